Context: an optimization exercise on an open-source flow, tuned for small area, a short achievable clock period and few clock cycles per item. The choices shown serve that exercise and are no tape-out recipe.
Where RTL was checked, it was by simulation tests only, not by an equivalence proof against the original.
Runs are listed by start time; runs that overlapped did not see each other's results, and the first one shown may already differ from the original design.
Not every run is shown, and edits may drop behaviour that the tests do not exercise.
Only the layout flow was run in runs 5 to 8; the RTL was not checked for function there.
Power figures rest on the tool's default switching activity, not on a simulated workload.

==> config.mk <==
export PLATFORM = sky130hd
export DESIGN_NAME = div_unit
export DESIGN_NICKNAME = div_unit
export VERILOG_FILES = /design/flow/design.v
export SDC_FILE = /design/flow/constraint.sdc
export NUM_CORES = 4
export LEC_CHECK = 0
export CAP_MARGIN = 20
export CORE_MARGIN = 2
export CORE_UTILIZATION = 40
export SLEW_MARGIN = 20
==> constraint.sdc <==
create_clock -name core_clock -period 10.0 [get_ports {clk}]
set_input_delay 2.0000 -clock core_clock [delete_from_list [all_inputs] [get_ports {clk}]]
set_output_delay 2.0000 -clock core_clock [all_outputs]
set_load 0.01 [all_outputs]
==> design.v <==
module div_unit (
    input  wire        clk,
    input  wire        rst,
    input  wire        start,
    input  wire [1:0]  op,       
    input  wire [63:0] a,        
    input  wire [63:0] b,        
    output wire        ready,
    output reg         done,
    output reg  [63:0] quot,
    output reg  [63:0] rem
);
    localparam S_IDLE = 2'd0, S_RUN = 2'd1, S_FIX = 2'd2;
    reg [1:0]   state;
    reg [6:0]   count;           
    reg [63:0]  dvd;             
    reg [63:0]  dvs;             
    reg [63:0]  part;            
    reg [63:0]  qbits;           
    reg         neg_q, neg_r;    
    reg         is32, is_signed;
    reg         div0, ovf;
    reg [63:0]  a_ext;           
    assign ready = (state == S_IDLE);
    wire        sgn   = ~op[0];
    wire        w32   = op[1];
    wire [63:0] a_x   = w32 ? (sgn ? {{32{a[31]}}, a[31:0]} : {32'd0, a[31:0]}) : a;
    wire [63:0] b_x   = w32 ? (sgn ? {{32{b[31]}}, b[31:0]} : {32'd0, b[31:0]}) : b;
    wire        a_neg = sgn & a_x[63];
    wire        b_neg = sgn & b_x[63];
    wire [63:0] a_mag = a_neg ? (64'd0 - a_x) : a_x;
    wire [63:0] b_mag = b_neg ? (64'd0 - b_x) : b_x;
    wire        b_zero = (b_x == 64'd0);
    wire        a_min  = w32 ? (a_x == 64'hFFFFFFFF80000000) : (a_x == 64'h8000000000000000);
    wire        b_m1   = (b_x == 64'hFFFFFFFFFFFFFFFF);
    wire [64:0] trial = {part, dvd[63]} - {1'b0, dvs};
    wire        fits  = ~trial[64];
    wire [63:0] q_mag = qbits;
    wire [63:0] r_mag = part;
    wire [63:0] q_s   = neg_q ? (64'd0 - q_mag) : q_mag;
    wire [63:0] r_s   = neg_r ? (64'd0 - r_mag) : r_mag;
    always @(posedge clk) begin
        if (rst) begin
            state <= S_IDLE;
            done  <= 1'b0;
        end else begin
            done <= 1'b0;
            case (state)
                S_IDLE: begin
                    if (start) begin
                        dvd       <= w32 ? {a_mag[31:0], 32'd0} : a_mag;
                        dvs       <= b_mag;
                        part      <= 64'd0;
                        qbits     <= 64'd0;
                        neg_q     <= a_neg ^ b_neg;
                        neg_r     <= a_neg;
                        is32      <= w32;
                        is_signed <= sgn;
                        div0      <= b_zero;
                        ovf       <= sgn & a_min & b_m1;
                        a_ext     <= a_x;
                        count     <= w32 ? 7'd32 : 7'd64;
                        state     <= S_RUN;
                    end
                end
                S_RUN: begin
                    part  <= fits ? trial[63:0] : {part[62:0], dvd[63]};
                    dvd   <= {dvd[62:0], 1'b0};
                    qbits <= {qbits[62:0], fits};
                    count <= count - 7'd1;
                    if (count == 7'd1) state <= S_FIX;
                end
                default: begin   
                    if (div0) begin
                        quot <= 64'hFFFFFFFFFFFFFFFF;
                        rem  <= a_ext;
                    end else if (ovf) begin
                        quot <= a_ext;
                        rem  <= 64'd0;
                    end else if (is32) begin
                        quot <= is_signed ? {{32{q_s[31]}}, q_s[31:0]} : {32'd0, q_s[31:0]};
                        rem  <= is_signed ? {{32{r_s[31]}}, r_s[31:0]} : {32'd0, r_s[31:0]};
                    end else begin
                        quot <= q_s;
                        rem  <= r_s;
                    end
                    done  <= 1'b1;
                    state <= S_IDLE;
                end
            endcase
        end
    end
endmodule
==> run.sh <==
#!/bin/bash
# synth_recipe.tcl (not shown) runs the flow's synth.tcl, then flattens the netlist and writes it again
# the make line also repeats each setting of config.mk as NAME=value (left out here)
make -C /OpenROAD-flow-scripts/flow DESIGN_CONFIG=/design/flow/config.mk WORK_HOME=/design/flow/orfs CLKGATE_MAP_FILE= SYNTH_SCRIPT=/design/flow/synth_recipe.tcl finish
==> out/qor.tcl, run 1 <==
set qor(synth_comb_area_leader) {simple AND/OR/NAND/NOR gates}
set qor(clock_tree_from_tritoncts) {built}
set qor(combinationalPowerShare) 0.176
set qor(critical_path.startpoint_type) {input port}
set qor(ctsResizeCount) 0
set qor(wl_per_cell_um) 24.2
set qor(io_buffers) 262
set qor(globalRouteOverflowTotal) 0
set qor(power_density_relative_to_cell_area_nw_per_um2) 159
set qor(synth.yosys.seq_area_share) 0.489
set qor(synth_edf_count) 461
set qor(fmax_mhz) 176
set qor(critPathMaxStageDelay_ps) 690
set qor(design.core.area_um2) 70100
set qor(placement_rows) 97
set qor(p_leak_uw) 0.0121
set qor(via_count) 24284
set qor(worst_path_max_delay_cell) {sky130_fd_sc_hd__or4_1}
set qor(ys_dominant_reg_cell) {sky130_fd_sc_hd__edfxtp_1}
set qor(critPathLaunch) {a[14]}
set qor(crit_path_cell_trace) {clkdlybuf4s50_1, or4_4, or4_4, or4_1, or4b_4, nor3_4, and2_4, nand2_2, nor3b_2, mux2i_1, o22ai_2}
set qor(tightestPinTransition_ps) 1080
set qor(hold_class) {reg -> reg}
set qor(post_synth_mux_area_share) 0.00845
set qor(end_kind) {flip-flop}
set qor(post_drt_via_cell_ratio) 5.82
set qor(synth_fp_nets) 3197
set qor(cts_htree_levels) 2
set qor(relSlewSlack) 0.278
set qor(setup.worst_path.class) {in -> reg}
set qor(ys_warn_count) 1
set qor(yosysTopAreaCell) {sky130_fd_sc_hd__edfxtp_1}
set qor(run_status) {timing/DRC/antenna clean}
set qor(synth_compound_gate_area_share) 0.164
set qor(fin_setup_tns_ps) 0
set qor(num_io_pins) 263
set qor(postRouteAntennaNets) 0
set qor(seq_power_share) 0.442
set qor(floorplan.initialDensity) 0.405
set qor(fraction_of_layout_cells_with_a_size_suffix_above_1) 0.0452
set qor(drc) 0
set qor(holdBufCountCts) 0
set qor(cell_at_the_root_of_the_clock_tree) {sky130_fd_sc_hd__clkbuf_16}
set qor(synthesis.area_um2) 28400
set qor(grt_use_total) 0.269
set qor(wire_length_of_the_first_global_routing_pass_um) 150000
set qor(hold_viol) 0
set qor(detailedPlacementHpwl_um) 76500
set qor(drt-pass1-iter-count) 5
set qor(grt_max_degree) 88
set qor(async_reset_ff_frac) 0
set qor(postCtsSetupRepairBufs) 0
set qor(min_from) {dvd[58]}
set qor(chipWidth_um) 271
set qor(final_core_util) 0.481
set qor(path_common_cell) {sky130_fd_sc_hd__or4_4}
set qor(ir_worst_vdd_mv) 0.107
set qor(yosys.area_share.adder) 0.0320
set qor(cts_buffers) 54
set qor(minimum_clock_period_ps) 5690
set qor(yosys.area_share.xor_xnor) 0.0893
set qor(timing_max_transition_violations_final) 0
set qor(switchingPower_uw) 1540
set qor(final-setup-viol-count) 0
set qor(antenna_found_initial) 6
set qor(cap_violations) 0
set qor(globalplace.congestion) 0.938
set qor(synthDistinctLibCells) 77
set qor(synth.top_cell.area_share) 0.487
set qor(buffers_from_clock_root_to_sink_at_most) 3
set qor(synth_seq_cells) 464
set qor(first_iter_violations) 2892
set qor(netlist_instances) 2992
set qor(crit_path_max_fanout) 6
set qor(floorplan.die_area_um2) 73200
set qor(synth_area_leaders) {sky130_fd_sc_hd__edfxtp_1, sky130_fd_sc_hd__nand2_1, sky130_fd_sc_hd__xnor2_1}
set qor(cell_internal_pwr_uw) 3820
set qor(post_synth_most_frequent_cells) {sky130_fd_sc_hd__edfxtp_1, sky130_fd_sc_hd__nand2_1, sky130_fd_sc_hd__nor2_1, sky130_fd_sc_hd__o21ai_0, sky130_fd_sc_hd__a21oi_1}
set qor(dpl-instance-area_um2) 31900
set qor(postRouteWirelength_um) 101000
set qor(synthSimpleGateAreaFrac) 0.180
set qor(crit_required_ps) 10330
set qor(postSynthAreaPerCell_um2) 9.50
set qor(tritoncts_num_sinks) 464
set qor(pwr-share-clk) 0.383
set qor(yosysMostFrequentCell) {sky130_fd_sc_hd__edfxtp_1}
set qor(grt_setup_unrepaired) {false}
set qor(vias_in_the_first_global_route) 23064
set qor(final.setup_skew_ps) 17.2
set qor(swShare) 0.287
set qor(die_h_um) 271
set qor(cp.arrival_ps) 6020
set qor(layout.nets) 3393
set qor(finalCritPeriodShare) 0.569
set qor(r2r-start) {dvd[63]}
set qor(path_clk_slew_ps) 60
set qor(finish.instance_area_um2) 33800
set qor(later_pin_clock_latency_in_the_skew_report_ps) 620
set qor(area_delta_synth_final_pct) 18.8
per-stage QoR:
stage               setup slack [ps]  total power [uW]  cells  hold WS (ps)
floorplan                       20.8              2980   2992           484
global placement                3830              3320   4071           494
detailed placement              3770              3330   4071           500
CTS                             4410              5370   4168           513
global route                    4190              5550   4173           535
finish                          4310              5360   4174           513
cell families (layout without fill, tap and decap cells):
group / after synthesis / count (layout)
buffers and inverters: 285 / 522
adder cells (fa/ha/maj): 72 / 72
AO/OA/AOI/OAI: 759 / 759
XOR/XNOR: 290 / 290
multiplexers: 24 / 24
flip-flops: 464 / 464
AND/OR/NAND/NOR: 1098 / 1098
other: 0 / 5
sequential cells by signal, summed over array words and instances, names as in the netlist:
name,count
ovf,1
neg_q,1
a_ext,64
rem,64
part,64
div0,1
qbits,64
dvd,64
count,7
is32,1
neg_r,1
state,2
is_signed,1
quot,64
done,1
dvs,64
cell usage in the layout (no fill, tap or decap), types with 22 or more instances in the layout:
master                            netlist  final
sky130_fd_sc_hd__edfxtp_1             461    461
sky130_fd_sc_hd__nand2_1              426    425
sky130_fd_sc_hd__nor2_1               274    272
sky130_fd_sc_hd__clkdlybuf4s50_1        0    261
sky130_fd_sc_hd__o21ai_0              238    238
sky130_fd_sc_hd__a21oi_1              218    216
sky130_fd_sc_hd__xnor2_1              156    156
sky130_fd_sc_hd__xor2_1               134    134
sky130_fd_sc_hd__inv_1                129    128
sky130_fd_sc_hd__ha_1                  71     71
sky130_fd_sc_hd__and2_1                64     64
sky130_fd_sc_hd__o31ai_1               59     59
sky130_fd_sc_hd__nor3_1                58     57
sky130_fd_sc_hd__clkbuf_16              0     55
sky130_fd_sc_hd__nand3_1               54     54
sky130_fd_sc_hd__nor4_1                42     42
sky130_fd_sc_hd__nand4_1               41     41
sky130_fd_sc_hd__a21o_1                41     41
sky130_fd_sc_hd__buf_4                  0     32
sky130_fd_sc_hd__o22a_1                30     30
sky130_fd_sc_hd__or3_1                 28     28
sky130_fd_sc_hd__or4_1                 24     24
sky130_fd_sc_hd__mux2i_1               24     24
sky130_fd_sc_hd__o41ai_1               23     23
sky130_fd_sc_hd__o211ai_1              22     22
routing by layer:
metal / wire length [um] / share of wire / GRT usage
met1: 44300 / 0.44 / 0.385
met2: 45000 / 0.45 / 0.413
met3: 8240 / 0.082 / 0.0409
met4: 3450 / 0.034 / 0.0944
met5: 0 / 0 / 0
cell type report:
cell class / count / area, um2
Inverter: 131 / 492
Antenna cell: 5 / 12.5
Sequential cell: 464 / 13900
Clock inverter: 34 / 388
Fill cell: 6640 / 36400
Clock buffer: 63 / 1410
Timing Repair Buffer: 294 / 2870
Tap cell: 940 / 1180
Multi-Input combinational cell: 2243 / 13500
critical path, delay by kind of cell:
kind	cells	cell delay [ps]
AO/OA/AOI/OAI	1	90
multiplexers	1	250
buffers and inverters	1	530
AND/OR/NAND/NOR	8	3130
worst paths after layout:
path / end / slack, ps / depth (start not counted)
worst max-delay path: dvd[51] / 4310 / 11
worst min-delay path: dvd[59] / 510 / 2
worst max register to register: part[6] / 4670 / 14
worst min register to register: dvd[59] / 510 / 2
power by group through the flow:
stage | Clock, uW | Sequential, uW | Combinational, uW
finish | 2050 | 2370 | 941
global route | 2140 | 2370 | 1030
CTS | 2080 | 2360 | 929
detailed placement | 0 | 2400 | 924
global placement | 0 | 2400 | 916
floorplan | 0 | 2370 | 617
Testbench counts, summed over its fixed seeds: cycles 1,195,712, ops 24,000.
==> run 2, diff against run 1 <==
==> design.v (replaced) <==
module div_unit (
    input  wire        clk,
    input  wire        rst,
    input  wire        start,
    input  wire [1:0]  op,       
    input  wire [63:0] a,        
    input  wire [63:0] b,        
    output wire        ready,
    output reg         done,
    output wire [63:0] quot,
    output wire [63:0] rem
);
    localparam S_IDLE = 2'd0, S_ALIGN = 2'd1, S_ITER = 2'd2;
    reg [1:0]   state;
    reg [5:0]   count;           
    reg         sgn, w32;        
    reg [63:0]  r;               
    reg [63:0]  z;               
    reg [63:0]  zm;              
    reg [64:0]  y;               
    reg         cin;             
    reg         dneg;            
    reg         qneg;            
    wire last = (count == 6'd0);
    assign ready = (state == S_IDLE) | ((state == S_ITER) & last);
    assign quot  = z;
    assign rem   = r;
    wire        t_sgn = ~op[0];
    wire        t_w32 = op[1];
    wire [63:0] a_x = t_w32 ? {{32{t_sgn & a[31]}}, a[31:0]} : a;
    wire [63:0] b_x = t_w32 ? {{32{t_sgn & b[31]}}, b[31:0]} : b;
    wire        an = sgn & zm[63];
    wire        bn = sgn & y[63];
    wire [63:0] xa = an ? ~zm : zm;
    wire [63:0] xb = bn ? ~y[63:0] : y[63:0];
    function [6:0] msb7;         
        input [63:0] v;
        integer i;
        begin
            msb7 = 7'h7f;
            for (i = 0; i < 64; i = i + 1)
                if (v[i]) msb7 = i;
        end
    endfunction
    wire        a_p2 = ~|(zm[62:0] & ~zm[63:1]);
    wire [7:0]  ma   = {msb7(xa)} ;
    wire [7:0]  msa  = {ma[6], ma[6:0]} + {7'd0, an & a_p2};
    wire [7:0]  msbb = {msb7(xb)};
    wire [7:0]  msb_b = {msbb[6], msbb[6:0]};
    wire [7:0]  k    = msa - msb_b;
    wire        b0   = ~bn & (y[63:0] == 64'd0);
    wire        imm  = k[7] | b0;
    wire [5:0]  ks   = k[5:0] | {6{k[6]}};
    wire [64:0] bsh  = {bn, y[63:0]} << ks;
    wire        sub  = (an == bn);
    wire        ovf32 = w32 & sgn & (zm[31:0] == 32'h80000000) & (y[31:0] == 32'hFFFFFFFF);
    wire [64:0] x    = {dneg & r[63], r};
    wire [64:0] t    = x + y + {64'd0, cin};
    wire [64:0] zc   = {x[63:0] | y[63:0], cin};
    wire        t0   = ((x ^ y) == zc);
    wire        q    = dneg ? (t[64] | t0) : ~t[64];
    always @(posedge clk) begin
        if (rst) begin
            state <= S_IDLE;
            done  <= 1'b0;
        end else begin
            done <= 1'b0;
            case (state)
                S_ALIGN: begin
                    if (imm) begin
                        done  <= 1'b1;
                        state <= S_IDLE;
                    end else begin
                        state <= S_ITER;
                    end
                end
                S_ITER: begin
                    if (last) begin
                        done  <= 1'b1;
                        state <= start ? S_ALIGN : S_IDLE;
                    end
                end
                default: begin
                    if (start) state <= S_ALIGN;
                end
            endcase
        end
    end
    always @(posedge clk) begin
        if (ready) begin
            zm  <= a_x;
            y   <= {1'b0, b_x};
            sgn <= t_sgn;
            w32 <= t_w32;
        end
        case (state)
            S_ALIGN: begin
                r     <= zm;
                z     <= {64{b0}};
                zm    <= 64'hFFFFFFFFFFFFFFFF;
                y     <= sub ? ~bsh : bsh;
                cin   <= sub;
                dneg  <= an;
                qneg  <= (an ^ bn) | ovf32;
                count <= ks;
            end
            S_ITER: begin
                if (q) r <= t[63:0];
                z  <= (q & qneg) ? {zm[62:0], 1'b1} : {z[62:0], q};
                if (!last) begin
                    zm <= {zm[62:0], ~q};
                    y  <= {y[64], y[64:1]};
                    count <= count - 6'd1;
                end
            end
            default: ;
        endcase
    end
endmodule
==> run 2 against run 1 <==
- hold slack better by 33 ps
- via count is 29% higher
- critical path depth increased by 12
- wire length increased by 35%
- clock skew increased by 16 ps
- core utilization is 1.7 points lower
- critical endpoint is now y[64]
==> out/qor.tcl, run 2 <==
set qor(ys_warn_count) 1 ;# unchanged
set qor(final-setup-viol-count) 0 ;# unchanged
set qor(later_pin_clock_latency_in_the_skew_report_ps) 590 ;# -30 ps
set qor(holdBufCountCts) 0 ;# unchanged
set qor(tritoncts_num_sinks) 271 ;# -42%
set qor(synth_fp_nets) 3990 ;# +25%
set qor(cell_at_the_root_of_the_clock_tree) {sky130_fd_sc_hd__clkbuf_16}
set qor(timing_max_transition_violations_final) 0 ;# unchanged
set qor(fraction_of_layout_cells_with_a_size_suffix_above_1) 0.0552 ;# +0.00994
set qor(postCtsSetupRepairBufs) 0 ;# unchanged
set qor(area_delta_synth_final_pct) 15.5
set qor(globalplace.congestion) 1.03 ;# +9.5%
set qor(floorplan.initialDensity) 0.402 ;# -0.00326
set qor(synth.yosys.seq_area_share) 0.243 ;# -0.246
set qor(yosysTopAreaCell) {sky130_fd_sc_hd__edfxtp_1}
set qor(crit_path_max_fanout) 29 ;# +23
set qor(buffers_from_clock_root_to_sink_at_most) 3 ;# unchanged
set qor(netlist_instances) 3709 ;# +24%
set qor(grt_max_degree) 73 ;# -17%
set qor(antenna_found_initial) 3 ;# -3
set qor(drc) 0 ;# unchanged
set qor(cp.arrival_ps) 8900 ;# +2880 ps
set qor(largest_register_ff_count) 65
set qor(setup.worst_path.class) {reg -> reg}
set qor(largest_register) {y}
set qor(synth_area_leaders) {sky130_fd_sc_hd__edfxtp_1, sky130_fd_sc_hd__dfxtp_1, sky130_fd_sc_hd__mux2i_1}
set qor(post_drt_via_cell_ratio) 6.66 ;# +14%
set qor(grt_setup_unrepaired) {false}
set qor(drt-pass1-iter-count) 6 ;# +1
set qor(vias_in_the_first_global_route) 27997 ;# +21%
set qor(critical_path.startpoint_type) {flip-flop}
set qor(synthDistinctLibCells) 96 ;# +25%
set qor(fin_setup_tns_ps) 0 ;# unchanged
set qor(wire_length_of_the_first_global_routing_pass_um) 196000 ;# +31%
set qor(yosysMostFrequentCell) {sky130_fd_sc_hd__a21oi_1}
set qor(post-route-worst-setup-slack_ps) 1420 ;# -2890 ps
set qor(wl_per_cell_um) 29.1 ;# +20%
set qor(synth.top_cell.area_share) 0.150 ;# -0.337
set qor(cts_htree_levels) 2 ;# unchanged
set qor(cts_buffers) 38 ;# -30%
set qor(synthesis.area_um2) 28100 ;# -1.3%
set qor(die_h_um) 269 ;# -0.65%
set qor(minimum_clock_period_ps) 8580 ;# +2890 ps
set qor(fillerInstances) 7027 ;# +5.8%
set qor(hold_class) {reg -> reg}
set qor(floorplan.die_area_um2) 72300 ;# -1.3%
set qor(chipWidth_um) 269 ;# -0.65%
set qor(postSynthAreaPerCell_um2) 7.56 ;# -20%
set qor(relSlewSlack) 0.223 ;# -0.0554
set qor(end_kind) {flip-flop}
set qor(synth_edf_count) 140 ;# -70%
set qor(synth_seq_cells) 271 ;# -42%
set qor(hold_viol) 0 ;# unchanged
set qor(fmax_mhz) 117 ;# -34%
set qor(num_io_pins) 263 ;# unchanged
set qor(clock_tree_from_tritoncts) {built}
set qor(via_count) 31262 ;# +29%
set qor(design.core.area_um2) 69800 ;# -0.52%
set qor(detailedPlace.worstSlack_ps) 1790 ;# -1990 ps
set qor(async_reset_ff_frac) 0 ;# unchanged
set qor(run_status) {timing/DRC/antenna clean}
set qor(globalRouteOverflowTotal) 0 ;# unchanged
set qor(postRouteAntennaNets) 0 ;# unchanged
set qor(finalCritPeriodShare) 0.858 ;# +0.289
set qor(tightestPinTransition_ps) 1160 ;# +78.7 ps
set qor(ctsResizeCount) 0 ;# unchanged
set qor(final.setup_skew_ps) 32.9 ;# +15.7 ps
set qor(path_clk_slew_ps) 60 ;# about the same
set qor(detailedPlacementHpwl_um) 102000 ;# +34%
set qor(grt_use_total) 0.364 ;# +0.0953
set qor(layout.nets) 4004 ;# +18%
set qor(commonest_non_fill_non_tap_cell_in_the_layout) {sky130_fd_sc_hd__a21oi_1}
set qor(placement_rows) 97 ;# unchanged
set qor(first_iter_violations) 4632 ;# +60%
set qor(crit_required_ps) 10320 ;# about the same
set qor(post_synth_most_frequent_cells) {sky130_fd_sc_hd__a21oi_1, sky130_fd_sc_hd__nand2_1, sky130_fd_sc_hd__clkbuf_1, sky130_fd_sc_hd__o21ai_0, sky130_fd_sc_hd__inv_1}
set qor(ys_dominant_reg_cell) {sky130_fd_sc_hd__edfxtp_1}
set qor(postRouteWirelength_um) 137000 ;# +35%
set qor(hold_slack_ps) 547 ;# +33.2 ps
set qor(io_buffers) 262 ;# unchanged
set qor(cap_violations) 0 ;# unchanged
set qor(layout_common_cells) {sky130_fd_sc_hd__a21oi_1, sky130_fd_sc_hd__nand2_1, sky130_fd_sc_hd__clkdlybuf4s50_1}
-- run 2: cell types whose count changed after synthesis, moves of 79 or more --
| cell | before | now |
|---|---|---|
| sky130_fd_sc_hd__a311oi_1 | 5 | 132 |
| sky130_fd_sc_hd__edfxtp_1 | 461 | 140 |
| sky130_fd_sc_hd__nand3_1 | 54 | 146 |
| sky130_fd_sc_hd__xor2_1 | 134 | 49 |
| sky130_fd_sc_hd__a21oi_1 | 218 | 363 |
| sky130_fd_sc_hd__nor2_1 | 274 | 195 |
| sky130_fd_sc_hd__nand2_1 | 426 | 324 |
| sky130_fd_sc_hd__clkbuf_1 | 138 | 277 |
| sky130_fd_sc_hd__mux2i_1 | 24 | 216 |
| sky130_fd_sc_hd__dfxtp_1 | 3 | 131 |
| sky130_fd_sc_hd__inv_1 | 129 | 231 |
-- run 2: worst paths after layout --
check / slack, ps / from / cells past startpoint / end
worst max-delay path: 1420 / y[63] / 23 / y[64]
worst min-delay path: 550 / state[0] / 2 / state[0]
worst max register to register: 1420 / y[63] / 23 / y[64]
worst min register to register: 550 / state[0] / 2 / state[0]
-- run 2: through the flow --
step / utilization / instance area (um2) / instances
6_report: 0.464 / 32400 / 4695
5_1_grt: 0.464 / 32400 / 4693
4_1_cts: 0.464 / 32400 / 4693
3_5_place_dp: 0.446 / 31100 / 4623
3_3_place_gp: 0.446 / 31100 / 4623
2_1_floorplan: - / 28100 / 3709
-- run 2: per-layer routing --
metal	routed length (um)	GRT usage	vias to the layer above
met5	23	0	-
met4	5860	0.139	4
met3	14800	0.0815	290
met2	58400	0.545	1983
met1	57700	0.508	15084
li1	-	-	13901
-- run 2: cell type report --
class	count	area, um2	area share
inverters	234	880	0.0271
well taps	940	1180	0.0363
diodes	2	5.00	0.000154
flip-flops and latches	271	6830	0.211
multi-input cells	2838	19000	0.587
clock inverters	18	170	0.00525
clock buffers	52	1110	0.0342
repair buffers	340	3210	0.0990
-- run 2: critical path, cell delays in order, from the launching register on --
cell,delay (ps)
sky130_fd_sc_hd__dfxtp_1,580
sky130_fd_sc_hd__nand2_1,670
sky130_fd_sc_hd__o311ai_0,290
sky130_fd_sc_hd__a32oi_1,150
sky130_fd_sc_hd__o22ai_1,270
sky130_fd_sc_hd__a222oi_1,110
sky130_fd_sc_hd__nor4_1,550
sky130_fd_sc_hd__o211ai_1,240
sky130_fd_sc_hd__a21oi_1,230
sky130_fd_sc_hd__nor3_1,60
sky130_fd_sc_hd__o32ai_1,280
sky130_fd_sc_hd__ha_1,320
sky130_fd_sc_hd__fa_1,740
sky130_fd_sc_hd__and4b_1,270
sky130_fd_sc_hd__or3_4,450
sky130_fd_sc_hd__nor3_4,830
sky130_fd_sc_hd__buf_4,550
sky130_fd_sc_hd__mux2i_1,350
sky130_fd_sc_hd__mux2i_1,150
sky130_fd_sc_hd__mux2i_1,370
sky130_fd_sc_hd__mux2i_1,170
sky130_fd_sc_hd__a22oi_1,260
sky130_fd_sc_hd__mux2i_1,270
sky130_fd_sc_hd__nand3_1,90
-- run 2: cells by family (layout without fill, tap and decap cells) --
family | count (synthesis) | in the layout | share of synthesized area
AO/OA/AOI/OAI | 1292 | 1292 | 0.303
XOR/XNOR | 146 | 146 | 0.0456
adder cells (fa/ha/maj) | 148 | 148 | 0.0668
buffers and inverters | 600 | 644 | 0.0844
flip-flops | 271 | 271 | 0.243
multiplexers | 235 | 235 | 0.0851
other | 0 | 2 | 0
AND/OR/NAND/NOR | 1017 | 1017 | 0.172
Testbench counts for the RTL of run 2, summed over its fixed seeds: cycles 209,522, ops 24,000.
Power of run 2 is not shown: default switching activity piles up to over one toggle a cycle in this logic, so the estimate is an artifact.
==> run 3, diff against run 2 <==
--- a/config.mk
+++ b/config.mk
@@ -7,2 +7,3 @@
 export LEC_CHECK = 0
+export ABC_CLOCK_PERIOD_IN_PS = 5000
 export CAP_MARGIN = 20
@@ -10,2 +11,3 @@
 export CORE_UTILIZATION = 40
+export SETUP_SLACK_MARGIN = 5
 export SLEW_MARGIN = 20
==> run 3 against run 2 <==
- highest routed layer unchanged
- core utilization increased by 6.4 points
- design area up 14%
- final cell count up 4.7%
- critical path type unchanged
==> out/qor.tcl, run 3 <==
set qor(post_synth_most_frequent_cells) {sky130_fd_sc_hd__a21oi_1, sky130_fd_sc_hd__nand2_1, sky130_fd_sc_hd__clkbuf_1, sky130_fd_sc_hd__o21ai_0, sky130_fd_sc_hd__inv_1}
set qor(synthesis.area_um2) 28100 ;# unchanged
set qor(postRouteWirelength_um) 145000 ;# +5.9%
set qor(relSlewSlack) 0.219 ;# -0.00351
set qor(cp.arrival_ps) 7200 ;# -1700 ps
set qor(commonest_non_fill_non_tap_cell_in_the_layout) {sky130_fd_sc_hd__a21oi_1}
set qor(floorplan.die_area_um2) 72300 ;# unchanged
set qor(floorplan.initialDensity) 0.402 ;# unchanged
set qor(synth_area_leaders) {sky130_fd_sc_hd__edfxtp_1, sky130_fd_sc_hd__dfxtp_1, sky130_fd_sc_hd__mux2i_1}
set qor(hold_class) {reg -> reg}
set qor(first_iter_violations) 4948 ;# +6.8%
set qor(global_route.peak_usage_layer) {met2}
set qor(largest_register) {y}
set qor(setup.worst_path.class) {reg -> reg}
set qor(run_status) {timing/DRC/antenna clean}
set qor(grt_setup_unrepaired) {true}
set qor(ys_dominant_reg_cell) {sky130_fd_sc_hd__edfxtp_1}
set qor(synth_fp_nets) 3990 ;# unchanged
set qor(post_drt_via_cell_ratio) 6.73 ;# +1.1%
set qor(final_core_util) 0.529 ;# +0.0645
set qor(grt_use_total) 0.376 ;# +0.0119
set qor(largest_register_ff_count) 65 ;# unchanged
set qor(num_io_pins) 263 ;# unchanged
set qor(tritoncts_num_sinks) 271 ;# unchanged
set qor(io_buffers) 262 ;# unchanged
set qor(end_kind) {flip-flop}
set qor(finalCritPeriodShare) 0.675 ;# -0.183
set qor(buffers_from_clock_root_to_sink_at_most) 3 ;# unchanged
set qor(timing_max_transition_violations_final) 0 ;# unchanged
set qor(layout.nets) 4227 ;# +5.6%
set qor(synth_seq_cells) 271 ;# unchanged
set qor(detailedPlacementHpwl_um) 102000 ;# +0.19%
set qor(path_common_cell) {sky130_fd_sc_hd__buf_4}
set qor(globalRouteMet1Util) 0.522 ;# +0.0142
set qor(fmax_mhz) 148 ;# +27%
set qor(yosysTopAreaCell) {sky130_fd_sc_hd__edfxtp_1}
set qor(postSynthAreaPerCell_um2) 7.56 ;# unchanged
set qor(fillerInstances) 6616 ;# -5.8%
set qor(wl_per_cell_um) 29.4 ;# +1.1%
set qor(critPathMaxStageDelay_ps) 820 ;# about the same
set qor(final-setup-viol-count) 0 ;# unchanged
set qor(die_h_um) 269 ;# unchanged
set qor(groute.layer.met3.usage) 0.0909 ;# +0.00941
set qor(globalplace.congestion) 1.04 ;# +1.6%
set qor(clock_tree_from_tritoncts) {built}
set qor(critical_path.startpoint_type) {flip-flop}
set qor(synthDistinctLibCells) 96 ;# unchanged
set qor(via_count) 33115 ;# +5.9%
set qor(vias_in_the_first_global_route) 29120 ;# +4.0%
set qor(ys_warn_count) 1 ;# unchanged
set qor(synth.yosys.seq_area_share) 0.243 ;# unchanged
set qor(later_pin_clock_latency_in_the_skew_report_ps) 580 ;# about the same
set qor(cap_violations) 0 ;# unchanged
set qor(grt_use_met2) 0.552 ;# +0.00745
set qor(synth.top_cell.area_share) 0.150 ;# unchanged
set qor(grt_max_degree) 72 ;# -1.4%
set qor(cell_at_the_root_of_the_clock_tree) {sky130_fd_sc_hd__clkbuf_16}
set qor(chipWidth_um) 269 ;# unchanged
set qor(crit_required_ps) 10440 ;# +120 ps
set qor(crit_path_max_fanout) 10 ;# -66%
set qor(globalRouteOverflowTotal) 0 ;# unchanged
set qor(area_delta_synth_final_pct) 31.5
set qor(layout_common_cells) {sky130_fd_sc_hd__a21oi_1, sky130_fd_sc_hd__nand2_1, sky130_fd_sc_hd__clkdlybuf4s50_1}
set qor(antenna_found_initial) 4 ;# +1
set qor(postRouteAntennaNets) 0 ;# unchanged
set qor(placement_rows) 97 ;# unchanged
set qor(wire_length_of_the_first_global_routing_pass_um) 202000 ;# +3.1%
set qor(design.core.area_um2) 69800 ;# unchanged
set qor(holdBufCountCts) 0 ;# unchanged
set qor(fraction_of_layout_cells_with_a_size_suffix_above_1) 0.184 ;# +0.129
set qor(drt-pass1-iter-count) 6 ;# unchanged
set qor(drc) 0 ;# unchanged
set qor(worst_path_max_delay_cell) {sky130_fd_sc_hd__dfxtp_1}
set qor(fin_setup_tns_ps) 0 ;# unchanged
set qor(yosysMostFrequentCell) {sky130_fd_sc_hd__a21oi_1}
set qor(crit_path_cell_trace) {inv_1, o32ai_1, nand2_1, a21boi_1, o21bai_1, a211oi_1, ha_1, ha_2, a211o_4, a211oi_4, a211oi_4, buf_4, clkbuf_16, buf_4, buf_4, nand4_1, nand3_1, a31oi_4, a222oi_1, buf_4, or3_1, a31oi_1, a21oi_1}
set qor(cts_htree_levels) 2 ;# unchanged
set qor(minimum_clock_period_ps) 6750 ;# -1830 ps
set qor(path_clk_slew_ps) 70 ;# about the same
set qor(cts_buffers) 37 ;# -2.6%
set qor(synth_edf_count) 140 ;# unchanged
set qor(netlist_instances) 3709 ;# unchanged
set qor(final.setup_skew_ps) 23.2 ;# -9.70 ps
set qor(async_reset_ff_frac) 0 ;# unchanged
set qor(hold_viol) 0 ;# unchanged
set qor(tightestPinTransition_ps) 1160 ;# -1.15 ps
==> run 3: path summary, 6_finish.rpt <==
path	from	endpoint	slack [ps]	depth (start not counted)
worst min register to register	state[0]	state[0]	560	2
worst min-delay path	state[0]	state[0]	560	2
worst max-delay path	y[30]	y[28]	3250	23
worst max register to register	y[30]	y[28]	3250	23
==> run 3: cell families (layout without fill, tap and decap cells) <==
group	after synthesis	in the layout	share of synthesized area
compound gates	1292	1292	0.303
xor+xnor	146	146	0.0456
fa+ha+maj	148	148	0.0668
buf+inv	600	859	0.0844
flops	271	271	0.243
mux	235	235	0.0851
other cells	0	4	0
simple gates	1017	1022	0.172
==> run 3: area by class of cell <==
cell class,instances,area (um2),area share
Inverter,234,890,0.0241
Clock inverter,15,103,0.00278
Antenna cell,4,10.0,0.000271
Timing Repair Buffer,559,5620,0.152
Sequential cell,271,6870,0.186
Tap cell,940,1180,0.0319
Multi-Input combinational cell,2843,21200,0.575
Clock buffer,51,1010,0.0273
==> run 3: critical path: cells and delay by family, from the launching register on <==
kind / cells / cell delay, ps
flops: 1 / 820
simple gates: 4 / 900
compound gates: 11 / 3030
buf+inv: 6 / 1180
fa+ha+maj: 2 / 640
==> run 3: layer usage <==
layer / vias to the layer above / share of wire
li1: 14350 / -
met1: 15924 / 0.40
met2: 2367 / 0.42
met3: 468 / 0.12
met4: 6 / 0.055
met5: - / 0.00087
==> run 3: what timing repair did <==
item,CTS,global route
cloned,14,4
resized for setup,324,218
pin swaps,72,117
endpoints found under the hold margin,0,0
setup buffers,117,99
endpoints found under the setup margin,202,195
==> run 3: stage by stage <==
stage	area, um2	setup WS (ps)	hold WS, ps	cells
after floorplan	28300	4500	480	3709
after global placement	31100	1650	536	4613
after detailed placement	31100	1540	539	4613
after CTS	35000	3640	550	4810
after global routing	36900	3190	606	4915
final	36900	3250	556	4917
Power of run 3 is left out for the same reason.
==> run 4, diff against run 3 <==
--- a/config.mk
+++ b/config.mk
@@ -7,3 +7,3 @@
 export LEC_CHECK = 0
-export ABC_CLOCK_PERIOD_IN_PS = 5000
+export ABC_CLOCK_PERIOD_IN_PS = 2000
 export CAP_MARGIN = 20
==> run 4 against run 3 <==
- still clean
- synthesized area is the same
- die area unchanged
- count of clock-buffer cells in the layout is the same
- global-route usage unchanged
- flip-flop and latch count unchanged
- design area stayed put
- critical path depth is the same
- non-clock buffer count unchanged
- core utilization is the same
- critical endpoint unchanged
- largest cell class unchanged
==> out/qor.tcl, run 4 <==
set qor(postSynthAreaPerCell_um2) 7.56 ;# unchanged
set qor(crit_path_max_fanout) 10 ;# unchanged
set qor(layout.nets) 4227 ;# unchanged
set qor(synth_seq_cells) 271 ;# unchanged
set qor(wl_per_cell_um) 29.4 ;# unchanged
set qor(chipWidth_um) 269 ;# unchanged
set qor(finish.instance_area_um2) 36900 ;# unchanged
set qor(async_reset_ff_frac) 0 ;# unchanged
set qor(timing_max_transition_violations_final) 0 ;# unchanged
set qor(r2r_cells) 23 ;# unchanged
set qor(largest_register_ff_count) 65 ;# unchanged
set qor(cap_violations) 0 ;# unchanged
set qor(crit_required_ps) 10440 ;# about the same
set qor(groute.layer.met3.usage) 0.0909 ;# unchanged
set qor(tightestPinTransition_ps) 1160 ;# unchanged
set qor(dpl-instance-area_um2) 31100 ;# unchanged
set qor(end_kind) {flip-flop}
set qor(vias_in_the_first_global_route) 29120 ;# unchanged
set qor(holdBufCountCts) 0 ;# unchanged
set qor(hold_class) {reg -> reg}
set qor(fraction_of_layout_cells_with_a_size_suffix_above_1) 0.184 ;# unchanged
set qor(setup.worst_path.class) {reg -> reg}
set qor(wire_length_of_the_first_global_routing_pass_um) 202000 ;# unchanged
set qor(global_route.peak_usage_layer) {met2}
set qor(final-setup-viol-count) 0 ;# unchanged
set qor(placement_rows) 97 ;# unchanged
set qor(floorplan.die_area_um2) 72300 ;# unchanged
set qor(layout_common_cells) {sky130_fd_sc_hd__a21oi_1, sky130_fd_sc_hd__nand2_1, sky130_fd_sc_hd__clkdlybuf4s50_1}
set qor(finalCritPeriodShare) 0.675 ;# unchanged
set qor(synth_edf_count) 140 ;# unchanged
set qor(later_pin_clock_latency_in_the_skew_report_ps) 580 ;# about the same
set qor(globalRouteMet1Util) 0.522 ;# unchanged
set qor(synth.yosys.seq_area_share) 0.243 ;# unchanged
set qor(globalRouteOverflowTotal) 0 ;# unchanged
set qor(critical_path.startpoint_type) {flip-flop}
set qor(drt-pass1-iter-count) 6 ;# unchanged
set qor(die_h_um) 269 ;# unchanged
set qor(run_status) {timing/DRC/antenna clean}
set qor(synth.top_cell.area_share) 0.150 ;# unchanged
set qor(cell_at_the_root_of_the_clock_tree) {sky130_fd_sc_hd__clkbuf_16}
set qor(hold_path_depth) 2 ;# unchanged
set qor(fmax_mhz) 148 ;# unchanged
set qor(final.setup_skew_ps) 23.2 ;# unchanged
set qor(first_iter_violations) 4948 ;# unchanged
set qor(cp.arrival_ps) 7200 ;# about the same
set qor(largest_register) {y}
set qor(via_count) 33115 ;# unchanged
set qor(ys_warn_count) 1 ;# unchanged
set qor(path_clk_slew_ps) 70 ;# about the same
set qor(hold_viol) 0 ;# unchanged
set qor(post_drt_via_cell_ratio) 6.73 ;# unchanged
set qor(yosysTopAreaCell) {sky130_fd_sc_hd__edfxtp_1}
set qor(buffers_from_clock_root_to_sink_at_most) 3 ;# unchanged
set qor(antenna_found_initial) 4 ;# unchanged
set qor(relSlewSlack) 0.219 ;# unchanged
set qor(detailedPlacementHpwl_um) 102000 ;# unchanged
set qor(synth_fp_nets) 3990 ;# unchanged
set qor(grt_max_degree) 72 ;# unchanged
set qor(netlist_instances) 3709 ;# unchanged
set qor(synthDistinctLibCells) 96 ;# unchanged
set qor(post_synth_most_frequent_cells) {sky130_fd_sc_hd__a21oi_1, sky130_fd_sc_hd__nand2_1, sky130_fd_sc_hd__clkbuf_1, sky130_fd_sc_hd__o21ai_0, sky130_fd_sc_hd__inv_1}
set qor(design.core.area_um2) 69800 ;# unchanged
set qor(num_io_pins) 263 ;# unchanged
set qor(commonest_non_fill_non_tap_cell_in_the_layout) {sky130_fd_sc_hd__a21oi_1}
set qor(synth_area_leaders) {sky130_fd_sc_hd__edfxtp_1, sky130_fd_sc_hd__dfxtp_1, sky130_fd_sc_hd__mux2i_1}
set qor(minimum_clock_period_ps) 6750 ;# unchanged
set qor(postRouteWirelength_um) 145000 ;# unchanged
set qor(fin_setup_tns_ps) 0 ;# unchanged
set qor(drc) 0 ;# unchanged
set qor(area_delta_synth_final_pct) 31.5 ;# unchanged
set qor(yosysMostFrequentCell) {sky130_fd_sc_hd__a21oi_1}
set qor(grt_setup_unrepaired) {true}
set qor(clock_tree_from_tritoncts) {built}
set qor(postRouteAntennaNets) 0 ;# unchanged
set qor(grt_use_met2) 0.552 ;# unchanged
set qor(floorplan.initialDensity) 0.402 ;# unchanged
set qor(cts_htree_levels) 2 ;# unchanged
set qor(synthesis.area_um2) 28100 ;# unchanged
set qor(globalplace.congestion) 1.04 ;# unchanged
set qor(tritoncts_num_sinks) 271 ;# unchanged
set qor(cts_buffers) 37 ;# unchanged
set qor(ys_dominant_reg_cell) {sky130_fd_sc_hd__edfxtp_1}
set qor(io_buffers) 262 ;# unchanged
set qor(grt_use_total) 0.376 ;# unchanged
==> run 4: cell counts after synthesis <==
Identical to the previous run, type by type.
==> run 4: layout make-up <==
cell class	count	area, um2
diodes	4	10.0
clock buffers	51	1010
inverters	234	890
multi-input cells	2843	21200
clock inverters	15	103
well taps	940	1180
repair buffers	559	5620
flip-flops and latches	271	6870
fillers	6616	32900
==> run 4: timing repair <==
action,4_1_cts,5_1_grt
endpoints found under the hold margin,0,0
setup buffers,117,99
pin swaps,72,117
endpoints found under the setup margin,202,195
resized for setup,324,218
cloned,14,4
==> run 4: worst max-delay path: stages, from the launching register on <==
cell	delay (ps)
sky130_fd_sc_hd__dfxtp_1	820
sky130_fd_sc_hd__inv_1	390
sky130_fd_sc_hd__o32ai_1	740
sky130_fd_sc_hd__nand2_1	270
sky130_fd_sc_hd__a21boi_1	300
sky130_fd_sc_hd__o21bai_1	90
sky130_fd_sc_hd__a211oi_1	350
sky130_fd_sc_hd__ha_1	310
sky130_fd_sc_hd__ha_2	330
sky130_fd_sc_hd__a211o_4	420
sky130_fd_sc_hd__a211oi_4	370
sky130_fd_sc_hd__a211oi_4	90
sky130_fd_sc_hd__buf_4	170
sky130_fd_sc_hd__clkbuf_16	140
sky130_fd_sc_hd__buf_4	130
sky130_fd_sc_hd__buf_4	160
sky130_fd_sc_hd__nand4_1	120
sky130_fd_sc_hd__nand3_1	200
sky130_fd_sc_hd__a31oi_4	310
sky130_fd_sc_hd__a222oi_1	100
sky130_fd_sc_hd__buf_4	190
sky130_fd_sc_hd__or3_1	310
sky130_fd_sc_hd__a31oi_1	180
sky130_fd_sc_hd__a21oi_1	80
==> run 4: path summary, 6_finish.rpt <==
check,start,end,slack [ps]
setup / recovery,y[30],y[28],3250
hold / removal,state[0],state[0],560
setup reg to reg,y[30],y[28],3250
hold reg to reg,state[0],state[0],560
==> run 4: cell families (layout without fill, tap and decap cells) <==
logic type               count (synthesis)  after routing  synth area share
adder cells (fa/ha/maj)                148            148            0.0668
XOR/XNOR                               146            146            0.0456
flip-flops                             271            271             0.243
multiplexers                           235            235            0.0851
AND/OR/NAND/NOR                       1017           1022             0.172
AO/OA/AOI/OAI                         1292           1292             0.303
buffers and inverters                  600            859            0.0844
other                                    0              4                 0
==> run 4: per-layer routing <==
layer  vias up  wire (um)
met5         -        126
met4         6       8010
met2      2367      60500
met1     15924      58100
li1      14350          -
met3       468      18000
==> run 4: metrics by stage <==
stage	hold slack (ps)	cells	setup WS, ps	utilization
floorplan	480	3709	4500	-
global placement	536	4613	1650	0.446
detailed placement	539	4613	1540	0.446
CTS	550	4810	3640	0.501
global route	606	4915	3190	0.529
finish	556	4917	3250	0.529
Power of run 4 is left out for the same reason.
==> run 5, diff against run 4 <==
==> design.v (replaced) <==
module div_unit (
    input  wire        clk,
    input  wire        rst,
    input  wire        start,
    input  wire [1:0]  op,       
    input  wire [63:0] a,        
    input  wire [63:0] b,        
    output wire        ready,
    output reg         done,
    output wire [63:0] quot,
    output wire [63:0] rem
);
    localparam S_IDLE = 3'd0, S_SIZE = 3'd1, S_ALIGN = 3'd2, S_ITER = 3'd3,
               S_FIX = 3'd4;
    reg [2:0]   state;
    reg [5:0]   count;           
    reg [64:0]  r;               
    reg [63:0]  z;               
    reg [63:0]  zm;              
    reg [64:0]  y;               
    reg         cin;             
    reg         g;               
    reg         first;           
    reg         an, bn;          
    reg         b0;              
    reg         imm;             
    reg         ovf32;           
    reg         dneg;            
    reg         qneg;            
    reg [6:0]   ma, mb;          
    wire last = (count == 6'd0);
    assign ready = (state == S_IDLE) | (state == S_FIX) | ((state == S_SIZE) & imm);
    assign quot  = z;
    assign rem   = r[63:0];
    wire        t_sgn = ~op[0];
    wire        t_w32 = op[1];
    wire [63:0] a_x  = t_w32 ? {{32{t_sgn & a[31]}}, a[31:0]} : a;
    wire [63:0] b_x  = t_w32 ? {{32{t_sgn & b[31]}}, b[31:0]} : b;
    wire        an_t = t_sgn & a_x[63];
    wire        bn_t = t_sgn & b_x[63];
    wire [63:0] s_t  = an_t ? {~a_x[62:0], 1'b1} : a_x;
    wire [63:0] u_t  = bn_t ? ~b_x : b_x;
    wire [3:0]  ga, gb;
    genvar gi;
    generate for (gi = 0; gi < 4; gi = gi + 1) begin : grp
        assign ga[gi] = |s_t[16*gi+15:16*gi];
        assign gb[gi] = |u_t[16*gi+15:16*gi];
    end endgenerate
    wire        b0_t  = ~|b_x;
    wire        imm_t = b0_t | (gb[3] & ~ga[3]) |
                        (gb[2] & ~|ga[3:2]) | (gb[1] & ~|ga[3:1]);
    wire        ovf_t = t_w32 & t_sgn & (a_x[31:0] == 32'h80000000) &
                        (b_x[31:0] == 32'hFFFFFFFF);
    function [6:0] msb7;
        input [63:0] v;
        reg [31:0] v5; reg [15:0] v4; reg [7:0] v3; reg [3:0] v2; reg [1:0] v1;
        begin
            msb7[6] = ~|v;
            msb7[5] = |v[63:32];
            v5 = msb7[5] ? v[63:32] : v[31:0];
            msb7[4] = |v5[31:16];
            v4 = msb7[4] ? v5[31:16] : v5[15:0];
            msb7[3] = |v4[15:8];
            v3 = msb7[3] ? v4[15:8] : v4[7:0];
            msb7[2] = |v3[7:4];
            v2 = msb7[2] ? v3[7:4] : v3[3:0];
            msb7[1] = |v2[3:2];
            v1 = msb7[1] ? v2[3:2] : v2[1:0];
            msb7[0] = v1[1];
            if (msb7[6]) msb7[5:0] = 6'h3f;
        end
    endfunction
    wire [64:0] a_h  = an ? {2'b11, ~zm[63:1]} : {1'b0, zm};
    wire [7:0]  k    = {ma[6], ma} - {mb[6], mb};
    wire [5:0]  ks   = k[5:0] | {6{k[6]}};
    wire [64:0] ush  = {1'b0, y[63:0]} << ks;
    wire [64:0] msk  = ~({65{1'b1}} << ks);
    wire [64:0] bsh  = ush | (msk & {65{bn}});
    wire        sub  = (an == bn);            
    wire [64:0] yo   = g ? y : ~y;
    wire        co   = g ? cin : ~cin;
    wire [65:0] tc   = {r, 1'b1} + {yo, co};     
    wire [64:0] t    = tc[65:1];
    wire        t0   = ((r ^ yo) == {r[63:0] | yo[63:0], co});
    wire        tg   = dneg ? (t[64] | t0) : ~t[64];
    always @(posedge clk) begin
        if (rst) begin
            state <= S_IDLE;
            done  <= 1'b0;
        end else begin
            done <= 1'b0;
            case (state)
                S_SIZE: begin
                    if (imm) begin
                        done  <= 1'b1;
                        state <= start ? S_SIZE : S_IDLE;
                    end else begin
                        state <= S_ALIGN;
                    end
                end
                S_ALIGN: begin
                    if (k[7]) begin
                        done  <= 1'b1;
                        state <= S_IDLE;
                    end else begin
                        state <= S_ITER;
                    end
                end
                S_ITER: if (last) state <= S_FIX;
                S_FIX: begin
                    done  <= 1'b1;
                    state <= start ? S_SIZE : S_IDLE;
                end
                default: if (start) state <= S_SIZE;
            endcase
        end
    end
    always @(posedge clk) begin
        if (ready) begin
            zm    <= s_t;
            y     <= {1'b0, u_t};
            an    <= an_t;
            bn    <= bn_t;
            b0    <= b0_t;
            imm   <= imm_t;
            ovf32 <= ovf_t;
        end
        case (state)
            S_SIZE: begin
                r  <= a_h;
                z  <= {64{b0}};
                ma <= msb7(zm);
                mb <= msb7(y[63:0]);
            end
            S_ALIGN: begin
                zm    <= 64'hFFFFFFFFFFFFFFFF;
                y     <= (sub ^ bn) ? ~bsh : bsh;
                cin   <= sub;
                g     <= 1'b1;
                first <= 1'b1;
                dneg  <= an;
                qneg  <= (an ^ bn) | ovf32;
                count <= ks;
            end
            S_ITER: begin
                r     <= t;
                g     <= tg;
                first <= 1'b0;
                if (!first) begin
                    z  <= (g & qneg) ? {zm[62:0], 1'b1} : {z[62:0], g};
                    zm <= {zm[62:0], ~g};
                end
                if (!last) begin
                    y     <= {y[64], y[64:1]};
                    count <= count - 6'd1;
                end
            end
            S_FIX: begin
                if (!g) r <= t;
                z <= (g & qneg) ? {zm[62:0], 1'b1} : {z[62:0], g};
            end
            default: ;
        endcase
    end
endmodule
--- a/config.mk
+++ b/config.mk
@@ -7,3 +7,2 @@
 export LEC_CHECK = 0
-export ABC_CLOCK_PERIOD_IN_PS = 2000
 export CAP_MARGIN = 20
==> run 5 against run 4 <==
- still clean on timing, DRC and antenna
- die area up 3.9%
- maximum frequency up 37%
- register-to-register slack better by 1800 ps
- count of clock-buffer cells in the layout up 11
- highest routed layer unchanged
==> out/qor.tcl, run 5 <==
set qor(wire_length_of_the_first_global_routing_pass_um) 194000 ;# -4.2%
set qor(globalRouteOverflowTotal) 0 ;# unchanged
set qor(critical_path_buf_inv_count) 1 ;# -5
set qor(cts_htree_levels) 2 ;# unchanged
set qor(io_buffers) 262 ;# unchanged
set qor(multi_input_comb_area_um2) 19200 ;# -9.5%
set qor(async_reset_ff_frac) 0 ;# unchanged
set qor(detailedPlacementHpwl_um) 101000 ;# -1.6%
set qor(ys_dominant_reg_cell) {sky130_fd_sc_hd__edfxtp_1}
set qor(hold_class) {reg -> reg}
set qor(run_status) {timing/DRC/antenna clean}
set qor(post-route-worst-setup-slack_ps) 5080 ;# +1830 ps
set qor(synthesis.area_um2) 29200 ;# +4.0%
set qor(synth_compound_gate_area_share) 0.258 ;# -0.0447
set qor(minimum_clock_period_ps) 4920 ;# -1830 ps
set qor(area_delta_synth_final_pct) 14.5
set qor(layout.nets) 4143 ;# -2.0%
set qor(yosysTopAreaCell) {sky130_fd_sc_hd__edfxtp_1}
set qor(buffers_from_clock_root_to_sink_at_most) 3 ;# unchanged
set qor(layout_common_cells) {sky130_fd_sc_hd__nand2_1, sky130_fd_sc_hd__a21oi_1, sky130_fd_sc_hd__o21ai_0}
set qor(synth_seq_cells) 292 ;# +7.7%
set qor(fin_setup_tns_ps) 0 ;# unchanged
set qor(ys_warn_count) 1 ;# unchanged
set qor(synth_area_leaders) {sky130_fd_sc_hd__edfxtp_1, sky130_fd_sc_hd__dfxtp_1, sky130_fd_sc_hd__nand2_1}
set qor(crit_required_ps) 10300 ;# -140 ps
set qor(grt_setup_unrepaired) {false}
set qor(path_clk_slew_ps) 60 ;# about the same
set qor(grt_max_degree) 103 ;# +43%
set qor(synthDistinctLibCells) 90 ;# -6.3%
set qor(num_io_pins) 263 ;# unchanged
set qor(tritoncts_num_sinks) 292 ;# +7.7%
set qor(design.core.area_um2) 72600 ;# +4.0%
set qor(synth_comb_area_leader) {compound AO/OA/AOI/OAI gates}
set qor(finalCritPeriodShare) 0.492 ;# -0.183
set qor(vias_in_the_first_global_route) 27805 ;# -4.5%
set qor(via_count) 30863 ;# -6.8%
set qor(crit_path_cell_trace) {ha_1, fa_2, or4b_2, nand3_1, a211oi_4, clkbuf_8, mux2i_1, mux2i_1, mux2i_1, a22oi_1, o211ai_1, a21oi_1, xor2_1, o22ai_1}
set qor(floorplan.die_area_um2) 75100 ;# +3.9%
set qor(placement_rows) 99 ;# +2.1%
set qor(cap_violations) 0 ;# unchanged
set qor(drc) 0 ;# unchanged
set qor(clock_tree_from_tritoncts) {built}
set qor(cell_at_the_root_of_the_clock_tree) {sky130_fd_sc_hd__clkbuf_16}
set qor(final.setup_skew_ps) 54.7 ;# +31.5 ps
set qor(cp.arrival_ps) 5220 ;# -1980 ps
set qor(fmax_mhz) 203 ;# +37%
set qor(synth.top_cell.area_share) 0.165 ;# +0.0149
set qor(commonest_non_fill_non_tap_cell_in_the_layout) {sky130_fd_sc_hd__nand2_1}
set qor(critPathMaxStageDelay_ps) 730 ;# -90 ps
set qor(fraction_of_layout_cells_with_a_size_suffix_above_1) 0.0584 ;# -0.125
set qor(tightestPinTransition_ps) 1130 ;# -30.1 ps
set qor(crit_path_max_fanout) 74 ;# +64
set qor(critical_path.startpoint_type) {flip-flop}
set qor(setup.worst_path.class) {reg -> reg}
set qor(worst_path_max_delay_cell) {sky130_fd_sc_hd__fa_2}
set qor(yosys.area_share.adder) 0.0597 ;# -0.00710
set qor(synth_fp_nets) 4178 ;# +4.7%
set qor(timing_max_transition_violations_final) 0 ;# unchanged
set qor(drt-pass1-iter-count) 9 ;# +3
set qor(postSynthAreaPerCell_um2) 7.47 ;# -1.3%
set qor(critical-path-top-delay-family) {multiplexers}
set qor(antenna_found_initial) 7 ;# +3
set qor(final-setup-viol-count) 0 ;# unchanged
set qor(finish.instance_area_um2) 33400 ;# -9.5%
set qor(netlist_instances) 3907 ;# +5.3%
set qor(post_synth_mux_area_share) 0.0706 ;# -0.0145
set qor(yosysMostFrequentCell) {sky130_fd_sc_hd__nand2_1}
set qor(path_common_cell) {sky130_fd_sc_hd__mux2i_1}
set qor(dp_cells) 4785 ;# +3.7%
set qor(relSlewSlack) 0.239 ;# +0.0203
set qor(critical_path_depth) 14 ;# -39%
set qor(grt_use_total) 0.347 ;# -0.0294
set qor(end_kind) {flip-flop}
set qor(first_iter_violations) 4391 ;# -11%
set qor(postRouteWirelength_um) 136000 ;# -6.3%
set qor(post_drt_via_cell_ratio) 6.34 ;# -5.8%
set qor(dpl-instance-area_um2) 31800 ;# +2.2%
set qor(hold_viol) 0 ;# unchanged
set qor(synth_edf_count) 160 ;# +14%
set qor(detailedPlace.worstSlack_ps) 4630 ;# +3080 ps
set qor(post_synth_most_frequent_cells) {sky130_fd_sc_hd__nand2_1, sky130_fd_sc_hd__a21oi_1, sky130_fd_sc_hd__clkbuf_1, sky130_fd_sc_hd__nor2_1, sky130_fd_sc_hd__o21ai_0}
set qor(chipWidth_um) 274 ;# +1.9%
set qor(postRouteAntennaNets) 0 ;# unchanged
set qor(later_pin_clock_latency_in_the_skew_report_ps) 620 ;# +40 ps
set qor(holdBufCountCts) 0 ;# unchanged
set qor(floorplan.initialDensity) 0.402 ;# about the same
set qor(synthSimpleGateAreaFrac) 0.182 ;# +0.00966
set qor(largestRegisters) {r: 65 flops, y: 65 flops}
set qor(cts_buffers) 41 ;# +11%
set qor(yosys.area_share.xor_xnor) 0.0817 ;# +0.0361
set qor(layout.cells.non_filler) 4867 ;# -1.0%
set qor(fillerInstances) 7346 ;# +11%
set qor(wl_per_cell_um) 27.9 ;# -5.3%
set qor(synth.yosys.seq_area_share) 0.255 ;# +0.0120
set qor(globalplace.congestion) 1.10 ;# +5.4%
set qor(r2r_cells) 14 ;# -39%
set qor(hold_path_depth) 1 ;# -1
set qor(die_h_um) 274 ;# +1.9%
set qor(sequential_cell_area_um2) 7450 ;# +8.4%
-- run 5: cell types whose count changed after synthesis, sizes merged, moves of 45 or more --
cell,change
nor2,+86
nand3,-91
a31oi,+45
buf,+49
nand2,+217
a311oi,-128
xnor2,+103
a211oi,+67
a21oi,-64
-- run 5: layer usage --
metal,global-route usage,share of wire,vias to the layer above
met2,0.499,0.41,1956
met4,0.156,0.051,4
met5,0,0.00021,-
li1,-,-,13852
met3,0.0878,0.12,352
met1,0.484,0.41,14699
-- run 5: stage by stage --
step | util | hold WS (ps)
floorplan | - | 424
global placement | 0.438 | 486
detailed placement | 0.438 | 490
CTS | 0.459 | 504
global route | 0.460 | 517
finish | 0.460 | 504
-- run 5: cell type report --
cell class | instances | share of cell area
Clock buffer | 62 | 0.0387
Antenna cell | 3 | 0.000225
Tap cell | 959 | 0.0359
Inverter | 193 | 0.0218
Sequential cell | 292 | 0.223
Clock inverter | 14 | 0.00434
Multi-Input combinational cell | 2989 | 0.575
Timing Repair Buffer | 355 | 0.101
-- run 5: worst paths after layout --
kind              start     to  slack (ps)
setup / recovery  mb[0]  y[64]        5080
hold / removal    ovf32   qneg         500
setup reg to reg  mb[0]  y[64]        5080
hold reg to reg   ovf32   qneg         500
-- run 5: logic make-up (layout without fill, tap and decap cells) --
group,Yosys count,in the layout
compound gates,1180,1180
xor+xnor,272,272
fa+ha+maj,138,138
buf+inv,626,624
flops,292,292
mux,204,204
other cells,0,3
simple gates,1195,1195
-- run 5: timing repair --
action,CTS,global route
setup buffers,0,2
setup endpoints to repair,25,37
gates resized for setup,10,14
pin swaps,0,1
Power of run 5 is not shown: the default activity estimate is doubtful for this run.
==> run 6, diff against run 5 <==
--- a/config.mk
+++ b/config.mk
@@ -10,3 +10,3 @@
 export CORE_UTILIZATION = 40
-export SETUP_SLACK_MARGIN = 5
+export SETUP_SLACK_MARGIN = 2
 export SLEW_MARGIN = 20
==> run 6 against run 5 <==
- global-route usage increased by 1.0 points
- core utilization decreased by 0.34 points
- count of clock-buffer cells in the layout decreased by 5
- first-iteration DRC count grew 1.7%
- non-clock buffer count is 2 lower
- clock skew decreased by 7.9 ps
- wire length up 2.4%
- sequential share of layout area up 0.17 points
- synthesized cell count did not move
- critical path depth decreased by 2
- die area did not move
- critical endpoint is now y[48]
- largest cell class unchanged
==> out/qor.tcl, run 6 <==
set qor(largestRegisters) {r: 65 flops, y: 65 flops}
set qor(area_delta_synth_final_pct) 13.7
set qor(crit_path_cell_trace) {ha_1, fa_1, nand2b_2, a21o_1, a211oi_4, buf_4, mux2i_1, mux2i_1, o21ai_1, a2111oi_0, nor3_1, a211o_1}
set qor(tritoncts_num_sinks) 292 ;# unchanged
set qor(minimum_clock_period_ps) 5820 ;# +905 ps
set qor(final.setup_skew_ps) 46.8 ;# -7.93 ps
set qor(placement_rows) 99 ;# unchanged
set qor(relSlewSlack) 0.284 ;# +0.0442
set qor(hold_slack_ps) 573 ;# +68.3 ps
set qor(async_reset_ff_frac) 0 ;# unchanged
set qor(postSynthAreaPerCell_um2) 7.47 ;# unchanged
set qor(postRouteWirelength_um) 139000 ;# +2.4%
set qor(chipWidth_um) 274 ;# unchanged
set qor(globalRouteMet1Util) 0.493 ;# +0.00959
set qor(buffers_from_clock_root_to_sink_at_most) 3 ;# unchanged
set qor(commonest_non_fill_non_tap_cell_in_the_layout) {sky130_fd_sc_hd__nand2_1}
set qor(antenna_found_initial) 6 ;# -1
set qor(hold_viol) 0 ;# unchanged
set qor(design.core.area_um2) 72600 ;# unchanged
set qor(fin_setup_tns_ps) 0 ;# unchanged
set qor(yosysTopAreaCell) {sky130_fd_sc_hd__edfxtp_1}
set qor(crit_required_ps) 10470 ;# +170 ps
set qor(vias_in_the_first_global_route) 27909 ;# +0.37%
set qor(groute.layer.met3.usage) 0.107 ;# +0.0194
set qor(min_from) {ovf32}
set qor(layout_common_cells) {sky130_fd_sc_hd__nand2_1, sky130_fd_sc_hd__a21oi_1, sky130_fd_sc_hd__nor2_1, sky130_fd_sc_hd__o21ai_0, sky130_fd_sc_hd__clkdlybuf4s50_1}
set qor(globalplace.congestion) 1.04 ;# -5.9%
set qor(cell_at_the_root_of_the_clock_tree) {sky130_fd_sc_hd__clkbuf_16}
set qor(drt-pass1-iter-count) 6 ;# -3
set qor(post_synth_most_frequent_cells) {sky130_fd_sc_hd__nand2_1, sky130_fd_sc_hd__a21oi_1, sky130_fd_sc_hd__clkbuf_1, sky130_fd_sc_hd__nor2_1, sky130_fd_sc_hd__o21ai_0}
set qor(netlist_instances) 3907 ;# unchanged
set qor(worst_path_max_delay_cell) {sky130_fd_sc_hd__a2111oi_0}
set qor(detailedPlacementHpwl_um) 103000 ;# +2.0%
set qor(grt_use_met2) 0.520 ;# +0.0203
set qor(io_buffers) 262 ;# unchanged
set qor(synth_fp_nets) 4178 ;# unchanged
set qor(grt_setup_unrepaired) {false}
set qor(post_drt_via_cell_ratio) 6.34 ;# about the same
set qor(synth.top_cell.area_share) 0.165 ;# unchanged
set qor(path_common_cell) {sky130_fd_sc_hd__mux2i_1}
set qor(hold_class) {reg -> reg}
set qor(fraction_of_layout_cells_with_a_size_suffix_above_1) 0.0544 ;# -0.00400
set qor(synth_area_leaders) {sky130_fd_sc_hd__edfxtp_1, sky130_fd_sc_hd__dfxtp_1, sky130_fd_sc_hd__nand2_1}
set qor(globalRouteOverflowTotal) 0 ;# unchanged
set qor(tightestPinTransition_ps) 1050 ;# -83.0 ps
set qor(final-setup-viol-count) 0 ;# unchanged
set qor(fillerInstances) 7345 ;# -0.014%
set qor(grt_max_degree) 137 ;# +33%
set qor(synth.yosys.seq_area_share) 0.255 ;# unchanged
set qor(run_status) {timing/DRC/antenna clean}
set qor(ys_warn_count) 1 ;# unchanged
set qor(floorplan.die_area_um2) 75100 ;# unchanged
set qor(path_clk_slew_ps) 60 ;# about the same
set qor(fmax_mhz) 172 ;# -16%
set qor(global_route.peak_usage_layer) {met2}
set qor(later_pin_clock_latency_in_the_skew_report_ps) 620 ;# about the same
set qor(critical_path.startpoint_type) {flip-flop}
set qor(layout.nets) 4139 ;# -0.097%
set qor(finalCritPeriodShare) 0.582 ;# +0.0905
set qor(cp.arrival_ps) 6300 ;# +1080 ps
set qor(ctsResizeCount) 0 ;# -10
set qor(setup.worst_path.class) {reg -> reg}
set qor(crit_path_max_fanout) 67 ;# -9.5%
set qor(cts_buffers) 39 ;# -4.9%
set qor(postCtsSetupRepairBufs) 0 ;# unchanged
set qor(critPathLaunch) {mb[0]}
set qor(critPathMaxStageDelay_ps) 940 ;# +210 ps
set qor(cts_htree_levels) 2 ;# unchanged
set qor(synthesis.area_um2) 29200 ;# unchanged
set qor(drc) 0 ;# unchanged
set qor(via_count) 30826 ;# -0.12%
set qor(ys_dominant_reg_cell) {sky130_fd_sc_hd__edfxtp_1}
set qor(end_kind) {flip-flop}
set qor(synthDistinctLibCells) 90 ;# unchanged
set qor(grt_use_total) 0.357 ;# +0.00996
set qor(postRouteAntennaNets) 0 ;# unchanged
set qor(wl_per_cell_um) 28.6 ;# +2.5%
set qor(synth_edf_count) 160 ;# unchanged
set qor(first_iter_violations) 4464 ;# +1.7%
set qor(wire_length_of_the_first_global_routing_pass_um) 198000 ;# +2.5%
set qor(cap_violations) 0 ;# unchanged
set qor(timing_max_transition_violations_final) 0 ;# unchanged
set qor(r2r-start) {mb[0]}
set qor(synth_seq_cells) 292 ;# unchanged
set qor(floorplan.initialDensity) 0.402 ;# unchanged
set qor(yosysMostFrequentCell) {sky130_fd_sc_hd__nand2_1}
set qor(holdBufCountCts) 0 ;# unchanged
set qor(num_io_pins) 263 ;# unchanged
set qor(clock_tree_from_tritoncts) {built}
set qor(die_h_um) 274 ;# unchanged
[run 6: changes by cell type in the layout (fill, tap and decap cells not counted), moves of 2 or more]
| cell | delta |
|---|---|
| sky130_fd_sc_hd__clkinv_1 | +2 |
| sky130_fd_sc_hd__clkinv_4 | -2 |
| sky130_fd_sc_hd__nand2_2 | -2 |
| sky130_fd_sc_hd__a221oi_1 | +2 |
| sky130_fd_sc_hd__a221oi_2 | -2 |
| sky130_fd_sc_hd__clkbuf_16 | -8 |
| sky130_fd_sc_hd__nor2_2 | -2 |
| sky130_fd_sc_hd__nand2_1 | +2 |
| sky130_fd_sc_hd__nor2_1 | +2 |
| sky130_fd_sc_hd__buf_4 | +2 |
| sky130_fd_sc_hd__diode_2 | +2 |
[run 6: path summary, 6_finish.rpt]
check        cells past startpoint  slack (ps)    end
max reg2reg                     12        4180  y[48]
min reg2reg                      1         570   qneg
min                              1         570   qneg
max                             12        4180  y[48]
[run 6: critical path, delay by kind of cell (launching register included)]
kind                     cells  cell delay [ps]
AND/OR/NAND/NOR              2              570
flip-flops                   1              370
adder cells (fa/ha/maj)      2              660
buffers and inverters        1              790
multiplexers                 2              740
AO/OA/AOI/OAI                5             2560
[run 6: cell type report]
cell class,count,area [um2],area share
multi-input combinational,2989,19200,0.578
inverter,193,726,0.0219
tap,959,1200,0.0362
clock inverter,14,151,0.00457
timing repair buffer,353,3330,0.100
sequential,292,7450,0.225
antenna,5,12.5,0.000377
clock buffer,57,1130,0.0342
[run 6: per-stage QoR]
stage                     std cells  worst slack, ps  utilization  instance area [um2]
final                          4862             4180        0.457                33200
after global routing           4859             3790        0.457                33200
after CTS                      4856             4340        0.456                33100
after detailed placement       4785             4350        0.438                31800
after global placement         4785             4410        0.438                31800
after floorplan                3907             3470            -                29200
[run 6: layer usage]
layer	vias to the layer above	routed length, um
met5	-	90
met4	6	5980
met3	355	17000
met2	1884	57700
met1	14746	58100
li1	13835	-
[run 6: cell families after synthesis]
| family | share of synthesized area |
|---|---|
| adders and majority gates | 0.0597 |
| xor gates and xnor gates | 0.0817 |
| muxes | 0.0706 |
| AOI/OAI and AO/OA | 0.258 |
| and+or+nand+nor | 0.182 |
| DFF | 0.255 |
| buffers and inverters | 0.0930 |
Power of run 6 is not shown: the default activity estimate is doubtful for this run.
==> run 7, diff against run 6 <==
--- a/design.v
+++ b/design.v
@@ -30,2 +30,3 @@
     reg [6:0]   ma, mb;          
+    reg         ahi;             
     wire last = (count == 6'd0);
@@ -42,11 +43,13 @@
     wire [63:0] u_t  = bn_t ? ~b_x : b_x;
-    wire [3:0]  ga, gb;
+    wire [7:0]  ga, gb;
     genvar gi;
-    generate for (gi = 0; gi < 4; gi = gi + 1) begin : grp
-        assign ga[gi] = |s_t[16*gi+15:16*gi];
-        assign gb[gi] = |u_t[16*gi+15:16*gi];
+    generate for (gi = 0; gi < 8; gi = gi + 1) begin : grp
+        assign ga[gi] = |s_t[8*gi+7:8*gi];
+        assign gb[gi] = |u_t[8*gi+7:8*gi];
     end endgenerate
+    wire [7:0]  gsa   = ga | {1'b0, ga[7:1]} | {2'b0, ga[7:2]} | {3'b0, ga[7:3]} |
+                        {4'b0, ga[7:4]} | {5'b0, ga[7:5]} | {6'b0, ga[7:6]} |
+                        {7'b0, ga[7]};
     wire        b0_t  = ~|b_x;
-    wire        imm_t = b0_t | (gb[3] & ~ga[3]) |
-                        (gb[2] & ~|ga[3:2]) | (gb[1] & ~|ga[3:1]);
+    wire        imm_t = b0_t | |(gb & ~gsa);
     wire        ovf_t = t_w32 & t_sgn & (a_x[31:0] == 32'h80000000) &
@@ -73,3 +76,3 @@
     wire [64:0] a_h  = an ? {2'b11, ~zm[63:1]} : {1'b0, zm};
-    wire [7:0]  k    = {ma[6], ma} - {mb[6], mb};
+    wire [7:0]  k    = {ma[6], ma} + ~{mb[6], mb} + {7'd0, ~ahi};
     wire [5:0]  ks   = k[5:0] | {6{k[6]}};
@@ -132,2 +135,3 @@
                 ma <= msb7(zm);
+                ahi <= an & |(zm[63:1] & ~zm[62:0]);
                 mb <= msb7(y[63:0]);
--- a/config.mk
+++ b/config.mk
@@ -10,3 +10,3 @@
 export CORE_UTILIZATION = 40
-export SETUP_SLACK_MARGIN = 2
+export SETUP_SLACK_MARGIN = 5
 export SLEW_MARGIN = 20
==> run 7 against run 6 <==
- first-iteration DRC count fell by 2.1%
- synthesized cell count rose by 3.9%
- register-to-register slack improved by 900 ps
- non-clock buffer count fell by 16
- clock skew fell by 15 ps
- die area rose by 3.9%
- critical path type unchanged
- critical endpoint is now y[64]
==> out/qor.tcl, run 7 <==
set qor(run_status) {timing/DRC/antenna clean}
set qor(synth_seq_cells) 293 ;# +0.34%
set qor(floorplan.initialDensity) 0.405 ;# +0.00360
set qor(yosysMostFrequentCell) {sky130_fd_sc_hd__nand2_1}
set qor(fmax_mhz) 203 ;# +18%
set qor(synth.top_cell.area_share) 0.159 ;# -0.00535
set qor(first_iter_violations) 4372 ;# -2.1%
set qor(setup.worst_path.class) {reg -> reg}
set qor(crit_path_max_fanout) 37 ;# -45%
set qor(cts_htree_levels) 2 ;# unchanged
set qor(yosysTopAreaCell) {sky130_fd_sc_hd__edfxtp_1}
set qor(async_reset_ff_frac) 0 ;# unchanged
set qor(cts_buffers) 39 ;# unchanged
set qor(timing_max_transition_violations_final) 0 ;# unchanged
set qor(globalplace.congestion) 1.03 ;# -0.53%
set qor(postRouteAntennaNets) 0 ;# unchanged
set qor(wire_length_of_the_first_global_routing_pass_um) 199000 ;# +0.26%
set qor(wl_per_cell_um) 27.7 ;# -3.2%
set qor(clock_tree_from_tritoncts) {built}
set qor(area_delta_synth_final_pct) 12.2
set qor(largestRegisters) {r: 65 flops, y: 65 flops}
set qor(finalCritPeriodShare) 0.492 ;# -0.0902
set qor(synthesis.area_um2) 30300 ;# +4.0%
set qor(grt_use_total) 0.338 ;# -0.0187
set qor(final-setup-viol-count) 0 ;# unchanged
set qor(relSlewSlack) 0.191 ;# -0.0926
set qor(buffers_from_clock_root_to_sink_at_most) 3 ;# unchanged
set qor(design.core.area_um2) 74800 ;# +3.1%
set qor(drt-pass1-iter-count) 7 ;# +1
set qor(vias_in_the_first_global_route) 29275 ;# +4.9%
set qor(rrSetupSlack_ps) 5080 ;# +900 ps
set qor(postRouteWirelength_um) 137000 ;# -1.3%
set qor(netlist_instances) 4061 ;# +3.9%
set qor(synth_area_leaders) {sky130_fd_sc_hd__edfxtp_1, sky130_fd_sc_hd__dfxtp_1, sky130_fd_sc_hd__mux2i_1}
set qor(layout.nets) 4229 ;# +2.2%
set qor(num_io_pins) 263 ;# unchanged
set qor(synthDistinctLibCells) 99 ;# +10%
set qor(n_antenna_cell) 0 ;# -5
set qor(globalRouteOverflowTotal) 0 ;# unchanged
set qor(post_synth_most_frequent_cells) {sky130_fd_sc_hd__nand2_1, sky130_fd_sc_hd__a21oi_1, sky130_fd_sc_hd__clkbuf_1, sky130_fd_sc_hd__o21ai_0, sky130_fd_sc_hd__nor2_1}
set qor(tritoncts_num_sinks) 293 ;# +0.34%
set qor(hold_class) {reg -> reg}
set qor(grt_max_degree) 107 ;# -22%
set qor(synth_fp_nets) 4332 ;# +3.7%
set qor(tightestPinTransition_ps) 1200 ;# +155 ps
set qor(grt_setup_unrepaired) {true}
set qor(min_from) {ovf32}
set qor(synth.yosys.seq_area_share) 0.246 ;# -0.00883
set qor(r2r-start) {ma[0]}
set qor(placement_rows) 100 ;# +1.0%
set qor(holdBufCountCts) 0 ;# unchanged
set qor(crit-reg2reg-capture) {y[64]}
set qor(ys_warn_count) 1 ;# unchanged
set qor(cp.arrival_ps) 5220 ;# -1080 ps
set qor(commonest_non_fill_non_tap_cell_in_the_layout) {sky130_fd_sc_hd__nand2_1}
set qor(synth_edf_count) 161 ;# +0.63%
set qor(antenna_found_initial) 3 ;# -3
set qor(hold_path_depth) 1 ;# unchanged
set qor(floorplan.die_area_um2) 78100 ;# +3.9%
set qor(fillerInstances) 7607 ;# +3.6%
set qor(final.setup_skew_ps) 32.0 ;# -14.8 ps
set qor(io_buffers) 262 ;# unchanged
set qor(hold_viol) 0 ;# unchanged
set qor(via_count) 32034 ;# +3.9%
set qor(worst_hold_path.endpoint) {qneg}
set qor(postSynthAreaPerCell_um2) 7.47 ;# about the same
set qor(later_pin_clock_latency_in_the_skew_report_ps) 600 ;# -20 ps
set qor(fraction_of_layout_cells_with_a_size_suffix_above_1) 0.0564 ;# +0.00202
set qor(end_kind) {flip-flop}
set qor(critical_path.startpoint_type) {flip-flop}
set qor(drc) 0 ;# unchanged
set qor(cell_at_the_root_of_the_clock_tree) {sky130_fd_sc_hd__clkbuf_16}
set qor(layout_common_cells) {sky130_fd_sc_hd__nand2_1, sky130_fd_sc_hd__a21oi_1, sky130_fd_sc_hd__o21ai_0}
set qor(minimum_clock_period_ps) 4920 ;# -902 ps
set qor(crit_required_ps) 10300 ;# -170 ps
set qor(detailedPlacementHpwl_um) 102000 ;# -1.1%
set qor(fin_setup_tns_ps) 0 ;# unchanged
set qor(chipWidth_um) 279 ;# +2.0%
set qor(r2r_cells) 17 ;# +5
set qor(cap_violations) 0 ;# unchanged
set qor(post_drt_via_cell_ratio) 6.46 ;# +1.9%
set qor(die_h_um) 279 ;# +2.0%
set qor(path_clk_slew_ps) 60 ;# about the same
set qor(ys_dominant_reg_cell) {sky130_fd_sc_hd__edfxtp_1}
run 7: cell types whose count changed in the layout (fill, tap and decap cells not counted), sizes merged, moves of 13 or more:
cell    delta
a21oi     +91
a22oi    +116
o21ai     +25
buf       -17
mux2i     +17
o211ai    -29
nand2     -81
xnor2     +16
and2      -13
run 7: how the worst max path moves through the flow:
stage                     cells after the start  slack [ps]  endpoint  startpoint
final                                        17        5080     y[64]       ma[0]
after global routing                         17        4980     y[55]       ma[0]
after CTS                                    15        5020     y[14]       mb[0]
after detailed placement                     12        4470       imm       op[0]
after global placement                       12        4510       imm       op[0]
after floorplan                               4        5490      r[0]           g
run 7: worst max-delay path: stages, from the launching register on:
cell and delay (ps):
sky130_fd_sc_hd__edfxtp_1 400, sky130_fd_sc_hd__fa_2 420, sky130_fd_sc_hd__inv_1 80, sky130_fd_sc_hd__fa_1 410, sky130_fd_sc_hd__buf_4 240, sky130_fd_sc_hd__or4b_4 240, sky130_fd_sc_hd__nand3_2 80, sky130_fd_sc_hd__a211oi_4 210
sky130_fd_sc_hd__buf_12 270, sky130_fd_sc_hd__buf_12 300, sky130_fd_sc_hd__mux2i_2 430, sky130_fd_sc_hd__mux2i_1 240, sky130_fd_sc_hd__a22oi_1 290, sky130_fd_sc_hd__o21ai_0 210, sky130_fd_sc_hd__mux2_2 340, sky130_fd_sc_hd__o21ai_1 180
sky130_fd_sc_hd__xnor2_1 160, sky130_fd_sc_hd__o22ai_1 110
run 7: stage by stage:
stage	std cells	instance area (um2)	hold WS (ps)	setup WS [ps]	util
after floorplan	4061	30300	424	5490	-
after global placement	4882	32600	505	4510	0.436
after detailed placement	4882	32600	507	4470	0.436
after CTS	4955	34000	522	5020	0.454
after global routing	4958	34100	547	4980	0.455
final	4958	34100	522	5080	0.455
run 7: area by class of cell:
class                      instances  area (um2)  area share
clock buffer                      55        1090      0.0319
clock inverter                    17         159     0.00467
inverter                         189         709      0.0208
multi-input combinational       3098       20200       0.592
sequential                       293        7480       0.220
tap                              969        1210      0.0356
timing repair buffer             337        3250      0.0955
run 7: per-layer routing:
layer | GRT usage | wire length [um]
met5 | 0.00813 | 126
met1 | 0.474 | 57200
met2 | 0.480 | 55500
met3 | 0.0826 | 16700
met4 | 0.164 | 7580
run 7: logic make-up (layout without fill, tap and decap cells):
| kind of cell | Yosys count | after routing | share of synthesized area |
|---|---|---|---|
| adders and majority gates | 138 | 138 | 0.0577 |
| and+or+nand+nor | 1105 | 1105 | 0.164 |
| AOI/OAI and AO/OA | 1345 | 1345 | 0.278 |
| DFF | 293 | 293 | 0.246 |
| buffers and inverters | 670 | 598 | 0.0961 |
| xor gates and xnor gates | 287 | 287 | 0.0829 |
| muxes | 223 | 223 | 0.0755 |
run 7: what timing repair did:
item,CTS,global route
resized for setup,13,19
setup buffers,1,1
endpoints found under the setup margin,71,49
hold endpoints to repair,0,0
Power of run 7 is not shown: the default activity estimate is doubtful for this run.
==> run 8, diff against run 7 <==
==> flow/run.sh (new file) <==
#!/bin/bash
bash standard.sh SETUP_SLACK_MARGIN=6 finish > standard.log 2>&1
==> standard.sh (new file) <==
#!/bin/bash
# synth_recipe.tcl (not shown) runs the flow's synth.tcl, then flattens the netlist and writes it again
# the make line also repeats each setting of config.mk as NAME=value (left out here)
make -C /OpenROAD-flow-scripts/flow DESIGN_CONFIG=/design/flow/config.mk WORK_HOME=/design/flow/orfs CLKGATE_MAP_FILE= SYNTH_SCRIPT=/design/flow/synth_recipe.tcl "${@:-finish}"
removed: run.sh
==> run 8 against run 7 <==
- core utilization up 5.9 points
- clock skew about the same
- wire length rose by 7.3%
- hold slack worse by 1.8 ps
- register-to-register slack improved by 600 ps
- non-clock buffer count grew 119
- die area unchanged
- via count up 3.5%
- count of clock-buffer cells in the layout fell by 5
- first-iteration DRC count up 4.8%
- worst setup slack gained 600 ps
- critical path type unchanged
- largest cell class unchanged
==> out/qor.tcl, run 8 <==
set qor(grt_max_degree) 107 ;# unchanged
set qor(finalCritPeriodShare) 0.432 ;# -0.0604
set qor(area_delta_synth_final_pct) 26.9
set qor(synth_area_leaders) {sky130_fd_sc_hd__edfxtp_1, sky130_fd_sc_hd__dfxtp_1, sky130_fd_sc_hd__mux2i_1}
set qor(largestRegisters) {r: 65 flops, y: 65 flops}
set qor(cp.arrival_ps) 4770 ;# -450 ps
set qor(netlist_instances) 4061 ;# unchanged
set qor(cell_at_the_root_of_the_clock_tree) {sky130_fd_sc_hd__clkbuf_16}
set qor(synth_edf_count) 161 ;# unchanged
set qor(drc) 0 ;# unchanged
set qor(io_buffers) 262 ;# unchanged
set qor(synth_seq_cells) 293 ;# unchanged
set qor(commonest_non_fill_non_tap_cell_in_the_layout) {sky130_fd_sc_hd__nand2_1}
set qor(ys_dominant_reg_cell) {sky130_fd_sc_hd__edfxtp_1}
set qor(layout_common_cells) {sky130_fd_sc_hd__nand2_1, sky130_fd_sc_hd__a21oi_1, sky130_fd_sc_hd__nor2_1}
set qor(tritoncts_num_sinks) 293 ;# unchanged
set qor(cts_buffers) 39 ;# unchanged
set qor(fraction_of_layout_cells_with_a_size_suffix_above_1) 0.174 ;# +0.118
set qor(postRouteAntennaNets) 0 ;# unchanged
set qor(placement_rows) 100 ;# unchanged
set qor(drt-pass1-iter-count) 9 ;# +2
set qor(async_reset_ff_frac) 0 ;# unchanged
set qor(hold_class) {reg -> reg}
set qor(tightestPinTransition_ps) 1140 ;# -62.4 ps
set qor(antenna_found_initial) 6 ;# +3
set qor(detailedPlacementHpwl_um) 104000 ;# +2.6%
set qor(first_iter_violations) 4584 ;# +4.8%
set qor(postRouteWirelength_um) 147000 ;# +7.3%
set qor(crit_required_ps) 10450 ;# +150 ps
set qor(clock_tree_from_tritoncts) {built}
set qor(wire_length_of_the_first_global_routing_pass_um) 209000 ;# +5.2%
set qor(final.setup_skew_ps) 31.7 ;# -0.330 ps
set qor(relSlewSlack) 0.240 ;# +0.0490
set qor(grt_setup_unrepaired) {true}
set qor(design.core.area_um2) 74800 ;# unchanged
set qor(fmax_mhz) 232 ;# +14%
set qor(hold_viol) 0 ;# unchanged
set qor(yosysMostFrequentCell) {sky130_fd_sc_hd__nand2_1}
set qor(die_h_um) 279 ;# unchanged
set qor(fin_setup_tns_ps) 0 ;# unchanged
set qor(chipWidth_um) 279 ;# unchanged
set qor(synthDistinctLibCells) 99 ;# unchanged
set qor(via_count) 33164 ;# +3.5%
set qor(vias_in_the_first_global_route) 29969 ;# +2.4%
set qor(final-setup-viol-count) 0 ;# unchanged
set qor(cap_violations) 0 ;# unchanged
set qor(minimum_clock_period_ps) 4320 ;# -604 ps
set qor(yosysTopAreaCell) {sky130_fd_sc_hd__edfxtp_1}
set qor(globalplace.congestion) 1.02 ;# -1.0%
set qor(path_clk_slew_ps) 70 ;# about the same
set qor(later_pin_clock_latency_in_the_skew_report_ps) 610 ;# about the same
set qor(end_kind) {flip-flop}
set qor(synth.yosys.seq_area_share) 0.246 ;# unchanged
set qor(synthesis.area_um2) 30300 ;# unchanged
set qor(globalRouteOverflowTotal) 0 ;# unchanged
set qor(num_io_pins) 263 ;# unchanged
set qor(run_status) {timing/DRC/antenna clean}
set qor(grt_use_total) 0.357 ;# +0.0196
set qor(layout.nets) 4353 ;# +2.9%
set qor(floorplan.initialDensity) 0.405 ;# unchanged
set qor(postSynthAreaPerCell_um2) 7.47 ;# unchanged
set qor(crit_path_max_fanout) 10 ;# -73%
set qor(critical_path.startpoint_type) {flip-flop}
set qor(cts_htree_levels) 2 ;# unchanged
set qor(synth.top_cell.area_share) 0.159 ;# unchanged
set qor(setup.worst_path.class) {reg -> reg}
set qor(post_drt_via_cell_ratio) 6.52 ;# +0.98%
set qor(wl_per_cell_um) 28.9 ;# +4.7%
set qor(timing_max_transition_violations_final) 0 ;# unchanged
set qor(floorplan.die_area_um2) 78100 ;# unchanged
set qor(post_synth_most_frequent_cells) {sky130_fd_sc_hd__nand2_1, sky130_fd_sc_hd__a21oi_1, sky130_fd_sc_hd__clkbuf_1, sky130_fd_sc_hd__o21ai_0, sky130_fd_sc_hd__nor2_1}
set qor(synth_fp_nets) 4332 ;# unchanged
set qor(buffers_from_clock_root_to_sink_at_most) 3 ;# unchanged
set qor(ys_warn_count) 1 ;# unchanged
-- run 8: cell counts after synthesis --
No cell type changed its count.
-- run 8: path summary, 6_finish.rpt --
check        slack [ps]  cells after the start  endpoint  startpoint
min reg2reg         520                      1      qneg       ovf32
max                5680                     18     y[33]       ma[0]
min                 520                      1      qneg       ovf32
max reg2reg        5680                     18     y[33]       ma[0]
-- run 8: kinds of logic after synthesis --
family	count (synthesis)	synth area share
buf+inv	670	0.0961
mux	223	0.0755
compound gates	1345	0.278
fa+ha+maj	138	0.0577
simple gates	1105	0.164
flops	293	0.246
xor+xnor	287	0.0829
-- run 8: metrics by stage --
step	setup slack (ps)	instance area [um2]	cells	utilization	hold WS (ps)
global route	5590	38500	5083	0.514	510
global placement	4410	32700	4889	0.437	507
floorplan	6010	30400	4061	-	424
finish	5680	38500	5083	0.514	520
CTS	5780	37000	5036	0.494	501
detailed placement	4400	32700	4890	0.437	524
-- run 8: metal layers --
layer / GRT usage / vias up / share of wire
li1: - / 14655 / -
met1: 0.498 / 15863 / 0.41
met2: 0.516 / 2228 / 0.41
met3: 0.0844 / 410 / 0.12
met4: 0.171 / 8 / 0.057
met5: 0.00876 / - / 0.00097
-- run 8: layout make-up --
class | instances | area, um2
diodes | 1 | 2.50
clock buffers | 50 | 1070
clock inverters | 22 | 315
fillers | 7222 | 36300
inverters | 189 | 709
multi-input cells | 3103 | 23100
flip-flops and latches | 293 | 7490
well taps | 969 | 1210
repair buffers | 456 | 4640
-- run 8: timing repair --
action / CTS / global route
setup buffers: 59 / 40
cloned: 15 / 5
hold buffers: 0 / 0
pin swaps: 64 / 84
resized for setup: 423 / 212
setup endpoints to repair: 163 / 87
-- run 8: critical path, cell delays in order, from the launching register on --
cell,delay [ps]
sky130_fd_sc_hd__edfxtp_1,400
sky130_fd_sc_hd__fa_2,410
sky130_fd_sc_hd__inv_2,70
sky130_fd_sc_hd__fa_2,440
sky130_fd_sc_hd__buf_12,150
sky130_fd_sc_hd__buf_6,110
sky130_fd_sc_hd__nand3_4,80
sky130_fd_sc_hd__a211oi_4,70
sky130_fd_sc_hd__a211oi_4,250
sky130_fd_sc_hd__buf_8,210
sky130_fd_sc_hd__buf_16,180
sky130_fd_sc_hd__a211oi_2,80
sky130_fd_sc_hd__nor2_1,510
sky130_fd_sc_hd__mux2_2,300
sky130_fd_sc_hd__o211ai_1,100
sky130_fd_sc_hd__a21boi_2,210
sky130_fd_sc_hd__mux2i_4,260
sky130_fd_sc_hd__xor2_2,250
sky130_fd_sc_hd__o21ai_1,80
Power of run 8 is not shown: the default activity estimate is doubtful for this run.
==> run 9, diff against run 8 <==
--- a/design.v
+++ b/design.v
@@ -29,4 +29,3 @@
     reg         qneg;            
-    reg [6:0]   ma, mb;          
-    reg         ahi;             
+    reg [7:0]   k;               
     wire last = (count == 6'd0);
@@ -76,3 +75,5 @@
     wire [64:0] a_h  = an ? {2'b11, ~zm[63:1]} : {1'b0, zm};
-    wire [7:0]  k    = {ma[6], ma} + ~{mb[6], mb} + {7'd0, ~ahi};
+    wire [6:0]  ma   = msb7(zm);
+    wire [6:0]  mb   = msb7(y[63:0]);
+    wire        ahi  = an & |(zm[63:1] & ~zm[62:0]);
     wire [5:0]  ks   = k[5:0] | {6{k[6]}};
@@ -134,5 +135,3 @@
                 z  <= {64{b0}};
-                ma <= msb7(zm);
-                ahi <= an & |(zm[63:1] & ~zm[62:0]);
-                mb <= msb7(y[63:0]);
+                k  <= {ma[6], ma} + ~{mb[6], mb} + {7'd0, ~ahi};
             end
==> run.sh (new file) <==
#!/bin/bash
# synth_recipe.tcl (not shown) runs the flow's synth.tcl, then flattens the netlist and writes it again
# the make line also repeats each setting of config.mk as NAME=value (left out here)
make -C /OpenROAD-flow-scripts/flow DESIGN_CONFIG=/design/flow/config.mk WORK_HOME=/design/flow/orfs CLKGATE_MAP_FILE= SYNTH_SCRIPT=/design/flow/synth_recipe.tcl finish
removed: flow/run.sh
removed: standard.sh
==> run 9 against run 8 <==
- count of clock-buffer cells in the layout decreased by 6
- register-to-register slack got worse by 600 ps
- non-clock buffer count decreased by 121
- synthesized area decreased by 3.4%
- maximum frequency decreased by 12%
- final cell count decreased by 4.6%
- die area decreased by 3.3%
- critical path depth increased by 2
- first-iteration DRC count decreased by 8.5%
- hold slack improved by 2.7 ps
- sequential share of layout area increased by 2.5 points
- worst setup slack got worse by 600 ps
==> out/qor.tcl, run 9 <==
set qor(commonest_non_fill_non_tap_cell_in_the_layout) {sky130_fd_sc_hd__nand2_1}
set qor(clock_tree_from_tritoncts) {built}
set qor(path_common_cell) {sky130_fd_sc_hd__a21oi_1}
set qor(vias_in_the_first_global_route) 27867 ;# -7.0%
set qor(crit-reg2reg-capture) {k[6]}
set qor(final.setup_skew_ps) 28.4 ;# -3.27 ps
set qor(fmax_mhz) 203 ;# -12%
set qor(yosysTopAreaCell) {sky130_fd_sc_hd__edfxtp_1}
set qor(dpl-instance-area_um2) 31700 ;# -3.1%
set qor(critPathMaxStageDelay_ps) 510 ;# about the same
set qor(largestRegisters) {r: 65 flops, y: 65 flops}
set qor(via_count) 30524 ;# -8.0%
set qor(wl_per_cell_um) 27.3 ;# -5.6%
set qor(dp_cells) 4779 ;# -2.3%
set qor(synthesis.area_um2) 29300 ;# -3.4%
set qor(design.core.area_um2) 72700 ;# -2.8%
set qor(crit_path_cell_trace) {nor4_4, and4_1, nand3_1, mux2i_1, a21oi_1, a211o_1, a21o_1, nand3_1, o21bai_1, nand2_1, a221oi_2, fa_1, inv_1, fa_1, inv_1, a21oi_1, o21bai_1, a21o_1, a21oi_1, xnor2_1}
set qor(tritoncts_num_sinks) 286 ;# -2.4%
set qor(yosysMostFrequentCell) {sky130_fd_sc_hd__nand2_1}
set qor(chipWidth_um) 275 ;# -1.7%
set qor(hold_viol) 0 ;# unchanged
set qor(fin_setup_tns_ps) 0 ;# unchanged
set qor(hold_path_depth) 1 ;# unchanged
set qor(io_buffers) 262 ;# unchanged
set qor(grt_setup_unrepaired) {true}
set qor(timing_max_transition_violations_final) 0 ;# unchanged
set qor(synth_fp_nets) 4234 ;# -2.3%
set qor(synth.yosys.seq_area_share) 0.248 ;# +0.00147
set qor(finalCritPeriodShare) 0.491 ;# +0.0597
set qor(floorplan.die_area_um2) 75500 ;# -3.3%
set qor(layout.cells.non_filler) 4851 ;# -4.6%
set qor(tightestPinTransition_ps) 1050 ;# -86.0 ps
set qor(ys_dominant_reg_cell) {sky130_fd_sc_hd__edfxtp_1}
set qor(cts_buffers) 38 ;# -2.6%
set qor(synthDistinctLibCells) 80 ;# -19%
set qor(fraction_of_layout_cells_with_a_size_suffix_above_1) 0.0519 ;# -0.122
set qor(end_kind) {flip-flop}
set qor(holdBufCountCts) 0 ;# unchanged
set qor(relSlewSlack) 0.297 ;# +0.0573
set qor(rrSetupSlack_ps) 5090 ;# -600 ps
set qor(path_clk_slew_ps) 60 ;# about the same
set qor(drc) 0 ;# unchanged
set qor(area_delta_synth_final_pct) 12.8
set qor(synth.top_cell.area_share) 0.158 ;# -0.00159
set qor(globalRouteOverflowTotal) 0 ;# unchanged
set qor(worst_path_max_delay_cell) {sky130_fd_sc_hd__dfxtp_1}
set qor(placement_rows) 99 ;# -1.0%
set qor(first_iter_violations) 4196 ;# -8.5%
set qor(later_pin_clock_latency_in_the_skew_report_ps) 610 ;# about the same
set qor(cell_at_the_root_of_the_clock_tree) {sky130_fd_sc_hd__clkbuf_16}
set qor(critical_path.startpoint_type) {flip-flop}
set qor(run_status) {timing/DRC/antenna clean}
set qor(netlist_instances) 3963 ;# -2.4%
set qor(cts_htree_levels) 2 ;# unchanged
set qor(setup.worst_path.class) {reg -> reg}
set qor(cap_violations) 0 ;# unchanged
set qor(cp.arrival_ps) 5250 ;# +480 ps
set qor(detailedPlacementHpwl_um) 98000 ;# -6.0%
set qor(crit_path_max_fanout) 7 ;# -3
set qor(postSynthAreaPerCell_um2) 7.40 ;# -1.0%
set qor(postRouteWirelength_um) 133000 ;# -9.9%
set qor(synth_seq_cells) 286 ;# -2.4%
set qor(async_reset_ff_frac) 0 ;# unchanged
set qor(r2r-start) {y[56]}
set qor(crit_required_ps) 10340 ;# -110 ps
set qor(post_synth_most_frequent_cells) {sky130_fd_sc_hd__nand2_1, sky130_fd_sc_hd__clkbuf_1, sky130_fd_sc_hd__o21ai_0, sky130_fd_sc_hd__nor2_1, sky130_fd_sc_hd__a21oi_1}
set qor(hold_class) {reg -> reg}
set qor(postRouteAntennaNets) 0 ;# unchanged
set qor(r2r_cells) 20 ;# +2
set qor(drt-pass1-iter-count) 7 ;# -2
set qor(synth_area_leaders) {sky130_fd_sc_hd__edfxtp_1, sky130_fd_sc_hd__dfxtp_1, sky130_fd_sc_hd__mux2i_1}
set qor(layout.nets) 4132 ;# -5.1%
set qor(critPathLaunch) {y[56]}
set qor(die_h_um) 275 ;# -1.7%
set qor(layout_common_cells) {sky130_fd_sc_hd__nand2_1, sky130_fd_sc_hd__o21ai_0, sky130_fd_sc_hd__a21oi_1}
set qor(grt_use_total) 0.339 ;# -0.0181
set qor(worst_hold_path.endpoint) {qneg}
set qor(wire_length_of_the_first_global_routing_pass_um) 191000 ;# -8.8%
set qor(min_from) {ovf32}
set qor(buffers_from_clock_root_to_sink_at_most) 3 ;# unchanged
set qor(globalplace.congestion) 1.06 ;# +4.1%
set qor(fillerInstances) 7370 ;# +2.0%
set qor(num_io_pins) 263 ;# unchanged
set qor(post_drt_via_cell_ratio) 6.29 ;# -3.6%
set qor(antenna_found_initial) 3 ;# -3
set qor(final-setup-viol-count) 0 ;# unchanged
set qor(grt_max_degree) 191 ;# +79%
set qor(ys_warn_count) 1 ;# unchanged
set qor(synth_edf_count) 154 ;# -4.3%
set qor(finish.instance_area_um2) 33100 ;# -14%
set qor(postCtsSetupRepairBufs) 0 ;# -100%
set qor(minimum_clock_period_ps) 4910 ;# +597 ps
set qor(floorplan.initialDensity) 0.403 ;# -0.00236
-- run 9: cell types whose count changed after synthesis, sizes merged, moves of 11 or more --
cell	previous run	this run
mux2i	208	243
buf	156	145
o211ai	71	108
a22oi	129	5
nand2	461	522
o21ai	318	330
nor4	57	70
o221ai	11	28
nor2	291	312
a211o	21	7
a21oi	391	300
nand3	51	37
nor3	82	67
-- run 9: cells by family (layout without fill, tap and decap cells) --
logic type	Yosys count	after routing	share of synthesized area
other	0	1	0
multiplexers	252	252	0.0876
adder cells (fa/ha/maj)	138	138	0.0597
flip-flops	286	286	0.248
buffers and inverters	661	588	0.0955
AO/OA/AOI/OAI	1159	1160	0.244
AND/OR/NAND/NOR	1168	1168	0.176
XOR/XNOR	299	299	0.0893
-- run 9: worst max-delay path by stage --
stage          depth (start not counted)    to  slack, ps
2_1_floorplan                          4  r[0]       5510
3_3_place_gp                          12   imm       4550
3_5_place_dp                          12   imm       4530
4_1_cts                               18  k[6]       4910
5_1_grt                               19  k[6]       4870
6_report                              20  k[6]       5090
-- run 9: layout make-up --
class,instances,area [um2],area share
repair buffers,335,3200,0.0968
multi-input cells,3017,19500,0.589
inverters,183,692,0.0209
flip-flops and latches,286,7270,0.220
clock buffers,44,995,0.0301
well taps,959,1200,0.0363
clock inverters,26,230,0.00696
diodes,1,2.50,0.0000757
-- run 9: per-layer routing --
| layer | up-vias | part of all wire | track usage |
|---|---|---|---|
| met2 | 1864 | 0.42 | 0.506 |
| li1 | 13812 | - | - |
| met3 | 375 | 0.12 | 0.0926 |
| met4 | 4 | 0.053 | 0.149 |
| met5 | - | 0.00052 | 0.00501 |
| met1 | 14469 | 0.40 | 0.457 |
-- run 9: critical path, delay by kind of cell, from the launching register on --
family | cells | cell delay (ps)
adder cells (fa/ha/maj) | 2 | 690
flip-flops | 1 | 510
buffers and inverters | 2 | 130
XOR/XNOR | 1 | 120
multiplexers | 1 | 230
AO/OA/AOI/OAI | 9 | 1620
AND/OR/NAND/NOR | 5 | 1380
-- run 9: through the flow --
stage          setup slack, ps  hold WS [ps]   util
2_1_floorplan             5510           424      -
3_3_place_gp              4550           486  0.436
3_5_place_dp              4530           488  0.436
4_1_cts                   4910           524  0.453
5_1_grt                   4870           571  0.455
6_report                  5090           523  0.455
-- run 9: timing repair --
| item | in CTS | in global routing |
|---|---|---|
| endpoints found under the hold margin | 0 | 0 |
| setup endpoints to repair | 5 | 10 |
| cloned | 1 | 0 |
| gates resized for setup | 5 | 20 |
| pin swaps | 1 | 0 |
Testbench counts for the RTL of run 9, summed over its fixed seeds: cycles 231,199, ops 24,000.
Power of run 9 is not shown: the default activity estimate is doubtful for this run.
==> run 10, diff against run 9 <==
--- a/config.mk
+++ b/config.mk
@@ -7,2 +7,3 @@
 export LEC_CHECK = 0
+export ABC_AREA = 1
 export CAP_MARGIN = 20
==> run 10 against run 9 <==
- register-to-register slack better by 120 ps
- largest cell class unchanged
- worst setup slack better by 98 ps
- sequential share of layout area is 1.2 points lower
- maximum frequency is 2.0% higher
- final cell count is 24% higher
- die area is 4.8% higher
- clock skew is 11 ps lower
- design area is 5.9% higher
- global-route usage is 4.0 points higher
- hold slack worse by 25 ps
==> out/qor.tcl, run 10 <==
set qor(run_status) {timing/DRC/antenna clean}
set qor(netlist_instances) 4944 ;# +25%
set qor(topmost_layer_with_routed_signal_wires) {met5}
set qor(setup.worst_path.class) {in -> reg}
set qor(met3RoutedLength_um) 19000 ;# +18%
set qor(min_from) {state[2]}
set qor(fin_setup_tns_ps) 0 ;# unchanged
set qor(met1_length_um) 65700 ;# +23%
set qor(via_count) 35047 ;# +15%
set qor(postRouteAntennaNets) 0 ;# unchanged
set qor(buffers_from_clock_root_to_sink_at_most) 3 ;# unchanged
set qor(cp.arrival_ps) 5160 ;# -90 ps
set qor(area_delta_synth_final_pct) 13.9
set qor(hold_viol) 0 ;# unchanged
set qor(yosysTopAreaCell) {sky130_fd_sc_hd__nand2_1}
set qor(synth_edf_count) 154 ;# unchanged
set qor(globalRouteOverflowTotal) 0 ;# unchanged
set qor(yosysMostFrequentCell) {sky130_fd_sc_hd__nand2_1}
set qor(num_io_pins) 263 ;# unchanged
set qor(later_pin_clock_latency_in_the_skew_report_ps) 600 ;# about the same
set qor(drt-pass1-iter-count) 6 ;# -1
set qor(detailroute.wirelength.met2_um) 64200 ;# +15%
set qor(async_reset_ff_frac) 0 ;# unchanged
set qor(finish.instance_area_um2) 35000 ;# +5.9%
set qor(grt_setup_unrepaired) {true}
set qor(fraction_of_layout_cells_with_a_size_suffix_above_1) 0.0524 ;# +0.000463
set qor(timing_max_transition_violations_final) 0 ;# unchanged
set qor(io_buffers) 262 ;# unchanged
set qor(clock_tree_from_tritoncts) {built}
set qor(critPathLaunch) {op[0]}
set qor(grt_max_degree) 120 ;# -37%
set qor(vias_in_the_first_global_route) 31486 ;# +13%
set qor(tightestPinTransition_ps) 1170 ;# +114 ps
set qor(tritoncts_num_sinks) 286 ;# unchanged
set qor(drc) 0 ;# unchanged
set qor(ys_dominant_reg_cell) {sky130_fd_sc_hd__edfxtp_1}
set qor(antenna_found_initial) 4 ;# +1
set qor(r2r_cells) 30 ;# +50%
set qor(dpl-instance-area_um2) 33500 ;# +5.5%
set qor(synth_area_leaders) {sky130_fd_sc_hd__nand2_1, sky130_fd_sc_hd__edfxtp_1, sky130_fd_sc_hd__o21ai_0}
set qor(post_synth_most_frequent_cells) {sky130_fd_sc_hd__nand2_1, sky130_fd_sc_hd__o21ai_0, sky130_fd_sc_hd__inv_1, sky130_fd_sc_hd__nor2_1, sky130_fd_sc_hd__clkbuf_1}
set qor(layout.nets) 5224 ;# +26%
set qor(synth.yosys.seq_area_share) 0.236 ;# -0.0116
set qor(placement_rows) 101 ;# +2.0%
set qor(cts_buffers) 38 ;# unchanged
set qor(relSlewSlack) 0.213 ;# -0.0845
set qor(crit_required_ps) 10340 ;# about the same
set qor(design.core.area_um2) 76100 ;# +4.6%
set qor(fillerInstances) 8192 ;# +11%
set qor(crit_path_max_fanout) 32 ;# +25
set qor(crit-reg2reg-capture) {k[6]}
set qor(path_clk_slew_ps) 60 ;# about the same
set qor(rrSetupSlack_ps) 5210 ;# +120 ps
set qor(hold_class) {reg -> reg}
set qor(cell_at_the_root_of_the_clock_tree) {sky130_fd_sc_hd__clkbuf_16}
set qor(wire_length_of_the_first_global_routing_pass_um) 219000 ;# +15%
set qor(floorplan.die_area_um2) 79100 ;# +4.8%
set qor(synthDistinctLibCells) 66 ;# -18%
set qor(postRouteWirelength_um) 155000 ;# +17%
set qor(largestRegisters) {r: 65 flops, y: 65 flops}
set qor(commonest_non_fill_non_tap_cell_in_the_layout) {sky130_fd_sc_hd__nand2_1}
set qor(postSynthAreaPerCell_um2) 6.22 ;# -16%
set qor(layout_common_cells) {sky130_fd_sc_hd__nand2_1, sky130_fd_sc_hd__o21ai_0, sky130_fd_sc_hd__inv_1}
set qor(cts_htree_levels) 2 ;# unchanged
set qor(globalplace.congestion) 1.08 ;# +2.1%
set qor(grt_use_total) 0.380 ;# +0.0403
set qor(die_h_um) 281 ;# +2.4%
set qor(ys_warn_count) 1 ;# unchanged
set qor(first_iter_violations) 5147 ;# +23%
set qor(fmax_mhz) 208 ;# +2.0%
set qor(holdBufCountCts) 0 ;# unchanged
set qor(critPathCapture) {imm}
set qor(chipWidth_um) 281 ;# +2.4%
set qor(final.setup_skew_ps) 17.0 ;# -11.4 ps
set qor(final-setup-viol-count) 0 ;# unchanged
set qor(synth.top_cell.area_share) 0.155 ;# -0.00271
set qor(synth_seq_cells) 286 ;# unchanged
set qor(floorplan.initialDensity) 0.404 ;# +0.00100
set qor(cap_violations) 0 ;# unchanged
set qor(wl_per_cell_um) 25.8 ;# -5.6%
set qor(post_drt_via_cell_ratio) 5.83 ;# -7.4%
set qor(synth_fp_nets) 5215 ;# +23%
set qor(synthesis.area_um2) 30700 ;# +4.9%
set qor(r2r-start) {zm[62]}
set qor(minimum_clock_period_ps) 4820 ;# -97.9 ps
set qor(end_kind) {flip-flop}
set qor(finalCritPeriodShare) 0.482 ;# -0.00979
set qor(detailedPlacementHpwl_um) 121000 ;# +24%
set qor(critical_path.startpoint_type) {input port}
[run 10: worst min path at each step]
| stage | end | slack [ps] | cells after the start |
|---|---|---|---|
| after floorplan | state[2] | 460 | 2 |
| final | state[2] | 500 | 2 |
| after CTS | state[2] | 500 | 2 |
| after detailed placement | state[2] | 490 | 2 |
| after global placement | state[2] | 490 | 2 |
| after global routing | state[2] | 540 | 2 |
[run 10: layout make-up]
type                    instances  area [um2]  area share
multi-input cells            3689       19700       0.561
flip-flops and latches        286        7270       0.208
repair buffers                335        3210      0.0917
inverters                     601        2290      0.0654
well taps                    1030        1290      0.0368
clock buffers                  55        1120      0.0321
clock inverters                15         158     0.00450
repair inverters                2        12.5    0.000357
diodes                          1        2.50   0.0000714
[run 10: cells by family (layout without fill, tap and decap cells)]
family | count (synthesis) | in the layout | share of synthesized area
other cells | 0 | 1 | 0
flops | 286 | 286 | 0.236
xor+xnor | 224 | 224 | 0.0638
simple gates | 2129 | 2133 | 0.287
compound gates | 1186 | 1186 | 0.223
buf+inv | 973 | 1008 | 0.130
mux | 8 | 8 | 0.00260
fa+ha+maj | 138 | 138 | 0.0569
[run 10: timing repair]
action                     4_1_cts  5_1_grt
gates resized for setup         10       25
pin swaps                        1        4
cloned                           2        4
setup buffers                    2        6
hold endpoints to repair         0        0
setup endpoints to repair       35       12
[run 10: worst max-delay path, stage by stage]
cell and delay (ps):
sky130_fd_sc_hd__clkdlybuf4s50_1 540, sky130_fd_sc_hd__clkinv_2 290, sky130_fd_sc_hd__a21oi_4 150, sky130_fd_sc_hd__nor2_1 540, sky130_fd_sc_hd__nand2_8 300, sky130_fd_sc_hd__xor2_1 240
sky130_fd_sc_hd__nor4_1 390, sky130_fd_sc_hd__a21oi_1 140, sky130_fd_sc_hd__a31o_2 230, sky130_fd_sc_hd__a221oi_1 210, sky130_fd_sc_hd__nand3b_1 100
[run 10: per-layer routing]
| layer | global-route usage | up-vias |
|---|---|---|
| li1 | - | 16302 |
| met1 | 0.539 | 16353 |
| met2 | 0.554 | 2122 |
| met3 | 0.0924 | 268 |
| met4 | 0.137 | 2 |
| met5 | 0 | - |
[run 10: per-stage QoR]
stage	utilization	hold slack [ps]	setup slack (ps)	cells
CTS	0.458	497	5000	6003
global route	0.460	544	4930	6013
detailed placement	0.440	487	2950	5929
floorplan	-	461	5620	4944
finish	0.460	498	5180	6014
global placement	0.440	486	2880	5929
Power of run 10 is not shown: the default activity estimate is doubtful for this run.
==> run 11, diff against run 10 <==
==> flow/run.sh (new file) <==
#!/bin/bash
bash standard.sh SETUP_SLACK_MARGIN=6 finish > standard.log 2>&1
==> standard.sh (new file) <==
#!/bin/bash
# synth_recipe.tcl (not shown) runs the flow's synth.tcl, then flattens the netlist and writes it again
# the make line also repeats each setting of config.mk as NAME=value (left out here)
make -C /OpenROAD-flow-scripts/flow DESIGN_CONFIG=/design/flow/config.mk WORK_HOME=/design/flow/orfs CLKGATE_MAP_FILE= SYNTH_SCRIPT=/design/flow/synth_recipe.tcl "${@:-finish}"
--- a/config.mk
+++ b/config.mk
@@ -7,3 +7,2 @@
 export LEC_CHECK = 0
-export ABC_AREA = 1
 export CAP_MARGIN = 20
removed: run.sh
==> run 11 against run 10 <==
- via count down 11%
- critical path type is now reg -> reg
- first-iteration DRC count down 19%
- worst setup slack better by 340 ps
- largest cell class unchanged
- final cell count down 18%
- design area up 1.6%
- die area down 4.6%
- clock skew down 0.99 ps
- synthesized cell count down 20%
- wire length down 10%
- hold slack better by 24 ps
- non-clock buffer count up 78
- critical endpoint is now k[6]
==> out/qor.tcl, run 11 <==
set qor(critPathMaxStageDelay_ps) 550 ;# about the same
set qor(cts_buffers) 39 ;# +2.6%
set qor(largestRegisters) {r: 65 flops, y: 65 flops}
set qor(hold_slack_ps) 523 ;# +24.1 ps
set qor(fmax_mhz) 224 ;# +7.7%
set qor(worst_path_max_delay_cell) {sky130_fd_sc_hd__or4_4}
set qor(io_buffers) 262 ;# unchanged
set qor(num_io_pins) 263 ;# unchanged
set qor(vias_in_the_first_global_route) 28602 ;# -9.2%
set qor(yosysMostFrequentCell) {sky130_fd_sc_hd__nand2_1}
set qor(layout.nets) 4214 ;# -19%
set qor(min_from) {ovf32}
set qor(fraction_of_layout_cells_with_a_size_suffix_above_1) 0.125 ;# +0.0724
set qor(critPathLaunch) {zm[36]}
set qor(r2r-start) {zm[36]}
set qor(clock_tree_from_tritoncts) {built}
set qor(first_iter_violations) 4145 ;# -19%
set qor(drt-pass1-iter-count) 6 ;# unchanged
set qor(layout_common_cells) {sky130_fd_sc_hd__nand2_1, sky130_fd_sc_hd__o21ai_0, sky130_fd_sc_hd__nor2_1}
set qor(critical_path.startpoint_type) {flip-flop}
set qor(tritoncts_num_sinks) 286 ;# unchanged
set qor(yosysTopAreaCell) {sky130_fd_sc_hd__edfxtp_1}
set qor(detailedPlacementHpwl_um) 99000 ;# -18%
set qor(critical-path-top-delay-family) {simple AND/OR/NAND/NOR gates}
set qor(cp.arrival_ps) 4820 ;# -340 ps
set qor(synthesis.area_um2) 29300 ;# -4.7%
set qor(via_count) 31359 ;# -11%
set qor(final.setup_skew_ps) 16.0 ;# -0.990 ps
set qor(synth_area_leaders) {sky130_fd_sc_hd__edfxtp_1, sky130_fd_sc_hd__dfxtp_1, sky130_fd_sc_hd__mux2i_1}
set qor(relSlewSlack) 0.265 ;# +0.0525
set qor(grt_setup_unrepaired) {true}
set qor(grt_use_total) 0.354 ;# -0.0262
set qor(hold_viol) 0 ;# unchanged
set qor(async_reset_ff_frac) 0 ;# unchanged
set qor(crit_path_max_fanout) 8 ;# -75%
set qor(globalRouteOverflowTotal) 0 ;# unchanged
set qor(ys_dominant_reg_cell) {sky130_fd_sc_hd__edfxtp_1}
set qor(post_drt_via_cell_ratio) 6.35 ;# +9.0%
set qor(wire_length_of_the_first_global_routing_pass_um) 198000 ;# -10%
set qor(run_status) {timing/DRC/antenna clean}
set qor(netlist_instances) 3963 ;# -20%
set qor(globalplace.congestion) 1.03 ;# -5.3%
set qor(synth_edf_count) 154 ;# unchanged
set qor(setup.worst_path.class) {reg -> reg}
set qor(cts_htree_levels) 2 ;# unchanged
set qor(grt_max_degree) 192 ;# +60%
set qor(cell_at_the_root_of_the_clock_tree) {sky130_fd_sc_hd__clkbuf_16}
set qor(end_kind) {flip-flop}
set qor(timing_max_transition_violations_final) 0 ;# unchanged
set qor(holdBufCountCts) 0 ;# unchanged
set qor(postSynthAreaPerCell_um2) 7.40 ;# +19%
set qor(synth_seq_cells) 286 ;# unchanged
set qor(floorplan.initialDensity) 0.403 ;# -0.00100
set qor(fin_setup_tns_ps) 0 ;# unchanged
set qor(minimum_clock_period_ps) 4470 ;# -344 ps
set qor(hold_class) {reg -> reg}
set qor(synth.yosys.seq_area_share) 0.248 ;# +0.0116
set qor(wl_per_cell_um) 28.2 ;# +9.5%
set qor(design.core.area_um2) 72700 ;# -4.4%
set qor(synth_fp_nets) 4234 ;# -19%
set qor(path_clk_slew_ps) 60 ;# about the same
set qor(postRouteAntennaNets) 0 ;# unchanged
set qor(crit_path_cell_trace) {or4_4, or3_4, or3_4, o21ai_4, a2111oi_4, and4_1, o211a_4, o21ai_2, o211ai_1, nand2_1, o211ai_1, fa_2, inv_2, fa_2, inv_2, a21oi_2, o21bai_1, a21o_1, a21oi_2, xnor2_1}
set qor(floorplan.die_area_um2) 75500 ;# -4.6%
set qor(postRouteWirelength_um) 139000 ;# -10%
set qor(post_synth_most_frequent_cells) {sky130_fd_sc_hd__nand2_1, sky130_fd_sc_hd__clkbuf_1, sky130_fd_sc_hd__o21ai_0, sky130_fd_sc_hd__nor2_1, sky130_fd_sc_hd__a21oi_1}
set qor(chipWidth_um) 275 ;# -2.3%
set qor(critical_path_buf_inv_count) 2 ;# unchanged
set qor(die_h_um) 275 ;# -2.3%
set qor(final-setup-viol-count) 0 ;# unchanged
set qor(commonest_non_fill_non_tap_cell_in_the_layout) {sky130_fd_sc_hd__nand2_1}
set qor(ys_warn_count) 1 ;# unchanged
set qor(final_core_util) 0.489 ;# +0.0289
set qor(synth.top_cell.area_share) 0.158 ;# +0.00271
set qor(synthDistinctLibCells) 80 ;# +21%
set qor(tightestPinTransition_ps) 1100 ;# -66.4 ps
set qor(drc) 0 ;# unchanged
set qor(cap_violations) 0 ;# unchanged
set qor(later_pin_clock_latency_in_the_skew_report_ps) 600 ;# about the same
set qor(antenna_found_initial) 6 ;# +2
set qor(dpl-instance-area_um2) 31700 ;# -5.2%
set qor(crit_required_ps) 10350 ;# about the same
set qor(finish.instance_area_um2) 35600 ;# +1.6%
set qor(area_delta_synth_final_pct) 21.4
set qor(finalCritPeriodShare) 0.447 ;# -0.0344
set qor(placement_rows) 99 ;# -2.0%
set qor(buffers_from_clock_root_to_sink_at_most) 3 ;# unchanged
-- run 11: changes by cell type after synthesis, moves of 103 or more --
cell                      previous run  this run
sky130_fd_sc_hd__xnor2_1            33       225
sky130_fd_sc_hd__mux2i_1             8       243
sky130_fd_sc_hd__o21ai_0           633       318
sky130_fd_sc_hd__inv_1             587       179
sky130_fd_sc_hd__nand3_1           140        37
sky130_fd_sc_hd__nor2_1            484       309
sky130_fd_sc_hd__nand2_1          1270       522
sky130_fd_sc_hd__xor2_1            191        74
-- run 11: logic make-up (layout without fill, tap and decap cells) --
kind of cell / after synthesis / in the layout / synth area share
buffers and inverters: 661 / 668 / 0.0955
AO/OA/AOI/OAI: 1159 / 1161 / 0.244
other: 0 / 2 / 0
flip-flops: 286 / 286 / 0.248
AND/OR/NAND/NOR: 1168 / 1170 / 0.176
adder cells (fa/ha/maj): 138 / 138 / 0.0597
XOR/XNOR: 299 / 299 / 0.0893
multiplexers: 252 / 252 / 0.0876
-- run 11: layer usage --
metal | vias to the layer above | part of all wire | track usage
met3 | 448 | 0.12 | 0.0980
li1 | 13987 | - | -
met2 | 2049 | 0.42 | 0.525
met5 | - | 0.00022 | 0
met4 | 4 | 0.063 | 0.189
met1 | 14871 | 0.39 | 0.465
-- run 11: layout make-up --
cell class / instances / area [um2]
antenna: 2 / 5.00
clock buffer: 51 / 1050
clock inverter: 21 / 282
fill: 7106 / 37100
inverter: 183 / 688
multi-input combinational: 3020 / 21000
sequential: 286 / 7310
tap: 959 / 1200
timing repair buffer: 413 / 4070
-- run 11: worst register-to-register path, delay by kind of cell (launching register included) --
family	cells	cell delay [ps]
AOI/OAI and AO/OA	10	1320
xor gates and xnor gates	1	80
buffers and inverters	2	110
adders and majority gates	2	590
DFF	1	410
and+or+nand+nor	5	1720
-- run 11: path summary, 6_finish.rpt --
kind / endpoint / slack, ps / cells past startpoint
setup / recovery: k[6] / 5530 / 20
hold / removal: qneg / 520 / 1
setup reg to reg: k[6] / 5530 / 20
hold reg to reg: qneg / 520 / 1
-- run 11: through the flow --
| step | setup slack [ps] | std cells |
|---|---|---|
| 2_1_floorplan | 5830 | 3963 |
| 3_3_place_gp | 4270 | 4775 |
| 3_5_place_dp | 4250 | 4775 |
| 4_1_cts | 5600 | 4881 |
| 5_1_grt | 5400 | 4933 |
| 6_report | 5530 | 4935 |
-- run 11: repair_timing --
action / in CTS / in global routing
pin swaps: 32 / 51
setup buffers: 26 / 49
endpoints found under the setup margin: 151 / 132
gates cloned: 8 / 2
gates resized for setup: 201 / 162
Power of run 11 is not shown: the default activity estimate is doubtful for this run.
==> run 12, diff against run 11 <==
==> flow/run.sh (replaced) <==
#!/bin/bash
bash standard.sh SETUP_SLACK_MARGIN=6.5 finish > standard.log 2>&1
==> run 12 against run 11 <==
- still clean on timing, DRC and antenna
- non-clock buffer count grew 154
- global-route usage grew 1.3 points
- design area grew 7.2%
- count of clock-buffer cells in the layout shrank 9
- maximum frequency grew 2.1%
- die area is the same
- clock skew grew 40 ps
- sequential share of layout area shrank 1.4 points
- hold slack lost 3.4 ps
- register-to-register slack gained 90 ps
- critical path type unchanged
==> out/qor.tcl, run 12 <==
set qor(minimum_clock_period_ps) 4380 ;# -93.4 ps
set qor(synth_fp_nets) 4234 ;# unchanged
set qor(hold_viol) 0 ;# unchanged
set qor(final.setup_skew_ps) 55.7 ;# +39.7 ps
set qor(hold_path_depth) 2 ;# +1
set qor(grt_use_met2) 0.536 ;# +0.0109
set qor(critical-path-top-delay-family) {compound AO/OA/AOI/OAI gates}
set qor(global_route.peak_usage_layer) {met2}
set qor(r2r_cells) 19 ;# -5.0%
set qor(grt_setup_unrepaired) {true}
set qor(fraction_of_layout_cells_with_a_size_suffix_above_1) 0.200 ;# +0.0755
set qor(clock_tree_from_tritoncts) {built}
set qor(ys_dominant_reg_cell) {sky130_fd_sc_hd__edfxtp_1}
set qor(buffers_from_clock_root_to_sink_at_most) 3 ;# unchanged
set qor(post_synth_most_frequent_cells) {sky130_fd_sc_hd__nand2_1, sky130_fd_sc_hd__clkbuf_1, sky130_fd_sc_hd__o21ai_0, sky130_fd_sc_hd__nor2_1, sky130_fd_sc_hd__a21oi_1}
set qor(wl_per_cell_um) 28.5 ;# +1.1%
set qor(grt_max_degree) 191 ;# -0.52%
set qor(antenna_found_initial) 4 ;# -2
set qor(synth.yosys.seq_area_share) 0.248 ;# unchanged
set qor(globalRouteOverflowTotal) 0 ;# unchanged
set qor(commonest_non_fill_non_tap_cell_in_the_layout) {sky130_fd_sc_hd__nand2_1}
set qor(drt-pass1-iter-count) 7 ;# +1
set qor(cp.arrival_ps) 4690 ;# -130 ps
set qor(post_drt_via_cell_ratio) 6.41 ;# +0.83%
set qor(netlist_instances) 3963 ;# unchanged
set qor(groute.layer.met3.usage) 0.102 ;# +0.00375
set qor(hold_class) {reg -> reg}
set qor(synth_seq_cells) 286 ;# unchanged
set qor(critical_path.startpoint_type) {flip-flop}
set qor(timing_max_transition_violations_final) 0 ;# unchanged
set qor(worst_path_max_delay_cell) {sky130_fd_sc_hd__or4_4}
set qor(critical_path_buf_inv_count) 3 ;# +1
set qor(fillerInstances) 6802 ;# -4.3%
set qor(postSynthAreaPerCell_um2) 7.40 ;# unchanged
set qor(fmax_mhz) 228 ;# +2.1%
set qor(num_io_pins) 263 ;# unchanged
set qor(holdBufCountCts) 0 ;# unchanged
set qor(chipWidth_um) 275 ;# unchanged
set qor(cts_buffers) 37 ;# -5.1%
set qor(io_buffers) 262 ;# unchanged
set qor(grt_use_total) 0.367 ;# +0.0130
set qor(crit_path_cell_trace) {buf_8, or4_4, or3_4, nor2_4, a211oi_4, a2111oi_4, and4_1, o211a_4, a21oi_1, o211ai_1, fa_2, inv_2, fa_2, inv_2, a21oi_2, o21bai_1, a21o_1, a21oi_2, xnor2_1}
set qor(async_reset_ff_frac) 0 ;# unchanged
set qor(first_iter_violations) 4653 ;# +12%
set qor(cell_at_the_root_of_the_clock_tree) {sky130_fd_sc_hd__clkbuf_16}
set qor(run_status) {timing/DRC/antenna clean}
set qor(floorplan.initialDensity) 0.403 ;# unchanged
set qor(synthDistinctLibCells) 80 ;# unchanged
set qor(later_pin_clock_latency_in_the_skew_report_ps) 600 ;# about the same
set qor(path_clk_slew_ps) 60 ;# about the same
set qor(tightestPinTransition_ps) 1100 ;# -1.22 ps
set qor(layout.nets) 4370 ;# +3.7%
set qor(synth.top_cell.area_share) 0.158 ;# unchanged
set qor(synth_edf_count) 154 ;# unchanged
set qor(end_kind) {flip-flop}
set qor(postRouteAntennaNets) 0 ;# unchanged
set qor(fin_setup_tns_ps) 0 ;# unchanged
set qor(floorplan.die_area_um2) 75500 ;# unchanged
set qor(largestRegisters) {r: 65 flops, y: 65 flops}
set qor(design.core.area_um2) 72700 ;# unchanged
set qor(synthesis.area_um2) 29300 ;# unchanged
set qor(yosysMostFrequentCell) {sky130_fd_sc_hd__nand2_1}
set qor(crit_path_max_fanout) 6 ;# -2
set qor(cap_violations) 0 ;# unchanged
set qor(layout_common_cells) {sky130_fd_sc_hd__nand2_1, sky130_fd_sc_hd__nor2_1, sky130_fd_sc_hd__o21ai_0}
set qor(finalCritPeriodShare) 0.438 ;# -0.00934
set qor(wire_length_of_the_first_global_routing_pass_um) 206000 ;# +4.0%
set qor(detailedPlacementHpwl_um) 99400 ;# +0.37%
set qor(setup.worst_path.class) {reg -> reg}
set qor(via_count) 32606 ;# +4.0%
set qor(globalplace.congestion) 1.03 ;# +0.19%
set qor(die_h_um) 275 ;# unchanged
set qor(critPathMaxStageDelay_ps) 530 ;# -20 ps
set qor(vias_in_the_first_global_route) 30010 ;# +4.9%
set qor(drc) 0 ;# unchanged
set qor(tritoncts_num_sinks) 286 ;# unchanged
set qor(yosysTopAreaCell) {sky130_fd_sc_hd__edfxtp_1}
set qor(cts_htree_levels) 2 ;# unchanged
set qor(ys_warn_count) 1 ;# unchanged
set qor(critical_path_depth) 19 ;# -5.0%
set qor(final-setup-viol-count) 0 ;# unchanged
set qor(area_delta_synth_final_pct) 30.1
set qor(synth_area_leaders) {sky130_fd_sc_hd__edfxtp_1, sky130_fd_sc_hd__dfxtp_1, sky130_fd_sc_hd__mux2i_1}
set qor(relSlewSlack) 0.265 ;# about the same
set qor(crit_required_ps) 10310 ;# -40 ps
set qor(globalRouteMet1Util) 0.480 ;# +0.0154
set qor(placement_rows) 99 ;# unchanged
set qor(postRouteWirelength_um) 145000 ;# +4.2%
run 12: routing by layer:
layer  wire length, um  part of all wire
met1             56600              0.39
met2             60100              0.41
met3             17700              0.12
met4             10800             0.075
met5                20           0.00014
run 12: tightest hold or removal path, stage by stage, from the launching register on:
cell                      delay (ps)
sky130_fd_sc_hd__dfxtp_4         370
sky130_fd_sc_hd__nand2_1          60
sky130_fd_sc_hd__a21oi_1          50
run 12: cell type report:
class / count / area (um2) / share of cell area
multi-input combinational: 3022 / 22300 / 0.585
clock inverter: 26 / 270 / 0.00708
inverter: 183 / 704 / 0.0185
sequential: 286 / 7310 / 0.192
tap: 959 / 1200 / 0.0315
antenna: 2 / 5.00 / 0.000131
timing repair inverter: 2 / 13.8 / 0.000361
clock buffer: 42 / 945 / 0.0248
timing repair buffer: 567 / 5370 / 0.141
run 12: path summary, 6_finish.rpt:
| path | start | endpoint | slack [ps] |
|---|---|---|---|
| setup / recovery | zm[36] | k[6] | 5620 |
| setup reg to reg | zm[36] | k[6] | 5620 |
| hold reg to reg | state[2] | state[2] | 520 |
| hold / removal | state[2] | state[2] | 520 |
run 12: cell families after synthesis:
kind of cell / Yosys count / share of synthesized area
adder cells (fa/ha/maj): 138 / 0.0597
XOR/XNOR: 299 / 0.0893
AO/OA/AOI/OAI: 1159 / 0.244
AND/OR/NAND/NOR: 1168 / 0.176
flip-flops: 286 / 0.248
multiplexers: 252 / 0.0876
buffers and inverters: 661 / 0.0955
run 12: timing repair:
item                                    4_1_cts  5_1_grt
gates resized for setup                     612      247
gates cloned                                 16        4
setup buffers                               163       48
endpoints found under the setup margin      388      111
pin swaps                                   102      117
run 12: through the flow:
stage	hold slack (ps)	setup WS [ps]	utilization	instances	instance area, um2
6_report	519	5620	0.525	5089	38100
5_1_grt	565	5480	0.525	5089	38100
4_1_cts	511	5670	0.504	5034	36700
3_5_place_dp	518	4700	0.440	4787	32000
3_3_place_gp	521	4740	0.440	4787	32000
2_1_floorplan	424	5830	-	3963	29700
Power of run 12 is not shown: the default activity estimate is doubtful for this run.
==> run 13, diff against run 12 <==
==> flow/run.sh (replaced) <==
#!/bin/bash
bash standard.sh SETUP_SLACK_MARGIN=5.5 finish > standard.log 2>&1
==> run 13 against run 12 <==
- maximum frequency is 3.2% lower
- wire length is 8.1% lower
- via count decreased by 5.5%
- hold slack improved by 4.4 ps
- synthesized cell count unchanged
- design area fell by 12%
- count of clock-buffer cells in the layout up 2
- first-iteration DRC count decreased by 9.2%
- core utilization is 6.2 points lower
- register-to-register slack lost 150 ps
- critical path type unchanged
- critical endpoint unchanged
- largest cell class unchanged
==> out/qor.tcl, run 13 <==
set qor(post_synth_mux_area_share) 0.0876 ;# unchanged
set qor(tightestPinTransition_ps) 1050 ;# -53.0 ps
set qor(r2r_cells) 20 ;# +1
set qor(timing_max_transition_violations_final) 0 ;# unchanged
set qor(hold_viol) 0 ;# unchanged
set qor(finalCritPeriodShare) 0.452 ;# +0.0145
set qor(r2r-start) {zm[41]}
set qor(cap_violations) 0 ;# unchanged
set qor(holdBufCountCts) 0 ;# unchanged
set qor(critPathLaunch) {zm[41]}
set qor(via_count) 30809 ;# -5.5%
set qor(crit_required_ps) 10340 ;# +30 ps
set qor(worst_path_max_delay_cell) {sky130_fd_sc_hd__or3_4}
set qor(buffers_from_clock_root_to_sink_at_most) 3 ;# unchanged
set qor(minimum_clock_period_ps) 4520 ;# +145 ps
set qor(wire_length_of_the_first_global_routing_pass_um) 192000 ;# -6.6%
set qor(vias_in_the_first_global_route) 28034 ;# -6.6%
set qor(min_from) {ovf32}
set qor(design.core.area_um2) 72700 ;# unchanged
set qor(fmax_mhz) 221 ;# -3.2%
set qor(later_pin_clock_latency_in_the_skew_report_ps) 610 ;# about the same
set qor(synth_comb_area_leader) {compound AO/OA/AOI/OAI gates}
set qor(run_status) {timing/DRC/antenna clean}
set qor(globalplace.congestion) 1.06 ;# +3.3%
set qor(post_synth_most_frequent_cells) {sky130_fd_sc_hd__nand2_1, sky130_fd_sc_hd__clkbuf_1, sky130_fd_sc_hd__o21ai_0, sky130_fd_sc_hd__nor2_1, sky130_fd_sc_hd__a21oi_1}
set qor(postRouteAntennaNets) 0 ;# unchanged
set qor(crit_path_max_fanout) 9 ;# +3
set qor(fin_setup_tns_ps) 0 ;# unchanged
set qor(synthesis.area_um2) 29300 ;# unchanged
set qor(antenna_found_initial) 6 ;# +2
set qor(layout_common_cells) {sky130_fd_sc_hd__nand2_1, sky130_fd_sc_hd__o21ai_0, sky130_fd_sc_hd__nor2_1, sky130_fd_sc_hd__a21oi_1, sky130_fd_sc_hd__clkdlybuf4s50_1}
set qor(synth.top_cell.area_share) 0.158 ;# unchanged
set qor(io_buffers) 262 ;# unchanged
set qor(cts_buffers) 38 ;# +2.7%
set qor(path_clk_slew_ps) 60 ;# about the same
set qor(end_kind) {flip-flop}
set qor(netlist_instances) 3963 ;# unchanged
set qor(final-setup-viol-count) 0 ;# unchanged
set qor(yosys.area_share.xor_xnor) 0.0893 ;# unchanged
set qor(worst_hold_path.endpoint) {qneg}
set qor(first_iter_violations) 4225 ;# -9.2%
set qor(tritoncts_num_sinks) 286 ;# unchanged
set qor(grt_max_degree) 191 ;# unchanged
set qor(floorplan.die_area_um2) 75500 ;# unchanged
set qor(largestRegisters) {r: 65 flops, y: 65 flops}
set qor(layout.cells.non_filler) 4879 ;# -4.1%
set qor(commonest_non_fill_non_tap_cell_in_the_layout) {sky130_fd_sc_hd__nand2_1}
set qor(synthSimpleGateAreaFrac) 0.176 ;# unchanged
set qor(setup.worst_path.class) {reg -> reg}
set qor(drc) 0 ;# unchanged
set qor(wl_per_cell_um) 27.4 ;# -4.1%
set qor(ys_dominant_reg_cell) {sky130_fd_sc_hd__edfxtp_1}
set qor(fraction_of_layout_cells_with_a_size_suffix_above_1) 0.0740 ;# -0.126
set qor(synth_compound_gate_area_share) 0.244 ;# unchanged
set qor(synth_fp_nets) 4234 ;# unchanged
set qor(synth_area_leaders) {sky130_fd_sc_hd__edfxtp_1, sky130_fd_sc_hd__dfxtp_1, sky130_fd_sc_hd__mux2i_1}
set qor(cell_at_the_root_of_the_clock_tree) {sky130_fd_sc_hd__clkbuf_16}
set qor(globalRouteOverflowTotal) 0 ;# unchanged
set qor(synth.yosys.seq_area_share) 0.248 ;# unchanged
set qor(final.setup_skew_ps) 29.3 ;# -26.5 ps
set qor(critical_path.startpoint_type) {flip-flop}
set qor(crit-reg2reg-capture) {k[6]}
set qor(yosys.area_share.adder) 0.0597 ;# unchanged
set qor(critPathMaxStageDelay_ps) 540 ;# about the same
set qor(die_h_um) 275 ;# unchanged
set qor(ys_warn_count) 1 ;# unchanged
set qor(synth_edf_count) 154 ;# unchanged
set qor(final_core_util) 0.462 ;# -0.0622
set qor(rrSetupSlack_ps) 5480 ;# -150 ps
set qor(area_delta_synth_final_pct) 14.7
set qor(crit_path_cell_trace) {nor4_1, nand3_1, or3_4, nor2_1, o31ai_1, and4_1, o211a_1, o21ai_2, o211ai_1, nand2_1, o211ai_1, fa_2, inv_2, fa_2, inv_1, a21oi_1, o21bai_1, a21o_1, a21oi_2, xnor2_1}
set qor(post_drt_via_cell_ratio) 6.31 ;# -1.4%
set qor(hold_path_depth) 1 ;# -1
set qor(cts_htree_levels) 2 ;# unchanged
set qor(floorplan.initialDensity) 0.403 ;# unchanged
set qor(synthDistinctLibCells) 80 ;# unchanged
set qor(postRouteWirelength_um) 134000 ;# -8.1%
set qor(hold_class) {reg -> reg}
set qor(relSlewSlack) 0.301 ;# +0.0361
set qor(chipWidth_um) 275 ;# unchanged
set qor(detailedPlacementHpwl_um) 98000 ;# -1.4%
set qor(dp_cells) 4779 ;# -0.17%
set qor(synth_seq_cells) 286 ;# unchanged
set qor(cp.arrival_ps) 4860 ;# +170 ps
set qor(placement_rows) 99 ;# unchanged
set qor(grt_use_total) 0.341 ;# -0.0253
set qor(clock_tree_from_tritoncts) {built}
set qor(postSynthAreaPerCell_um2) 7.40 ;# unchanged
set qor(yosysMostFrequentCell) {sky130_fd_sc_hd__nand2_1}
set qor(yosysTopAreaCell) {sky130_fd_sc_hd__edfxtp_1}
set qor(drt-pass1-iter-count) 8 ;# +1
set qor(async_reset_ff_frac) 0 ;# unchanged
set qor(grt_setup_unrepaired) {true}
set qor(num_io_pins) 263 ;# unchanged
set qor(layout.nets) 4160 ;# -4.8%
==> run 13: cell counts after synthesis <==
Identical to the previous run, type by type.
==> run 13: repair_timing <==
item / 4_1_cts / 5_1_grt
setup buffers: 7 / 15
endpoints found under the hold margin: 0 / 0
setup endpoints to repair: 37 / 21
pin swaps: 11 / 17
resized for setup: 57 / 56
cloned: 4 / 2
==> run 13: per-layer routing <==
metal  GRT usage  wire [um]
met5           0         53
met4       0.150       6770
met3      0.0954      16600
met2       0.510      56800
met1       0.458      53400
==> run 13: cell type report <==
class                           count  area [um2]
Antenna cell                        1        2.50
Multi-Input combinational cell   3021       19700
Sequential cell                   286        7310
Fill cell                        7311       39100
Inverter                          183         699
Timing Repair Buffer              359        3450
Clock inverter                     26         230
Clock buffer                       44         995
Tap cell                          959        1200
==> run 13: cells by family (layout without fill, tap and decap cells) <==
logic type               after synthesis  count (layout)
XOR/XNOR                             299             299
multiplexers                         252             252
AO/OA/AOI/OAI                       1159            1162
AND/OR/NAND/NOR                     1168            1170
buffers and inverters                661             612
other                                  0               1
adder cells (fa/ha/maj)              138             138
flip-flops                           286             286
==> run 13: worst max-delay path by stage <==
stage / depth (start not counted) / end
final: 20 / k[6]
after global routing: 19 / k[6]
after CTS: 19 / k[6]
after detailed placement: 12 / imm
after global placement: 12 / imm
after floorplan: 4 / r[0]
==> run 13: metrics by stage <==
stage / worst slack [ps] / cell area [um2] / hold slack (ps)
after floorplan: 5510 / 29300 / 424
after global placement: 4550 / 31700 / 486
after detailed placement: 4530 / 31700 / 488
after CTS: 5440 / 33300 / 524
after global routing: 5340 / 33600 / 565
final: 5480 / 33600 / 524
==> run 13: critical path: cells and delay by family, from the launching register on <==
| family | cells | cell delay (ps) |
|---|---|---|
| AOI/OAI and AO/OA | 9 | 1250 |
| xor gates and xnor gates | 1 | 70 |
| adders and majority gates | 2 | 570 |
| buffers and inverters | 2 | 100 |
| DFF | 1 | 530 |
| and+or+nand+nor | 6 | 1740 |
Power of run 13 is not shown: the default activity estimate is doubtful for this run.
==> run 14, diff against run 13 <==
==> flow/run.sh (replaced) <==
#!/bin/bash
bash standard.sh SETUP_SLACK_MARGIN=5.75 finish > standard.log 2>&1
==> run 14 against run 13 <==
- via count increased by 0.31%
- core utilization increased by 0.83 points
- global-route usage increased by 0.42 points
- design area increased by 1.8%
- maximum frequency increased by 0.70%
- synthesized cell count unchanged
- sequential share of layout area decreased by 0.40 points
- final cell count increased by 0.45%
- first-iteration DRC count increased by 7.1%
- non-clock buffer count increased by 23
- worst setup slack improved by 32 ps
- count of clock-buffer cells in the layout increased by 13
==> out/qor.tcl, run 14 <==
set qor(ys_dominant_reg_cell) {sky130_fd_sc_hd__edfxtp_1}
set qor(clock_tree_from_tritoncts) {built}
set qor(globalRouteOverflowTotal) 0 ;# unchanged
set qor(later_pin_clock_latency_in_the_skew_report_ps) 600 ;# about the same
set qor(postRouteWirelength_um) 136000 ;# +2.0%
set qor(ys_warn_count) 1 ;# unchanged
set qor(grt_use_total) 0.345 ;# +0.00422
set qor(drc) 0 ;# unchanged
set qor(path_clk_slew_ps) 60 ;# about the same
set qor(global_route.peak_usage_layer) {met2}
set qor(fillerInstances) 7225 ;# -1.2%
set qor(fraction_of_layout_cells_with_a_size_suffix_above_1) 0.0906 ;# +0.0166
set qor(antenna_found_initial) 2 ;# -4
set qor(num_io_pins) 263 ;# unchanged
set qor(cts_buffers) 39 ;# +2.6%
set qor(synth_fp_nets) 4234 ;# unchanged
set qor(timing_max_transition_violations_final) 0 ;# unchanged
set qor(crit_path_max_fanout) 8 ;# -1
set qor(holdBufCountCts) 0 ;# unchanged
set qor(layout_common_cells) {sky130_fd_sc_hd__nand2_1, sky130_fd_sc_hd__o21ai_0, sky130_fd_sc_hd__nor2_1}
set qor(layout.nets) 4183 ;# +0.55%
set qor(finalCritPeriodShare) 0.449 ;# -0.00316
set qor(dpl-instance-area_um2) 31700 ;# about the same
set qor(tritoncts_num_sinks) 286 ;# unchanged
set qor(critical_path.startpoint_type) {flip-flop}
set qor(largestRegisters) {r: 65 flops, y: 65 flops}
set qor(commonest_non_fill_non_tap_cell_in_the_layout) {sky130_fd_sc_hd__nand2_1}
set qor(grt_use_met2) 0.507 ;# -0.00278
set qor(final-setup-viol-count) 0 ;# unchanged
set qor(relSlewSlack) 0.215 ;# -0.0866
set qor(critical-path-top-delay-family) {compound AO/OA/AOI/OAI gates}
set qor(chipWidth_um) 275 ;# unchanged
set qor(minimum_clock_period_ps) 4490 ;# -31.6 ps
set qor(placement_rows) 99 ;# unchanged
set qor(postSynthAreaPerCell_um2) 7.40 ;# unchanged
set qor(cts_htree_levels) 2 ;# unchanged
set qor(hold_path_depth) 1 ;# unchanged
set qor(floorplan.initialDensity) 0.403 ;# unchanged
set qor(cp.arrival_ps) 4800 ;# -60 ps
set qor(synthesis.area_um2) 29300 ;# unchanged
set qor(fin_setup_tns_ps) 0 ;# unchanged
set qor(crit-reg2reg-capture) {k[6]}
set qor(worst_path_max_delay_cell) {sky130_fd_sc_hd__nor4_4}
set qor(globalplace.congestion) 1.06 ;# -0.18%
set qor(grt_max_degree) 192 ;# +0.52%
set qor(post_drt_via_cell_ratio) 6.31 ;# -0.14%
set qor(rrSetupSlack_ps) 5510 ;# +30 ps
set qor(io_buffers) 262 ;# unchanged
set qor(hold_viol) 0 ;# unchanged
set qor(r2r_cells) 22 ;# +10%
set qor(multi_input_comb_area_um2) 20100 ;# +1.9%
set qor(min_from) {ovf32}
set qor(globalRouteMet1Util) 0.470 ;# +0.0126
set qor(floorplan.die_area_um2) 75500 ;# unchanged
set qor(grt_setup_unrepaired) {true}
set qor(n_antenna_cell) 0 ;# -1
set qor(critical_path_buf_inv_count) 4 ;# +2
set qor(cell_at_the_root_of_the_clock_tree) {sky130_fd_sc_hd__clkbuf_16}
set qor(vias_in_the_first_global_route) 28020 ;# -0.050%
set qor(final.setup_skew_ps) 49.3 ;# +20.1 ps
set qor(finish.instance_area_um2) 34200 ;# +1.8%
set qor(crit_required_ps) 10310 ;# -30 ps
set qor(detailedPlacementHpwl_um) 97900 ;# -0.13%
set qor(yosysMostFrequentCell) {sky130_fd_sc_hd__nand2_1}
set qor(fmax_mhz) 223 ;# +0.70%
set qor(r2r-start) {y[38]}
set qor(via_count) 30906 ;# +0.31%
set qor(first_iter_violations) 4524 ;# +7.1%
set qor(async_reset_ff_frac) 0 ;# unchanged
set qor(synth_seq_cells) 286 ;# unchanged
set qor(end_kind) {flip-flop}
set qor(postRouteAntennaNets) 0 ;# unchanged
set qor(groute.layer.met3.usage) 0.0744 ;# -0.0210
set qor(cap_violations) 0 ;# unchanged
set qor(run_status) {timing/DRC/antenna clean}
set qor(wl_per_cell_um) 27.8 ;# +1.5%
set qor(tightestPinTransition_ps) 1180 ;# +127 ps
set qor(wire_length_of_the_first_global_routing_pass_um) 194000 ;# +0.86%
set qor(area_delta_synth_final_pct) 16.8
set qor(die_h_um) 275 ;# unchanged
set qor(post_synth_most_frequent_cells) {sky130_fd_sc_hd__nand2_1, sky130_fd_sc_hd__clkbuf_1, sky130_fd_sc_hd__o21ai_0, sky130_fd_sc_hd__nor2_1, sky130_fd_sc_hd__a21oi_1}
set qor(synth_edf_count) 154 ;# unchanged
set qor(synth.top_cell.area_share) 0.158 ;# unchanged
set qor(worst_hold_path.endpoint) {qneg}
set qor(synth_area_leaders) {sky130_fd_sc_hd__edfxtp_1, sky130_fd_sc_hd__dfxtp_1, sky130_fd_sc_hd__mux2i_1}
set qor(buffers_from_clock_root_to_sink_at_most) 3 ;# unchanged
set qor(crit_path_cell_trace) {buf_6, nor4_4, and4_4, o211ai_1, nand2_2, buf_4, nor2_1, a2111oi_4, a21o_1, nand3_2, o21bai_1, nand2_1, a221oi_4, fa_2, inv_2, fa_2, inv_2, a21oi_2, o21bai_1, a21o_1, a21oi_2, xnor2_1}
set qor(yosysTopAreaCell) {sky130_fd_sc_hd__edfxtp_1}
set qor(design.core.area_um2) 72700 ;# unchanged
set qor(synthDistinctLibCells) 80 ;# unchanged
set qor(hold_class) {reg -> reg}
set qor(netlist_instances) 3963 ;# unchanged
set qor(synth.yosys.seq_area_share) 0.248 ;# unchanged
set qor(drt-pass1-iter-count) 6 ;# -2
set qor(sequential_cell_area_um2) 7300 ;# about the same
set qor(setup.worst_path.class) {reg -> reg}
set qor(critPathMaxStageDelay_ps) 440 ;# -100 ps
run 14: cell count changes in the layout (fill, tap and decap cells not counted), moves of 4 or more:
cell,change
sky130_fd_sc_hd__nor4_1,-6
sky130_fd_sc_hd__a21oi_2,+8
sky130_fd_sc_hd__buf_4,+14
sky130_fd_sc_hd__clkbuf_1,+9
sky130_fd_sc_hd__ha_2,+12
sky130_fd_sc_hd__a21oi_1,-9
sky130_fd_sc_hd__clkinv_2,-8
sky130_fd_sc_hd__a31oi_2,+4
sky130_fd_sc_hd__ha_1,-18
sky130_fd_sc_hd__buf_8,+4
sky130_fd_sc_hd__ha_4,+6
sky130_fd_sc_hd__xnor2_2,+4
sky130_fd_sc_hd__o21ai_4,+4
run 14: worst max-delay path by stage:
stage          startpoint    to  slack (ps)  depth (start not counted)
2_1_floorplan      zm[37]  k[6]        5770                         22
3_3_place_gp        y[38]  k[6]        4200                         19
3_5_place_dp        y[38]  k[6]        4230                         19
4_1_cts            zm[34]  k[6]        5560                         19
5_1_grt             y[38]  k[6]        5420                         22
6_report            y[38]  k[6]        5510                         22
run 14: timing repair:
item | 4_1_cts | 5_1_grt
resized for setup | 88 | 108
setup buffers | 31 | 13
gates cloned | 4 | 4
pin swaps | 33 | 25
setup endpoints to repair | 123 | 93
run 14: metrics by stage:
step | cells | hold slack [ps] | utilization | setup slack [ps]
floorplan | 3963 | 424 | - | 5770
global placement | 4778 | 491 | 0.436 | 4200
detailed placement | 4778 | 496 | 0.436 | 4230
CTS | 4884 | 513 | 0.461 | 5560
global route | 4901 | 550 | 0.471 | 5420
finish | 4901 | 515 | 0.471 | 5510
run 14: kinds of logic after synthesis:
| logic type | Yosys count | share of synthesized area |
|---|---|---|
| buffers and inverters | 661 | 0.0955 |
| muxes | 252 | 0.0876 |
| DFF | 286 | 0.248 |
| xor gates and xnor gates | 299 | 0.0893 |
| adders and majority gates | 138 | 0.0597 |
| and+or+nand+nor | 1168 | 0.176 |
| AOI/OAI and AO/OA | 1159 | 0.244 |
run 14: area by class of cell:
| type | instances | area share |
|---|---|---|
| multi-input cells | 3020 | 0.588 |
| clock buffers | 57 | 0.0320 |
| well taps | 959 | 0.0351 |
| clock inverters | 14 | 0.00373 |
| repair buffers | 382 | 0.108 |
| inverters | 183 | 0.0204 |
| flip-flops and latches | 286 | 0.213 |
run 14: metal layers:
| metal | wire length [um] | vias to the layer above | share of wire |
|---|---|---|---|
| li1 | - | 13920 | - |
| met1 | 54700 | 14658 | 0.40 |
| met2 | 57800 | 1958 | 0.42 |
| met3 | 15200 | 370 | 0.11 |
| met4 | 8490 | 0 | 0.062 |
| met5 | 0 | - | 0 |
Power of run 14 is not shown: the default activity estimate is doubtful for this run.

-- re-timing with driven ports --
In the flow no input, the clock included, has a driving cell. The finished layouts below were timed again as built, in two steps.
Step 1 assumes that a clkbuf_16 drives the clock port and a buf_2 every other input.
Step 2 times the ports against the registers' clock, not the clock port: input delays grow and output delays shrink by t, the midpoint of the rising clock arrivals with the driver on.
a / b / c = no drivers / after step 1 / after step 2; a / b = the first two.
run	t (ns)	setup WS [ns]	hold WS [ns]	latest minus earliest clock arrival (ns)	slew at the worst register clock pin (ns)
run 1	0.667	4.314 / 4.347 / 3.680	0.513 / 0.513 / 0.513	0.019 / 0.018	0.07 / 0.07
run 2	0.641	1.419 / 1.419 / 1.419	0.547 / 0.547 / 0.547	0.033 / 0.033	0.07 / 0.07
run 3	0.637	3.247 / 3.247 / 3.247	0.556 / 0.556 / 0.556	0.023 / 0.023	0.07 / 0.07
run 4	0.637	3.247 / 3.247 / 3.247	0.556 / 0.556 / 0.556	0.023 / 0.023	0.07 / 0.07
run 5	0.666	5.080 / 5.073 / 4.917	0.504 / 0.504 / 0.504	0.057 / 0.058	0.07 / 0.07
run 6	0.667	4.175 / 4.175 / 4.175	0.573 / 0.573 / 0.573	0.048 / 0.047	0.07 / 0.07
run 7	0.651	5.078 / 5.078 / 4.730	0.522 / 0.522 / 0.522	0.033 / 0.032	0.06 / 0.06
run 8	0.663	5.682 / 5.682 / 5.469	0.520 / 0.520 / 0.520	0.033 / 0.033	0.07 / 0.07
run 9	0.662	5.085 / 5.085 / 4.647	0.523 / 0.523 / 0.523	0.031 / 0.032	0.07 / 0.07
run 10	0.657	5.183 / 5.211 / 4.562	0.498 / 0.498 / 0.498	0.020 / 0.021	0.07 / 0.07
run 11	0.663	5.527 / 5.527 / 5.429	0.523 / 0.523 / 0.523	0.019 / 0.019	0.06 / 0.06
run 12	0.643	5.621 / 5.621 / 5.592	0.519 / 0.519 / 0.519	0.059 / 0.058	0.07 / 0.07
run 13	0.658	5.475 / 5.475 / 5.098	0.524 / 0.524 / 0.524	0.031 / 0.032	0.07 / 0.07
run 14	0.644	5.507 / 5.507 / 5.118	0.515 / 0.515 / 0.515	0.050 / 0.050	0.06 / 0.06
After both steps setup and hold are still met in every run listed. For run 1, which loses most, drivers alone change the setup slack by +0.033 ns; drivers and shift together by -0.634 ns.
